Context: an optimization exercise on an open-source flow, tuned for small area, a short achievable clock period and few clock cycles. The choices shown serve that exercise and are no tape-out recipe. Only simulation tests tie the RTL to the original design; equivalence was not proved. The runs stand in the order in which they began. Some may have run side by side, so a run need not build on the results above it, and the first need not be the original design. Not every run is shown, and edits may drop behaviour that the tests do not exercise.

==> design/flow/design.v <==
module chk_engine (
    input  wire         clk,
    input  wire         rst,             
    input  wire         job_valid,
    output wire         job_ready,
    input  wire         job_start,
    input  wire         job_fold,
    input  wire         job_finish,
    input  wire         job_compare,
    input  wire [1:0]   job_alg,
    input  wire [63:0]  job_fold_a,
    input  wire [31:0]  job_fold_s,
    input  wire [63:0]  job_expect,
    input  wire         in_valid,
    output wire         in_ready,
    input  wire [127:0] in_data,
    input  wire [4:0]   in_nbytes,
    input  wire         in_last,
    output wire         res_valid,
    input  wire         res_ready,
    output wire [63:0]  res_value,
    output wire         res_mismatch,
    output wire         res_finish,
    input  wire         ctx_wr,
    input  wire [1:0]   ctx_wr_alg,
    input  wire [63:0]  ctx_wr_run,
    input  wire         ctx_clr_ignored,
    output wire [1:0]   ctx_alg,
    output wire [63:0]  ctx_run,
    output wire         ctx_busy,
    output wire         ctx_write_ignored
);
    function [63:0] alg_mask(input [1:0] a);
        case (a)
            2'd0, 2'd1: alg_mask = 64'h0000_0000_FFFF_FFFF;
            2'd2:       alg_mask = 64'h0000_0000_0000_FFFF;
            default:    alg_mask = 64'hFFFF_FFFF_FFFF_FFFF;
        endcase
    endfunction
    function [63:0] alg_init(input [1:0] a);
        case (a)
            2'd0, 2'd1: alg_init = 64'h0000_0000_FFFF_FFFF;
            2'd2:       alg_init = 64'h0000_0000_0000_FFFF;
            default:    alg_init = 64'h0;
        endcase
    endfunction
    function [63:0] alg_xorout(input [1:0] a);
        case (a)
            2'd0, 2'd1: alg_xorout = 64'h0000_0000_FFFF_FFFF;
            default:    alg_xorout = 64'h0;
        endcase
    endfunction
    reg  [1:0]   alg;
    reg  [63:0]  crc;
    reg          wr_ignored;
    reg          busy;
    reg          jr, ir;             
    reg          act;                
    reg          pend;               
    reg          rv, r_mis, r_fin;
    reg  [63:0]  r_val;
    reg          j_finish, j_compare;
    reg  [63:0]  j_expect;
    reg  [127:0] d_data;
    reg  [4:0]   d_n;
    reg          d_last, d_v;
    assign job_ready         = jr;
    assign in_ready          = ir;
    assign res_valid         = rv;
    assign res_value         = r_val;
    assign res_mismatch      = r_mis;
    assign res_finish        = r_fin;
    assign ctx_alg           = alg;
    assign ctx_run           = crc;
    assign ctx_busy          = busy;
    assign ctx_write_ignored = wr_ignored;
    wire [63:0] crc_al = (alg == 2'd3) ? {crc[7:0], crc[15:8], crc[23:16], crc[31:24],
                                          crc[39:32], crc[47:40], crc[55:48], crc[63:56]} :
                         (alg == 2'd2) ? {48'd0, crc[7:0], crc[15:8]} : {32'd0, crc[31:0]};
    wire [127:0] v0 = d_data ^ {64'd0, crc_al};
    wire [3:0]   d_z = 4'd0 - d_n[3:0];            
    wire         d_zero = (d_n == 5'd0);
    wire [127:0] v1 = d_z[3] ? {v0[63:0], 64'd0} : v0;
    wire [127:0] v2 = d_z[2] ? {v1[95:0], 32'd0} : v1;
    wire [127:0] v3 = d_z[1] ? {v2[111:0], 16'd0} : v2;
    wire [127:0] V  = d_zero ? 128'd0 : (d_z[0] ? {v3[119:0], 8'd0} : v3);
    wire [63:0] xl0 = d_n[0] ? {crc[55:0], 8'd0} : crc;
    wire [63:0] xl1 = d_n[1] ? {xl0[47:0], 16'd0} : xl0;
    wire [63:0] xl2 = d_n[2] ? {xl1[31:0], 32'd0} : xl1;
    wire [63:0] xl  = (d_n[4] | d_n[3]) ? 64'd0 : xl2;
    wire [31:0] xr0 = d_n[0] ? {8'd0, crc[31:8]} : crc[31:0];
    wire [31:0] xr  = (d_n[4] | d_n[3] | d_n[2]) ? 32'd0 : (d_n[1] ? {16'd0, xr0[31:16]} : xr0);
    wire [31:0] c0, c1;
    wire [15:0] c2;
    wire [63:0] c3;
    wire p128 = V[8] ^ V[75];
    wire p129 = V[22] ^ V[77];
    wire p130 = V[46] ^ V[58];
    wire p131 = V[14] ^ V[48];
    wire p132 = V[59] ^ V[61];
    wire p133 = V[45] ^ V[57];
    wire p134 = V[44] ^ V[56];
    wire p135 = V[23] ^ V[78];
    wire p136 = V[27] ^ V[119];
    wire p137 = V[10] ^ V[96];
    wire p138 = V[4] ^ V[29];
    wire p139 = V[39] ^ V[79];
    wire p140 = V[76] ^ V[105];
    wire p141 = V[15] ^ V[24];
    wire p142 = V[16] ^ V[124];
    wire p143 = V[82] ^ V[100];
    wire p144 = V[30] ^ V[106];
    wire p145 = V[2] ^ V[47];
    wire p146 = V[32] ^ V[104];
    wire p147 = V[19] ^ V[111];
    wire p148 = V[17] ^ V[125];
    wire p149 = V[60] ^ V[66];
    wire p150 = V[0] ^ V[41];
    wire p151 = V[5] ^ V[102];
    wire p152 = V[28] ^ V[101];
    wire p153 = V[18] ^ V[103];
    wire p154 = V[7] ^ V[67];
    wire p155 = V[50] ^ V[64];
    wire p156 = V[12] ^ V[38];
    wire p157 = V[37] ^ V[107];
    wire p158 = V[53] ^ V[81];
    wire p159 = V[3] ^ V[110];
    wire p160 = V[9] ^ V[21];
    wire p161 = V[11] ^ V[127];
    wire p162 = V[51] ^ V[65];
    wire p163 = V[43] ^ V[71];
    wire p164 = V[26] ^ V[93];
    wire p165 = V[25] ^ V[33];
    wire p166 = V[1] ^ V[85];
    wire p167 = V[52] ^ V[80];
    wire p168 = V[88] ^ V[108];
    wire p169 = V[20] ^ V[109];
    wire p170 = V[40] ^ V[118];
    wire p171 = V[74] ^ V[122];
    wire p172 = V[6] ^ V[35];
    wire p173 = V[13] ^ V[115];
    wire p174 = V[113] ^ V[117];
    wire p175 = V[112] ^ V[116];
    wire p176 = V[49] ^ V[63];
    wire p177 = V[73] ^ V[121];
    wire p178 = V[42] ^ V[54];
    wire p179 = V[31] ^ V[114];
    wire p180 = V[62] ^ V[98];
    wire p181 = V[92] ^ V[95];
    wire p182 = V[91] ^ V[126];
    wire p183 = V[36] ^ V[83];
    wire p184 = V[90] ^ V[99];
    wire p185 = V[86] ^ V[123];
    wire p186 = V[87] ^ V[120];
    wire p187 = V[72] ^ V[89];
    wire p188 = V[34] ^ V[84];
    wire p189 = V[69] ^ V[94];
    wire p190 = V[68] ^ p129;
    wire p191 = V[55] ^ V[70];
    wire p192 = V[97] ^ p138;
    wire p193 = p136 ^ p175;
    wire p194 = p134 ^ p156;
    wire p195 = p131 ^ p139;
    wire p196 = p132 ^ p133;
    wire p197 = p130 ^ p155;
    wire p198 = p135 ^ p147;
    wire p199 = p128 ^ p142;
    wire p200 = p137 ^ p146;
    wire p201 = p144 ^ p145;
    wire p202 = p157 ^ p162;
    wire p203 = p143 ^ p164;
    wire p204 = p152 ^ p183;
    wire p205 = p140 ^ p160;
    wire p206 = p149 ^ p170;
    wire p207 = p141 ^ p150;
    wire p208 = V[18] ^ p154;
    wire p209 = p153 ^ p165;
    wire p210 = p163 ^ p168;
    wire p211 = p158 ^ p161;
    wire p212 = p159 ^ p166;
    wire p213 = p148 ^ p174;
    wire p214 = p167 ^ p179;
    wire p215 = V[11] ^ p151;
    wire p216 = V[103] ^ p181;
    wire p217 = V[60] ^ p178;
    wire p218 = V[78] ^ p172;
    wire p219 = V[8] ^ V[34];
    wire p220 = p177 ^ p180;
    wire p221 = V[89] ^ p169;
    wire p222 = V[117] ^ V[119];
    wire p223 = V[99] ^ p176;
    wire p224 = V[26] ^ V[123];
    wire p225 = V[42] ^ V[114];
    wire p226 = V[94] ^ p173;
    wire p227 = V[39] ^ p131;
    wire p228 = V[97] ^ p144;
    wire p229 = V[35] ^ p171;
    wire p230 = V[98] ^ p186;
    wire p231 = V[45] ^ p132;
    wire p232 = V[33] ^ V[72];
    wire p233 = V[13] ^ V[90];
    wire p234 = V[65] ^ V[127];
    wire p235 = V[74] ^ p189;
    wire p236 = V[82] ^ V[125];
    wire p237 = V[51] ^ p182;
    wire p238 = V[21] ^ p176;
    wire p239 = V[83] ^ V[96];
    wire p240 = p133 ^ p185;
    wire p241 = V[67] ^ p142;
    wire p242 = V[93] ^ p158;
    wire p243 = V[118] ^ V[120];
    wire p244 = V[25] ^ V[105];
    wire p245 = V[86] ^ p153;
    wire p246 = V[58] ^ p184;
    wire p247 = V[31] ^ V[36];
    wire p248 = V[37] ^ V[106];
    wire p249 = V[112] ^ p190;
    wire p250 = V[71] ^ V[100];
    wire p251 = V[41] ^ V[59];
    wire p252 = V[23] ^ V[84];
    wire p253 = V[32] ^ p137;
    wire p254 = V[19] ^ p171;
    wire p255 = V[6] ^ p148;
    wire p256 = V[3] ^ V[75];
    wire p257 = V[14] ^ V[115];
    wire p258 = V[66] ^ V[76];
    wire p259 = V[29] ^ p128;
    wire p260 = V[87] ^ p151;
    wire p261 = V[68] ^ V[77];
    wire p262 = V[9] ^ p187;
    wire p263 = V[55] ^ V[111];
    wire p264 = V[4] ^ V[20];
    wire p265 = V[56] ^ p147;
    wire p266 = V[62] ^ V[102];
    wire p267 = V[43] ^ V[44];
    wire p268 = V[63] ^ p149;
    wire p269 = V[12] ^ V[64];
    wire p270 = V[24] ^ p134;
    wire p271 = V[80] ^ V[121];
    wire p272 = V[28] ^ p139;
    wire p273 = V[53] ^ V[85];
    wire p274 = p146 ^ p188;
    wire p275 = V[16] ^ V[95];
    wire p276 = V[7] ^ p143;
    wire p277 = V[86] ^ V[91];
    wire p278 = V[113] ^ p185;
    wire p279 = V[50] ^ p136;
    wire p280 = p138 ^ p169;
    wire p281 = V[92] ^ p145;
    wire p282 = V[52] ^ p135;
    wire p283 = V[30] ^ p191;
    wire p284 = V[27] ^ p154;
    wire p285 = V[126] ^ p166;
    wire p286 = V[40] ^ p141;
    wire p287 = V[15] ^ p172;
    wire p288 = p159 ^ p165;
    wire p289 = V[69] ^ p152;
    wire p290 = V[0] ^ V[55];
    wire p291 = V[47] ^ p196;
    wire p292 = V[22] ^ V[49];
    wire p293 = V[79] ^ V[101];
    wire p294 = V[43] ^ p162;
    wire p295 = V[9] ^ V[20];
    wire p296 = V[122] ^ p167;
    wire p297 = V[72] ^ V[116];
    wire p298 = V[17] ^ V[81];
    wire p299 = V[109] ^ p195;
    wire p300 = p130 ^ p186;
    wire p301 = V[54] ^ V[61];
    wire p302 = V[1] ^ p199;
    wire p303 = V[10] ^ p173;
    wire p304 = V[70] ^ p140;
    wire p305 = V[5] ^ p178;
    wire p306 = p184 ^ p192;
    wire p307 = V[35] ^ p193;
    wire p308 = V[88] ^ p129;
    wire p309 = V[108] ^ p194;
    wire p310 = V[109] ^ p154;
    wire p311 = V[104] ^ p161;
    wire p312 = V[46] ^ p181;
    wire p313 = V[125] ^ p174;
    wire p314 = V[8] ^ p157;
    wire p315 = V[5] ^ V[57];
    wire p316 = V[14] ^ V[95];
    wire p317 = V[82] ^ p164;
    wire p318 = V[76] ^ V[103];
    wire p319 = p155 ^ p168;
    wire p320 = V[110] ^ p190;
    wire p321 = V[94] ^ p207;
    wire p322 = p148 ^ p177;
    wire p323 = V[73] ^ V[80];
    wire p324 = V[108] ^ p156;
    wire p325 = V[97] ^ p180;
    wire p326 = V[58] ^ p189;
    wire p327 = V[107] ^ p198;
    wire p328 = V[38] ^ V[121];
    wire p329 = V[70] ^ p160;
    wire p330 = V[50] ^ p150;
    wire p331 = V[7] ^ V[54];
    wire p332 = V[67] ^ p188;
    wire p333 = V[36] ^ p170;
    wire p334 = V[122] ^ p130;
    wire p335 = p150 ^ p197;
    wire p336 = V[79] ^ p131;
    wire p337 = V[34] ^ V[75];
    wire p338 = p162 ^ p191;
    wire p339 = V[60] ^ p203;
    wire p340 = V[44] ^ V[111];
    wire p341 = p182 ^ p262;
    wire p342 = V[42] ^ V[47];
    wire p343 = V[123] ^ V[124];
    wire p344 = V[126] ^ p218;
    wire p345 = V[30] ^ p202;
    wire p346 = V[48] ^ V[62];
    wire p347 = V[31] ^ V[68];
    wire p348 = V[17] ^ V[41];
    wire p349 = V[2] ^ p200;
    wire p350 = V[53] ^ p187;
    wire p351 = V[11] ^ V[99];
    wire p352 = V[84] ^ V[110];
    wire p353 = V[21] ^ p211;
    wire p354 = V[49] ^ p163;
    wire p355 = V[77] ^ p215;
    wire p356 = V[33] ^ p128;
    wire p357 = V[118] ^ p132;
    wire p358 = V[24] ^ V[106];
    wire p359 = V[13] ^ V[104];
    wire p360 = V[98] ^ p145;
    wire p361 = V[6] ^ V[64];
    wire p362 = V[38] ^ p153;
    wire p363 = V[71] ^ V[113];
    wire p364 = V[40] ^ V[48];
    wire p365 = V[87] ^ p128;
    wire p366 = V[63] ^ p192;
    wire p367 = p182 ^ p200;
    wire p368 = V[100] ^ p171;
    wire p369 = p159 ^ p282;
    wire p370 = V[27] ^ V[92];
    wire p371 = V[89] ^ V[102];
    wire p372 = p149 ^ p168;
    wire p373 = p134 ^ p201;
    wire p374 = V[93] ^ p155;
    wire p375 = V[56] ^ p141;
    wire p376 = p143 ^ p224;
    wire p377 = V[107] ^ p197;
    wire p378 = V[91] ^ V[105];
    wire p379 = V[16] ^ p206;
    wire p380 = V[4] ^ V[61];
    wire p381 = p165 ^ p169;
    wire p382 = V[19] ^ p140;
    wire p383 = V[22] ^ p173;
    wire p384 = V[52] ^ p179;
    wire p385 = V[51] ^ p181;
    wire p386 = V[37] ^ V[89];
    wire p387 = V[73] ^ V[112];
    wire p388 = p157 ^ p205;
    wire p389 = p135 ^ p214;
    wire p390 = V[47] ^ V[59];
    wire p391 = V[12] ^ V[66];
    wire p392 = V[1] ^ V[2];
    wire p393 = V[68] ^ V[127];
    wire p394 = V[18] ^ V[57];
    wire p395 = V[97] ^ p291;
    wire p396 = V[84] ^ p226;
    wire p397 = p139 ^ p204;
    wire p398 = V[15] ^ p208;
    wire p399 = V[115] ^ p137;
    wire p400 = V[32] ^ p251;
    wire p401 = V[28] ^ p151;
    wire p402 = V[95] ^ p210;
    wire p403 = p175 ^ p210;
    wire p404 = p129 ^ p213;
    wire p405 = p172 ^ p272;
    wire p406 = V[81] ^ V[90];
    wire p407 = p150 ^ p161;
    wire p408 = V[102] ^ p163;
    wire p409 = p172 ^ p225;
    wire p410 = V[3] ^ p222;
    wire p411 = V[53] ^ p233;
    wire p412 = V[120] ^ p286;
    wire p413 = V[46] ^ V[83];
    wire p414 = V[121] ^ p152;
    wire p415 = V[110] ^ p250;
    wire p416 = V[123] ^ p163;
    wire p417 = V[65] ^ p223;
    wire p418 = V[92] ^ p212;
    wire p419 = V[52] ^ V[79];
    wire p420 = p217 ^ p238;
    wire p421 = p160 ^ p202;
    wire p422 = V[29] ^ V[71];
    wire p423 = p147 ^ p189;
    wire p424 = V[120] ^ p170;
    wire p425 = V[117] ^ p179;
    wire p426 = V[10] ^ p236;
    wire p427 = p167 ^ p177;
    wire p428 = V[124] ^ p193;
    wire p429 = V[124] ^ p194;
    wire p430 = V[54] ^ p231;
    wire p431 = V[41] ^ V[88];
    wire p432 = V[13] ^ V[101];
    wire p433 = V[90] ^ p180;
    wire p434 = V[56] ^ p243;
    wire p435 = p144 ^ p245;
    wire p436 = V[16] ^ V[114];
    wire p437 = V[3] ^ p203;
    wire p438 = V[76] ^ p216;
    wire p439 = V[15] ^ p188;
    wire p440 = V[40] ^ V[74];
    wire p441 = V[7] ^ p302;
    wire p442 = V[107] ^ p220;
    wire p443 = V[29] ^ V[38];
    wire p444 = p145 ^ p239;
    wire p445 = V[36] ^ p129;
    wire p446 = V[26] ^ p237;
    wire p447 = V[12] ^ V[91];
    wire p448 = p158 ^ p182;
    wire p449 = V[1] ^ V[78];
    wire p450 = V[126] ^ p130;
    wire p451 = V[122] ^ p136;
    wire p452 = p209 ^ p361;
    wire p453 = V[20] ^ p232;
    wire p454 = V[28] ^ p240;
    wire p455 = V[21] ^ V[32];
    wire p456 = V[1] ^ p146;
    wire p457 = V[0] ^ V[39];
    wire p458 = V[116] ^ p133;
    wire p459 = V[25] ^ p370;
    wire p460 = V[70] ^ p183;
    wire p461 = V[59] ^ p240;
    wire p462 = V[69] ^ p283;
    wire p463 = p199 ^ p277;
    wire p464 = V[71] ^ p168;
    wire p465 = V[18] ^ p174;
    wire p466 = p135 ^ p170;
    wire p467 = p214 ^ p221;
    wire p468 = V[74] ^ p289;
    wire p469 = V[83] ^ p195;
    wire p470 = p149 ^ p357;
    wire p471 = V[64] ^ V[69];
    wire p472 = p137 ^ p249;
    wire p473 = V[116] ^ p227;
    wire p474 = p165 ^ p216;
    wire p475 = V[17] ^ V[77];
    wire p476 = V[63] ^ p229;
    wire p477 = p273 ^ p275;
    wire p478 = p297 ^ p392;
    wire p479 = V[57] ^ V[88];
    wire p480 = V[94] ^ p233;
    wire p481 = p164 ^ p192;
    wire p482 = V[65] ^ p194;
    wire p483 = V[101] ^ p255;
    wire p484 = V[25] ^ V[50];
    wire p485 = V[31] ^ V[127];
    wire p486 = V[6] ^ p292;
    wire p487 = p167 ^ p312;
    wire p488 = p141 ^ p197;
    wire p489 = V[113] ^ p299;
    wire p490 = V[114] ^ p141;
    wire p491 = V[45] ^ p209;
    wire p492 = p268 ^ p270;
    wire p493 = V[96] ^ p136;
    wire p494 = p150 ^ p234;
    wire p495 = V[34] ^ p195;
    wire p496 = p257 ^ p278;
    wire p497 = p178 ^ p201;
    wire p498 = V[75] ^ V[93];
    wire p499 = p219 ^ p241;
    wire p500 = V[46] ^ p248;
    wire p501 = V[23] ^ p206;
    wire p502 = V[4] ^ p139;
    wire p503 = V[62] ^ V[124];
    wire p504 = p174 ^ p236;
    wire p505 = V[0] ^ V[87];
    wire p506 = V[13] ^ p133;
    wire p507 = p152 ^ p369;
    wire p508 = p205 ^ p213;
    wire p509 = p192 ^ p198;
    wire p510 = p161 ^ p204;
    wire p511 = V[61] ^ V[118];
    wire p512 = p230 ^ p263;
    wire p513 = V[109] ^ p211;
    wire p514 = V[49] ^ p247;
    wire p515 = p184 ^ p309;
    wire p516 = V[85] ^ p146;
    wire p517 = p176 ^ p196;
    wire p518 = V[61] ^ V[80];
    wire p519 = V[42] ^ p338;
    wire p520 = V[44] ^ p219;
    wire p521 = V[39] ^ p198;
    wire p522 = V[48] ^ p191;
    wire p523 = p228 ^ p260;
    wire p524 = V[67] ^ V[92];
    wire p525 = V[23] ^ p166;
    wire p526 = V[104] ^ p160;
    wire p527 = V[119] ^ p128;
    wire p528 = V[91] ^ p175;
    wire p529 = V[115] ^ p261;
    wire p530 = V[10] ^ V[102];
    wire p531 = V[25] ^ p259;
    wire p532 = V[3] ^ p280;
    wire p533 = p164 ^ p193;
    wire p534 = V[89] ^ p264;
    wire p535 = V[105] ^ p135;
    wire p536 = p185 ^ p242;
    wire p537 = p256 ^ p287;
    wire p538 = p133 ^ p203;
    wire p539 = p263 ^ p306;
    wire p540 = V[96] ^ p295;
    wire p541 = p151 ^ p230;
    wire p542 = V[67] ^ p265;
    wire p543 = p324 ^ p350;
    wire p544 = V[72] ^ V[88];
    wire p545 = V[33] ^ p261;
    wire p546 = p156 ^ p389;
    wire p547 = p130 ^ p254;
    wire p548 = V[45] ^ p242;
    wire p549 = V[27] ^ p186;
    wire p550 = p147 ^ p243;
    wire p551 = V[113] ^ p435;
    wire p552 = V[48] ^ p290;
    wire p553 = p269 ^ p294;
    wire p554 = V[108] ^ V[111];
    wire p555 = p136 ^ p224;
    wire p556 = V[37] ^ p239;
    wire p557 = p187 ^ p204;
    wire p558 = V[106] ^ p154;
    wire p559 = p194 ^ p303;
    wire p560 = p138 ^ p142;
    wire p561 = p131 ^ p271;
    wire p562 = p179 ^ p266;
    wire p563 = V[5] ^ p380;
    wire p564 = V[85] ^ p221;
    wire p565 = p206 ^ p287;
    wire p566 = V[22] ^ p183;
    wire p567 = V[30] ^ p143;
    wire p568 = V[38] ^ p171;
    wire p569 = p288 ^ p318;
    wire p570 = V[31] ^ p395;
    wire p571 = p180 ^ p252;
    wire p572 = p166 ^ p282;
    wire p573 = V[51] ^ p199;
    wire p574 = V[117] ^ p184;
    wire p575 = p142 ^ p285;
    wire p576 = V[28] ^ V[97];
    wire p577 = p176 ^ p433;
    wire p578 = V[60] ^ p169;
    wire p579 = V[39] ^ p349;
    wire p580 = p221 ^ p251;
    wire p581 = V[2] ^ p235;
    wire p582 = p222 ^ p348;
    wire p583 = V[110] ^ p334;
    wire p584 = p208 ^ p494;
    wire p585 = V[59] ^ p212;
    wire p586 = V[43] ^ p132;
    wire p587 = V[116] ^ p163;
    wire p588 = V[6] ^ p234;
    wire p589 = V[96] ^ p215;
    wire p590 = p202 ^ p290;
    wire p591 = V[36] ^ V[58];
    wire p592 = V[41] ^ V[49];
    wire p593 = V[109] ^ p273;
    wire p594 = V[76] ^ p281;
    wire p595 = V[36] ^ p340;
    wire p596 = V[11] ^ p140;
    wire p597 = p137 ^ p212;
    wire p598 = V[15] ^ p273;
    wire p599 = p159 ^ p160;
    wire p600 = p191 ^ p249;
    wire p601 = V[65] ^ p164;
    wire p602 = V[21] ^ p146;
    wire p603 = V[73] ^ p270;
    wire p604 = V[101] ^ p274;
    wire p605 = V[85] ^ p279;
    wire p606 = p207 ^ p258;
    wire p607 = V[12] ^ p316;
    wire p608 = V[114] ^ p213;
    wire p609 = p241 ^ p281;
    wire p610 = V[52] ^ p580;
    wire p611 = p155 ^ p347;
    wire p612 = V[113] ^ p255;
    wire p613 = V[24] ^ p220;
    wire p614 = V[122] ^ p140;
    wire p615 = p257 ^ p293;
    wire p616 = p157 ^ p305;
    wire p617 = V[104] ^ p138;
    wire p618 = V[68] ^ V[78];
    wire p619 = p360 ^ p363;
    wire p620 = p153 ^ p157;
    wire p621 = p173 ^ p267;
    wire p622 = V[32] ^ V[53];
    wire p623 = p188 ^ p427;
    wire p624 = p134 ^ p158;
    wire p625 = p161 ^ p178;
    wire p626 = p259 ^ p305;
    wire p627 = V[70] ^ p228;
    wire p628 = V[32] ^ p284;
    wire p629 = V[58] ^ p215;
    wire p630 = V[19] ^ V[50];
    wire p631 = V[14] ^ V[107];
    wire p632 = V[112] ^ p163;
    wire p633 = p187 ^ p255;
    wire p634 = V[108] ^ V[112];
    wire p635 = V[87] ^ p175;
    wire p636 = p274 ^ p364;
    wire p637 = p229 ^ p325;
    wire p638 = p167 ^ p414;
    wire p639 = p217 ^ p320;
    wire p640 = p201 ^ p315;
    wire p641 = p311 ^ p399;
    wire p642 = p185 ^ p198;
    wire p643 = V[116] ^ p489;
    wire p644 = p129 ^ p264;
    wire p645 = V[27] ^ V[66];
    wire p646 = p279 ^ p367;
    wire p647 = V[105] ^ p307;
    wire p648 = p342 ^ p479;
    wire p649 = p318 ^ p356;
    wire p650 = V[89] ^ p267;
    wire p651 = p239 ^ p244;
    wire p652 = V[127] ^ p336;
    wire p653 = V[23] ^ V[106];
    wire p654 = p322 ^ p344;
    wire p655 = p252 ^ p446;
    wire p656 = V[94] ^ p184;
    wire p657 = V[4] ^ V[39];
    wire p658 = V[6] ^ V[57];
    wire p659 = p157 ^ p269;
    wire p660 = V[79] ^ p209;
    wire p661 = V[119] ^ p174;
    wire p662 = V[103] ^ p413;
    wire p663 = V[120] ^ p246;
    wire p664 = V[120] ^ p337;
    wire p665 = p208 ^ p313;
    wire p666 = V[87] ^ p253;
    wire p667 = V[92] ^ p132;
    wire p668 = V[20] ^ p260;
    wire p669 = V[118] ^ p327;
    wire p670 = p268 ^ p355;
    wire p671 = V[26] ^ p132;
    wire p672 = p308 ^ p410;
    wire p673 = V[98] ^ V[125];
    wire p674 = V[8] ^ p228;
    wire p675 = p335 ^ p626;
    wire p676 = p140 ^ p220;
    wire p677 = V[17] ^ p393;
    wire p678 = V[93] ^ V[95];
    wire p679 = V[16] ^ p333;
    wire p680 = p301 ^ p339;
    wire p681 = V[31] ^ p317;
    wire p682 = V[9] ^ p244;
    wire p683 = V[62] ^ p155;
    wire p684 = p321 ^ p347;
    wire p685 = p169 ^ p182;
    wire p686 = V[94] ^ V[121];
    wire p687 = V[34] ^ V[96];
    wire p688 = p131 ^ p285;
    wire p689 = V[0] ^ p232;
    wire p690 = p227 ^ p379;
    wire p691 = V[86] ^ p247;
    wire p692 = V[69] ^ p432;
    wire p693 = p177 ^ p404;
    wire p694 = V[44] ^ p417;
    wire p695 = V[9] ^ V[98];
    wire p696 = V[116] ^ p439;
    wire p697 = V[11] ^ p232;
    wire p698 = p265 ^ p544;
    wire p699 = V[104] ^ p330;
    wire p700 = p148 ^ p300;
    wire p701 = V[81] ^ p351;
    wire p702 = V[55] ^ p343;
    wire p703 = V[82] ^ p422;
    wire p704 = p142 ^ p464;
    wire p705 = p298 ^ p445;
    wire p706 = V[108] ^ p313;
    wire p707 = V[75] ^ p241;
    wire p708 = V[28] ^ p243;
    wire p709 = V[22] ^ p332;
    wire p710 = V[17] ^ p207;
    wire p711 = p326 ^ p453;
    wire p712 = p167 ^ p436;
    wire p713 = p276 ^ p496;
    wire p714 = p156 ^ p421;
    wire p715 = V[127] ^ p206;
    wire p716 = V[126] ^ p324;
    wire p717 = V[109] ^ p402;
    wire p718 = V[60] ^ p354;
    wire p719 = V[77] ^ p210;
    wire p720 = V[96] ^ p148;
    wire p721 = V[51] ^ p209;
    wire p722 = p374 ^ p419;
    wire p723 = V[18] ^ p440;
    wire p724 = V[11] ^ p177;
    wire p725 = V[74] ^ p253;
    wire p726 = p223 ^ p312;
    wire p727 = V[17] ^ p256;
    wire p728 = V[117] ^ p411;
    wire p729 = p257 ^ p297;
    wire p730 = V[20] ^ p366;
    wire p731 = V[21] ^ p500;
    wire p732 = p131 ^ p696;
    wire p733 = p289 ^ p499;
    wire p734 = V[47] ^ p445;
    wire p735 = V[85] ^ p258;
    wire p736 = p238 ^ p362;
    wire p737 = p162 ^ p223;
    wire p738 = p196 ^ p308;
    wire p739 = p283 ^ p349;
    wire p740 = V[40] ^ p219;
    wire p741 = p204 ^ p256;
    wire p742 = V[49] ^ p365;
    wire p743 = p171 ^ p173;
    wire p744 = p196 ^ p293;
    wire p745 = p177 ^ p280;
    wire p746 = V[6] ^ p478;
    wire p747 = V[102] ^ p170;
    wire p748 = V[24] ^ p159;
    wire p749 = V[1] ^ V[120];
    wire p750 = V[62] ^ p250;
    wire p751 = V[111] ^ p253;
    wire p752 = p159 ^ p181;
    wire p753 = p231 ^ p752;
    wire p754 = V[57] ^ p428;
    wire p755 = V[59] ^ p185;
    wire p756 = p193 ^ p325;
    wire p757 = p465 ^ p625;
    wire p758 = V[65] ^ p293;
    wire p759 = p134 ^ p537;
    wire p760 = V[88] ^ p290;
    wire p761 = p332 ^ p382;
    wire p762 = p211 ^ p346;
    wire p763 = p286 ^ p540;
    wire p764 = V[47] ^ p170;
    wire p765 = p323 ^ p441;
    wire p766 = p235 ^ p345;
    wire p767 = p217 ^ p260;
    wire p768 = V[66] ^ p186;
    wire p769 = p372 ^ p373;
    wire p770 = p319 ^ p336;
    wire p771 = V[73] ^ p288;
    wire p772 = p228 ^ p443;
    wire p773 = V[83] ^ p536;
    wire p774 = V[35] ^ p202;
    wire p775 = p148 ^ p151;
    wire p776 = p216 ^ p622;
    wire p777 = V[119] ^ p635;
    wire p778 = V[101] ^ p495;
    wire p779 = V[58] ^ p276;
    wire p780 = V[72] ^ p244;
    wire p781 = V[103] ^ p199;
    wire p782 = p390 ^ p663;
    wire p783 = p400 ^ p493;
    wire p784 = p284 ^ p569;
    wire p785 = p166 ^ p301;
    wire p786 = V[110] ^ p242;
    wire p787 = p425 ^ p670;
    wire p788 = V[106] ^ p292;
    wire p789 = V[40] ^ p298;
    wire p790 = V[77] ^ p508;
    wire p791 = p509 ^ p530;
    wire p792 = V[64] ^ p381;
    wire p793 = V[10] ^ p345;
    wire p794 = V[97] ^ p211;
    wire p795 = V[27] ^ p141;
    wire p796 = p230 ^ p248;
    wire p797 = p513 ^ p545;
    wire p798 = p168 ^ p505;
    wire p799 = V[27] ^ p144;
    wire p800 = V[25] ^ V[26];
    wire p801 = V[115] ^ p765;
    wire p802 = V[74] ^ p252;
    wire p803 = V[19] ^ V[90];
    wire p804 = V[21] ^ V[70];
    wire p805 = p415 ^ p579;
    wire p806 = V[79] ^ p153;
    wire p807 = p410 ^ p572;
    wire p808 = V[60] ^ V[63];
    wire p809 = V[34] ^ p235;
    wire p810 = p165 ^ p371;
    wire p811 = p300 ^ p387;
    wire p812 = p482 ^ p657;
    wire p813 = p286 ^ p539;
    wire p814 = p358 ^ p779;
    wire p815 = V[52] ^ p311;
    wire p816 = V[100] ^ p246;
    wire p817 = p452 ^ p578;
    wire p818 = p225 ^ p518;
    wire p819 = V[24] ^ p201;
    wire p820 = V[43] ^ V[103];
    wire p821 = V[49] ^ p218;
    wire p822 = p294 ^ p316;
    wire p823 = V[25] ^ p171;
    wire p824 = p222 ^ p317;
    wire p825 = V[33] ^ p205;
    wire p826 = V[42] ^ V[121];
    wire p827 = V[50] ^ p375;
    wire p828 = V[74] ^ p406;
    wire p829 = V[91] ^ p234;
    wire p830 = V[54] ^ p162;
    wire p831 = V[19] ^ p306;
    wire p832 = V[3] ^ p190;
    wire p833 = p208 ^ p396;
    wire p834 = V[29] ^ p405;
    wire p835 = p225 ^ p772;
    wire p836 = V[61] ^ p487;
    wire p837 = p331 ^ p766;
    wire p838 = p291 ^ p683;
    wire p839 = V[76] ^ p144;
    wire p840 = V[40] ^ V[53];
    wire p841 = V[103] ^ p418;
    wire p842 = p266 ^ p649;
    wire p843 = p314 ^ p329;
    wire p844 = p179 ^ p189;
    wire p845 = V[98] ^ p353;
    wire p846 = p327 ^ p492;
    wire p847 = p231 ^ p617;
    wire p848 = V[50] ^ p277;
    wire p849 = V[4] ^ p542;
    wire p850 = V[86] ^ p180;
    wire p851 = p190 ^ p438;
    wire p852 = V[90] ^ p610;
    wire p853 = p378 ^ p384;
    wire p854 = p363 ^ p475;
    wire p855 = p672 ^ p703;
    wire p856 = p151 ^ p200;
    wire p857 = V[123] ^ p178;
    wire p858 = V[95] ^ p412;
    wire p859 = p225 ^ p394;
    wire p860 = p146 ^ p385;
    wire p861 = V[32] ^ p426;
    wire p862 = p688 ^ p861;
    wire p863 = p224 ^ p247;
    wire p864 = p181 ^ p582;
    wire p865 = V[7] ^ V[19];
    wire p866 = p288 ^ p386;
    wire p867 = V[16] ^ p373;
    wire p868 = V[78] ^ p191;
    wire p869 = V[87] ^ p444;
    wire p870 = V[83] ^ p166;
    wire p871 = V[0] ^ V[69];
    wire p872 = p218 ^ p237;
    wire p873 = p190 ^ p601;
    wire p874 = p186 ^ p296;
    wire p875 = p130 ^ p341;
    wire p876 = V[47] ^ p875;
    wire p877 = p147 ^ p543;
    wire p878 = V[81] ^ p264;
    wire p879 = p250 ^ p322;
    wire p880 = V[65] ^ p704;
    wire p881 = V[43] ^ p143;
    wire p882 = p129 ^ p514;
    wire p883 = V[15] ^ p176;
    wire p884 = p227 ^ p262;
    wire p885 = V[102] ^ p231;
    wire p886 = p183 ^ p261;
    wire p887 = V[2] ^ p143;
    wire p888 = V[66] ^ p250;
    wire p889 = p246 ^ p343;
    wire p890 = V[34] ^ p723;
    wire p891 = V[45] ^ p152;
    wire p892 = p368 ^ p455;
    wire p893 = p246 ^ p276;
    wire p894 = p136 ^ p290;
    wire p895 = p275 ^ p468;
    wire p896 = p134 ^ p397;
    wire p897 = p210 ^ p285;
    wire p898 = p321 ^ p354;
    wire p899 = V[5] ^ p189;
    wire p900 = V[5] ^ p502;
    wire p901 = V[38] ^ p275;
    wire p902 = p339 ^ p467;
    wire p903 = V[16] ^ p516;
    wire p904 = p405 ^ p606;
    wire p905 = p310 ^ p904;
    wire p906 = p274 ^ p701;
    wire p907 = p416 ^ p437;
    wire p908 = p153 ^ p271;
    wire p909 = p299 ^ p590;
    wire p910 = V[104] ^ p205;
    wire p911 = p188 ^ p507;
    wire p912 = p226 ^ p439;
    wire p913 = V[37] ^ p304;
    wire p914 = p511 ^ p546;
    wire p915 = p288 ^ p438;
    wire p916 = p150 ^ p456;
    wire p917 = p271 ^ p276;
    wire p918 = V[125] ^ p158;
    wire p919 = p279 ^ p674;
    wire p920 = p245 ^ p344;
    wire p921 = p376 ^ p506;
    wire p922 = p346 ^ p545;
    wire p923 = p214 ^ p254;
    wire p924 = p411 ^ p664;
    wire p925 = p591 ^ p924;
    wire p926 = p341 ^ p720;
    wire p927 = p352 ^ p559;
    wire p928 = p173 ^ p299;
    wire p929 = V[55] ^ p330;
    wire p930 = p278 ^ p350;
    wire p931 = V[35] ^ p420;
    wire p932 = p283 ^ p319;
    wire p933 = V[51] ^ V[57];
    wire p934 = V[63] ^ p244;
    wire p935 = V[30] ^ p621;
    wire p936 = p223 ^ p360;
    wire p937 = V[24] ^ p156;
    wire p938 = V[72] ^ p314;
    wire p939 = p388 ^ p604;
    wire p940 = p272 ^ p532;
    wire p941 = p169 ^ p812;
    wire p942 = p280 ^ p692;
    wire p943 = V[101] ^ p594;
    wire p944 = p156 ^ p173;
    wire p945 = p271 ^ p901;
    wire p946 = p142 ^ p236;
    wire p947 = V[44] ^ V[119];
    wire p948 = V[33] ^ p161;
    wire p949 = p138 ^ p483;
    wire p950 = p457 ^ p527;
    wire p951 = V[105] ^ p449;
    wire p952 = V[94] ^ p646;
    wire p953 = p800 ^ p809;
    wire p954 = p293 ^ p328;
    wire p955 = V[35] ^ p954;
    wire p956 = V[74] ^ p165;
    wire p957 = V[64] ^ p323;
    wire p958 = p334 ^ p676;
    wire p959 = p220 ^ p388;
    wire p960 = p307 ^ p959;
    wire p961 = V[117] ^ p401;
    wire p962 = p266 ^ p623;
    wire p963 = V[104] ^ p787;
    wire p964 = V[24] ^ p782;
    wire p965 = p212 ^ p331;
    wire p966 = p149 ^ p348;
    wire p967 = V[77] ^ p563;
    wire p968 = V[2] ^ p668;
    wire p969 = V[114] ^ p364;
    wire p970 = V[20] ^ p192;
    wire p971 = p310 ^ p481;
    wire p972 = p248 ^ p424;
    wire p973 = p398 ^ p504;
    wire p974 = V[122] ^ p429;
    wire p975 = V[100] ^ p459;
    wire p976 = p359 ^ p362;
    wire p977 = p144 ^ p718;
    wire p978 = V[91] ^ p819;
    wire p979 = p196 ^ p519;
    wire p980 = p155 ^ p662;
    wire p981 = V[55] ^ V[99];
    wire p982 = p245 ^ p407;
    wire p983 = V[8] ^ V[78];
    wire p984 = p176 ^ p204;
    wire p985 = p238 ^ p269;
    wire p986 = p420 ^ p448;
    wire p987 = p218 ^ p391;
    wire p988 = p879 ^ p987;
    wire p989 = p381 ^ p571;
    wire p990 = p434 ^ p458;
    wire p991 = V[75] ^ p673;
    wire p992 = p292 ^ p326;
    wire p993 = V[73] ^ p650;
    wire p994 = p838 ^ p993;
    wire p995 = p266 ^ p482;
    wire p996 = V[90] ^ p179;
    wire p997 = V[31] ^ p272;
    wire p998 = p178 ^ p386;
    wire p999 = V[84] ^ p140;
    wire p1000 = V[45] ^ p254;
    wire p1001 = V[52] ^ p304;
    wire p1002 = p128 ^ p530;
    wire p1003 = p164 ^ p268;
    wire p1004 = p472 ^ p679;
    wire p1005 = p199 ^ p897;
    wire p1006 = V[14] ^ p568;
    wire p1007 = V[115] ^ p195;
    wire p1008 = p149 ^ p344;
    wire p1009 = V[78] ^ p450;
    wire p1010 = V[99] ^ p584;
    wire p1011 = V[7] ^ p495;
    wire p1012 = p235 ^ p611;
    wire p1013 = p172 ^ p877;
    wire p1014 = V[51] ^ p394;
    wire p1015 = V[9] ^ p368;
    wire p1016 = p260 ^ p346;
    wire p1017 = V[60] ^ p207;
    wire p1018 = p245 ^ p535;
    wire p1019 = p471 ^ p522;
    wire p1020 = p654 ^ p923;
    wire p1021 = p281 ^ p378;
    wire p1022 = p413 ^ p449;
    wire p1023 = V[120] ^ p525;
    wire p1024 = p259 ^ p732;
    wire p1025 = p296 ^ p855;
    wire p1026 = V[56] ^ p139;
    wire p1027 = V[60] ^ p667;
    wire p1028 = V[77] ^ V[94];
    wire p1029 = p200 ^ p215;
    wire p1030 = p284 ^ p630;
    wire p1031 = p154 ^ p173;
    wire p1032 = V[29] ^ p548;
    wire p1033 = p208 ^ p258;
    wire p1034 = V[84] ^ p137;
    wire p1035 = p565 ^ p700;
    wire p1036 = V[35] ^ p469;
    wire p1037 = p156 ^ p321;
    wire p1038 = V[26] ^ p619;
    wire p1039 = V[67] ^ p209;
    wire p1040 = V[114] ^ p593;
    wire p1041 = p265 ^ p634;
    wire p1042 = p216 ^ p583;
    wire p1043 = V[124] ^ p396;
    wire p1044 = p205 ^ p641;
    wire p1045 = V[54] ^ p314;
    wire p1046 = p128 ^ p552;
    wire p1047 = V[61] ^ p303;
    wire p1048 = V[18] ^ p659;
    wire p1049 = p374 ^ p960;
    wire p1050 = p302 ^ p335;
    wire p1051 = p762 ^ p903;
    wire p1052 = p270 ^ p636;
    wire p1053 = V[15] ^ p295;
    wire p1054 = p187 ^ p373;
    wire p1055 = p383 ^ p471;
    wire p1056 = p267 ^ p319;
    wire p1057 = p485 ^ p586;
    wire p1058 = V[80] ^ p501;
    wire p1059 = p383 ^ p643;
    wire p1060 = V[111] ^ p557;
    wire p1061 = p377 ^ p887;
    wire p1062 = p289 ^ p301;
    wire p1063 = V[105] ^ p476;
    wire p1064 = p401 ^ p595;
    wire p1065 = p240 ^ p447;
    wire p1066 = p585 ^ p1041;
    wire p1067 = p183 ^ p684;
    wire p1068 = p520 ^ p658;
    wire p1069 = p237 ^ p238;
    wire p1070 = V[93] ^ p143;
    wire p1071 = V[98] ^ p187;
    wire p1072 = V[39] ^ V[54];
    wire p1073 = V[41] ^ p515;
    wire p1074 = V[75] ^ p462;
    wire p1075 = p516 ^ p560;
    wire p1076 = V[79] ^ p395;
    wire p1077 = V[97] ^ p298;
    wire p1078 = p277 ^ p712;
    wire p1079 = p393 ^ p463;
    wire p1080 = V[7] ^ p753;
    wire p1081 = V[108] ^ p340;
    wire p1082 = V[69] ^ p430;
    wire p1083 = p230 ^ p528;
    wire p1084 = V[23] ^ p431;
    wire p1085 = p361 ^ p466;
    wire p1086 = p307 ^ p529;
    wire p1087 = p436 ^ p919;
    wire p1088 = p242 ^ p429;
    wire p1089 = p163 ^ p510;
    wire p1090 = p391 ^ p551;
    wire p1091 = V[13] ^ p428;
    wire p1092 = V[71] ^ p421;
    wire p1093 = p451 ^ p503;
    wire p1094 = p219 ^ p385;
    wire p1095 = p268 ^ p304;
    wire p1096 = p553 ^ p849;
    wire p1097 = p144 ^ p614;
    wire p1098 = p181 ^ p301;
    wire p1099 = p403 ^ p517;
    wire p1100 = V[81] ^ p734;
    wire p1101 = p194 ^ p640;
    wire p1102 = p459 ^ p909;
    wire p1103 = V[30] ^ V[63];
    wire p1104 = p627 ^ p735;
    wire p1105 = V[14] ^ p491;
    wire p1106 = p355 ^ p453;
    wire p1107 = p212 ^ p226;
    wire p1108 = p345 ^ p785;
    wire p1109 = V[42] ^ p377;
    wire p1110 = p308 ^ p697;
    wire p1111 = p197 ^ p451;
    wire p1112 = p249 ^ p690;
    wire p1113 = p577 ^ p581;
    wire p1114 = V[12] ^ V[124];
    wire p1115 = V[110] ^ p524;
    wire p1116 = p652 ^ p947;
    wire p1117 = V[106] ^ p253;
    wire p1118 = p274 ^ p853;
    wire p1119 = p490 ^ p575;
    wire p1120 = p512 ^ p608;
    wire p1121 = p232 ^ p442;
    wire p1122 = V[53] ^ p178;
    wire p1123 = V[84] ^ p686;
    wire p1124 = p484 ^ p899;
    wire p1125 = p337 ^ p846;
    wire p1126 = V[73] ^ V[83];
    wire p1127 = p130 ^ p685;
    wire p1128 = p276 ^ p351;
    wire p1129 = p523 ^ p1019;
    wire p1130 = p460 ^ p744;
    wire p1131 = V[14] ^ p388;
    wire p1132 = p205 ^ p441;
    wire p1133 = p251 ^ p315;
    wire p1134 = p160 ^ p895;
    wire p1135 = V[48] ^ p468;
    wire p1136 = p158 ^ p1079;
    wire p1137 = p341 ^ p550;
    wire p1138 = p328 ^ p359;
    wire p1139 = V[22] ^ p554;
    wire p1140 = p269 ^ p353;
    wire p1141 = p485 ^ p939;
    wire p1142 = p443 ^ p998;
    assign c0[0] = V[11] ^ V[69] ^ p149 ^ p153 ^ p251 ^ p340 ^ p378 ^ p412 ^ p418 ^ p536 ^ p561 ^ p637 ^ p644 ^ p754 ^ p984 ^ p1002 ^ p1061;
    assign c0[1] = V[12] ^ V[15] ^ V[25] ^ V[81] ^ V[122] ^ p150 ^ p217 ^ p318 ^ p329 ^ p374 ^ p504 ^ p609 ^ p629 ^ p634 ^ p642 ^ p737 ^ p741 ^ p796 ^ p847 ^ p1123;
    assign c0[2] = V[95] ^ V[99] ^ p225 ^ p249 ^ p280 ^ p359 ^ p419 ^ p470 ^ p575 ^ p612 ^ p614 ^ p760 ^ p793 ^ p907 ^ p937 ^ p980 ^ p1016 ^ p1123;
    assign c0[3] = V[100] ^ p189 ^ p285 ^ p311 ^ p352 ^ p389 ^ p457 ^ p483 ^ p651 ^ p736 ^ p769 ^ p822 ^ p930 ^ p967 ^ p1031 ^ p1093;
    assign c0[4] = V[12] ^ V[87] ^ V[90] ^ V[112] ^ p136 ^ p177 ^ p216 ^ p352 ^ p367 ^ p407 ^ p460 ^ p529 ^ p547 ^ p558 ^ p821 ^ p900 ^ p902 ^ p991 ^ p1082;
    assign c0[5] = V[3] ^ V[33] ^ V[37] ^ p380 ^ p479 ^ p600 ^ p606 ^ p619 ^ p826 ^ p856 ^ p893 ^ p920 ^ p985 ^ p1043 ^ p1116;
    assign c0[6] = V[79] ^ V[113] ^ p136 ^ p142 ^ p165 ^ p312 ^ p409 ^ p426 ^ p440 ^ p454 ^ p632 ^ p786 ^ p968 ^ p1010 ^ p1071 ^ p1125 ^ p1138;
    assign c0[7] = V[43] ^ p139 ^ p278 ^ p297 ^ p320 ^ p398 ^ p399 ^ p442 ^ p483 ^ p594 ^ p605 ^ p798 ^ p831 ^ p885 ^ p953 ^ p969 ^ p986;
    assign c0[8] = V[116] ^ p198 ^ p221 ^ p237 ^ p462 ^ p549 ^ p637 ^ p680 ^ p726 ^ p801 ^ p832 ^ p961 ^ p969 ^ p982 ^ p1056;
    assign c0[9] = V[18] ^ V[56] ^ p277 ^ p327 ^ p336 ^ p371 ^ p519 ^ p570 ^ p593 ^ p656 ^ p1025 ^ p1035 ^ p1044 ^ p1114;
    assign c0[10] = V[3] ^ p233 ^ p236 ^ p327 ^ p476 ^ p505 ^ p607 ^ p628 ^ p722 ^ p747 ^ p1005 ^ p1054 ^ p1062;
    assign c0[11] = V[107] ^ V[112] ^ p168 ^ p338 ^ p392 ^ p411 ^ p454 ^ p532 ^ p842 ^ p926 ^ p957 ^ p1067 ^ p1116;
    assign c0[12] = V[65] ^ V[122] ^ V[126] ^ p240 ^ p363 ^ p477 ^ p510 ^ p531 ^ p567 ^ p767 ^ p852 ^ p1049 ^ p1052 ^ p1139;
    assign c0[13] = V[92] ^ p231 ^ p298 ^ p365 ^ p437 ^ p493 ^ p561 ^ p714 ^ p746 ^ p757 ^ p813 ^ p839 ^ p844 ^ p989 ^ p1056;
    assign c0[14] = V[35] ^ V[99] ^ p177 ^ p222 ^ p265 ^ p294 ^ p333 ^ p461 ^ p467 ^ p473 ^ p629 ^ p776 ^ p932 ^ p944 ^ p953 ^ p1132;
    assign c0[15] = V[117] ^ p164 ^ p248 ^ p329 ^ p607 ^ p624 ^ p649 ^ p743 ^ p754 ^ p805 ^ p830 ^ p852 ^ p882 ^ p1035;
    assign c0[16] = V[41] ^ V[71] ^ V[116] ^ p263 ^ p328 ^ p379 ^ p395 ^ p507 ^ p857 ^ p925 ^ p952 ^ p973 ^ p1110 ^ p1131;
    assign c0[17] = V[55] ^ V[114] ^ p217 ^ p237 ^ p248 ^ p249 ^ p375 ^ p499 ^ p543 ^ p586 ^ p708 ^ p791 ^ p864 ^ p948 ^ p958 ^ p1036;
    assign c0[18] = V[56] ^ p152 ^ p156 ^ p188 ^ p282 ^ p335 ^ p497 ^ p511 ^ p539 ^ p597 ^ p645 ^ p682 ^ p775 ^ p881 ^ p1059 ^ p1126 ^ p1136;
    assign c0[19] = V[13] ^ V[67] ^ V[121] ^ V[126] ^ p252 ^ p255 ^ p294 ^ p295 ^ p425 ^ p549 ^ p675 ^ p702 ^ p1003 ^ p1026 ^ p1097 ^ p1100;
    assign c0[20] = V[28] ^ p270 ^ p296 ^ p421 ^ p529 ^ p648 ^ p686 ^ p702 ^ p799 ^ p862 ^ p1033 ^ p1057 ^ p1085;
    assign c0[21] = V[105] ^ V[120] ^ p182 ^ p234 ^ p247 ^ p371 ^ p374 ^ p440 ^ p487 ^ p618 ^ p628 ^ p730 ^ p881 ^ p955 ^ p991 ^ p1066 ^ p1105;
    assign c0[22] = V[5] ^ p190 ^ p212 ^ p228 ^ p238 ^ p376 ^ p382 ^ p503 ^ p643 ^ p774 ^ p890 ^ p948 ^ p952 ^ p964;
    assign c0[23] = V[123] ^ V[127] ^ p175 ^ p242 ^ p316 ^ p324 ^ p358 ^ p426 ^ p547 ^ p562 ^ p721 ^ p807 ^ p1068;
    assign c0[24] = V[46] ^ V[102] ^ p133 ^ p155 ^ p206 ^ p325 ^ p331 ^ p367 ^ p368 ^ p418 ^ p423 ^ p465 ^ p520 ^ p533 ^ p592 ^ p638 ^ p682 ^ p928 ^ p1100;
    assign c0[25] = V[67] ^ V[94] ^ p131 ^ p174 ^ p185 ^ p211 ^ p317 ^ p330 ^ p338 ^ p356 ^ p647 ^ p791 ^ p818 ^ p891 ^ p936 ^ p972 ^ p1042 ^ p1053;
    assign c0[26] = V[99] ^ p170 ^ p229 ^ p273 ^ p326 ^ p365 ^ p366 ^ p385 ^ p465 ^ p587 ^ p615 ^ p639 ^ p687 ^ p910 ^ p1078 ^ p1101;
    assign c0[27] = V[100] ^ p137 ^ p140 ^ p214 ^ p297 ^ p536 ^ p537 ^ p591 ^ p621 ^ p669 ^ p695 ^ p738 ^ p864 ^ p1072 ^ p1129;
    assign c0[28] = V[0] ^ V[6] ^ V[7] ^ V[59] ^ V[76] ^ V[82] ^ p175 ^ p191 ^ p217 ^ p222 ^ p300 ^ p325 ^ p351 ^ p466 ^ p514 ^ p534 ^ p548 ^ p603 ^ p615 ^ p620 ^ p880 ^ p1028 ^ p1117;
    assign c0[29] = V[55] ^ V[116] ^ V[119] ^ p184 ^ p213 ^ p434 ^ p602 ^ p630 ^ p670 ^ p717 ^ p917 ^ p956 ^ p1022 ^ p1037 ^ p1045 ^ p1071 ^ p1076;
    assign c0[30] = V[57] ^ V[81] ^ V[100] ^ p139 ^ p220 ^ p222 ^ p243 ^ p262 ^ p275 ^ p432 ^ p444 ^ p446 ^ p515 ^ p583 ^ p709 ^ p817 ^ p818 ^ p951 ^ p1046;
    assign c0[31] = V[0] ^ V[43] ^ V[68] ^ p229 ^ p265 ^ p424 ^ p517 ^ p526 ^ p555 ^ p597 ^ p653 ^ p829 ^ p893 ^ p928 ^ p943 ^ p962 ^ p1077;
    assign c1[0] = V[29] ^ V[43] ^ V[60] ^ p134 ^ p145 ^ p256 ^ p283 ^ p298 ^ p323 ^ p417 ^ p447 ^ p511 ^ p684 ^ p709 ^ p756 ^ p1015 ^ p1022 ^ p1029 ^ p1105;
    assign c1[1] = V[10] ^ V[16] ^ V[42] ^ V[71] ^ p145 ^ p312 ^ p325 ^ p380 ^ p382 ^ p391 ^ p611 ^ p660 ^ p661 ^ p759 ^ p906 ^ p921 ^ p1023 ^ p1103 ^ p1135;
    assign c1[2] = V[19] ^ V[35] ^ p130 ^ p145 ^ p179 ^ p183 ^ p223 ^ p243 ^ p284 ^ p304 ^ p358 ^ p538 ^ p553 ^ p561 ^ p687 ^ p692 ^ p727 ^ p850 ^ p1075 ^ p1106;
    assign c1[3] = V[3] ^ V[86] ^ p131 ^ p204 ^ p209 ^ p261 ^ p314 ^ p390 ^ p455 ^ p523 ^ p694 ^ p878 ^ p912 ^ p988 ^ p1001 ^ p1111;
    assign c1[4] = p138 ^ p289 ^ p376 ^ p390 ^ p477 ^ p541 ^ p558 ^ p689 ^ p696 ^ p770 ^ p882 ^ p976 ^ p1000 ^ p1008 ^ p1092;
    assign c1[5] = V[46] ^ V[99] ^ V[117] ^ p169 ^ p185 ^ p187 ^ p287 ^ p292 ^ p372 ^ p427 ^ p443 ^ p460 ^ p535 ^ p677 ^ p778 ^ p781 ^ p856 ^ p1030 ^ p1108;
    assign c1[6] = V[14] ^ V[34] ^ V[45] ^ p162 ^ p163 ^ p193 ^ p221 ^ p277 ^ p369 ^ p441 ^ p566 ^ p666 ^ p673 ^ p731 ^ p834 ^ p840 ^ p1073 ^ p1095 ^ p1124;
    assign c1[7] = V[38] ^ V[64] ^ p186 ^ p213 ^ p306 ^ p415 ^ p497 ^ p506 ^ p595 ^ p655 ^ p836 ^ p840 ^ p843 ^ p905 ^ p1110;
    assign c1[8] = V[30] ^ V[101] ^ p210 ^ p212 ^ p219 ^ p227 ^ p263 ^ p546 ^ p584 ^ p613 ^ p616 ^ p876 ^ p975 ^ p1004 ^ p1032;
    assign c1[9] = V[70] ^ p245 ^ p289 ^ p305 ^ p332 ^ p356 ^ p370 ^ p433 ^ p437 ^ p556 ^ p829 ^ p847 ^ p1013 ^ p1058 ^ p1059;
    assign c1[10] = V[17] ^ V[22] ^ V[98] ^ p135 ^ p152 ^ p172 ^ p233 ^ p254 ^ p281 ^ p333 ^ p425 ^ p491 ^ p498 ^ p596 ^ p666 ^ p888 ^ p941 ^ p965;
    assign c1[11] = V[2] ^ p147 ^ p226 ^ p333 ^ p481 ^ p500 ^ p527 ^ p602 ^ p748 ^ p778 ^ p981 ^ p1033 ^ p1065 ^ p1084 ^ p1106;
    assign c1[12] = V[30] ^ V[100] ^ p130 ^ p323 ^ p342 ^ p474 ^ p534 ^ p541 ^ p542 ^ p740 ^ p821 ^ p832 ^ p1037 ^ p1091 ^ p1131;
    assign c1[13] = V[106] ^ p135 ^ p164 ^ p168 ^ p184 ^ p247 ^ p287 ^ p313 ^ p342 ^ p472 ^ p484 ^ p749 ^ p820 ^ p878 ^ p1011 ^ p1133 ^ p1134 ^ p1138;
    assign c1[14] = V[17] ^ V[60] ^ V[97] ^ V[122] ^ p157 ^ p215 ^ p259 ^ p349 ^ p409 ^ p446 ^ p489 ^ p535 ^ p650 ^ p679 ^ p795 ^ p804 ^ p917 ^ p992;
    assign c1[15] = V[23] ^ V[44] ^ V[90] ^ V[115] ^ p207 ^ p296 ^ p324 ^ p416 ^ p486 ^ p510 ^ p660 ^ p695 ^ p789 ^ p913 ^ p1080 ^ p1087;
    assign c1[16] = V[42] ^ p201 ^ p202 ^ p226 ^ p279 ^ p310 ^ p434 ^ p521 ^ p563 ^ p576 ^ p600 ^ p622 ^ p697 ^ p781 ^ p883 ^ p907 ^ p1006 ^ p1126;
    assign c1[17] = V[54] ^ p193 ^ p258 ^ p295 ^ p309 ^ p315 ^ p416 ^ p469 ^ p573 ^ p612 ^ p617 ^ p858 ^ p911 ^ p1012 ^ p1121;
    assign c1[18] = V[41] ^ V[58] ^ V[72] ^ V[126] ^ p151 ^ p208 ^ p253 ^ p405 ^ p506 ^ p560 ^ p623 ^ p737 ^ p790 ^ p823 ^ p858 ^ p1040 ^ p1074 ^ p1081;
    assign c1[19] = V[7] ^ V[26] ^ V[56] ^ p257 ^ p415 ^ p491 ^ p513 ^ p675 ^ p755 ^ p1004 ^ p1020 ^ p1104;
    assign c1[20] = V[6] ^ V[118] ^ V[127] ^ p223 ^ p270 ^ p323 ^ p422 ^ p423 ^ p472 ^ p503 ^ p569 ^ p655 ^ p713 ^ p938 ^ p968 ^ p1122 ^ p1130;
    assign c1[21] = V[14] ^ V[21] ^ V[37] ^ V[91] ^ V[118] ^ p190 ^ p315 ^ p319 ^ p384 ^ p525 ^ p711 ^ p742 ^ p751 ^ p949 ^ p974 ^ p1010 ^ p1038 ^ p1098;
    assign c1[22] = V[43] ^ V[80] ^ V[98] ^ p252 ^ p310 ^ p438 ^ p470 ^ p473 ^ p531 ^ p547 ^ p559 ^ p633 ^ p648 ^ p699 ^ p773 ^ p844 ^ p1069;
    assign c1[23] = V[30] ^ V[81] ^ p161 ^ p285 ^ p473 ^ p639 ^ p742 ^ p763 ^ p824 ^ p833 ^ p860 ^ p889 ^ p994 ^ p1001;
    assign c1[24] = V[50] ^ V[69] ^ p304 ^ p387 ^ p435 ^ p525 ^ p542 ^ p573 ^ p636 ^ p678 ^ p775 ^ p845 ^ p964 ^ p1025;
    assign c1[25] = V[46] ^ p291 ^ p355 ^ p442 ^ p587 ^ p653 ^ p730 ^ p759 ^ p761 ^ p830 ^ p862 ^ p874 ^ p894 ^ p930;
    assign c1[26] = V[5] ^ V[52] ^ p171 ^ p211 ^ p218 ^ p264 ^ p300 ^ p318 ^ p331 ^ p454 ^ p552 ^ p574 ^ p769 ^ p886 ^ p985 ^ p1119 ^ p1121;
    assign c1[27] = p183 ^ p326 ^ p331 ^ p371 ^ p658 ^ p666 ^ p755 ^ p756 ^ p770 ^ p797 ^ p843 ^ p908 ^ p935 ^ p946 ^ p1017;
    assign c1[28] = V[56] ^ V[62] ^ V[68] ^ V[118] ^ p145 ^ p199 ^ p235 ^ p237 ^ p401 ^ p567 ^ p665 ^ p717 ^ p748 ^ p783 ^ p803 ^ p811 ^ p1142;
    assign c1[29] = V[59] ^ V[90] ^ p239 ^ p267 ^ p283 ^ p328 ^ p366 ^ p384 ^ p393 ^ p578 ^ p612 ^ p648 ^ p915 ^ p950 ^ p1135 ^ p1137;
    assign c1[30] = V[63] ^ V[83] ^ V[115] ^ p184 ^ p235 ^ p263 ^ p271 ^ p281 ^ p348 ^ p424 ^ p473 ^ p490 ^ p534 ^ p750 ^ p784 ^ p873 ^ p1009 ^ p1140;
    assign c1[31] = V[8] ^ V[64] ^ V[67] ^ V[117] ^ p253 ^ p336 ^ p392 ^ p475 ^ p539 ^ p613 ^ p625 ^ p662 ^ p681 ^ p689 ^ p885 ^ p935 ^ p1058 ^ p1134;
    assign c2[0] = V[19] ^ V[20] ^ V[22] ^ V[26] ^ V[40] ^ V[75] ^ p180 ^ p258 ^ p350 ^ p400 ^ p528 ^ p599 ^ p603 ^ p704 ^ p749 ^ p1007 ^ p1014 ^ p1109 ^ p1128;
    assign c2[1] = V[10] ^ V[23] ^ V[83] ^ V[108] ^ p420 ^ p458 ^ p610 ^ p693 ^ p795 ^ p816 ^ p943 ^ p956 ^ p1096;
    assign c2[2] = p267 ^ p470 ^ p484 ^ p589 ^ p728 ^ p859 ^ p873 ^ p892 ^ p911 ^ p1046 ^ p1127;
    assign c2[3] = V[47] ^ V[51] ^ V[53] ^ p160 ^ p166 ^ p172 ^ p267 ^ p430 ^ p447 ^ p509 ^ p555 ^ p615 ^ p715 ^ p842 ^ p992 ^ p1115;
    assign c2[4] = V[46] ^ p154 ^ p219 ^ p430 ^ p722 ^ p739 ^ p808 ^ p850 ^ p851 ^ p1053 ^ p1064 ^ p1084 ^ p1091;
    assign c2[5] = V[65] ^ p135 ^ p200 ^ p203 ^ p320 ^ p382 ^ p492 ^ p570 ^ p620 ^ p706 ^ p711 ^ p801 ^ p834 ^ p929 ^ p1083;
    assign c2[6] = V[48] ^ p168 ^ p198 ^ p235 ^ p379 ^ p450 ^ p478 ^ p613 ^ p628 ^ p701 ^ p790 ^ p792 ^ p835 ^ p1094 ^ p1130;
    assign c2[7] = V[95] ^ p128 ^ p180 ^ p190 ^ p201 ^ p223 ^ p229 ^ p234 ^ p272 ^ p329 ^ p332 ^ p357 ^ p399 ^ p408 ^ p582 ^ p771 ^ p902 ^ p1009 ^ p1048;
    assign c2[8] = V[76] ^ V[80] ^ V[108] ^ p224 ^ p250 ^ p303 ^ p306 ^ p307 ^ p342 ^ p357 ^ p362 ^ p566 ^ p599 ^ p758 ^ p1012 ^ p1051 ^ p1125;
    assign c2[9] = V[95] ^ p133 ^ p174 ^ p176 ^ p195 ^ p307 ^ p372 ^ p463 ^ p567 ^ p705 ^ p913 ^ p989 ^ p1029 ^ p1062 ^ p1096;
    assign c2[10] = V[26] ^ V[66] ^ V[87] ^ V[97] ^ p153 ^ p191 ^ p204 ^ p248 ^ p359 ^ p417 ^ p488 ^ p508 ^ p564 ^ p589 ^ p703 ^ p914 ^ p922 ^ p1068 ^ p1115;
    assign c2[11] = V[58] ^ p154 ^ p188 ^ p244 ^ p303 ^ p320 ^ p390 ^ p469 ^ p577 ^ p698 ^ p714 ^ p747 ^ p871 ^ p888 ^ p920 ^ p1032 ^ p1087;
    assign c2[12] = V[40] ^ V[70] ^ V[72] ^ V[112] ^ V[119] ^ p186 ^ p247 ^ p326 ^ p340 ^ p507 ^ p598 ^ p677 ^ p707 ^ p750 ^ p839 ^ p931 ^ p976 ^ p1034;
    assign c2[13] = V[18] ^ V[96] ^ V[101] ^ V[113] ^ p195 ^ p314 ^ p322 ^ p366 ^ p408 ^ p477 ^ p596 ^ p600 ^ p691 ^ p698 ^ p699 ^ p1082;
    assign c2[14] = V[1] ^ V[46] ^ V[49] ^ V[126] ^ p180 ^ p217 ^ p254 ^ p309 ^ p323 ^ p386 ^ p436 ^ p763 ^ p854 ^ p933 ^ p1018 ^ p1129;
    assign c2[15] = V[19] ^ V[25] ^ V[106] ^ V[107] ^ p133 ^ p169 ^ p246 ^ p330 ^ p360 ^ p365 ^ p384 ^ p416 ^ p440 ^ p544 ^ p588 ^ p736 ^ p868 ^ p1026 ^ p1047 ^ p1077;
    assign c3[0] = p174 ^ p233 ^ p258 ^ p302 ^ p367 ^ p387 ^ p616 ^ p637 ^ p657 ^ p691 ^ p708 ^ p797 ^ p898 ^ p1030 ^ p1070;
    assign c3[1] = V[55] ^ p425 ^ p631 ^ p654 ^ p682 ^ p768 ^ p773 ^ p805 ^ p865 ^ p883 ^ p942 ^ p1073 ^ p1093 ^ p1094;
    assign c3[2] = V[10] ^ V[125] ^ p142 ^ p159 ^ p195 ^ p311 ^ p329 ^ p333 ^ p523 ^ p538 ^ p554 ^ p638 ^ p685 ^ p689 ^ p827 ^ p833 ^ p857 ^ p1063;
    assign c3[3] = V[73] ^ V[109] ^ p137 ^ p147 ^ p193 ^ p337 ^ p408 ^ p659 ^ p688 ^ p702 ^ p780 ^ p788 ^ p845 ^ p933 ^ p949 ^ p1042 ^ p1067;
    assign c3[4] = p296 ^ p320 ^ p400 ^ p402 ^ p423 ^ p424 ^ p571 ^ p645 ^ p816 ^ p863 ^ p918 ^ p941 ^ p978 ^ p1002 ^ p1039;
    assign c3[5] = V[88] ^ p271 ^ p329 ^ p347 ^ p351 ^ p448 ^ p492 ^ p521 ^ p564 ^ p616 ^ p733 ^ p783 ^ p915 ^ p921;
    assign c3[6] = V[83] ^ V[86] ^ V[111] ^ p137 ^ p148 ^ p172 ^ p191 ^ p210 ^ p334 ^ p370 ^ p406 ^ p518 ^ p526 ^ p538 ^ p639 ^ p652 ^ p733 ^ p810 ^ p937 ^ p970;
    assign c3[7] = V[83] ^ p138 ^ p368 ^ p371 ^ p404 ^ p462 ^ p603 ^ p642 ^ p671 ^ p764 ^ p768 ^ p1039 ^ p1050 ^ p1122 ^ p1141;
    assign c3[8] = V[62] ^ V[72] ^ p133 ^ p148 ^ p201 ^ p209 ^ p249 ^ p251 ^ p295 ^ p338 ^ p466 ^ p555 ^ p725 ^ p761 ^ p767 ^ p955 ^ p996 ^ p1005;
    assign c3[9] = V[112] ^ p151 ^ p160 ^ p264 ^ p488 ^ p624 ^ p633 ^ p680 ^ p687 ^ p760 ^ p806 ^ p807 ^ p972 ^ p1031 ^ p1113;
    assign c3[10] = V[13] ^ V[31] ^ V[81] ^ V[96] ^ p175 ^ p241 ^ p258 ^ p299 ^ p328 ^ p386 ^ p412 ^ p452 ^ p672 ^ p678 ^ p892 ^ p936 ^ p979 ^ p1089;
    assign c3[11] = V[75] ^ V[88] ^ V[121] ^ p135 ^ p154 ^ p197 ^ p213 ^ p296 ^ p376 ^ p604 ^ p831 ^ p866 ^ p898 ^ p995 ^ p1112;
    assign c3[12] = p134 ^ p200 ^ p275 ^ p362 ^ p387 ^ p475 ^ p562 ^ p564 ^ p642 ^ p664 ^ p824 ^ p837 ^ p934 ^ p1076 ^ p1089;
    assign c3[13] = V[127] ^ p377 ^ p402 ^ p522 ^ p538 ^ p558 ^ p710 ^ p745 ^ p806 ^ p874 ^ p886 ^ p927 ^ p951 ^ p961 ^ p986;
    assign c3[14] = V[29] ^ V[82] ^ V[123] ^ p170 ^ p171 ^ p196 ^ p197 ^ p305 ^ p352 ^ p353 ^ p403 ^ p423 ^ p432 ^ p486 ^ p618 ^ p870 ^ p908 ^ p1054 ^ p1102;
    assign c3[15] = p147 ^ p221 ^ p252 ^ p266 ^ p286 ^ p372 ^ p377 ^ p387 ^ p400 ^ p406 ^ p419 ^ p444 ^ p454 ^ p486 ^ p661 ^ p681 ^ p822 ^ p965 ^ p974 ^ p1074;
    assign c3[16] = V[8] ^ V[39] ^ V[71] ^ V[91] ^ p206 ^ p278 ^ p335 ^ p366 ^ p467 ^ p480 ^ p598 ^ p602 ^ p784 ^ p802 ^ p869 ^ p946 ^ p979 ^ p1081;
    assign c3[17] = p183 ^ p227 ^ p229 ^ p292 ^ p311 ^ p339 ^ p384 ^ p508 ^ p605 ^ p698 ^ p764 ^ p793 ^ p811 ^ p912 ^ p1080;
    assign c3[18] = V[47] ^ V[49] ^ V[50] ^ V[62] ^ p200 ^ p214 ^ p321 ^ p470 ^ p477 ^ p496 ^ p498 ^ p500 ^ p644 ^ p647 ^ p716 ^ p724 ^ p802 ^ p1014 ^ p1060;
    assign c3[19] = V[10] ^ V[47] ^ V[84] ^ V[85] ^ p138 ^ p230 ^ p244 ^ p408 ^ p678 ^ p814 ^ p914 ^ p966 ^ p1069 ^ p1086;
    assign c3[20] = V[99] ^ V[107] ^ p167 ^ p297 ^ p383 ^ p435 ^ p524 ^ p661 ^ p671 ^ p826 ^ p896 ^ p983 ^ p1051 ^ p1124;
    assign c3[21] = V[9] ^ V[36] ^ p192 ^ p225 ^ p272 ^ p287 ^ p302 ^ p310 ^ p319 ^ p407 ^ p458 ^ p480 ^ p541 ^ p607 ^ p655 ^ p725 ^ p854 ^ p1095;
    assign c3[22] = V[28] ^ V[62] ^ V[96] ^ V[115] ^ p162 ^ p434 ^ p592 ^ p656 ^ p786 ^ p884 ^ p1020 ^ p1061 ^ p1075 ^ p1090 ^ p1098;
    assign c3[23] = V[8] ^ V[118] ^ p139 ^ p162 ^ p343 ^ p390 ^ p394 ^ p402 ^ p532 ^ p556 ^ p596 ^ p638 ^ p916 ^ p1086 ^ p1103 ^ p1120;
    assign c3[24] = V[102] ^ V[125] ^ p143 ^ p187 ^ p259 ^ p364 ^ p398 ^ p407 ^ p581 ^ p618 ^ p663 ^ p927 ^ p977 ^ p1049 ^ p1072 ^ p1078;
    assign c3[25] = V[24] ^ V[31] ^ p144 ^ p166 ^ p174 ^ p303 ^ p397 ^ p423 ^ p448 ^ p515 ^ p517 ^ p519 ^ p631 ^ p635 ^ p699 ^ p724 ^ p727 ^ p851 ^ p1015;
    assign c3[26] = p143 ^ p157 ^ p266 ^ p304 ^ p385 ^ p389 ^ p478 ^ p488 ^ p498 ^ p690 ^ p719 ^ p757 ^ p823 ^ p942 ^ p1034 ^ p1065;
    assign c3[27] = V[4] ^ V[21] ^ V[66] ^ p202 ^ p214 ^ p300 ^ p309 ^ p397 ^ p433 ^ p476 ^ p497 ^ p646 ^ p671 ^ p677 ^ p713 ^ p810 ^ p841 ^ p868;
    assign c3[28] = V[27] ^ V[51] ^ p232 ^ p256 ^ p328 ^ p397 ^ p403 ^ p461 ^ p513 ^ p609 ^ p620 ^ p813 ^ p1003 ^ p1016 ^ p1055 ^ p1118;
    assign c3[29] = V[7] ^ V[126] ^ p186 ^ p501 ^ p627 ^ p633 ^ p691 ^ p719 ^ p815 ^ p828 ^ p841 ^ p934 ^ p995 ^ p1024 ^ p1047 ^ p1109;
    assign c3[30] = V[4] ^ V[78] ^ V[111] ^ p222 ^ p227 ^ p233 ^ p310 ^ p341 ^ p365 ^ p391 ^ p598 ^ p676 ^ p681 ^ p774 ^ p867 ^ p982 ^ p1099;
    assign c3[31] = V[4] ^ V[52] ^ V[92] ^ p133 ^ p159 ^ p210 ^ p262 ^ p348 ^ p356 ^ p450 ^ p576 ^ p796 ^ p808 ^ p1036 ^ p1088 ^ p1128;
    assign c3[32] = V[29] ^ V[86] ^ p194 ^ p229 ^ p414 ^ p556 ^ p570 ^ p632 ^ p645 ^ p665 ^ p906 ^ p922 ^ p1050 ^ p1137;
    assign c3[33] = V[9] ^ V[121] ^ p188 ^ p207 ^ p280 ^ p461 ^ p605 ^ p632 ^ p700 ^ p837 ^ p963 ^ p983 ^ p1021 ^ p1088;
    assign c3[34] = V[52] ^ V[118] ^ V[121] ^ p160 ^ p241 ^ p291 ^ p305 ^ p309 ^ p334 ^ p426 ^ p498 ^ p505 ^ p522 ^ p551 ^ p780 ^ p860 ^ p997 ^ p1008 ^ p1107;
    assign c3[35] = V[72] ^ V[79] ^ V[104] ^ p167 ^ p248 ^ p316 ^ p376 ^ p378 ^ p428 ^ p444 ^ p565 ^ p576 ^ p675 ^ p738 ^ p828 ^ p1120;
    assign c3[36] = V[80] ^ V[115] ^ V[124] ^ p158 ^ p294 ^ p442 ^ p493 ^ p741 ^ p835 ^ p876 ^ p916 ^ p973 ^ p981 ^ p999 ^ p1027 ^ p1085;
    assign c3[37] = p183 ^ p201 ^ p396 ^ p412 ^ p419 ^ p422 ^ p589 ^ p647 ^ p694 ^ p706 ^ p707 ^ p848 ^ p1027 ^ p1040;
    assign c3[38] = V[82] ^ p161 ^ p227 ^ p269 ^ p284 ^ p322 ^ p375 ^ p396 ^ p406 ^ p409 ^ p474 ^ p573 ^ p597 ^ p967 ^ p977 ^ p1000 ^ p1083;
    assign c3[39] = V[27] ^ V[37] ^ V[77] ^ p178 ^ p224 ^ p234 ^ p381 ^ p394 ^ p431 ^ p499 ^ p550 ^ p579 ^ p624 ^ p656 ^ p695 ^ p729 ^ p836 ^ p870 ^ p988;
    assign c3[40] = V[18] ^ V[49] ^ p148 ^ p159 ^ p221 ^ p246 ^ p449 ^ p527 ^ p900 ^ p929 ^ p945 ^ p990 ^ p1028 ^ p1038 ^ p1141;
    assign c3[41] = V[2] ^ V[10] ^ V[100] ^ p129 ^ p146 ^ p151 ^ p358 ^ p502 ^ p574 ^ p789 ^ p825 ^ p859 ^ p872 ^ p945 ^ p1066 ^ p1111;
    assign c3[42] = V[3] ^ V[34] ^ p152 ^ p278 ^ p294 ^ p296 ^ p502 ^ p641 ^ p669 ^ p705 ^ p814 ^ p817 ^ p1021 ^ p1133;
    assign c3[43] = p158 ^ p317 ^ p343 ^ p358 ^ p369 ^ p372 ^ p409 ^ p455 ^ p520 ^ p629 ^ p651 ^ p667 ^ p758 ^ p777 ^ p865 ^ p970 ^ p1048;
    assign c3[44] = V[4] ^ V[79] ^ V[107] ^ p149 ^ p151 ^ p180 ^ p284 ^ p430 ^ p504 ^ p526 ^ p566 ^ p601 ^ p674 ^ p792 ^ p820 ^ p1013 ^ p1043;
    assign c3[45] = V[55] ^ V[61] ^ V[110] ^ p207 ^ p254 ^ p274 ^ p313 ^ p316 ^ p339 ^ p403 ^ p409 ^ p463 ^ p644 ^ p694 ^ p794 ^ p825 ^ p980 ^ p1023;
    assign c3[46] = V[68] ^ V[85] ^ V[93] ^ V[123] ^ p186 ^ p322 ^ p431 ^ p447 ^ p518 ^ p521 ^ p534 ^ p609 ^ p651 ^ p743 ^ p788 ^ p794 ^ p891 ^ p996 ^ p1052 ^ p1092;
    assign c3[47] = p166 ^ p252 ^ p257 ^ p382 ^ p398 ^ p408 ^ p543 ^ p693 ^ p731 ^ p815 ^ p863 ^ p871 ^ p940 ^ p975 ^ p990;
    assign c3[48] = V[64] ^ V[118] ^ p152 ^ p320 ^ p457 ^ p533 ^ p547 ^ p728 ^ p745 ^ p804 ^ p1018 ^ p1045 ^ p1101 ^ p1119;
    assign c3[49] = V[54] ^ p213 ^ p326 ^ p383 ^ p456 ^ p461 ^ p464 ^ p531 ^ p588 ^ p599 ^ p668 ^ p669 ^ p894 ^ p978 ^ p997 ^ p1006;
    assign c3[50] = V[59] ^ p179 ^ p181 ^ p187 ^ p224 ^ p375 ^ p450 ^ p452 ^ p501 ^ p631 ^ p739 ^ p777 ^ p940 ^ p1132 ^ p1139;
    assign c3[51] = V[23] ^ V[31] ^ V[72] ^ p132 ^ p136 ^ p288 ^ p404 ^ p640 ^ p740 ^ p803 ^ p880 ^ p957 ^ p971 ^ p1017 ^ p1044;
    assign c3[52] = V[86] ^ p208 ^ p234 ^ p486 ^ p521 ^ p540 ^ p587 ^ p608 ^ p680 ^ p827 ^ p866 ^ p925 ^ p1097 ^ p1114;
    assign c3[53] = V[15] ^ V[18] ^ V[41] ^ V[51] ^ V[125] ^ p132 ^ p177 ^ p203 ^ p225 ^ p241 ^ p315 ^ p337 ^ p353 ^ p354 ^ p381 ^ p456 ^ p496 ^ p512 ^ p568 ^ p653 ^ p896;
    assign c3[54] = p134 ^ p204 ^ p240 ^ p246 ^ p303 ^ p379 ^ p415 ^ p541 ^ p592 ^ p693 ^ p746 ^ p971 ^ p1118 ^ p1140;
    assign c3[55] = V[93] ^ V[109] ^ p196 ^ p300 ^ p306 ^ p327 ^ p349 ^ p354 ^ p375 ^ p414 ^ p418 ^ p562 ^ p588 ^ p705 ^ p729 ^ p950 ^ p999 ^ p1090;
    assign c3[56] = V[57] ^ p141 ^ p154 ^ p175 ^ p226 ^ p509 ^ p540 ^ p585 ^ p660 ^ p798 ^ p848 ^ p867 ^ p938 ^ p958 ^ p963 ^ p1070;
    assign c3[57] = V[20] ^ V[37] ^ p141 ^ p203 ^ p211 ^ p256 ^ p474 ^ p497 ^ p549 ^ p683 ^ p872 ^ p889 ^ p910 ^ p944 ^ p966 ^ p1011 ^ p1060 ^ p1099;
    assign c3[58] = p138 ^ p140 ^ p308 ^ p429 ^ p437 ^ p480 ^ p488 ^ p528 ^ p557 ^ p665 ^ p931 ^ p962 ^ p1057 ^ p1102 ^ p1117;
    assign c3[59] = V[19] ^ V[38] ^ p215 ^ p229 ^ p352 ^ p448 ^ p474 ^ p480 ^ p481 ^ p490 ^ p572 ^ p590 ^ p706 ^ p799 ^ p984 ^ p994 ^ p1112;
    assign c3[60] = V[6] ^ V[45] ^ p168 ^ p278 ^ p279 ^ p317 ^ p332 ^ p531 ^ p546 ^ p710 ^ p715 ^ p776 ^ p1007 ^ p1064 ^ p1108 ^ p1113 ^ p1127;
    assign c3[61] = p214 ^ p231 ^ p346 ^ p526 ^ p533 ^ p721 ^ p726 ^ p869 ^ p905 ^ p932 ^ p1107 ^ p1136 ^ p1142;
    assign c3[62] = V[5] ^ V[26] ^ V[38] ^ V[124] ^ p145 ^ p161 ^ p206 ^ p345 ^ p431 ^ p487 ^ p512 ^ p771 ^ p926 ^ p1024 ^ p1055 ^ p1063;
    assign c3[63] = V[23] ^ V[123] ^ p342 ^ p380 ^ p427 ^ p494 ^ p514 ^ p524 ^ p533 ^ p537 ^ p574 ^ p716 ^ p751 ^ p884 ^ p890 ^ p918 ^ p1104;
    reg  [63:0] crc_next;
    always @* begin
        case (alg)
            2'd0:    crc_next = {32'd0, c0 ^ xr};
            2'd1:    crc_next = {32'd0, c1 ^ xr};
            2'd2:    crc_next = {48'd0, c2 ^ xl[15:0]};
            default: crc_next = c3 ^ xl;
        endcase
    end
    localparam integer FD = 6;
    localparam integer NC = 11;
    localparam [2:0] F_IDLE = 3'd0, F_MUL = 3'd1, F_XA = 3'd2, F_DONE = 3'd3;
    reg  [2:0]   fst;
    reg  [1:0]   fstep;
    reg  [5:0]   fcnt;
    reg  [63:0]  fy, facc;
    reg [FD-1:0] fdig;
    always @* begin
        case ({fstep, fcnt})
            {2'd0, 6'd0}: fdig = 6'd9;
            {2'd0, 6'd1}: fdig = 6'd56;
            {2'd0, 6'd2}: fdig = 6'd55;
            {2'd0, 6'd3}: fdig = 6'd30;
            {2'd0, 6'd4}: fdig = 6'd27;
            {2'd0, 6'd5}: fdig = 6'd37;
            {2'd0, 6'd6}: fdig = 6'd63;
            {2'd0, 6'd7}: fdig = 6'd18;
            {2'd0, 6'd8}: fdig = 6'd39;
            {2'd0, 6'd9}: fdig = 6'd48;
            {2'd0, 6'd10}: fdig = 6'd21;
            {2'd1, 6'd0}: fdig = 6'd11;
            {2'd1, 6'd1}: fdig = 6'd61;
            {2'd1, 6'd2}: fdig = 6'd24;
            {2'd1, 6'd3}: fdig = 6'd17;
            {2'd1, 6'd4}: fdig = 6'd54;
            {2'd1, 6'd5}: fdig = 6'd52;
            {2'd1, 6'd6}: fdig = 6'd28;
            {2'd1, 6'd7}: fdig = 6'd57;
            {2'd1, 6'd8}: fdig = 6'd14;
            {2'd1, 6'd9}: fdig = 6'd22;
            {2'd1, 6'd10}: fdig = 6'd57;
            {2'd2, 6'd0}: fdig = 6'd9;
            {2'd2, 6'd1}: fdig = 6'd19;
            {2'd2, 6'd2}: fdig = 6'd16;
            {2'd2, 6'd3}: fdig = 6'd18;
            {2'd2, 6'd4}: fdig = 6'd27;
            {2'd2, 6'd5}: fdig = 6'd44;
            {2'd2, 6'd6}: fdig = 6'd19;
            {2'd2, 6'd7}: fdig = 6'd12;
            {2'd2, 6'd8}: fdig = 6'd17;
            {2'd2, 6'd9}: fdig = 6'd7;
            {2'd2, 6'd10}: fdig = 6'd43;
            default: fdig = 6'd0;
        endcase
    end
    reg  [63:0]  fcs_s, fcs_c, fcs_r;
    integer fi;
    always @* begin
        fcs_s = facc << FD;
        fcs_c = fdig[0] ? fy : 64'd0;
        for (fi = 1; fi < FD; fi = fi + 1) begin
            fcs_r = fdig[fi] ? (fy << fi) : 64'd0;
            {fcs_s, fcs_c} = {fcs_s ^ fcs_c ^ fcs_r,
                               ((fcs_s & fcs_c) | (fcs_s & fcs_r) | (fcs_c & fcs_r)) << 1};
        end
    end
    wire [63:0] fsum  = fcs_s + fcs_c;
    wire [63:0] fxa   = facc ^ job_fold_a;
    wire        flast = (fcnt == NC - 1);
    wire [63:0] fold_val = facc ^ (facc >> 31);
    wire jf    = job_valid & jr;
    wire bf    = in_valid & ir;
    wire lastp = d_v & d_last;
    wire ld    = (lastp | pend) & ~rv;
    wire need_fold = job_start & job_fold;
    wire rv_n    = (rv & ~res_ready) | ld;
    wire pend_n  = (lastp | pend) & rv;
    wire act_n   = (act | jf) & ~(bf & in_last);
    wire lastp_n = bf & in_last;
    wire fdone_n = (fst == F_DONE) ? ~jf :
                   ((fst == F_MUL) && (fstep == 2'd2) && flast);
    wire jr_n    = job_valid & ~jf & ~act_n & ~pend_n & ~(lastp_n & rv_n) & (~need_fold | fdone_n);
    wire ir_n    = act_n | jr_n;
    wire busy_n  = act_n | lastp_n | pend_n | rv_n;
    wire [63:0] r_src  = pend ? crc : crc_next;
    wire [63:0] r_outv = j_finish ? (r_src ^ alg_xorout(alg)) : r_src;
    wire        r_misv = j_compare & (r_outv != (j_expect & alg_mask(alg)));
    wire [63:0] start_val = alg_init(job_alg) ^ (job_fold ? (fold_val & alg_mask(job_alg)) : 64'd0);
    always @(posedge clk) begin
        d_data <= in_data;
        d_n    <= in_nbytes;
        d_last <= in_last;
        if (ld) begin
            r_val <= r_outv;
            r_mis <= r_misv;
            r_fin <= j_finish;
        end
        if (jr) begin                
            j_finish  <= job_finish;
            j_compare <= job_compare;
            j_expect  <= job_expect;
        end
        if (rst) begin
            alg        <= 2'd0;
            crc        <= 64'd0;
            wr_ignored <= 1'b0;
            busy       <= 1'b0;
            jr         <= 1'b0;
            ir         <= 1'b0;
            act        <= 1'b0;
            pend       <= 1'b0;
            rv         <= 1'b0;
            d_v        <= 1'b0;
            fst        <= F_IDLE;
        end else begin
            d_v  <= bf;
            rv   <= rv_n;
            pend <= pend_n;
            act  <= act_n;
            jr   <= jr_n;
            ir   <= ir_n;
            busy <= busy_n;
            if (ctx_wr && busy)
                wr_ignored <= 1'b1;
            else if (ctx_clr_ignored)
                wr_ignored <= 1'b0;
            if (jf && job_start) begin
                alg <= job_alg;
                crc <= start_val;
            end else if (d_v) begin
                crc <= crc_next;
            end else if (ctx_wr && !busy) begin
                alg <= ctx_wr_alg;
                crc <= ctx_wr_run & alg_mask(ctx_wr_alg);
            end
            case (fst)
                F_IDLE: begin
                    fy    <= {32'd0, job_fold_s};
                    facc  <= 64'd0;
                    fstep <= 2'd0;
                    fcnt  <= 6'd0;
                    if (job_valid && need_fold && !jf)
                        fst <= F_MUL;
                end
                F_MUL: begin
                    fcnt <= fcnt + 6'd1;
                    if (flast) begin
                        fcnt  <= 6'd0;
                        fstep <= fstep + 2'd1;
                        if (fstep == 2'd0) begin
                            facc <= fsum;
                            fst  <= F_XA;
                        end else if (fstep == 2'd1) begin
                            fy   <= fsum ^ (fsum >> 27);
                            facc <= 64'd0;
                        end else begin
                            facc <= fsum;
                            fst  <= F_DONE;
                        end
                    end else
                        facc <= fsum;
                end
                F_XA: begin
                    fy   <= fxa ^ (fxa >> 30);
                    facc <= 64'd0;
                    fst  <= F_MUL;
                end
                default: if (jf) fst <= F_IDLE;
            endcase
        end
    end
endmodule
==> design/flow/run.sh <==
#!/bin/bash
# synth_recipe.tcl (not shown) runs the flow's synth.tcl, then flattens the netlist and writes it again
# the make line also repeats each setting of config.mk as NAME=value (left out here)
make -C /OpenROAD-flow-scripts/flow DESIGN_CONFIG=/design/flow/config.mk WORK_HOME=/design/flow/orfs CLKGATE_MAP_FILE= SYNTH_SCRIPT=/design/flow/synth_recipe.tcl finish
==> design/flow/config.mk <==
export PLATFORM = sky130hd
export DESIGN_NAME = chk_engine
export DESIGN_NICKNAME = chk_engine
export VERILOG_FILES = /design/flow/design.v
export SDC_FILE = /design/flow/constraint.sdc
export NUM_CORES = 4
export LEC_CHECK = 0
export CAP_MARGIN = 20
export CORE_MARGIN = 2
export CORE_UTILIZATION = 30
export SLEW_MARGIN = 20
==> design/flow/constraint.sdc <==
create_clock -name core_clock -period 36.0 [get_ports {clk}]
set_input_delay 7.2000 -clock core_clock [delete_from_list [all_inputs] [get_ports {clk}]]
set_output_delay 7.2000 -clock core_clock [all_outputs]
set_load 0.01 [all_outputs]
==> insert_results.sql, run 1 <==
INSERT INTO impl_metrics (metric_group, metric, value, unit) VALUES
('logic_synthesis', 'ys.flop_type', 'edfxtp_1', ''),
('finish', 'design_area', '0.0962', 'sq mm'),
('logic_synthesis', 'post_synth.cell_area_avg', '9.33', 'sq um'),
('sta', 'layout_min_cycle_time', '12.31', 'ns'),
('die', 'floorplan.initialDensity', '30.2', '%'),
('finish', 'nets', '9915', ''),
('die', 'floorplan.rows', '187', ''),
('cts', 'clock_tree.root_cell', 'clkbuf_16', ''),
('outcome', 'so_faults', 'capacitance limit, slew limit', ''),
('sta', 'slew_viol_final', '5', ''),
('critical_path', 'crit_arrival', '12.75', 'ns'),
('cts', 'cts_tree', 'built', ''),
('route', 'drt_iter0_drc', '16901', ''),
('sta', 'hold_viol_final', '0', ''),
('logic_synthesis', 'mappedNetlistNets', '9137', ''),
('cts', 'cts_num_sinks', '478', ''),
('finish', 'area_occupied_by_registers', '0.0123', 'sq mm'),
('place', 'detailed_place.area', '0.0931', 'sq mm'),
('route', 'drt_pass1_iterations', '10', ''),
('cts', 'post_cts_resize_count', '0', ''),
('place', 'hpwl', '618', 'mm'),
('finish', 'post_route_cells_drive_above_1_share', '13.8', '%'),
('critical_path', 'setup.reg_to_reg.worst_slack', '23.69', 'ns'),
('grt', 'first_pass_grt_wire_length', '960', 'mm'),
('grt', 'maximum_number_of_pins_on_one_net_before_global_route_repair', '133', ''),
('finish', 'layout.filler_cells', '26189', ''),
('cts', 'cts.hold.buffers_added', '0', ''),
('place', 'gp_congestion', '1.22', ''),
('sta', 'slew_headroom', '-14.6', '%'),
('route', 'route.antenna.remaining_nets', '0', ''),
('logic_synthesis', 'synth_fa_ha_area_share', '8.75', '%'),
('logic_synthesis', 'synth.lib_cells_used.distinct', '114', ''),
('critical_path', 'setup.worst_path.end_class', 'flip-flop', ''),
('die', 'core_region_area', '0.260', 'sq mm'),
('logic_synthesis', 'post_synth_inst_count', '8394', ''),
('grt', 'gr-usage-all-layers', '57.6', '%'),
('route', 'wire_length_per_cell', '61.2', 'microns'),
('logic_synthesis', 'seq_area_frac_synth', '15.6', '%'),
('grt', 'number_of_global_route_vias_before_repair', '77815', ''),
('logic_synthesis', 'synth_xor_area_share', '46.3', '%'),
('sta', 'fin_hold_ws', '0.455', 'ns'),
('die', 'die_y', '515', 'microns'),
('finish', 'synthesis_to_layout_area_growth', '22.8', '%'),
('sta', 'finClkSkew', '0.0796', 'ns'),
('logic_synthesis', 'count_of_flip_flops_with_a_built_in_enable_after_synthesis', '268', ''),
('sta', 'grt_setup_unrepaired', 'no', ''),
('route', 'vias', '88161', ''),
('sta', 'worstMarginPinSlew', '1.72', 'ns'),
('die', 'ios', '510', ''),
('sta', 'report.final.setup_viol', '0', ''),
('cts', 'cts.repair_timing.setup_buffer_count', '0', ''),
('logic_synthesis', 'ys_ff_latch', '478', ''),
('job', 'drv_cap', '3', ''),
('route', 'wl', '781', 'mm'),
('cts', 'cts-buffers-inserted', '57', ''),
('logic_synthesis', 'synth_simple_gate_area_share', '10.6', '%'),
('cts', 'clock_latency', '0.78', 'ns'),
('sta', 'layout_worst_path_cycle_share', '34.2', '%'),
('outcome', 'status', 'finished with violations', ''),
('route', 'final_routed_drc_violation_total', '0', ''),
('critical_path', 'crit_path_max_fanout', '43', ''),
('cts', 'h-tree-depth', '2', ''),
('grt', 'initial_antenna_violation_count', '132', ''),
('place', 'port-buffer-count', '509', ''),
('logic_synthesis', 'synth_area', '0.0783', 'sq mm'),
('logic_synthesis', 'synth_comb_area_leader', 'XOR/XNOR gates', ''),
('critical_path', 'worst_path_required_time', '36.43', 'ns'),
('finish', 'multiInputGateArea', '0.0655', 'sq mm'),
('grt', 'grt.overflow.total', '0', ''),
('hold_path', 'hold_path.class', 'reg -> reg', ''),
('sta', 'fmax', '0.0812', 'GHz'),
('logic_synthesis', 'ys_async_sr_fraction', '0', '%'),
('critical_path', 'critPathKind', 'reg -> reg', ''),
('sta', 'fin_setup_tns', '0', 'ns'),
('logic_synthesis', 'post_synthesis_mux_area_share', '1.82', '%'),
('critical_path', 'critical_path.startpoint_type', 'flip-flop', ''),
('logic_synthesis', 'yosysWarningCount', '1', ''),
('logic_synthesis', 'post_synthesis_compound_gate_area_fraction', '12.6', '%'),
('cts', 'clk_transition_reported_paths', '0.08', 'ns'),
('die', 'die_width', '515', 'microns'),
('cts', 'max-clock-path-buffers', '3', ''),
('die', 'fp.dieArea', '0.265', 'sq mm'),
('route', 'vias_per_cell', '6.91', '');
==> worst max-delay path: stages, from the launching register on <==
cell and delay [ns]:
dfxtp_4 0.78, inv_2 0.39, ha_1 0.56, nor2b_1 0.54
and2_1 0.29, o21a_1 0.95, o21ai_1 0.73, buf_4 0.52
xor2_4 0.18, buf_4 0.51, xnor3_1 0.56, xnor2_1 1.03
xnor2_1 0.33, xnor2_1 1.08, xnor3_1 0.57, nor2_1 0.38
nor2_1 0.08, mux2i_1 0.29, nor3_1 0.08, or4_1 0.50
a2111oi_0 0.53, or4b_1 0.50, and4bb_1 0.31, a41oi_1 0.14
==> cell type report <==
cell class              instances  share of cell area (%)
clock buffers                  68                    1.59
clock inverters                38                   0.526
repair buffers               1217                    11.0
inverters                     320                    1.25
diodes                        138                   0.359
well taps                    3402                    4.43
multi-input cells            7098                    68.1
flip-flops and latches        478                    12.8
==> sequential cells by signal, indices dropped and copies added, names as in the netlist, 2 cells and up <==
register / flops
crc: 64
fstep: 2
r_val: 64
fst: 2
alg: 2
d_data: 128
d_n: 5
fcnt: 6
facc: 64
fy: 64
j_expect: 64
==> cells in the final DEF (no fill, tap or decap), types with 296 or more instances in the layout <==
master / n
xnor2_1: 2028
buf_4: 682
xor2_1: 664
nand2_1: 646
clkdlybuf4s50_1: 507
nor2_1: 428
xnor3_1: 400
inv_1: 311
o21ai_0: 310
fa_1: 296
==> through the flow <==
step / worst slack, ns / utilization, % / std cells
final: 23.69 / 37.0 / 12759
after global routing: 23.75 / 36.9 / 12651
after CTS: 24.27 / 36.6 / 12602
after detailed placement: 24.27 / 35.8 / 12496
after global placement: 23.90 / 35.6 / 12486
after floorplan: 20.48 / - / 8394
==> final timing paths <==
check        cells after the start    start       to
max                             23   d_n[0]    r_mis
max reg2reg                     23   d_n[0]    r_mis
min reg2reg                      2  crc[13]  crc[13]
min                              2  crc[13]  crc[13]
==> routing by layer <==
metal / vias up / global-route usage, % / wire (microns)
li1: 30135 / - / -
met3: 3735 / 38.8 / 125000
met5: - / 13.7 / 3200
met4: 94 / 56.5 / 99800
met2: 10168 / 75.3 / 295000
met1: 44029 / 58.7 / 257000
==> synthesized netlist by cell type, drive strengths merged, types with 27 or more instances <==
master  count  area [sq um]
o221ai     28           245
clkbuf    300          1130
and3       46           288
o22ai      75           469
nand3     123           616
edfxtp    268          8050
xor2      734          6630
ha         74           926
o211ai     55           413
xnor3     408          9190
a21o       48           360
or3        27           169
o21ai     326          1630
mux2i     103          1030
a211oi     91           698
dfxtp     210          4200
nor3       97           490
buf       198          1040
xor3       31           738
nor2      442          1670
nand4      27           169
a22oi      70           541
and2      160          1000
xnor2    2215         19700
nand2     656          2460
a31oi      39           244
nand2b     53           332
inv       316          1190
a221oi     85           816
o21a       58           435
nor2b      48           300
a21oi     261          1310
fa        296          5930
==> cell families after synthesis <==
logic type,Yosys count
adder cells (fa/ha/maj),370
XOR/XNOR,3388
AND/OR/NAND/NOR,1779
multiplexers,132
flip-flops,478
buffers and inverters,818
AO/OA/AOI/OAI,1429
Testbench counts, summed over its fixed seeds: cycles 67,410.
Power of run 1 is not shown: default switching activity piles up to over one toggle a cycle in this logic, so the estimate is an artifact.
==> inputs of run 2 (changes only) <==
--- a/design/flow/design.v
+++ b/design/flow/design.v
@@ -50,11 +50,13 @@
             default:    alg_xorout = 64'h0;
         endcase
     endfunction
-    reg  [1:0]   alg;
+    reg  [1:0]   alg, alg_o;         
     reg  [63:0]  crc;
     reg          wr_ignored;
     reg          busy;
-    reg          jr, ir;             
+    reg          jr, jr_o, ir;       
+    reg          pj_start, pj_fold;  
+    reg  [1:0]   pj_alg;
     reg          act;                
     reg          pend;               
     reg          rv, r_mis, r_fin;
@@ -63,14 +65,15 @@
     reg  [63:0]  j_expect;
     reg  [127:0] d_data;
     reg  [4:0]   d_n;
-    reg          d_last, d_v;
-    assign job_ready         = jr;
+    reg  [3:0]   d_z;                
+    reg          d_zero, d_last, d_v;
+    assign job_ready         = jr_o;
     assign in_ready          = ir;
     assign res_valid         = rv;
     assign res_value         = r_val;
     assign res_mismatch      = r_mis;
     assign res_finish        = r_fin;
-    assign ctx_alg           = alg;
+    assign ctx_alg           = alg_o;
     assign ctx_run           = crc;
     assign ctx_busy          = busy;
     assign ctx_write_ignored = wr_ignored;
@@ -78,8 +81,6 @@
                                           crc[39:32], crc[47:40], crc[55:48], crc[63:56]} :
                          (alg == 2'd2) ? {48'd0, crc[7:0], crc[15:8]} : {32'd0, crc[31:0]};
     wire [127:0] v0 = d_data ^ {64'd0, crc_al};
-    wire [3:0]   d_z = 4'd0 - d_n[3:0];            
-    wire         d_zero = (d_n == 5'd0);
     wire [127:0] v1 = d_z[3] ? {v0[63:0], 64'd0} : v0;
     wire [127:0] v2 = d_z[2] ? {v1[95:0], 32'd0} : v1;
     wire [127:0] v3 = d_z[1] ? {v2[111:0], 16'd0} : v2;
@@ -1261,50 +1262,45 @@
             default: crc_next = c3 ^ xl;
         endcase
     end
-    localparam integer FD = 6;
-    localparam integer NC = 11;
+    localparam integer FD = 8;
+    localparam integer NC = 8;
     localparam [2:0] F_IDLE = 3'd0, F_MUL = 3'd1, F_XA = 3'd2, F_DONE = 3'd3;
     reg  [2:0]   fst;
     reg  [1:0]   fstep;
     reg  [5:0]   fcnt;
     reg  [63:0]  fy, facc;
-    reg [FD-1:0] fdig;
+    reg  [FD-1:0] fdig;               
+    wire        flast = (fcnt == NC - 1);
+    wire [1:0]  fstep_n = (fst == F_IDLE) ? 2'd0 : (fst == F_MUL && flast) ? fstep + 2'd1 : fstep;
+    wire [5:0]  fcnt_n  = (fst == F_MUL && !flast) ? fcnt + 6'd1 : 6'd0;
+    reg [FD-1:0] fdig_n;
     always @* begin
-        case ({fstep, fcnt})
-            {2'd0, 6'd0}: fdig = 6'd9;
-            {2'd0, 6'd1}: fdig = 6'd56;
-            {2'd0, 6'd2}: fdig = 6'd55;
-            {2'd0, 6'd3}: fdig = 6'd30;
-            {2'd0, 6'd4}: fdig = 6'd27;
-            {2'd0, 6'd5}: fdig = 6'd37;
-            {2'd0, 6'd6}: fdig = 6'd63;
-            {2'd0, 6'd7}: fdig = 6'd18;
-            {2'd0, 6'd8}: fdig = 6'd39;
-            {2'd0, 6'd9}: fdig = 6'd48;
-            {2'd0, 6'd10}: fdig = 6'd21;
-            {2'd1, 6'd0}: fdig = 6'd11;
-            {2'd1, 6'd1}: fdig = 6'd61;
-            {2'd1, 6'd2}: fdig = 6'd24;
-            {2'd1, 6'd3}: fdig = 6'd17;
-            {2'd1, 6'd4}: fdig = 6'd54;
-            {2'd1, 6'd5}: fdig = 6'd52;
-            {2'd1, 6'd6}: fdig = 6'd28;
-            {2'd1, 6'd7}: fdig = 6'd57;
-            {2'd1, 6'd8}: fdig = 6'd14;
-            {2'd1, 6'd9}: fdig = 6'd22;
-            {2'd1, 6'd10}: fdig = 6'd57;
-            {2'd2, 6'd0}: fdig = 6'd9;
-            {2'd2, 6'd1}: fdig = 6'd19;
-            {2'd2, 6'd2}: fdig = 6'd16;
-            {2'd2, 6'd3}: fdig = 6'd18;
-            {2'd2, 6'd4}: fdig = 6'd27;
-            {2'd2, 6'd5}: fdig = 6'd44;
-            {2'd2, 6'd6}: fdig = 6'd19;
-            {2'd2, 6'd7}: fdig = 6'd12;
-            {2'd2, 6'd8}: fdig = 6'd17;
-            {2'd2, 6'd9}: fdig = 6'd7;
-            {2'd2, 6'd10}: fdig = 6'd43;
-            default: fdig = 6'd0;
+        case ({fstep_n, fcnt_n})
+            {2'd0, 6'd0}: fdig_n = 8'd158;
+            {2'd0, 6'd1}: fdig_n = 8'd55;
+            {2'd0, 6'd2}: fdig_n = 8'd121;
+            {2'd0, 6'd3}: fdig_n = 8'd185;
+            {2'd0, 6'd4}: fdig_n = 8'd127;
+            {2'd0, 6'd5}: fdig_n = 8'd74;
+            {2'd0, 6'd6}: fdig_n = 8'd124;
+            {2'd0, 6'd7}: fdig_n = 8'd21;
+            {2'd1, 6'd0}: fdig_n = 8'd191;
+            {2'd1, 6'd1}: fdig_n = 8'd88;
+            {2'd1, 6'd2}: fdig_n = 8'd71;
+            {2'd1, 6'd3}: fdig_n = 8'd109;
+            {2'd1, 6'd4}: fdig_n = 8'd28;
+            {2'd1, 6'd5}: fdig_n = 8'd228;
+            {2'd1, 6'd6}: fdig_n = 8'd229;
+            {2'd1, 6'd7}: fdig_n = 8'd185;
+            {2'd2, 6'd0}: fdig_n = 8'd148;
+            {2'd2, 6'd1}: fdig_n = 8'd208;
+            {2'd2, 6'd2}: fdig_n = 8'd73;
+            {2'd2, 6'd3}: fdig_n = 8'd187;
+            {2'd2, 6'd4}: fdig_n = 8'd19;
+            {2'd2, 6'd5}: fdig_n = 8'd49;
+            {2'd2, 6'd6}: fdig_n = 8'd17;
+            {2'd2, 6'd7}: fdig_n = 8'd235;
+            default: fdig_n = 8'd0;
         endcase
     end
     reg  [63:0]  fcs_s, fcs_c, fcs_r;
@@ -1318,32 +1314,283 @@
                                ((fcs_s & fcs_c) | (fcs_s & fcs_r) | (fcs_c & fcs_r)) << 1};
         end
     end
-    wire [63:0] fsum  = fcs_s + fcs_c;
+    wire [63:0] fsum_g0 = fcs_s & fcs_c;
+    wire [63:0] fsum_p0 = fcs_s ^ fcs_c;
+    wire fsum_gn0 = fsum_g0[1] | (fsum_p0[1] & fsum_g0[0]);
+    wire fsum_pn0 = fsum_p0[1] & fsum_p0[0];
+    wire fsum_gn1 = fsum_g0[3] | (fsum_p0[3] & fsum_g0[2]);
+    wire fsum_pn1 = fsum_p0[3] & fsum_p0[2];
+    wire fsum_gn2 = fsum_g0[5] | (fsum_p0[5] & fsum_g0[4]);
+    wire fsum_pn2 = fsum_p0[5] & fsum_p0[4];
+    wire fsum_gn3 = fsum_g0[7] | (fsum_p0[7] & fsum_g0[6]);
+    wire fsum_pn3 = fsum_p0[7] & fsum_p0[6];
+    wire fsum_gn4 = fsum_g0[9] | (fsum_p0[9] & fsum_g0[8]);
+    wire fsum_pn4 = fsum_p0[9] & fsum_p0[8];
+    wire fsum_gn5 = fsum_g0[11] | (fsum_p0[11] & fsum_g0[10]);
+    wire fsum_pn5 = fsum_p0[11] & fsum_p0[10];
+    wire fsum_gn6 = fsum_g0[13] | (fsum_p0[13] & fsum_g0[12]);
+    wire fsum_pn6 = fsum_p0[13] & fsum_p0[12];
+    wire fsum_gn7 = fsum_g0[15] | (fsum_p0[15] & fsum_g0[14]);
+    wire fsum_pn7 = fsum_p0[15] & fsum_p0[14];
+    wire fsum_gn8 = fsum_g0[17] | (fsum_p0[17] & fsum_g0[16]);
+    wire fsum_pn8 = fsum_p0[17] & fsum_p0[16];
+    wire fsum_gn9 = fsum_g0[19] | (fsum_p0[19] & fsum_g0[18]);
+    wire fsum_pn9 = fsum_p0[19] & fsum_p0[18];
+    wire fsum_gn10 = fsum_g0[21] | (fsum_p0[21] & fsum_g0[20]);
+    wire fsum_pn10 = fsum_p0[21] & fsum_p0[20];
+    wire fsum_gn11 = fsum_g0[23] | (fsum_p0[23] & fsum_g0[22]);
+    wire fsum_pn11 = fsum_p0[23] & fsum_p0[22];
+    wire fsum_gn12 = fsum_g0[25] | (fsum_p0[25] & fsum_g0[24]);
+    wire fsum_pn12 = fsum_p0[25] & fsum_p0[24];
+    wire fsum_gn13 = fsum_g0[27] | (fsum_p0[27] & fsum_g0[26]);
+    wire fsum_pn13 = fsum_p0[27] & fsum_p0[26];
+    wire fsum_gn14 = fsum_g0[29] | (fsum_p0[29] & fsum_g0[28]);
+    wire fsum_pn14 = fsum_p0[29] & fsum_p0[28];
+    wire fsum_gn15 = fsum_g0[31] | (fsum_p0[31] & fsum_g0[30]);
+    wire fsum_pn15 = fsum_p0[31] & fsum_p0[30];
+    wire fsum_gn16 = fsum_g0[33] | (fsum_p0[33] & fsum_g0[32]);
+    wire fsum_pn16 = fsum_p0[33] & fsum_p0[32];
+    wire fsum_gn17 = fsum_g0[35] | (fsum_p0[35] & fsum_g0[34]);
+    wire fsum_pn17 = fsum_p0[35] & fsum_p0[34];
+    wire fsum_gn18 = fsum_g0[37] | (fsum_p0[37] & fsum_g0[36]);
+    wire fsum_pn18 = fsum_p0[37] & fsum_p0[36];
+    wire fsum_gn19 = fsum_g0[39] | (fsum_p0[39] & fsum_g0[38]);
+    wire fsum_pn19 = fsum_p0[39] & fsum_p0[38];
+    wire fsum_gn20 = fsum_g0[41] | (fsum_p0[41] & fsum_g0[40]);
+    wire fsum_pn20 = fsum_p0[41] & fsum_p0[40];
+    wire fsum_gn21 = fsum_g0[43] | (fsum_p0[43] & fsum_g0[42]);
+    wire fsum_pn21 = fsum_p0[43] & fsum_p0[42];
+    wire fsum_gn22 = fsum_g0[45] | (fsum_p0[45] & fsum_g0[44]);
+    wire fsum_pn22 = fsum_p0[45] & fsum_p0[44];
+    wire fsum_gn23 = fsum_g0[47] | (fsum_p0[47] & fsum_g0[46]);
+    wire fsum_pn23 = fsum_p0[47] & fsum_p0[46];
+    wire fsum_gn24 = fsum_g0[49] | (fsum_p0[49] & fsum_g0[48]);
+    wire fsum_pn24 = fsum_p0[49] & fsum_p0[48];
+    wire fsum_gn25 = fsum_g0[51] | (fsum_p0[51] & fsum_g0[50]);
+    wire fsum_pn25 = fsum_p0[51] & fsum_p0[50];
+    wire fsum_gn26 = fsum_g0[53] | (fsum_p0[53] & fsum_g0[52]);
+    wire fsum_pn26 = fsum_p0[53] & fsum_p0[52];
+    wire fsum_gn27 = fsum_g0[55] | (fsum_p0[55] & fsum_g0[54]);
+    wire fsum_pn27 = fsum_p0[55] & fsum_p0[54];
+    wire fsum_gn28 = fsum_g0[57] | (fsum_p0[57] & fsum_g0[56]);
+    wire fsum_pn28 = fsum_p0[57] & fsum_p0[56];
+    wire fsum_gn29 = fsum_g0[59] | (fsum_p0[59] & fsum_g0[58]);
+    wire fsum_pn29 = fsum_p0[59] & fsum_p0[58];
+    wire fsum_gn30 = fsum_g0[61] | (fsum_p0[61] & fsum_g0[60]);
+    wire fsum_pn30 = fsum_p0[61] & fsum_p0[60];
+    wire fsum_gn31 = fsum_g0[63] | (fsum_p0[63] & fsum_g0[62]);
+    wire fsum_pn31 = fsum_p0[63] & fsum_p0[62];
+    wire fsum_gn32 = fsum_gn1 | (fsum_pn1 & fsum_gn0);
+    wire fsum_pn32 = fsum_pn1 & fsum_pn0;
+    wire fsum_gn33 = fsum_gn3 | (fsum_pn3 & fsum_gn2);
+    wire fsum_pn33 = fsum_pn3 & fsum_pn2;
+    wire fsum_gn34 = fsum_gn5 | (fsum_pn5 & fsum_gn4);
+    wire fsum_pn34 = fsum_pn5 & fsum_pn4;
+    wire fsum_gn35 = fsum_gn7 | (fsum_pn7 & fsum_gn6);
+    wire fsum_pn35 = fsum_pn7 & fsum_pn6;
+    wire fsum_gn36 = fsum_gn9 | (fsum_pn9 & fsum_gn8);
+    wire fsum_pn36 = fsum_pn9 & fsum_pn8;
+    wire fsum_gn37 = fsum_gn11 | (fsum_pn11 & fsum_gn10);
+    wire fsum_pn37 = fsum_pn11 & fsum_pn10;
+    wire fsum_gn38 = fsum_gn13 | (fsum_pn13 & fsum_gn12);
+    wire fsum_pn38 = fsum_pn13 & fsum_pn12;
+    wire fsum_gn39 = fsum_gn15 | (fsum_pn15 & fsum_gn14);
+    wire fsum_pn39 = fsum_pn15 & fsum_pn14;
+    wire fsum_gn40 = fsum_gn17 | (fsum_pn17 & fsum_gn16);
+    wire fsum_pn40 = fsum_pn17 & fsum_pn16;
+    wire fsum_gn41 = fsum_gn19 | (fsum_pn19 & fsum_gn18);
+    wire fsum_pn41 = fsum_pn19 & fsum_pn18;
+    wire fsum_gn42 = fsum_gn21 | (fsum_pn21 & fsum_gn20);
+    wire fsum_pn42 = fsum_pn21 & fsum_pn20;
+    wire fsum_gn43 = fsum_gn23 | (fsum_pn23 & fsum_gn22);
+    wire fsum_pn43 = fsum_pn23 & fsum_pn22;
+    wire fsum_gn44 = fsum_gn25 | (fsum_pn25 & fsum_gn24);
+    wire fsum_pn44 = fsum_pn25 & fsum_pn24;
+    wire fsum_gn45 = fsum_gn27 | (fsum_pn27 & fsum_gn26);
+    wire fsum_pn45 = fsum_pn27 & fsum_pn26;
+    wire fsum_gn46 = fsum_gn29 | (fsum_pn29 & fsum_gn28);
+    wire fsum_pn46 = fsum_pn29 & fsum_pn28;
+    wire fsum_gn47 = fsum_gn31 | (fsum_pn31 & fsum_gn30);
+    wire fsum_pn47 = fsum_pn31 & fsum_pn30;
+    wire fsum_gn48 = fsum_gn33 | (fsum_pn33 & fsum_gn32);
+    wire fsum_pn48 = fsum_pn33 & fsum_pn32;
+    wire fsum_gn49 = fsum_gn35 | (fsum_pn35 & fsum_gn34);
+    wire fsum_pn49 = fsum_pn35 & fsum_pn34;
+    wire fsum_gn50 = fsum_gn37 | (fsum_pn37 & fsum_gn36);
+    wire fsum_pn50 = fsum_pn37 & fsum_pn36;
+    wire fsum_gn51 = fsum_gn39 | (fsum_pn39 & fsum_gn38);
+    wire fsum_pn51 = fsum_pn39 & fsum_pn38;
+    wire fsum_gn52 = fsum_gn41 | (fsum_pn41 & fsum_gn40);
+    wire fsum_pn52 = fsum_pn41 & fsum_pn40;
+    wire fsum_gn53 = fsum_gn43 | (fsum_pn43 & fsum_gn42);
+    wire fsum_pn53 = fsum_pn43 & fsum_pn42;
+    wire fsum_gn54 = fsum_gn45 | (fsum_pn45 & fsum_gn44);
+    wire fsum_pn54 = fsum_pn45 & fsum_pn44;
+    wire fsum_gn55 = fsum_gn47 | (fsum_pn47 & fsum_gn46);
+    wire fsum_pn55 = fsum_pn47 & fsum_pn46;
+    wire fsum_gn56 = fsum_gn49 | (fsum_pn49 & fsum_gn48);
+    wire fsum_pn56 = fsum_pn49 & fsum_pn48;
+    wire fsum_gn57 = fsum_gn51 | (fsum_pn51 & fsum_gn50);
+    wire fsum_pn57 = fsum_pn51 & fsum_pn50;
+    wire fsum_gn58 = fsum_gn53 | (fsum_pn53 & fsum_gn52);
+    wire fsum_pn58 = fsum_pn53 & fsum_pn52;
+    wire fsum_gn59 = fsum_gn55 | (fsum_pn55 & fsum_gn54);
+    wire fsum_pn59 = fsum_pn55 & fsum_pn54;
+    wire fsum_gn60 = fsum_gn57 | (fsum_pn57 & fsum_gn56);
+    wire fsum_pn60 = fsum_pn57 & fsum_pn56;
+    wire fsum_gn61 = fsum_gn59 | (fsum_pn59 & fsum_gn58);
+    wire fsum_pn61 = fsum_pn59 & fsum_pn58;
+    wire fsum_gn62 = fsum_gn61 | (fsum_pn61 & fsum_gn60);
+    wire fsum_pn62 = fsum_pn61 & fsum_pn60;
+    wire fsum_gn63 = fsum_gn58 | (fsum_pn58 & fsum_gn60);
+    wire fsum_pn63 = fsum_pn58 & fsum_pn60;
+    wire fsum_gn64 = fsum_gn50 | (fsum_pn50 & fsum_gn56);
+    wire fsum_pn64 = fsum_pn50 & fsum_pn56;
+    wire fsum_gn65 = fsum_gn52 | (fsum_pn52 & fsum_gn60);
+    wire fsum_pn65 = fsum_pn52 & fsum_pn60;
+    wire fsum_gn66 = fsum_gn54 | (fsum_pn54 & fsum_gn63);
+    wire fsum_pn66 = fsum_pn54 & fsum_pn63;
+    wire fsum_gn67 = fsum_gn34 | (fsum_pn34 & fsum_gn48);
+    wire fsum_pn67 = fsum_pn34 & fsum_pn48;
+    wire fsum_gn68 = fsum_gn36 | (fsum_pn36 & fsum_gn56);
+    wire fsum_pn68 = fsum_pn36 & fsum_pn56;
+    wire fsum_gn69 = fsum_gn38 | (fsum_pn38 & fsum_gn64);
+    wire fsum_pn69 = fsum_pn38 & fsum_pn64;
+    wire fsum_gn70 = fsum_gn40 | (fsum_pn40 & fsum_gn60);
+    wire fsum_pn70 = fsum_pn40 & fsum_pn60;
+    wire fsum_gn71 = fsum_gn42 | (fsum_pn42 & fsum_gn65);
+    wire fsum_pn71 = fsum_pn42 & fsum_pn65;
+    wire fsum_gn72 = fsum_gn44 | (fsum_pn44 & fsum_gn63);
+    wire fsum_pn72 = fsum_pn44 & fsum_pn63;
+    wire fsum_gn73 = fsum_gn46 | (fsum_pn46 & fsum_gn66);
+    wire fsum_pn73 = fsum_pn46 & fsum_pn66;
+    wire fsum_gn74 = fsum_gn2 | (fsum_pn2 & fsum_gn32);
+    wire fsum_pn74 = fsum_pn2 & fsum_pn32;
+    wire fsum_gn75 = fsum_gn4 | (fsum_pn4 & fsum_gn48);
+    wire fsum_pn75 = fsum_pn4 & fsum_pn48;
+    wire fsum_gn76 = fsum_gn6 | (fsum_pn6 & fsum_gn67);
+    wire fsum_pn76 = fsum_pn6 & fsum_pn67;
+    wire fsum_gn77 = fsum_gn8 | (fsum_pn8 & fsum_gn56);
+    wire fsum_pn77 = fsum_pn8 & fsum_pn56;
+    wire fsum_gn78 = fsum_gn10 | (fsum_pn10 & fsum_gn68);
+    wire fsum_pn78 = fsum_pn10 & fsum_pn68;
+    wire fsum_gn79 = fsum_gn12 | (fsum_pn12 & fsum_gn64);
+    wire fsum_pn79 = fsum_pn12 & fsum_pn64;
+    wire fsum_gn80 = fsum_gn14 | (fsum_pn14 & fsum_gn69);
+    wire fsum_pn80 = fsum_pn14 & fsum_pn69;
+    wire fsum_gn81 = fsum_gn16 | (fsum_pn16 & fsum_gn60);
+    wire fsum_pn81 = fsum_pn16 & fsum_pn60;
+    wire fsum_gn82 = fsum_gn18 | (fsum_pn18 & fsum_gn70);
+    wire fsum_pn82 = fsum_pn18 & fsum_pn70;
+    wire fsum_gn83 = fsum_gn20 | (fsum_pn20 & fsum_gn65);
+    wire fsum_pn83 = fsum_pn20 & fsum_pn65;
+    wire fsum_gn84 = fsum_gn22 | (fsum_pn22 & fsum_gn71);
+    wire fsum_pn84 = fsum_pn22 & fsum_pn71;
+    wire fsum_gn85 = fsum_gn24 | (fsum_pn24 & fsum_gn63);
+    wire fsum_pn85 = fsum_pn24 & fsum_pn63;
+    wire fsum_gn86 = fsum_gn26 | (fsum_pn26 & fsum_gn72);
+    wire fsum_pn86 = fsum_pn26 & fsum_pn72;
+    wire fsum_gn87 = fsum_gn28 | (fsum_pn28 & fsum_gn66);
+    wire fsum_pn87 = fsum_pn28 & fsum_pn66;
+    wire fsum_gn88 = fsum_gn30 | (fsum_pn30 & fsum_gn73);
+    wire fsum_pn88 = fsum_pn30 & fsum_pn73;
+    wire fsum_gn89 = fsum_g0[2] | (fsum_p0[2] & fsum_gn0);
+    wire fsum_pn89 = fsum_p0[2] & fsum_pn0;
+    wire fsum_gn90 = fsum_g0[4] | (fsum_p0[4] & fsum_gn32);
+    wire fsum_pn90 = fsum_p0[4] & fsum_pn32;
+    wire fsum_gn91 = fsum_g0[6] | (fsum_p0[6] & fsum_gn74);
+    wire fsum_pn91 = fsum_p0[6] & fsum_pn74;
+    wire fsum_gn92 = fsum_g0[8] | (fsum_p0[8] & fsum_gn48);
+    wire fsum_pn92 = fsum_p0[8] & fsum_pn48;
+    wire fsum_gn93 = fsum_g0[10] | (fsum_p0[10] & fsum_gn75);
+    wire fsum_pn93 = fsum_p0[10] & fsum_pn75;
+    wire fsum_gn94 = fsum_g0[12] | (fsum_p0[12] & fsum_gn67);
+    wire fsum_pn94 = fsum_p0[12] & fsum_pn67;
+    wire fsum_gn95 = fsum_g0[14] | (fsum_p0[14] & fsum_gn76);
+    wire fsum_pn95 = fsum_p0[14] & fsum_pn76;
+    wire fsum_gn96 = fsum_g0[16] | (fsum_p0[16] & fsum_gn56);
+    wire fsum_pn96 = fsum_p0[16] & fsum_pn56;
+    wire fsum_gn97 = fsum_g0[18] | (fsum_p0[18] & fsum_gn77);
+    wire fsum_pn97 = fsum_p0[18] & fsum_pn77;
+    wire fsum_gn98 = fsum_g0[20] | (fsum_p0[20] & fsum_gn68);
+    wire fsum_pn98 = fsum_p0[20] & fsum_pn68;
+    wire fsum_gn99 = fsum_g0[22] | (fsum_p0[22] & fsum_gn78);
+    wire fsum_pn99 = fsum_p0[22] & fsum_pn78;
+    wire fsum_gn100 = fsum_g0[24] | (fsum_p0[24] & fsum_gn64);
+    wire fsum_pn100 = fsum_p0[24] & fsum_pn64;
+    wire fsum_gn101 = fsum_g0[26] | (fsum_p0[26] & fsum_gn79);
+    wire fsum_pn101 = fsum_p0[26] & fsum_pn79;
+    wire fsum_gn102 = fsum_g0[28] | (fsum_p0[28] & fsum_gn69);
+    wire fsum_pn102 = fsum_p0[28] & fsum_pn69;
+    wire fsum_gn103 = fsum_g0[30] | (fsum_p0[30] & fsum_gn80);
+    wire fsum_pn103 = fsum_p0[30] & fsum_pn80;
+    wire fsum_gn104 = fsum_g0[32] | (fsum_p0[32] & fsum_gn60);
+    wire fsum_pn104 = fsum_p0[32] & fsum_pn60;
+    wire fsum_gn105 = fsum_g0[34] | (fsum_p0[34] & fsum_gn81);
+    wire fsum_pn105 = fsum_p0[34] & fsum_pn81;
+    wire fsum_gn106 = fsum_g0[36] | (fsum_p0[36] & fsum_gn70);
+    wire fsum_pn106 = fsum_p0[36] & fsum_pn70;
+    wire fsum_gn107 = fsum_g0[38] | (fsum_p0[38] & fsum_gn82);
+    wire fsum_pn107 = fsum_p0[38] & fsum_pn82;
+    wire fsum_gn108 = fsum_g0[40] | (fsum_p0[40] & fsum_gn65);
+    wire fsum_pn108 = fsum_p0[40] & fsum_pn65;
+    wire fsum_gn109 = fsum_g0[42] | (fsum_p0[42] & fsum_gn83);
+    wire fsum_pn109 = fsum_p0[42] & fsum_pn83;
+    wire fsum_gn110 = fsum_g0[44] | (fsum_p0[44] & fsum_gn71);
+    wire fsum_pn110 = fsum_p0[44] & fsum_pn71;
+    wire fsum_gn111 = fsum_g0[46] | (fsum_p0[46] & fsum_gn84);
+    wire fsum_pn111 = fsum_p0[46] & fsum_pn84;
+    wire fsum_gn112 = fsum_g0[48] | (fsum_p0[48] & fsum_gn63);
+    wire fsum_pn112 = fsum_p0[48] & fsum_pn63;
+    wire fsum_gn113 = fsum_g0[50] | (fsum_p0[50] & fsum_gn85);
+    wire fsum_pn113 = fsum_p0[50] & fsum_pn85;
+    wire fsum_gn114 = fsum_g0[52] | (fsum_p0[52] & fsum_gn72);
+    wire fsum_pn114 = fsum_p0[52] & fsum_pn72;
+    wire fsum_gn115 = fsum_g0[54] | (fsum_p0[54] & fsum_gn86);
+    wire fsum_pn115 = fsum_p0[54] & fsum_pn86;
+    wire fsum_gn116 = fsum_g0[56] | (fsum_p0[56] & fsum_gn66);
+    wire fsum_pn116 = fsum_p0[56] & fsum_pn66;
+    wire fsum_gn117 = fsum_g0[58] | (fsum_p0[58] & fsum_gn87);
+    wire fsum_pn117 = fsum_p0[58] & fsum_pn87;
+    wire fsum_gn118 = fsum_g0[60] | (fsum_p0[60] & fsum_gn73);
+    wire fsum_pn118 = fsum_p0[60] & fsum_pn73;
+    wire fsum_gn119 = fsum_g0[62] | (fsum_p0[62] & fsum_gn88);
+    wire fsum_pn119 = fsum_p0[62] & fsum_pn88;
+    wire [63:0] fsum = fsum_p0 ^ {fsum_gn119 , fsum_gn88 , fsum_gn118 , fsum_gn73 , fsum_gn117 , fsum_gn87 , fsum_gn116 , fsum_gn66 , fsum_gn115 , fsum_gn86 , fsum_gn114 , fsum_gn72 , fsum_gn113 , fsum_gn85 , fsum_gn112 , fsum_gn63 , fsum_gn111 , fsum_gn84 , fsum_gn110 , fsum_gn71 , fsum_gn109 , fsum_gn83 , fsum_gn108 , fsum_gn65 , fsum_gn107 , fsum_gn82 , fsum_gn106 , fsum_gn70 , fsum_gn105 , fsum_gn81 , fsum_gn104 , fsum_gn60 , fsum_gn103 , fsum_gn80 , fsum_gn102 , fsum_gn69 , fsum_gn101 , fsum_gn79 , fsum_gn100 , fsum_gn64 , fsum_gn99 , fsum_gn78 , fsum_gn98 , fsum_gn68 , fsum_gn97 , fsum_gn77 , fsum_gn96 , fsum_gn56 , fsum_gn95 , fsum_gn76 , fsum_gn94 , fsum_gn67 , fsum_gn93 , fsum_gn75 , fsum_gn92 , fsum_gn48 , fsum_gn91 , fsum_gn74 , fsum_gn90 , fsum_gn32 , fsum_gn89 , fsum_gn0 , fsum_g0[0], 1'b0};
     wire [63:0] fxa   = facc ^ job_fold_a;
-    wire        flast = (fcnt == NC - 1);
     wire [63:0] fold_val = facc ^ (facc >> 31);
-    wire jf    = job_valid & jr;
     wire bf    = in_valid & ir;
     wire lastp = d_v & d_last;
     wire ld    = (lastp | pend) & ~rv;
     wire need_fold = job_start & job_fold;
     wire rv_n    = (rv & ~res_ready) | ld;
     wire pend_n  = (lastp | pend) & rv;
-    wire act_n   = (act | jf) & ~(bf & in_last);
+    wire act_n   = (act | jr) & ~(bf & in_last);
     wire lastp_n = bf & in_last;
-    wire fdone_n = (fst == F_DONE) ? ~jf :
+    wire fdone_n = (fst == F_DONE) ? ~jr :
                    ((fst == F_MUL) && (fstep == 2'd2) && flast);
-    wire jr_n    = job_valid & ~jf & ~act_n & ~pend_n & ~(lastp_n & rv_n) & (~need_fold | fdone_n);
+    wire jr_ok   = ~act_n & ~pend_n & ~(lastp_n & rv_n) & (~need_fold | fdone_n);
+    wire jr_n    = job_valid & ~jr & jr_ok;
+    wire jr_o_n  = job_valid & ~jr_o & jr_ok;
     wire ir_n    = act_n | jr_n;
     wire busy_n  = act_n | lastp_n | pend_n | rv_n;
     wire [63:0] r_src  = pend ? crc : crc_next;
-    wire [63:0] r_outv = j_finish ? (r_src ^ alg_xorout(alg)) : r_src;
-    wire        r_misv = j_compare & (r_outv != (j_expect & alg_mask(alg)));
-    wire [63:0] start_val = alg_init(job_alg) ^ (job_fold ? (fold_val & alg_mask(job_alg)) : 64'd0);
+    wire [63:0] r_xo   = j_finish ? alg_xorout(alg) : 64'd0;
+    wire [63:0] r_outv = r_src ^ r_xo;
+    wire        r_misv = j_compare & (|((r_src ^ (j_expect ^ r_xo)) & alg_mask(alg)));
+    wire [63:0] start_val = alg_init(pj_alg) ^ (pj_fold ? (fold_val & alg_mask(pj_alg)) : 64'd0);
+    wire        ssel  = jr & pj_start;             
+    wire        wsel  = ctx_wr & ~busy & ~ssel;    
+    wire [63:0] wrval = ctx_wr_run & alg_mask(ctx_wr_alg);
     always @(posedge clk) begin
         d_data <= in_data;
         d_n    <= in_nbytes;
+        d_z    <= 4'd0 - in_nbytes[3:0];
+        d_zero <= (in_nbytes == 5'd0);
         d_last <= in_last;
+        pj_start <= job_start;
+        pj_fold  <= job_fold;
+        pj_alg   <= job_alg;
         if (ld) begin
             r_val <= r_outv;
             r_mis <= r_misv;
@@ -1356,10 +1603,12 @@
         end
         if (rst) begin
             alg        <= 2'd0;
+            alg_o      <= 2'd0;
             crc        <= 64'd0;
             wr_ignored <= 1'b0;
             busy       <= 1'b0;
             jr         <= 1'b0;
+            jr_o       <= 1'b0;
             ir         <= 1'b0;
             act        <= 1'b0;
             pend       <= 1'b0;
@@ -1372,35 +1621,35 @@
             pend <= pend_n;
             act  <= act_n;
             jr   <= jr_n;
+            jr_o <= jr_o_n;
             ir   <= ir_n;
             busy <= busy_n;
             if (ctx_wr && busy)
                 wr_ignored <= 1'b1;
             else if (ctx_clr_ignored)
                 wr_ignored <= 1'b0;
-            if (jf && job_start) begin
-                alg <= job_alg;
+            if (wsel) begin
+                alg <= ctx_wr_alg;
+                crc <= wrval;
+            end else if (ssel) begin
+                alg <= pj_alg;
                 crc <= start_val;
             end else if (d_v) begin
                 crc <= crc_next;
-            end else if (ctx_wr && !busy) begin
-                alg <= ctx_wr_alg;
-                crc <= ctx_wr_run & alg_mask(ctx_wr_alg);
             end
+            alg_o <= wsel ? ctx_wr_alg : alg;
+            fdig  <= fdig_n;
+            fcnt  <= fcnt_n;
+            fstep <= fstep_n;
             case (fst)
                 F_IDLE: begin
                     fy    <= {32'd0, job_fold_s};
                     facc  <= 64'd0;
-                    fstep <= 2'd0;
-                    fcnt  <= 6'd0;
-                    if (job_valid && need_fold && !jf)
+                    if (job_valid && need_fold && !jr)
                         fst <= F_MUL;
                 end
                 F_MUL: begin
-                    fcnt <= fcnt + 6'd1;
                     if (flast) begin
-                        fcnt  <= 6'd0;
-                        fstep <= fstep + 2'd1;
                         if (fstep == 2'd0) begin
                             facc <= fsum;
                             fst  <= F_XA;
@@ -1419,7 +1668,7 @@
                     facc <= 64'd0;
                     fst  <= F_MUL;
                 end
-                default: if (jf) fst <= F_IDLE;
+                default: if (jr) fst <= F_IDLE;
             endcase
         end
     end
==> design/flow/flow/run.sh (new file) <==
#!/bin/bash
# The standard layout (standard.sh), with ORFS's timing repair after clock-tree
# synthesis and global routing asked to leave 27.5 ns of setup slack at the design's
# 36 ns clock, that is to aim at an 8.5 ns clock, instead of none. The constraints,
# the clock and every other step are the standard flow's. make's own output goes to
# flow_make.log; each ORFS step writes its own log under orfs/logs/.
set -o pipefail
bash standard.sh finish SETUP_SLACK_MARGIN=27.5 > flow_make.log 2>&1
==> design/flow/standard.sh (new file) <==
#!/bin/bash
# synth_recipe.tcl (not shown) runs the flow's synth.tcl, then flattens the netlist and writes it again
# the make line also repeats each setting of config.mk as NAME=value (left out here)
make -C /OpenROAD-flow-scripts/flow DESIGN_CONFIG=/design/flow/config.mk WORK_HOME=/design/flow/orfs CLKGATE_MAP_FILE= SYNTH_SCRIPT=/design/flow/synth_recipe.tcl "${@:-finish}"
--- a/design/flow/config.mk
+++ b/design/flow/config.mk
@@ -7,5 +7,5 @@
 export LEC_CHECK = 0
 export CAP_MARGIN = 20
 export CORE_MARGIN = 2
-export CORE_UTILIZATION = 30
+export CORE_UTILIZATION = 40
 export SLEW_MARGIN = 20
removed: design/flow/run.sh
==> run 2 against run 1 <==
  * The run now fails in 5_1_grt
  * Synthesized area increased by 4.0%
  * Synthesized cell count is 5.2% higher
==> insert_results.sql, run 2 <==
INSERT INTO impl_metrics (metric_group, metric, value, unit) VALUES
('logic_synthesis', 'mappedNetlistNets', '9709', ''),
('outcome', 'exit_stage', '5_1_grt', ''),
('cts', 'max-clock-path-buffers', '3', ''),
('logic_synthesis', 'yosysWarningCount', '1', ''),
('logic_synthesis', 'netlist.top_cell.by_area', 'xnor2_1', ''),
('grt', 'grt.overflow.total', '236', ''),
('die', 'die_width', '455', 'microns'),
('logic_synthesis', 'post_synth_most_frequent_cells', 'xnor2_1 (2520), xor2_1 (886), nand2_1 (665)', ''),
('logic_synthesis', 'ys.flop_type', 'edfxtp_1', ''),
('place', 'port-buffer-count', '509', ''),
('die', 'floorplan.rows', '165', ''),
('logic_synthesis', 'yosys-top-cells-area', 'xnor2_1 (27%), fa_1 (11%), edfxtp_1 (10%)', ''),
('grt', 'maximum_number_of_pins_on_one_net_before_global_route_repair', '145', ''),
('logic_synthesis', 'synth_most_common_cell', 'xnor2_1', ''),
('place', 'hpwl', '514', 'mm'),
('logic_synthesis', 'post_synth_inst_count', '8833', ''),
('logic_synthesis', 'post_synth.cell_area_avg', '9.22', 'sq um'),
('logic_synthesis', 'ys_async_sr_fraction', '0', '%'),
('die', 'die_y', '455', 'microns'),
('logic_synthesis', 'ys_ff_latch', '497', ''),
('die', 'ios', '510', ''),
('grt', 'first_pass_grt_wire_length', '979', 'mm'),
('place', 'detailed_place.area', '0.0928', 'sq mm'),
('logic_synthesis', 'count_of_flip_flops_with_a_built_in_enable_after_synthesis', '276', ''),
('cts', 'cts-buffers-inserted', '53', ''),
('place', 'gp_congestion', '1.40', ''),
('grt', 'number_of_global_route_vias_before_repair', '89611', ''),
('outcome', 'status', 'did not finish', ''),
('die', 'floorplan.initialDensity', '40.2', '%'),
('logic_synthesis', 'synth_top_cell_area_share', '27.1', '%'),
('logic_synthesis', 'synth_area', '0.0814', 'sq mm'),
('cts', 'clock_tree.root_cell', 'clkbuf_16', ''),
('logic_synthesis', 'synth.lib_cells_used.distinct', '131', ''),
('cts', 'cts_num_sinks', '497', ''),
('logic_synthesis', 'seq_area_frac_synth', '15.6', '%'),
('outcome', 'flow.first_error', '[ERROR GRT-0116] Global routing finished with congestion. Check the congestion regions in the DRC Viewer.', ''),
('cts', 'h-tree-depth', '2', ''),
('grt', 'gr-usage-all-layers', '71.5', '%');
run 2: cell count changes after synthesis, sizes merged, moves of 91 or more:
cell	before	now
fa	296	434
and2	160	260
xnor2	2215	2577
xnor3	408	102
o21ai	326	235
xor2	734	943
run 2: what timing repair did:
item	CTS
endpoints found under the setup margin	384
pin swaps	82
setup buffers	162
gates cloned	7
gates resized for setup	1069
hold buffers	0
run 2: per-stage QoR:
stage | setup WS (ns) | instances | util, %
4_1_cts | 26.10 | 12278 | 48.4
3_5_place_dp | 25.10 | 12011 | 45.9
3_3_place_gp | 25.04 | 12005 | 45.7
2_1_floorplan | 25.98 | 8833 | -
run 2: per-layer routing:
| layer | global-route usage, % | GRT overflow |
|---|---|---|
| met5 | 25.7 | 0 |
| met4 | 66.8 | 109 |
| met1 | 73.3 | 1 |
| met2 | 86.0 | 124 |
| met3 | 58.5 | 2 |
run 2: cells by family after synthesis:
group	synth area share, %
XOR/XNOR	42.9
AND/OR/NAND/NOR	11.0
AO/OA/AOI/OAI	11.0
buffers and inverters	4.70
adder cells (fa/ha/maj)	11.7
flip-flops	15.6
multiplexers	3.02
run 2: worst max-delay path by stage:
stage / to / startpoint
after CTS: fy[36] / fdig[1]
after global placement: fy[36] / fdig[2]
after floorplan: fy[0] / rst
after detailed placement: fy[36] / fdig[2]
Testbench counts for the RTL of run 2, summed over its fixed seeds: cycles 65,516.
==> inputs of run 3 (changes only) <==
--- a/design/flow/design.v
+++ b/design/flow/design.v
@@ -1269,47 +1269,57 @@
     reg  [1:0]   fstep;
     reg  [5:0]   fcnt;
     reg  [63:0]  fy, facc;
-    reg  [FD-1:0] fdig;               
+    reg  [11:0] fdig;               
     wire        flast = (fcnt == NC - 1);
     wire [1:0]  fstep_n = (fst == F_IDLE) ? 2'd0 : (fst == F_MUL && flast) ? fstep + 2'd1 : fstep;
     wire [5:0]  fcnt_n  = (fst == F_MUL && !flast) ? fcnt + 6'd1 : 6'd0;
-    reg [FD-1:0] fdig_n;
+    reg [11:0] fdig_n;
     always @* begin
         case ({fstep_n, fcnt_n})
-            {2'd0, 6'd0}: fdig_n = 8'd158;
-            {2'd0, 6'd1}: fdig_n = 8'd55;
-            {2'd0, 6'd2}: fdig_n = 8'd121;
-            {2'd0, 6'd3}: fdig_n = 8'd185;
-            {2'd0, 6'd4}: fdig_n = 8'd127;
-            {2'd0, 6'd5}: fdig_n = 8'd74;
-            {2'd0, 6'd6}: fdig_n = 8'd124;
-            {2'd0, 6'd7}: fdig_n = 8'd21;
-            {2'd1, 6'd0}: fdig_n = 8'd191;
-            {2'd1, 6'd1}: fdig_n = 8'd88;
-            {2'd1, 6'd2}: fdig_n = 8'd71;
-            {2'd1, 6'd3}: fdig_n = 8'd109;
-            {2'd1, 6'd4}: fdig_n = 8'd28;
-            {2'd1, 6'd5}: fdig_n = 8'd228;
-            {2'd1, 6'd6}: fdig_n = 8'd229;
-            {2'd1, 6'd7}: fdig_n = 8'd185;
-            {2'd2, 6'd0}: fdig_n = 8'd148;
-            {2'd2, 6'd1}: fdig_n = 8'd208;
-            {2'd2, 6'd2}: fdig_n = 8'd73;
-            {2'd2, 6'd3}: fdig_n = 8'd187;
-            {2'd2, 6'd4}: fdig_n = 8'd19;
-            {2'd2, 6'd5}: fdig_n = 8'd49;
-            {2'd2, 6'd6}: fdig_n = 8'd17;
-            {2'd2, 6'd7}: fdig_n = 8'd235;
-            default: fdig_n = 8'd0;
+            {2'd0, 6'd0}: fdig_n = 12'd3783;
+            {2'd0, 6'd1}: fdig_n = 12'd861;
+            {2'd0, 6'd2}: fdig_n = 12'd1595;
+            {2'd0, 6'd3}: fdig_n = 12'd2617;
+            {2'd0, 6'd4}: fdig_n = 12'd1541;
+            {2'd0, 6'd5}: fdig_n = 12'd623;
+            {2'd0, 6'd6}: fdig_n = 12'd1576;
+            {2'd0, 6'd7}: fdig_n = 12'd73;
+            {2'd1, 6'd0}: fdig_n = 12'd2565;
+            {2'd1, 6'd1}: fdig_n = 12'd760;
+            {2'd1, 6'd2}: fdig_n = 12'd541;
+            {2'd1, 6'd3}: fdig_n = 12'd1897;
+            {2'd1, 6'd4}: fdig_n = 12'd233;
+            {2'd1, 6'd5}: fdig_n = 12'd457;
+            {2'd1, 6'd6}: fdig_n = 12'd459;
+            {2'd1, 6'd7}: fdig_n = 12'd2617;
+            {2'd2, 6'd0}: fdig_n = 12'd3657;
+            {2'd2, 6'd1}: fdig_n = 12'd2624;
+            {2'd2, 6'd2}: fdig_n = 12'd635;
+            {2'd2, 6'd3}: fdig_n = 12'd2605;
+            {2'd2, 6'd4}: fdig_n = 12'd77;
+            {2'd2, 6'd5}: fdig_n = 12'd833;
+            {2'd2, 6'd6}: fdig_n = 12'd67;
+            {2'd2, 6'd7}: fdig_n = 12'd365;
+            default: fdig_n = 12'd0;
         endcase
     end
+    reg  [63:0]  fb_y;
+    reg  [63:0]  fb_r [0:3];
     reg  [63:0]  fcs_s, fcs_c, fcs_r;
     integer fi;
     always @* begin
-        fcs_s = facc << FD;
-        fcs_c = fdig[0] ? fy : 64'd0;
-        for (fi = 1; fi < FD; fi = fi + 1) begin
-            fcs_r = fdig[fi] ? (fy << fi) : 64'd0;
+        fb_y = fdig[1] ? {fy[62:0], 1'b0} : fy;
+        fb_r[0] = ((fb_y & {64{fdig[0]}}) ^ {64{fdig[2]}}) << 0;
+        fb_y = fdig[4] ? {fy[62:0], 1'b0} : fy;
+        fb_r[1] = ((fb_y & {64{fdig[3]}}) ^ {64{fdig[5]}}) << 2;
+        fb_y = fdig[7] ? {fy[62:0], 1'b0} : fy;
+        fb_r[2] = ((fb_y & {64{fdig[6]}}) ^ {64{fdig[8]}}) << 4;
+        fb_y = fdig[10] ? {fy[62:0], 1'b0} : fy;
+        fb_r[3] = ((fb_y & {64{fdig[9]}}) ^ {64{fdig[11]}}) << 6;
+        fcs_s = (facc << FD) | ({63'd0, fdig[2]} << 0) | ({63'd0, fdig[5]} << 2) | ({63'd0, fdig[8]} << 4) | ({63'd0, fdig[11]} << 6);
+        fcs_c = fb_r[0];
+        for (fi = 1; fi < 4; fi = fi + 1) begin
+            fcs_r = fb_r[fi];
             {fcs_s, fcs_c} = {fcs_s ^ fcs_c ^ fcs_r,
                                ((fcs_s & fcs_c) | (fcs_s & fcs_r) | (fcs_c & fcs_r)) << 1};
         end
==> design/flow/flow/run.sh (replaced) <==
#!/bin/bash
# The standard layout (standard.sh), with ORFS's timing repair after clock-tree
# synthesis and global routing asked to leave 28 ns of setup slack at the design's
# 36 ns clock, that is to aim at an 8 ns clock, instead of none. The constraints,
# the clock and every other step are the standard flow's. make's own output goes to
# flow_make.log; each ORFS step writes its own log under orfs/logs/.
set -o pipefail
bash standard.sh finish SETUP_SLACK_MARGIN=28 > flow_make.log 2>&1
--- a/design/flow/config.mk
+++ b/design/flow/config.mk
@@ -7,5 +7,5 @@
 export LEC_CHECK = 0
 export CAP_MARGIN = 20
 export CORE_MARGIN = 2
-export CORE_UTILIZATION = 40
+export CORE_UTILIZATION = 30
 export SLEW_MARGIN = 20
==> run 3 against run 2 <==
  * Now clean on timing, DRC and antenna
  * Synthesized area increased by 0.11%
  * Synthesized cell count increased by 2.2%
==> insert_results.sql, run 3 <==
INSERT INTO impl_metrics (metric_group, metric, value, unit) VALUES
('outcome', 'status', 'complete, no violations', ''),
('sta', 'layout_min_cycle_time', '9.49', 'ns'),
('route', 'vias_per_cell', '6.59', ''),
('logic_synthesis', 'count_of_flip_flops_with_a_built_in_enable_after_synthesis', '280', ''),
('route', 'drt_iter0_drc', '17135', ''),
('critical_path', 'crit_path_max_fanout', '55', ''),
('cts', 'clock_latency', '0.84', 'ns'),
('sta', 'slew_headroom', '3.55', '%'),
('logic_synthesis', 'ys_async_sr_fraction', '0', '%'),
('hold_path', 'min_path_cells', '1', ''),
('cts', 'clock_tree.root_cell', 'clkbuf_16', ''),
('cts', 'max-clock-path-buffers', '3', ''),
('logic_synthesis', 'post_synth_most_frequent_cells', 'xnor2_1 (2377), xor2_1 (1014), nand2_1 (643)', ''),
('route', 'drt_pass1_iterations', '11', ''),
('sta', 'fin_setup_tns', '0', 'ns'),
('logic_synthesis', 'seq_area_frac_synth', '15.7', '%'),
('die', 'die_width', '525', 'microns'),
('route', 'final_routed_drc_violation_total', '0', ''),
('route', 'route.antenna.remaining_nets', '0', ''),
('die', 'floorplan.rows', '191', ''),
('logic_synthesis', 'post_synth_inst_count', '9026', ''),
('logic_synthesis', 'synth_most_common_cell', 'xnor2_1', ''),
('sta', 'hold_viol_final', '0', ''),
('grt', 'maximum_number_of_pins_on_one_net_before_global_route_repair', '82', ''),
('critical_path', 'setup.reg_to_reg.worst_slack', '26.51', 'ns'),
('cts', 'cts-buffers-inserted', '61', ''),
('place', 'hpwl', '588', 'mm'),
('logic_synthesis', 'mappedNetlistNets', '9678', ''),
('finish', 'layout.cells.most_common', 'xnor2_1', ''),
('cts', 'clk_transition_reported_paths', '0.06', 'ns'),
('sta', 'slew_viol_final', '0', ''),
('logic_synthesis', 'synth_area', '0.0815', 'sq mm'),
('finish', 'registers.top_by_ff_count', 'd_data', ''),
('logic_synthesis', 'ys_ff_latch', '501', ''),
('logic_synthesis', 'yosys-top-cells-area', 'xnor2_1 (26%), xor2_1 (11%), edfxtp_1 (10%)', ''),
('die', 'fp.dieArea', '0.276', 'sq mm'),
('sta', 'finClkSkew', '0.102', 'ns'),
('logic_synthesis', 'post_synth.cell_area_avg', '9.03', 'sq um'),
('route', 'wire_length_per_cell', '56.2', 'microns'),
('critical_path', 'setup.worst_path.end_class', 'flip-flop', ''),
('logic_synthesis', 'ys.flop_type', 'edfxtp_1', ''),
('grt', 'gr-usage-all-layers', '53.9', '%'),
('grt', 'number_of_global_route_vias_before_repair', '79415', ''),
('sta', 'layout_worst_path_cycle_share', '26.4', '%'),
('logic_synthesis', 'netlist.top_cell.by_area', 'xnor2_1', ''),
('die', 'core_region_area', '0.271', 'sq mm'),
('sta', 'report.final.setup_viol', '0', ''),
('grt', 'first_pass_grt_wire_length', '947', 'mm'),
('route', 'wl', '767', 'mm'),
('finish', 'mostFrequentLayoutCells', 'xnor2_1 (2123), xor2_1 (902), buf_4 (738)', ''),
('critical_path', 'critical_path.startpoint_type', 'flip-flop', ''),
('logic_synthesis', 'yosysWarningCount', '2', ''),
('hold_path', 'worst_hold_startpoint', 'jr_o', ''),
('die', 'floorplan.initialDensity', '30.1', '%'),
('cts', 'cts_tree', 'built', ''),
('job', 'drv_cap', '0', ''),
('hold_path', 'hold_path.class', 'reg -> reg', ''),
('logic_synthesis', 'synth.lib_cells_used.distinct', '112', ''),
('sta', 'grt_setup_unrepaired', 'yes', ''),
('critical_path', 'regToRegStartpoint', 'd_z[3]', ''),
('finish', 'largest_reg_flops', '128', ''),
('die', 'die_y', '525', 'microns'),
('critical_path', 'worst_path_required_time', '36.56', 'ns'),
('critical_path', 'number_of_cells_traversed_by_the_worst_register_to_register_path', '23', ''),
('cts', 'cts_num_sinks', '501', ''),
('finish', 'nets', '10592', ''),
('finish', 'post_route_cells_drive_above_1_share', '22.3', '%'),
('die', 'ios', '510', ''),
('finish', 'synthesis_to_layout_area_growth', '28.8', '%'),
('place', 'port-buffer-count', '509', ''),
('grt', 'initial_antenna_violation_count', '102', ''),
('critical_path', 'crit_arrival', '10.05', 'ns'),
('sta', 'fmax', '0.105', 'GHz'),
('critical_path', 'reg2reg_to', 'r_mis', ''),
('logic_synthesis', 'synth_top_cell_area_share', '25.5', '%'),
('route', 'vias', '89939', ''),
('hold_path', 'min_delay_worst_endpoint', 'jr_o', ''),
('cts', 'h-tree-depth', '2', ''),
('place', 'gp_congestion', '1.23', ''),
('sta', 'worstMarginPinSlew', '1.44', 'ns'),
('critical_path', 'critPathKind', 'reg -> reg', ''),
('grt', 'grt.overflow.total', '0', '');
==> run 3: routing by layer <==
layer  global-route usage [%]  vias up  routed length [microns]
met5                     12.7        -                     4870
met4                     52.8      113                    97900
met3                     35.5     3370                   124000
met2                     68.7     9702                   282000
met1                     57.1    44482                   258000
li1                         -    32272                        -
==> run 3: stage by stage <==
stage / instances / setup WS (ns) / hold WS, ns / area (sq um) / utilization (%)
3_3_place_gp: 13167 / 25.28 / 0.403 / 95300 / 35.2
5_1_grt: 13574 / 27.12 / 0.441 / 105000 / 38.7
3_5_place_dp: 13168 / 25.29 / 0.426 / 95500 / 35.3
2_1_floorplan: 9026 / 25.98 / 0.424 / 81900 / -
6_report: 13638 / 26.51 / 0.425 / 105000 / 38.8
4_1_cts: 13478 / 27.25 / 0.421 / 102000 / 37.8
==> run 3: how the worst max path moves through the flow <==
stage,startpoint,to,slack [ns],cells after the start
floorplan,rst,fy[0],25.98,3
global placement,d_z[2],r_mis,25.28,24
detailed placement,d_z[2],r_mis,25.29,24
CTS,r_val[62],res_value[62],27.25,1
global route,d_z[3],r_mis,27.12,23
finish,d_z[3],r_mis,26.51,23
==> run 3: cell type report <==
class,instances,area [sq um]
Tap cell,3570,4470
Sequential cell,501,13100
Antenna cell,77,193
Inverter,466,1760
Clock inverter,37,402
Timing Repair Buffer,1392,13200
Clock buffer,77,1660
Fill cell,27434,166000
Multi-Input combinational cell,7518,70200
==> run 3: timing repair <==
| action | 4_1_cts | 5_1_grt |
|---|---|---|
| setup buffers | 181 | 70 |
| endpoints found under the setup margin | 454 | 323 |
| pin swaps | 52 | 40 |
| endpoints found under the hold margin | 0 | 0 |
| resized for setup | 1260 | 269 |
| hold buffers | 0 | 0 |
| cloned | 15 | 2 |
==> run 3: kinds of logic after synthesis <==
logic type	after synthesis	synth area share [%]
AND/OR/NAND/NOR	1716	9.62
adder cells (fa/ha/maj)	279	6.14
AO/OA/AOI/OAI	1320	11.4
XOR/XNOR	3745	46.0
buffers and inverters	1012	4.92
multiplexers	453	6.15
flip-flops	501	15.7
==> run 3: worst max-delay path, cell delays in order, from the launching register on <==
cell and delay, ns:
dfxtp_4 0.60, buf_6 0.44, nand3b_1 0.47, nor2_1 0.77
a221oi_1 0.18, nand4_1 0.17, buf_4 0.63, xor2_4 0.18
buf_4 0.57, xor2_4 0.24, buf_4 0.22, xnor2_4 0.66
xnor3_1 0.58, xnor2_2 0.59, xnor2_1 0.40, nor2_1 0.08
o22ai_1 0.46, o21ai_0 0.48, mux2i_1 0.30, o21ai_0 0.22
xor2_1 0.23, a21oi_1 0.14, nand4_1 0.10, o41a_1 0.37
Testbench counts for the RTL of run 3, summed over its fixed seeds: cycles 65,516.
Power of run 3 is left out for the same reason.
==> inputs of run 4 (changes only) <==
--- a/design/flow/config.mk
+++ b/design/flow/config.mk
@@ -5,7 +5,7 @@
 export SDC_FILE = /design/flow/constraint.sdc
 export NUM_CORES = 4
 export LEC_CHECK = 0
-export CAP_MARGIN = 20
+export CAP_MARGIN = 50
 export CORE_MARGIN = 2
 export CORE_UTILIZATION = 30
-export SLEW_MARGIN = 20
+export SLEW_MARGIN = 50
==> run 4 against run 3 <==
  * Still clean on timing, DRC and antenna
  * Global-route usage about the same
  * Via count increased by 1.7%
  * Wire length increased by 0.31%
  * Synthesized cell count unchanged
  * Cell count increased by 0.78%
  * First-iteration DRC count increased by 2.0%
  * Critical path depth decreased by 22
==> insert_results.sql, run 4 <==
INSERT INTO impl_metrics (metric_group, metric, value, unit) VALUES
('outcome', 'status', 'complete, no violations', ''),
('logic_synthesis', 'yosys-top-cells-area', 'xnor2_1 (26%), xor2_1 (11%), edfxtp_1 (10%)', ''),
('job', 'drv_cap', '0', ''),
('grt', 'maximum_number_of_pins_on_one_net_before_global_route_repair', '82', ''),
('logic_synthesis', 'synth_area', '0.0815', 'sq mm'),
('die', 'fp.dieArea', '0.276', 'sq mm'),
('hold_path', 'worst_hold_startpoint', 'jr_o', ''),
('sta', 'fin_setup_tns', '0', 'ns'),
('finish', 'registers.top_by_ff_count', 'd_data', ''),
('sta', 'slew_headroom', '38.6', '%'),
('critical_path', 'worst_path_required_time', '28.80', 'ns'),
('grt', 'number_of_global_route_vias_before_repair', '79705', ''),
('cts', 'clock_latency', '0.83', 'ns'),
('cts', 'cts_tree', 'built', ''),
('sta', 'layout_min_cycle_time', '8.80', 'ns'),
('logic_synthesis', 'post_synth_inst_count', '9026', ''),
('critical_path', 'critical_path_buffers_and_inverters', '1', ''),
('route', 'drt_iter0_drc', '17477', ''),
('die', 'die_y', '525', 'microns'),
('logic_synthesis', 'yosysWarningCount', '2', ''),
('logic_synthesis', 'count_of_flip_flops_with_a_built_in_enable_after_synthesis', '280', ''),
('logic_synthesis', 'ys_ff_latch', '501', ''),
('cts', 'cts-buffers-inserted', '60', ''),
('logic_synthesis', 'seq_area_frac_synth', '15.7', '%'),
('grt', 'first_pass_grt_wire_length', '947', 'mm'),
('cts', 'clock_tree.root_cell', 'clkbuf_16', ''),
('sta', 'hold_viol_final', '0', ''),
('place', 'hpwl', '590', 'mm'),
('grt', 'grt.overflow.total', '0', ''),
('logic_synthesis', 'ys.flop_type', 'edfxtp_1', ''),
('sta', 'report.final.setup_viol', '0', ''),
('logic_synthesis', 'synth_top_cell_area_share', '25.5', '%'),
('finish', 'layout.filler_cells', '26930', ''),
('logic_synthesis', 'post_synth.cell_area_avg', '9.03', 'sq um'),
('sta', 'worstMarginPinSlew', '0.916', 'ns'),
('finish', 'area_occupied_by_registers', '0.0131', 'sq mm'),
('route', 'vias_per_cell', '6.65', ''),
('critical_path', 'critPathKind', 'reg -> out', ''),
('logic_synthesis', 'ys_async_sr_fraction', '0', '%'),
('critical_path', 'crit_arrival', '1.60', 'ns'),
('die', 'core_region_area', '0.271', 'sq mm'),
('logic_synthesis', 'netlist.top_cell.by_area', 'xnor2_1', ''),
('finish', 'multiInputGateArea', '0.0735', 'sq mm'),
('grt', 'gr-usage-all-layers', '53.9', '%'),
('place', 'port-buffer-count', '509', ''),
('sta', 'fmax', '0.114', 'GHz'),
('die', 'ios', '510', ''),
('finish', 'mostFrequentLayoutCells', 'xnor2_1 (1940), xor2_1 (841), buf_4 (700)', ''),
('critical_path', 'critical_path.slowest_cell', 'edfxtp_1', ''),
('sta', 'grt_setup_unrepaired', 'yes', ''),
('sta', 'layout_worst_path_cycle_share', '24.4', '%'),
('finish', 'nets', '10673', ''),
('route', 'route.antenna.remaining_nets', '0', ''),
('critical_path', 'startpoint', 'r_val[60]', ''),
('critical_path', 'critical_path.startpoint_type', 'flip-flop', ''),
('route', 'wl', '769', 'mm'),
('hold_path', 'hold_path.class', 'reg -> reg', ''),
('finish', 'synthesis_to_layout_area_growth', '34.6', '%'),
('critical_path', 'crit_path_max_fanout', '1', ''),
('route', 'top_signal_layer_used', 'met5', ''),
('cts', 'cts_num_sinks', '501', ''),
('finish', 'layout.cells.most_common', 'xnor2_1', ''),
('logic_synthesis', 'synth.lib_cells_used.distinct', '112', ''),
('critical_path', 'critPathMaxStageDelay', '0.56', 'ns'),
('critical_path', 'cp_cell_sequence', 'buf_2', ''),
('critical_path', 'setup.reg_to_reg.worst_slack', '27.54', 'ns'),
('die', 'floorplan.rows', '191', ''),
('finish', 'largest_reg_flops', '128', ''),
('grt', 'initial_antenna_violation_count', '99', ''),
('sta', 'finClkSkew', '0.0741', 'ns'),
('place', 'gp_congestion', '1.23', ''),
('finish', 'finish.utilization', '40.6', '%'),
('logic_synthesis', 'post_synth_most_frequent_cells', 'xnor2_1 (2377), xor2_1 (1014), nand2_1 (643)', ''),
('route', 'wire_length_per_cell', '56.0', 'microns'),
('critical_path', 'setup.worst_path.end_class', 'output pin', ''),
('route', 'dr_wl_met2', '283', 'mm'),
('route', 'vias', '91430', ''),
('logic_synthesis', 'synth_most_common_cell', 'xnor2_1', ''),
('cts', 'h-tree-depth', '2', ''),
('cts', 'max-clock-path-buffers', '3', ''),
('route', 'route.met3.wl', '124', 'mm'),
('route', 'drt_pass1_iterations', '10', ''),
('finish', 'post_route_cells_drive_above_1_share', '26.3', '%'),
('die', 'die_width', '525', 'microns'),
('critical_path', 'regToRegStartpoint', 'd_z[1]', ''),
('route', 'final_routed_drc_violation_total', '0', ''),
('sta', 'slew_viol_final', '0', ''),
('logic_synthesis', 'mappedNetlistNets', '9678', ''),
('cts', 'clk_transition_reported_paths', '0.06', 'ns'),
('die', 'floorplan.initialDensity', '30.1', '%'),
('route', 'met1_length', '260', 'mm'),
('cts', 'cts.hold.buffers_added', '0', ''),
('critical_path', 'cp_top_family', 'flip-flops', '');
run 4: layer usage:
metal | vias to the layer above | track usage, %
li1 | 32482 | -
met1 | 45131 | 57.6
met2 | 10232 | 69.1
met3 | 3483 | 35.6
met4 | 102 | 51.7
met5 | - | 7.90
run 4: final timing paths:
path	endpoint	cells past startpoint
max	res_value[60]	1
min	jr_o	1
max reg2reg	r_mis	20
min reg2reg	jr_o	1
run 4: metrics by stage:
| stage | area, sq um | instances | hold slack (ns) | setup slack, ns |
|---|---|---|---|---|
| after floorplan | 81900 | 9026 | 0.424 | 25.98 |
| after global placement | 95300 | 13167 | 0.403 | 25.28 |
| after detailed placement | 99100 | 13214 | 0.415 | 25.80 |
| after CTS | 106000 | 13541 | 0.415 | 27.27 |
| after global routing | 110000 | 13658 | 0.435 | 27.23 |
| final | 110000 | 13744 | 0.416 | 27.20 |
run 4: area by class of cell:
class	instances	share of cell area, %
repair buffers	1479	13.3
clock buffers	82	1.54
well taps	3570	4.07
inverters	466	1.61
flip-flops and latches	501	11.9
diodes	101	0.230
multi-input cells	7513	66.9
clock inverters	32	0.385
run 4: cell families (layout without fill, tap and decap cells):
group | Yosys count | count (layout) | share of synthesized area, %
mux | 453 | 453 | 6.15
compound gates | 1320 | 1320 | 11.4
buf+inv | 1012 | 2059 | 4.92
simple gates | 1716 | 1716 | 9.62
other cells | 0 | 101 | 0
fa+ha+maj | 279 | 279 | 6.14
flops | 501 | 501 | 15.7
xor+xnor | 3745 | 3745 | 46.0
run 4: timing repair:
action,4_1_cts,5_1_grt
setup buffers,203,83
resized for setup,1363,274
setup endpoints to repair,374,193
endpoints found under the hold margin,0,0
pin swaps,71,52
cloned,10,4
Power of run 4 is left out for the same reason.
==> inputs of run 5 (changes only) <==
--- a/design/flow/design.v
+++ b/design/flow/design.v
@@ -1587,7 +1587,22 @@
     wire [63:0] r_src  = pend ? crc : crc_next;
     wire [63:0] r_xo   = j_finish ? alg_xorout(alg) : 64'd0;
     wire [63:0] r_outv = r_src ^ r_xo;
-    wire        r_misv = j_compare & (|((r_src ^ (j_expect ^ r_xo)) & alg_mask(alg)));
+    wire [63:0] r_exp  = j_expect ^ r_xo;
+    wire        r_m0   = |(c0 ^ xr ^ r_exp[31:0]);
+    wire        r_m1   = |(c1 ^ xr ^ r_exp[31:0]);
+    wire        r_m2   = |(c2 ^ xl[15:0] ^ r_exp[15:0]);
+    wire        r_m3   = |(c3 ^ xl ^ r_exp);
+    reg         r_mnext;
+    always @* begin
+        case (alg)
+            2'd0:    r_mnext = r_m0;
+            2'd1:    r_mnext = r_m1;
+            2'd2:    r_mnext = r_m2;
+            default: r_mnext = r_m3;
+        endcase
+    end
+    wire        r_mcrc = |((crc ^ r_exp) & alg_mask(alg));
+    wire        r_misv = j_compare & (pend ? r_mcrc : r_mnext);
     wire [63:0] start_val = alg_init(pj_alg) ^ (pj_fold ? (fold_val & alg_mask(pj_alg)) : 64'd0);
     wire        ssel  = jr & pj_start;             
     wire        wsel  = ctx_wr & ~busy & ~ssel;    
--- a/design/flow/config.mk
+++ b/design/flow/config.mk
@@ -5,7 +5,7 @@
 export SDC_FILE = /design/flow/constraint.sdc
 export NUM_CORES = 4
 export LEC_CHECK = 0
-export CAP_MARGIN = 50
+export CAP_MARGIN = 35
 export CORE_MARGIN = 2
 export CORE_UTILIZATION = 30
-export SLEW_MARGIN = 50
+export SLEW_MARGIN = 35
==> run 5 against run 4 <==
  * Count of clock-buffer cells in the layout decreased by 6
  * Via count increased by 0.70%
  * Sequential share of layout area decreased by 0.43 points
  * Fmax decreased by 0.41%
  * Critical path type unchanged
  * Synthesized area increased by 8.1%
  * Wire length increased by 13%
  * Non-clock buffer count increased by 23
==> insert_results.sql, run 5 <==
INSERT INTO impl_metrics (metric_group, metric, value, unit) VALUES
('finish', 'post_route_cells_drive_above_1_share', '26.8', '%'),
('logic_synthesis', 'ys_ff_latch', '501', ''),
('hold_path', 'hold_path.class', 'reg -> reg', ''),
('cts', 'clk_transition_reported_paths', '0.06', 'ns'),
('grt', 'maximum_number_of_pins_on_one_net_before_global_route_repair', '101', ''),
('logic_synthesis', 'post_synth.cell_area_avg', '10.1', 'sq um'),
('die', 'floorplan.initialDensity', '30.1', '%'),
('job', 'drv_cap', '0', ''),
('logic_synthesis', 'count_of_flip_flops_with_a_built_in_enable_after_synthesis', '280', ''),
('grt', 'gr-usage-all-layers', '56.0', '%'),
('finish', 'synthesis_to_layout_area_growth', '29.2', '%'),
('sta', 'worstMarginPinSlew', '1.19', 'ns'),
('sta', 'slew_viol_final', '0', ''),
('die', 'core_region_area', '0.293', 'sq mm'),
('die', 'floorplan.rows', '199', ''),
('critical_path', 'cp_top_family', 'flip-flops', ''),
('logic_synthesis', 'yosys-top-cells-area', 'xnor3_1 (20%), xnor2_1 (18%), edfxtp_1 (9.5%)', ''),
('finish', 'largest_reg_flops', '128', ''),
('critical_path', 'worst_path_required_time', '28.80', 'ns'),
('place', 'port-buffer-count', '509', ''),
('critical_path', 'critical_path_buffers_and_inverters', '1', ''),
('die', 'die_y', '546', 'microns'),
('logic_synthesis', 'ys.flop_type', 'edfxtp_1', ''),
('logic_synthesis', 'synth_most_common_cell', 'xnor2_1', ''),
('cts', 'cts-buffers-inserted', '60', ''),
('place', 'gp_congestion', '1.27', ''),
('sta', 'grt_setup_unrepaired', 'yes', ''),
('logic_synthesis', 'synth_top_cell_area_share', '19.8', '%'),
('grt', 'grt.overflow.total', '0', ''),
('route', 'drt_iter0_drc', '17383', ''),
('finish', 'mostFrequentLayoutCells', 'xnor2_1 (1559), buf_4 (768), xor2_1 (722)', ''),
('critical_path', 'cp_num_cells', '1', ''),
('cts', 'cts_tree', 'built', ''),
('logic_synthesis', 'post_synth_most_frequent_cells', 'xnor2_1 (1819), xor2_1 (814), xnor3_1 (774)', ''),
('route', 'final_routed_drc_violation_total', '0', ''),
('cts', 'cts.hold.buffers_added', '0', ''),
('sta', 'fmax', '0.113', 'GHz'),
('sta', 'finClkSkew', '0.0818', 'ns'),
('place', 'hpwl', '684', 'mm'),
('logic_synthesis', 'seq_area_frac_synth', '14.6', '%'),
('logic_synthesis', 'synth_area', '0.0881', 'sq mm'),
('route', 'wire_length_per_cell', '62.8', 'microns'),
('logic_synthesis', 'synth.lib_cells_used.distinct', '134', ''),
('critical_path', 'setup.worst_path.end_class', 'output pin', ''),
('die', 'fp.dieArea', '0.298', 'sq mm'),
('logic_synthesis', 'mappedNetlistNets', '9358', ''),
('cts', 'clock_latency', '0.83', 'ns'),
('critical_path', 'critPathMaxStageDelay', '0.64', 'ns'),
('grt', 'initial_antenna_violation_count', '138', ''),
('critical_path', 'number_of_cells_traversed_by_the_worst_register_to_register_path', '21', ''),
('sta', 'layout_min_cycle_time', '8.84', 'ns'),
('cts', 'max-clock-path-buffers', '3', ''),
('grt', 'first_pass_grt_wire_length', '1040', 'mm'),
('critical_path', 'critPathKind', 'reg -> out', ''),
('logic_synthesis', 'post_synth_inst_count', '8706', ''),
('sta', 'slew_headroom', '20.1', '%'),
('finish', 'nets', '10364', ''),
('finish', 'layout.cells.most_common', 'xnor2_1', ''),
('logic_synthesis', 'ys_async_sr_fraction', '0', '%'),
('route', 'drt_pass1_iterations', '13', ''),
('sta', 'fin_setup_tns', '0', 'ns'),
('sta', 'report.final.setup_viol', '0', ''),
('route', 'vias', '92067', ''),
('outcome', 'status', 'complete, no violations', ''),
('cts', 'clock_tree.root_cell', 'clkbuf_16', ''),
('sta', 'layout_worst_path_cycle_share', '24.6', '%'),
('critical_path', 'critical_path.slowest_cell', 'edfxtp_1', ''),
('die', 'ios', '510', ''),
('die', 'die_width', '546', 'microns'),
('cts', 'h-tree-depth', '2', ''),
('critical_path', 'critical_path.startpoint_type', 'flip-flop', ''),
('finish', 'registers.top_by_ff_count', 'd_data', ''),
('hold_path', 'min_path_cells', '1', ''),
('route', 'vias_per_cell', '6.67', ''),
('critical_path', 'crit_path_max_fanout', '1', ''),
('route', 'wl', '867', 'mm'),
('grt', 'number_of_global_route_vias_before_repair', '81355', ''),
('critical_path', 'cp_cell_sequence', 'buf_2', ''),
('critical_path', 'crit_arrival', '1.64', 'ns'),
('logic_synthesis', 'yosysWarningCount', '2', ''),
('route', 'route.antenna.remaining_nets', '0', ''),
('logic_synthesis', 'netlist.top_cell.by_area', 'xnor3_1', ''),
('cts', 'cts_num_sinks', '501', ''),
('sta', 'hold_viol_final', '0', '');
run 5: cell types whose count changed after synthesis, sizes merged, moves of 41 or more:
cell   change
buf       +49
nand2     -41
nor2      -47
o21ai     -43
xnor2    -522
xnor3    +491
xor2     -190
run 5: metal layers:
layer / routed length, microns / vias to the layer above / track usage [%]
li1: - / 31998 / -
met1: 299000 / 46886 / 61.0
met2: 323000 / 9933 / 72.9
met3: 140000 / 3158 / 34.7
met4: 102000 / 92 / 51.9
met5: 3370 / - / 6.99
run 5: layout make-up:
class,count,area (sq um)
fillers,28713,179000
multi-input cells,7191,77100
repair buffers,1502,14700
flip-flops and latches,501,13100
well taps,3919,4900
inverters,456,1720
clock buffers,76,1640
clock inverters,36,422
diodes,115,288
run 5: kinds of logic after synthesis:
family                   share of synthesized area (%)
AO/OA/AOI/OAI                                     10.2
XOR/XNOR                                          49.5
adder cells (fa/ha/maj)                           5.68
buffers and inverters                             4.92
flip-flops                                        14.6
multiplexers                                      6.10
AND/OR/NAND/NOR                                   9.00
run 5: final timing paths:
| check | startpoint | endpoint | slack [ns] |
|---|---|---|---|
| worst max-delay path | r_val[40] | res_value[40] | 27.16 |
| worst min-delay path | jr_o | jr_o | 0.42 |
| worst max register to register | d_zero | r_mis | 27.48 |
| worst min register to register | jr_o | jr_o | 0.42 |
run 5: through the flow:
stage / area (sq um) / utilization (%) / worst slack [ns] / hold slack (ns) / instances
2_1_floorplan: 88700 / - / 25.98 / 0.443 / 8706
3_3_place_gp: 103000 / 35.1 / 24.78 / 0.411 / 13235
3_5_place_dp: 104000 / 35.5 / 25.41 / 0.410 / 13253
4_1_cts: 111000 / 37.7 / 27.25 / 0.414 / 13580
5_1_grt: 114000 / 38.8 / 27.20 / 0.420 / 13731
6_report: 114000 / 38.9 / 27.16 / 0.416 / 13796
run 5: timing repair:
item	4_1_cts	5_1_grt
endpoints found under the hold margin	0	0
gates cloned	16	3
resized for setup	1265	362
endpoints found under the setup margin	415	218
setup buffers	199	90
pin swaps	45	59
Testbench counts for the RTL of run 5, summed over its fixed seeds: cycles 65,516.
Power of run 5 is left out for the same reason.

## re-timing with driven ports
The flow's constraints put no driver on any port. The routed layouts listed below were extracted and timed again, unchanged, in two steps. Step 1 (the two cells are an assumption about what drives the block):
set clk [get_ports {clk}]
set_driving_cell -lib_cell sky130_fd_sc_hd__clkbuf_16 $clk
set_driving_cell -lib_cell sky130_fd_sc_hd__buf_2 [delete_from_list [all_inputs] $clk]
Step 2 adds t to the input delays and takes it off the output delays; t is the mean of the earliest and latest rising clock arrival at the registers after step 1. Input paths then give back, and output paths get back, about the clock's delay inside the block. Three values: ideal ports, drivers, drivers and shift; two values: the first two.
run	shift t [ns]	setup WS [ns]	clock arrival spread, ns	worst data-port slew with drivers (ns)
run 1	0.850	23.685 / 23.685 / 23.685	0.080 / 0.080	0.24
run 3	0.902	26.512 / 26.512 / 26.512	0.103 / 0.103	0.27
run 4	0.913	27.198 / 27.081 / 27.146	0.082 / 0.082	0.25
run 5	0.905	27.162 / 27.052 / 27.083	0.088 / 0.088	0.30
For run 5, which loses most, drivers alone change the setup slack by -0.110 ns; drivers and shift together by -0.079 ns.
